This is an optimization exercise on Yosys and OpenROAD, whose aim is small area, a short achievable clock period and few clock cycles, not a production implementation.
Function was checked by simulation only, so behaviour that the tests miss may differ from the original.
Runs are listed by start time; runs that overlapped did not see each other's results, and the first one shown may already differ from the original design.
Not every run is shown, and edits may drop behaviour that the tests do not exercise.
Power and IR drop assume default switching activity.

## design/flow/run.sh

```bash
#!/bin/bash
# synth_recipe.tcl (not shown) runs the flow's synth.tcl, then flattens the netlist and writes it again
# the make line also repeats each setting of config.mk as NAME=value (left out here)
make -C /OpenROAD-flow-scripts/flow DESIGN_CONFIG=/design/flow/config.mk WORK_HOME=/design/flow/orfs CLKGATE_MAP_FILE= SYNTH_SCRIPT=/design/flow/synth_recipe.tcl finish
```

## design/flow/config.mk

```make
export PLATFORM = sky130hd
export DESIGN_NAME = leg_mix
export DESIGN_NICKNAME = leg_mix
export VERILOG_FILES = /design/flow/design.v
export SDC_FILE = /design/flow/constraint.sdc
export NUM_CORES = 4
export LEC_CHECK = 0
export CAP_MARGIN = 20
export CORE_MARGIN = 2
export CORE_UTILIZATION = 40
export SLEW_MARGIN = 20
export SYNTH_MEMORY_MAX_BITS = 16384
```

## design/flow/constraint.sdc

```tcl
create_clock -name core_clock -period 15.0 [get_ports {clk}]
set_input_delay 3.0000 -clock core_clock [delete_from_list [all_inputs] [get_ports {clk}]]
set_output_delay 3.0000 -clock core_clock [all_outputs]
set_load 0.01 [all_outputs]
```

## design/flow/design.v

```verilog
module leg_mix (
    input  wire         clk,
    input  wire         rst,
    input  wire         in_valid,
    output wire         in_ready,
    input  wire [4:0]   in_k,          
    input  wire [7:0]   in_outgain,    
    input  wire         in_out16,      
    input  wire [127:0] in_gain,       
    input  wire [31:0]  in_fade,       
    input  wire [511:0] in_mix,        
    output reg          out_valid,
    output reg  [23:0]  out_sample
);
    localparam [3:0] S_IDLE = 4'd0,
                     S_GW   = 4'd1,
                     S_P    = 4'd2,
                     S_ACC  = 4'd3,
                     S_Y    = 4'd4,
                     S_CLIP = 4'd5,
                     S_U    = 4'd6,
                     S_D    = 4'd7,
                     S_DIVS = 4'd8,
                     S_DIVW = 4'd9,
                     S_Z1   = 4'd10,
                     S_Z2   = 4'd11,
                     S_OUT  = 4'd12;
    localparam [1:0] FADE_STEADY = 2'd0,
                     FADE_IN     = 2'd1,
                     FADE_OFF    = 2'd3;     
    localparam [31:0] F_ONE     = 32'h3f800000,
                      F_QUARTER = 32'h3e800000,
                      F_FOUR    = 32'h40800000,
                      F_075     = 32'h3f400000,
                      F_M075    = 32'hbf400000;
    reg [3:0]   state;
    reg [3:0]   slot;
    reg [4:0]   k_r;
    reg [7:0]   outgain_r;
    reg         out16_r;
    reg [127:0] gain_r;
    reg [31:0]  fade_r;
    reg [511:0] mix_r;
    reg [31:0]  acc;
    reg [31:0]  tmp;      
    reg [31:0]  y;        
    reg [31:0]  u;
    assign in_ready = (state == S_IDLE);
    wire [7:0]  cur_code = gain_r[slot*8 +: 8];
    wire [1:0]  cur_fade = fade_r[slot*2 +: 2];
    wire [31:0] cur_mix  = mix_r[slot*32 +: 32];
    wire        cur_on   = (cur_code != 8'd0) && (cur_fade != FADE_OFF);
    wire [31:0] gain_lin;
    wire [31:0] og_lin;
    wire [31:0] w_in;
    wire [31:0] w_out;
    lm_gain_rom u_gain_rom (.code(cur_code),  .lin(gain_lin));
    lm_gain_rom u_og_rom   (.code(outgain_r), .lin(og_lin));
    lm_weight_rom u_w_rom  (.k(k_r), .w_in(w_in), .w_out(w_out));
    wire [31:0] cur_w = (cur_fade == FADE_IN) ? w_in : w_out;
    reg  [31:0] mul_a, mul_b, add_a, add_b;
    wire [31:0] mul_y, add_y;
    lm_fmul u_mul (.a(mul_a), .b(mul_b), .y(mul_y));
    lm_fadd u_add (.a(add_a), .b(add_b), .y(add_y));
    wire        div_done;
    wire [31:0] div_y;
    lm_fdiv u_div (.clk(clk), .rst(rst), .start(state == S_DIVS),
                   .a(u), .b(tmp), .done(div_done), .y(div_y));
    wire [31:0] y_abs = {1'b0, y[30:0]};
    always @(*) begin
        mul_a = 32'd0;
        mul_b = 32'd0;
        add_a = 32'd0;
        add_b = 32'd0;
        case (state)
            S_GW:   begin mul_a = gain_lin; mul_b = cur_w;     end
            S_P:    begin mul_a = tmp;      mul_b = cur_mix;   end
            S_ACC:  begin add_a = acc;      add_b = tmp;       end
            S_Y:    begin mul_a = acc;      mul_b = og_lin;    end
            S_CLIP: begin add_a = y_abs;    add_b = F_M075;    end
            S_U:    begin mul_a = tmp;      mul_b = F_FOUR;    end
            S_D:    begin add_a = F_ONE;    add_b = u;         end
            S_Z1:   begin mul_a = F_QUARTER; mul_b = tmp;      end
            S_Z2:   begin add_a = F_075;    add_b = tmp;       end
            default: ;
        endcase
    end
    reg  [31:0] fin;
    reg  [24:0] ival;
    reg  [24:0] sval;
    reg  [8:0]  rsh;
    reg  [23:0] mant;
    reg  [23:0] rounded;
    reg  [49:0] ext;
    always @(*) begin
        fin  = (state == S_OUT) ? tmp : 32'd0;
        mant = {1'b1, fin[22:0]};
        rsh  = 9'd150 - (out16_r ? 9'd15 : 9'd23) - {1'b0, fin[30:23]};
        ext  = {mant, 26'd0} >> rsh[4:0];
        if (fin[30:23] == 8'd0 || rsh > 9'd25)
            ival = 25'd0;
        else
            ival = {1'b0, ext[49:26]}
                 + {24'd0, ext[25] & ((ext[24:0] != 25'd0) || ext[26])};
        if (out16_r) begin
            if (ival > 25'd32767 && !fin[31])
                ival = 25'd32767;
        end else begin
            if (ival > 25'd8388607 && !fin[31])
                ival = 25'd8388607;
        end
        sval    = fin[31] ? (25'd0 - ival) : ival;
        rounded = sval[23:0];
    end
    integer j;
    always @(posedge clk) begin
        if (rst) begin
            state      <= S_IDLE;
            slot       <= 4'd0;
            out_valid  <= 1'b0;
            out_sample <= 24'd0;
            k_r        <= 5'd0;
            outgain_r  <= 8'd0;
            out16_r    <= 1'b0;
            gain_r     <= 128'd0;
            fade_r     <= 32'd0;
            mix_r      <= 512'd0;
            acc        <= 32'd0;
            tmp        <= 32'd0;
            y          <= 32'd0;
            u          <= 32'd0;
        end else begin
            out_valid <= 1'b0;
            case (state)
                S_IDLE: begin
                    if (in_valid) begin
                        k_r       <= in_k;
                        outgain_r <= in_outgain;
                        out16_r   <= in_out16;
                        gain_r    <= in_gain;
                        fade_r    <= in_fade;
                        mix_r     <= in_mix;
                        acc       <= 32'd0;
                        slot      <= 4'd0;
                        state     <= S_GW;
                    end
                end
                S_GW: begin
                    if (!cur_on) begin
                        slot  <= slot + 4'd1;
                        state <= (slot == 4'd15) ? S_Y : S_GW;
                    end else begin
                        tmp   <= (cur_fade == FADE_STEADY) ? gain_lin : mul_y;
                        state <= S_P;
                    end
                end
                S_P: begin
                    tmp   <= mul_y;
                    state <= S_ACC;
                end
                S_ACC: begin
                    acc   <= add_y;
                    slot  <= slot + 4'd1;
                    state <= (slot == 4'd15) ? S_Y : S_GW;
                end
                S_Y: begin
                    y     <= mul_y;
                    state <= S_CLIP;
                end
                S_CLIP: begin
                    if (y_abs <= F_075) begin
                        tmp   <= y;
                        state <= S_OUT;
                    end else begin
                        tmp   <= add_y;             
                        state <= S_U;
                    end
                end
                S_U: begin
                    u     <= mul_y;                 
                    state <= S_D;
                end
                S_D: begin
                    tmp   <= add_y;                 
                    state <= S_DIVS;
                end
                S_DIVS: begin
                    state <= S_DIVW;
                end
                S_DIVW: begin
                    if (div_done) begin
                        tmp   <= div_y;             
                        state <= S_Z1;
                    end
                end
                S_Z1: begin
                    tmp   <= mul_y;                 
                    state <= S_Z2;
                end
                S_Z2: begin
                    tmp   <= {y[31], add_y[30:0]};  
                    state <= S_OUT;
                end
                S_OUT: begin
                    out_valid  <= 1'b1;
                    out_sample <= rounded;
                    state      <= S_IDLE;
                end
                default: state <= S_IDLE;
            endcase
        end
    end
endmodule
module lm_fmul (
    input  wire [31:0] a,
    input  wire [31:0] b,
    output reg  [31:0] y
);
    wire        sa = a[31];
    wire        sb = b[31];
    wire [7:0]  ea = a[30:23];
    wire [7:0]  eb = b[30:23];
    wire        s  = sa ^ sb;
    reg  [47:0] prod;
    reg  [22:0] frac;
    reg         guard;
    reg         sticky;
    reg  [9:0]  e;
    reg  [23:0] rnd;
    always @(*) begin
        prod   = {1'b1, a[22:0]} * {1'b1, b[22:0]};
        e      = {2'b00, ea} + {2'b00, eb} - 10'd127;
        if (prod[47]) begin
            frac   = prod[46:24];
            guard  = prod[23];
            sticky = |prod[22:0];
            e      = e + 10'd1;
        end else begin
            frac   = prod[45:23];
            guard  = prod[22];
            sticky = |prod[21:0];
        end
        rnd = {1'b0, frac} + {23'd0, guard & (sticky | frac[0])};
        if (rnd[23])
            e = e + 10'd1;               
        if (ea == 8'd0 || eb == 8'd0)
            y = {s, 31'd0};
        else if (e[9] || e == 10'd0)
            y = {s, 31'd0};              
        else if (e >= 10'd255)
            y = {s, 8'hff, 23'd0};       
        else
            y = {s, e[7:0], rnd[22:0]};
    end
endmodule
module lm_fadd (
    input  wire [31:0] a,
    input  wire [31:0] b,
    output reg  [31:0] y
);
    wire a_zero = (a[30:23] == 8'd0);
    wire b_zero = (b[30:23] == 8'd0);
    reg  [31:0] opb;
    reg  [31:0] ops;
    reg  [7:0]  d;
    reg  [26:0] mb;
    reg  [26:0] ms;
    reg  [26:0] ms_sh;
    reg         st;
    reg  [27:0] sum;
    reg  [9:0]  e;
    reg  [4:0]  lz;
    reg         found;
    reg  [26:0] norm;
    reg  [24:0] rnd;
    reg         rup;
    integer     i;
    always @(*) begin
        if (a[30:0] >= b[30:0]) begin
            opb   = a;
            ops = b;
        end else begin
            opb   = b;
            ops = a;
        end
        d  = opb[30:23] - ops[30:23];
        mb = {1'b1, opb[22:0], 3'b000};
        ms = {1'b1, ops[22:0], 3'b000};
        if (d >= 8'd27) begin
            ms_sh = 27'd0;
            st    = 1'b1;
        end else begin
            ms_sh = ms >> d;
            st    = |(ms & ((27'd1 << d) - 27'd1));
        end
        ms_sh[0] = ms_sh[0] | st;
        if (opb[31] == ops[31])
            sum = {1'b0, mb} + {1'b0, ms_sh};
        else
            sum = {1'b0, mb} - {1'b0, ms_sh};
        e     = {2'b00, opb[30:23]};
        norm  = 27'd0;
        found = 1'b0;
        lz   = 5'd0;
        if (sum[27]) begin
            norm = {sum[27:2], sum[1] | sum[0]};
            e    = e + 10'd1;
        end else begin
            for (i = 26; i >= 0; i = i - 1) begin
                if (!found && sum[i]) begin
                    found = 1'b1;
                    lz    = 5'd26 - i[4:0];
                end
            end
            norm = sum[26:0] << lz;
            e    = e - {5'd0, lz};
        end
        rup = norm[2] & (norm[1] | norm[0] | norm[3]);
        rnd = {1'b0, norm[26:3]} + {24'd0, rup};
        if (rnd[24]) begin
            rnd = rnd >> 1;
            e   = e + 10'd1;
        end
        if (a_zero && b_zero)
            y = {a[31] & b[31], 31'd0};
        else if (a_zero)
            y = b;
        else if (b_zero)
            y = a;
        else if (sum == 28'd0)
            y = 32'd0;                   
        else if (e[9] || e == 10'd0)
            y = {opb[31], 31'd0};        
        else if (e >= 10'd255)
            y = {opb[31], 8'hff, 23'd0};
        else
            y = {opb[31], e[7:0], rnd[22:0]};
    end
endmodule
module lm_fdiv (
    input  wire        clk,
    input  wire        rst,
    input  wire        start,
    input  wire [31:0] a,
    input  wire [31:0] b,
    output reg         done,
    output reg  [31:0] y
);
    reg        busy;
    reg [4:0]  cnt;
    reg [25:0] rem;
    reg [23:0] div;
    reg [24:0] q;
    reg [9:0]  e;
    reg        s;
    wire [23:0] ma = {1'b1, a[22:0]};
    wire [23:0] mb = {1'b1, b[22:0]};
    wire        lt = ma < mb;
    wire [25:0] diff = rem - {2'b00, div};
    wire        qb   = ~diff[25];
    wire        g    = q[0];
    wire        stk  = (rem != 26'd0);
    wire [24:0] rnd  = {1'b0, q[24:1]} + {24'd0, g & (stk | q[1])};
    wire [9:0]  ef   = rnd[24] ? e + 10'd1 : e;
    always @(posedge clk) begin
        if (rst) begin
            busy <= 1'b0;
            done <= 1'b0;
            cnt  <= 5'd0;
            rem  <= 26'd0;
            div  <= 24'd0;
            q    <= 25'd0;
            e    <= 10'd0;
            s    <= 1'b0;
            y    <= 32'd0;
        end else begin
            done <= 1'b0;
            if (start) begin
                busy <= 1'b1;
                cnt  <= 5'd0;
                div  <= mb;
                rem  <= lt ? {1'b0, ma, 1'b0} : {2'b00, ma};
                e    <= {2'b00, a[30:23]} - {2'b00, b[30:23]} + 10'd127 - (lt ? 10'd1 : 10'd0);
                s    <= a[31] ^ b[31];
                q    <= 25'd0;
            end else if (busy) begin
                if (cnt == 5'd25) begin
                    busy <= 1'b0;
                    done <= 1'b1;
                    if (ef[9] || ef == 10'd0)
                        y <= {s, 31'd0};
                    else if (ef >= 10'd255)
                        y <= {s, 8'hff, 23'd0};
                    else
                        y <= {s, ef[7:0], rnd[22:0]};
                end else begin
                    q   <= {q[23:0], qb};
                    rem <= (qb ? diff : rem) << 1;
                    cnt <= cnt + 5'd1;
                end
            end
        end
    end
endmodule
module lm_gain_rom (
    input  wire [7:0]  code,
    output reg  [31:0] lin
);
    always @(*) begin
        case (code)
            8'h00: lin = 32'h00000000;
            8'h01: lin = 32'h3a2f33cd;
            8'h02: lin = 32'h3a399570;
            8'h03: lin = 32'h3a44948c;
            8'h04: lin = 32'h3a503a77;
            8'h05: lin = 32'h3a5c9112;
            8'h06: lin = 32'h3a69a2d7;
            8'h07: lin = 32'h3a777ada;
            8'h08: lin = 32'h3a83126f;
            8'h09: lin = 32'h3a8ad6a8;
            8'h0a: lin = 32'h3a9310b1;
            8'h0b: lin = 32'h3a9bc784;
            8'h0c: lin = 32'h3aa50287;
            8'h0d: lin = 32'h3aaec98e;
            8'h0e: lin = 32'h3ab924e5;
            8'h0f: lin = 32'h3ac41d56;
            8'h10: lin = 32'h3acfbc31;
            8'h11: lin = 32'h3adc0b51;
            8'h12: lin = 32'h3ae91528;
            8'h13: lin = 32'h3af6e4c6;
            8'h14: lin = 32'h3b02c2f2;
            8'h15: lin = 32'h3b0a8276;
            8'h16: lin = 32'h3b12b782;
            8'h17: lin = 32'h3b1b690d;
            8'h18: lin = 32'h3b249e76;
            8'h19: lin = 32'h3b2e5f8f;
            8'h1a: lin = 32'h3b38b49f;
            8'h1b: lin = 32'h3b43a669;
            8'h1c: lin = 32'h3b4f3e37;
            8'h1d: lin = 32'h3b5b85e0;
            8'h1e: lin = 32'h3b6887cf;
            8'h1f: lin = 32'h3b764f0e;
            8'h20: lin = 32'h3b8273a6;
            8'h21: lin = 32'h3b8a2e77;
            8'h22: lin = 32'h3b925e89;
            8'h23: lin = 32'h3b9b0ace;
            8'h24: lin = 32'h3ba43aa2;
            8'h25: lin = 32'h3badf5d1;
            8'h26: lin = 32'h3bb8449c;
            8'h27: lin = 32'h3bc32fc3;
            8'h28: lin = 32'h3bcec08a;
            8'h29: lin = 32'h3bdb00c0;
            8'h2a: lin = 32'h3be7facc;
            8'h2b: lin = 32'h3bf5b9b0;
            8'h2c: lin = 32'h3c02248a;
            8'h2d: lin = 32'h3c09daac;
            8'h2e: lin = 32'h3c1205c6;
            8'h2f: lin = 32'h3c1aacc8;
            8'h30: lin = 32'h3c23d70a;
            8'h31: lin = 32'h3c2d8c52;
            8'h32: lin = 32'h3c37d4dd;
            8'h33: lin = 32'h3c42b965;
            8'h34: lin = 32'h3c4e4329;
            8'h35: lin = 32'h3c5a7bf1;
            8'h36: lin = 32'h3c676e1e;
            8'h37: lin = 32'h3c7524ac;
            8'h38: lin = 32'h3c81d59f;
            8'h39: lin = 32'h3c898712;
            8'h3a: lin = 32'h3c91ad39;
            8'h3b: lin = 32'h3c9a4efc;
            8'h3c: lin = 32'h3ca373af;
            8'h3d: lin = 32'h3cad2314;
            8'h3e: lin = 32'h3cb76563;
            8'h3f: lin = 32'h3cc24350;
            8'h40: lin = 32'h3ccdc614;
            8'h41: lin = 32'h3cd9f773;
            8'h42: lin = 32'h3ce6e1c6;
            8'h43: lin = 32'h3cf49003;
            8'h44: lin = 32'h3d0186e2;
            8'h45: lin = 32'h3d0933ac;
            8'h46: lin = 32'h3d1154e1;
            8'h47: lin = 32'h3d19f169;
            8'h48: lin = 32'h3d231090;
            8'h49: lin = 32'h3d2cba15;
            8'h4a: lin = 32'h3d36f62b;
            8'h4b: lin = 32'h3d41cd81;
            8'h4c: lin = 32'h3d4d494a;
            8'h4d: lin = 32'h3d597345;
            8'h4e: lin = 32'h3d6655c3;
            8'h4f: lin = 32'h3d73fbb4;
            8'h50: lin = 32'h3d813856;
            8'h51: lin = 32'h3d88e078;
            8'h52: lin = 32'h3d90fcbf;
            8'h53: lin = 32'h3d99940e;
            8'h54: lin = 32'h3da2adad;
            8'h55: lin = 32'h3dac5156;
            8'h56: lin = 32'h3db68738;
            8'h57: lin = 32'h3dc157fb;
            8'h58: lin = 32'h3dcccccd;
            8'h59: lin = 32'h3dd8ef67;
            8'h5a: lin = 32'h3de5ca15;
            8'h5b: lin = 32'h3df367bf;
            8'h5c: lin = 32'h3e00e9f9;
            8'h5d: lin = 32'h3e088d77;
            8'h5e: lin = 32'h3e10a4d3;
            8'h5f: lin = 32'h3e1936ec;
            8'h60: lin = 32'h3e224b06;
            8'h61: lin = 32'h3e2be8d7;
            8'h62: lin = 32'h3e361887;
            8'h63: lin = 32'h3e40e2bb;
            8'h64: lin = 32'h3e4c509b;
            8'h65: lin = 32'h3e586bd9;
            8'h66: lin = 32'h3e653ebb;
            8'h67: lin = 32'h3e72d424;
            8'h68: lin = 32'h3e809bcc;
            8'h69: lin = 32'h3e883aa8;
            8'h6a: lin = 32'h3e904d1c;
            8'h6b: lin = 32'h3e98da02;
            8'h6c: lin = 32'h3ea1e89b;
            8'h6d: lin = 32'h3eab8097;
            8'h6e: lin = 32'h3eb5aa1a;
            8'h6f: lin = 32'h3ec06dc3;
            8'h70: lin = 32'h3ecbd4b4;
            8'h71: lin = 32'h3ed7e89b;
            8'h72: lin = 32'h3ee4b3b6;
            8'h73: lin = 32'h3ef240e2;
            8'h74: lin = 32'h3f004dce;
            8'h75: lin = 32'h3f07e80b;
            8'h76: lin = 32'h3f0ff59a;
            8'h77: lin = 32'h3f187d50;
            8'h78: lin = 32'h3f21866c;
            8'h79: lin = 32'h3f2b1896;
            8'h7a: lin = 32'h3f353bef;
            8'h7b: lin = 32'h3f3ff911;
            8'h7c: lin = 32'h3f4b5918;
            8'h7d: lin = 32'h3f5765ac;
            8'h7e: lin = 32'h3f642905;
            8'h7f: lin = 32'h3f71adf9;
            8'h80: lin = 32'h3f800000;
            8'h81: lin = 32'h3f8795a0;
            8'h82: lin = 32'h3f8f9e4d;
            8'h83: lin = 32'h3f9820d7;
            8'h84: lin = 32'h3fa12478;
            8'h85: lin = 32'h3faab0d5;
            8'h86: lin = 32'h3fb4ce08;
            8'h87: lin = 32'h3fbf84a6;
            8'h88: lin = 32'h3fcaddc8;
            8'h89: lin = 32'h3fd6e30d;
            8'h8a: lin = 32'h3fe39ea9;
            8'h8b: lin = 32'h3ff11b6a;
            8'h8c: lin = 32'h3fff64c1;
            8'h8d: lin = 32'h40074368;
            8'h8e: lin = 32'h400f4735;
            8'h8f: lin = 32'h4017c496;
            8'h90: lin = 32'h4020c2bf;
            8'h91: lin = 32'h402a4952;
            8'h92: lin = 32'h40346063;
            8'h93: lin = 32'h403f1082;
            8'h94: lin = 32'h404a62c2;
            8'h95: lin = 32'h405660bd;
            8'h96: lin = 32'h406314a0;
            8'h97: lin = 32'h40708933;
            8'h98: lin = 32'h407ec9e1;
            default: lin = 32'h00000000;
        endcase
    end
endmodule
module lm_weight_rom (
    input  wire [4:0]  k,
    output reg  [31:0] w_in,
    output reg  [31:0] w_out
);
    always @(*) begin
        case (k)
            5'd0: begin w_in = 32'h3d2aaaab; w_out = 32'h3f755555; end
            5'd1: begin w_in = 32'h3daaaaab; w_out = 32'h3f6aaaab; end
            5'd2: begin w_in = 32'h3e000000; w_out = 32'h3f600000; end
            5'd3: begin w_in = 32'h3e2aaaab; w_out = 32'h3f555555; end
            5'd4: begin w_in = 32'h3e555555; w_out = 32'h3f4aaaab; end
            5'd5: begin w_in = 32'h3e800000; w_out = 32'h3f400000; end
            5'd6: begin w_in = 32'h3e955555; w_out = 32'h3f355555; end
            5'd7: begin w_in = 32'h3eaaaaab; w_out = 32'h3f2aaaab; end
            5'd8: begin w_in = 32'h3ec00000; w_out = 32'h3f200000; end
            5'd9: begin w_in = 32'h3ed55555; w_out = 32'h3f155555; end
            5'd10: begin w_in = 32'h3eeaaaab; w_out = 32'h3f0aaaab; end
            5'd11: begin w_in = 32'h3f000000; w_out = 32'h3f000000; end
            5'd12: begin w_in = 32'h3f0aaaab; w_out = 32'h3eeaaaab; end
            5'd13: begin w_in = 32'h3f155555; w_out = 32'h3ed55555; end
            5'd14: begin w_in = 32'h3f200000; w_out = 32'h3ec00000; end
            5'd15: begin w_in = 32'h3f2aaaab; w_out = 32'h3eaaaaab; end
            5'd16: begin w_in = 32'h3f355555; w_out = 32'h3e955555; end
            5'd17: begin w_in = 32'h3f400000; w_out = 32'h3e800000; end
            5'd18: begin w_in = 32'h3f4aaaab; w_out = 32'h3e555555; end
            5'd19: begin w_in = 32'h3f555555; w_out = 32'h3e2aaaab; end
            5'd20: begin w_in = 32'h3f600000; w_out = 32'h3e000000; end
            5'd21: begin w_in = 32'h3f6aaaab; w_out = 32'h3daaaaab; end
            5'd22: begin w_in = 32'h3f755555; w_out = 32'h3d2aaaab; end
            5'd23: begin w_in = 32'h3f800000; w_out = 32'h00000000; end
            default: begin w_in = 32'h00000000; w_out = 32'h00000000; end
        endcase
    end
endmodule
```

==> results.txt, run 1 <==
Synthesis
The post-synth net total is 13700. In this run the biggest area consumer among cell types represents between 20 and 25% of the synthesized area. The count of warnings emitted by yosys is 6. A synthesized cell averages around 7.5 µm².

The post-synth design cell area is just over 90000 µm². The count of mapped cells out of synthesis is ~12000. The part of the Yosys area used for sequential elements is 22.5%.

The synthesized design contains 1018 register bits. By area the synthesized netlist is led by sky130_fd_sc_hd__dfxtp_1, sky130_fd_sc_hd__nand2_1, sky130_fd_sc_hd__fa_1, sky130_fd_sc_hd__a21oi_1, sky130_fd_sc_hd__mux4_2. The share of flip-flops with an asynchronous set or reset is 0%. The predominant post-synthesis flop cell is sky130_fd_sc_hd__dfxtp_1. The largest total area in the synthesized netlist belongs to sky130_fd_sc_hd__dfxtp_1. The number of distinct library cell variants in the gate-level netlist after synthesis is between 100 and 150.

Yosys mapped a number of flops with a built-in enable equal to 0. Sorting the synthesized cells by how often they occur yields sky130_fd_sc_hd__nand2_1, sky130_fd_sc_hd__a21oi_1, sky130_fd_sc_hd__dfxtp_1. The most frequent cell after synthesis is sky130_fd_sc_hd__nand2_1.

Clock tree
The clock insertion delay at the later pin of the skew report is approximately 0.83 ns. The number of buffers added to fix hold violations after cts is 0. The number of buffers inserted during clock tree synthesis is 113. The CTS tree is built. The tree is rooted in a sky130_fd_sc_hd__clkbuf_16.

Counting along the longest clock path gives a buffer depth of 3. For this design, the sink count on the clock tree is between 1000 and 1500. The number of H-tree levels is 3.

The clock edge transition at the registers on the reported setup and hold paths is around 0.06 ns.

Worst hold path
In this run the most critical hold path is launched from mix_r[464]. The class of the tightest hold or removal check is register to register.

GRT
Summed over all layers, the global routing overflow is 0. Global routing used 39.4% of the available tracks. The number of antenna violations at the first check in global routing is 62.

The number of global-route vias before repair is 94500. The pin count of the biggest net entering global routing is 231. The first global-routing pass estimated about 670000 µm of wire.

Worst setup path
The depth of the worst register-to-register path is slightly above 50. The startpoint identified for the worst register-to-register timing path is slot[0]. The top fanout value on the critical path is 21. The most critical setup path has its endpoint at tmp[5].

The data arrival time of the worst path is 15.02 ns. The critical path runs through a total of 51 cells. The source of the critical timing path is slot[0]. STA classifies the critical path endpoint as a register. The top cell family by delay on the critical path is adder cells. STA classifies the critical path startpoint as a register. The cell with the largest stage delay on the worst path is sky130_fd_sc_hd__fa_1. The critical path in this run is classified as register to register. The worst stage delay on the critical path is 0.60 ns. The internal reg-to-reg setup slack is ~0.67 ns. Together, buffers and inverters on the worst path number 12. STA puts the critical path data required time at 15.69 ns. The reg-to-reg endpoint is tmp[5].

Pwr
In this run switching power makes up 48.1% of total power. The ratio of total power to cell area is 144 nW/µm². Summed over all cells, the static leakage comes to 43.8 nW. The design draws roughly 16 mW.

The clock network burns 19.5% of the power. The combinational cell fraction of total power is 60.1%. The share of total power dissipated in sequential elements is 20.4%.

The internal power summed over all cells is between 8 and 9 mW. Summed over all nets, the switching power comes to 7.55 mW. The worst vdd rail ir drop is 157 µV.

Detailed routing
The post-detailed-routing wire length is 470000 µm. After detailed routing, the number of vias per cell comes to 6.13. The remaining antenna violation count after routing is 0. After detailed routing, the number of remaining DRC violations is 0. The average wire per cell in the routed design is 29.5 µm.

The first-pass iteration count of the detailed router is 9. The first routing iteration left 12100 violations. The via count of the routed design is just under 100k.

STA
After layout, the worst path uses 95.5% of the clock period. The summed negative setup slack over all endpoints is 0 ns. The total count of max-transition violations in the final report is 0. The setup-violating endpoint count in the final report is 0.

The worst path in the final design needs a cycle of 14.33 ns, including I/O delays and setup. The worst-case headroom to the max-slew limit is a little under an eighth. Derived from the worst setup path, the maximum achievable clock frequency is 69.8 MHz.

At the pin with the least slew margin, the transition time is about 1.3 ns. The clock arrives with 0.0780 ns of skew. The count of final hold-check violations is 0.

Cells and area
The area growth from synthesis to layout is 20.2%. The number of nets in the finished design is ~14000. The post-route netlist has 11.1% of its cells at a drive strength greater than 1.

Floorplanning
The die is 480 µm wide. The total core area is 225000 µm². The initialized floorplan defines 174 standard-cell rows. The number of I/O pins is 715.

The initial standard-cell utilization of the core is roughly two fifths. The die is 480 µm tall. The area of the die is 230000 µm².

Place
During placement, the flow inserted port buffers numbering between 700 and 800. Detailed placement finished with a half-perimeter wire length of 370000 µm. The congestion estimate from routability-driven global placement came to 1.04.

Job
The tool flagged a number of max-cap violations equal to 0.

Outcome
The flow ran to the end and the layout has no timing, DRC or antenna violations.
## cell usage in the layout, fill, tap and decap left out, drive strengths merged, types with 401 or more instances in the layout
cell type	Yosys	routed
nor2	817	817
dfxtp	1018	1018
o21ai	582	582
ha	401	401
a21oi	1389	1389
buf	147	787
inv	816	819
nand2	2736	2736
clkdlybuf4s50	0	713
fa	493	493
## per-layer routing
layer	vias up	wire length (µm)	global-route usage [%]
li1	43400	-	-
met1	47900	184000	50.0
met2	5344	208000	61.3
met3	1086	44400	8.51
met4	38	33400	23.5
met5	-	261	0
## final cells by class
cell class | count | area, µm²
Antenna cell | 62 | 155
Clock buffer | 146 | 3110
Clock inverter | 58 | 931
Fill cell | 22400 | 116000
Inverter | 823 | 3090
Multi-Input combinational cell | 9338 | 63900
Sequential cell | 1018 | 20400
Tap cell | 2992 | 3740
Timing Repair Buffer | 1501 | 13500
## per-stage QoR
step | hold slack, ns | util, % | cells | cell area [µm²] | worst slack (ns)
after floorplan | 0.431 | - | 12100 | 90600 | 0.0564
after CTS | 0.452 | 48.2 | 15900 | 108000 | 0.0227
after detailed placement | 0.443 | 46.4 | 15700 | 104000 | 0.109
final | 0.450 | 48.4 | 15900 | 109000 | 0.671
after global routing | 0.467 | 48.4 | 15900 | 109000 | -0.0180
after global placement | 0.438 | 46.4 | 15700 | 104000 | 0.108
## how the worst min path moves through the flow
stage	depth (start not counted)	slack, ns	to
after global placement	2	0.44	u_div.q[24]
after CTS	2	0.45	mix_r[469]
after global routing	2	0.47	mix_r[64]
after detailed placement	2	0.44	mix_r[469]
after floorplan	2	0.43	acc[24]
final	2	0.45	mix_r[464]
## power groups by stage
| stage | Clock, mW | Sequential, mW | Combinational [mW] |
|---|---|---|---|
| 6_report | 3.06 | 3.20 | 9.42 |
| 5_1_grt | 3.20 | 3.21 | 9.95 |
| 4_1_cts | 3.09 | 3.19 | 9.13 |
| 3_5_place_dp | 0 | 3.25 | 9.08 |
| 3_3_place_gp | 0 | 3.25 | 9.13 |
| 2_1_floorplan | 0 | 3.09 | 5.18 |
## cell families after synthesis
| logic type | share of synthesized area [%] |
|---|---|
| AND/OR/NAND/NOR | 21.5 |
| AO/OA/AOI/OAI | 22.2 |
| buffers and inverters | 7.36 |
| flip-flops | 22.5 |
| adder cells (fa/ha/maj) | 16.5 |
| multiplexers | 7.58 |
| XOR/XNOR | 2.43 |
## tightest hold or removal path: cells and delay by family, from the launching register on
family           cells  cell delay, ns
AO/OA/AOI/OAI        1            0.05
AND/OR/NAND/NOR      1            0.05
flip-flops           1            0.31
## sequential cells by signal, indices dropped and copies added, names as in the netlist, 5 cells and up
| name | flops |
|---|---|
| mix_r | 512 |
| gain_r | 128 |
| acc | 32 |
| fade_r | 32 |
| tmp | 32 |
| u | 32 |
| u_div.y | 32 |
| y | 32 |
| og_lin | 29 |
| u_div.rem | 26 |
| u_div.q | 25 |
| out_sample | 24 |
| u_div.div | 24 |
| u_div.e | 10 |
| w_out | 9 |
| outgain_r | 8 |
| w_in | 8 |
| k_r | 5 |
| u_div.cnt | 5 |
## timing repair
| item | in CTS | in global routing |
|---|---|---|
| resized for setup | 0 | 50 |
| setup buffers | 0 | 14 |
| endpoints found under the setup margin | 0 | 109 |
Testbench counts, summed over its fixed seeds: cycles 147,820.
==> run 2, diff against run 1 <==
==> design/flow/design.v (replaced) <==
module leg_mix (
    input  wire         clk,
    input  wire         rst,
    input  wire         in_valid,
    output wire         in_ready,
    input  wire [4:0]   in_k,          
    input  wire [7:0]   in_outgain,    
    input  wire         in_out16,      
    input  wire [127:0] in_gain,       
    input  wire [31:0]  in_fade,       
    input  wire [511:0] in_mix,        
    output reg          out_valid,
    output reg  [23:0]  out_sample
);
    localparam integer QD = 8;           
    localparam [31:0] F_ONE  = 32'h3f800000,
                      F_075  = 32'h3f400000,
                      F_M075 = 32'hbf400000;
    reg [1:0]   g_cnt;
    reg [64:0]  gb0, gb1;
    wire        g_pop;
    wire        g_push;
    reg         ib_full;
    reg         ib_first;
    reg [15:0]  ib_mask;       
    reg [4:0]   k_r;
    reg [7:0]   og_r;
    reg         o16_r;
    reg [127:0] gain_r;
    reg [31:0]  fade_r;
    reg [511:0] mix_r;
    wire        stall;
    reg  [7:0]  sel_code;
    reg  [1:0]  sel_fade;
    reg  [31:0] sel_mix;
    reg         d2_v, d2_last;
    wire [15:0] sel      = ib_mask & (~ib_mask + 16'd1);
    wire        ib_last  = ((ib_mask & ~sel) == 16'd0);
    wire        sel_fading = (sel_fade != 2'd0);
    wire [1:0]  g_cnt_nx = g_cnt + {1'b0, g_push} - {1'b0, g_pop};
    wire        a_go     = ~stall & ~(sel_fading & g_cnt_nx[1]);
    wire        a_take   = ib_full & a_go;
    assign in_ready = ~ib_full | (ib_last & a_go);
    wire        accept   = in_valid & in_ready;
    reg  [15:0] in_act;
    integer s;
    always @(*)
        for (s = 0; s < 16; s = s + 1)
            in_act[s] = (in_gain[8*s +: 8] != 8'd0) && (in_fade[2*s +: 2] != 2'd3);
    always @(*) begin
        sel_code = 8'd0;
        sel_fade = 2'd0;
        sel_mix  = 32'd0;
        for (s = 0; s < 16; s = s + 1) begin
            sel_code = sel_code | (gain_r[8*s +: 8] & {8{sel[s]}});
            sel_fade = sel_fade | (fade_r[2*s +: 2] & {2{sel[s]}});
            sel_mix  = sel_mix  | (mix_r[32*s +: 32] & {32{sel[s]}});
        end
    end
    wire [31:0] sel_lin;
    wire [31:0] w_in, w_out;
    lm_gain_rom   u_gain_rom (.code(sel_code), .lin(sel_lin));
    lm_weight_rom u_w_rom    (.k(k_r), .w_in(w_in), .w_out(w_out));
    always @(posedge clk) begin
        if (rst) begin
            ib_full <= 1'b0;
        end else if (accept) begin
            ib_full <= 1'b1;
        end else if (a_take && ib_last) begin
            ib_full <= 1'b0;
        end
        if (accept) begin
            ib_first <= 1'b1;
            ib_mask  <= in_act;
            k_r      <= in_k;
            og_r     <= in_outgain;
            o16_r    <= in_out16;
            gain_r   <= in_gain;
            fade_r   <= in_fade;
            mix_r    <= in_mix;
        end else if (a_take) begin
            ib_first <= 1'b0;
            ib_mask  <= ib_mask & ~sel;
        end
    end
    reg         a_v, a_first, a_last, a_fading, a_o16;
    reg [7:0]   a_og;
    reg [31:0]  a_lin, a_w, a_mix;
    always @(posedge clk) begin
        if (rst)
            a_v <= 1'b0;
        else if (!stall)
            a_v <= a_take;
        if (!stall) begin
            a_first  <= ib_first;
            a_last   <= ib_last;
            a_fading <= a_take & sel_fading;
            a_lin    <= sel_lin;
            a_w      <= (sel_fade == 2'd1) ? w_in : w_out;
            a_mix    <= sel_mix;       
            a_og     <= og_r;
            a_o16    <= o16_r;
        end
    end
    wire [31:0] c_gw_m;
    wire        mx_fade = a_v & a_fading;
    assign      g_pop   = ~mx_fade & (g_cnt != 2'd0);
    lm_fmul2 u_mx (.clk(clk), .en(~stall), .a(mx_fade ? a_lin : gb0[31:0]),
                   .b(mx_fade ? a_w : gb0[63:32]), .y(c_gw_m));
    reg         c1_v, c1_first, c1_last, c1_fading, c1_o16;
    reg [7:0]   c1_og;
    reg [31:0]  c1_lin, c1_mix;
    reg         c2_v, c2_first, c2_last, c2_fading, c2_o16;
    reg [7:0]   c2_og;
    reg [31:0]  c2_lin, c2_mix;
    always @(posedge clk) begin
        if (rst) begin
            c1_v <= 1'b0;
            c2_v <= 1'b0;
        end else if (!stall) begin
            c1_v <= a_v;
            c2_v <= c1_v;
        end
        if (!stall) begin
            c1_first <= a_first;  c1_last <= a_last;  c1_fading <= a_fading;
            c1_o16   <= a_o16;    c1_og   <= a_og;    c1_lin    <= a_lin;
            c1_mix   <= a_mix;
            c2_first <= c1_first; c2_last <= c1_last; c2_fading <= c1_fading;
            c2_o16   <= c1_o16;   c2_og   <= c1_og;   c2_lin    <= c1_lin;
            c2_mix   <= c1_mix;
        end
    end
    wire [31:0] c2_gw = c2_fading ? c_gw_m : c2_lin;
    wire [31:0] d_p;
    lm_fmul2 u_m1 (.clk(clk), .en(~stall), .a(c2_gw), .b(c2_mix), .y(d_p));
    reg         d1_v, d1_first, d1_last, d1_o16;
    reg [7:0]   d1_og;
    reg         d2_first, d2_o16;
    reg [7:0]   d2_og;
    always @(posedge clk) begin
        if (rst) begin
            d1_v <= 1'b0;
            d2_v <= 1'b0;
        end else if (!stall) begin
            d1_v <= c2_v;
            d2_v <= d1_v;
        end
        if (!stall) begin
            d1_first <= c2_first; d1_last <= c2_last; d1_o16 <= c2_o16; d1_og <= c2_og;
            d2_first <= d1_first; d2_last <= d1_last; d2_o16 <= d1_o16; d2_og <= d1_og;
        end
    end
    reg  [31:0] acc;
    wire [31:0] sum;
    lm_fadd u_acc (.a(acc), .b(d_p), .y(sum));
    wire [31:0] acc_next = d2_first ? ((d_p[30:23] == 8'd0) ? 32'd0 : d_p) : sum;
    wire [31:0] og_lin;
    lm_gain_rom u_og_rom (.code(d2_og), .lin(og_lin));
    assign g_push = d2_v & d2_last;
    wire [64:0] g_new = {d2_o16, og_lin, acc_next};
    always @(posedge clk) begin
        if (rst)
            g_cnt <= 2'd0;
        else if (!stall)
            g_cnt <= g_cnt_nx;
        if (!stall) begin
            if (d2_v)
                acc <= acc_next;
            if (g_pop)
                gb0 <= (g_cnt == 2'd2) ? gb1 : g_new;
            else if (g_cnt == 2'd0)
                gb0 <= g_new;
            if ((g_cnt == 2'd2) || (g_cnt == 2'd1 && !g_pop))
                gb1 <= g_new;
        end
    end
    wire [31:0] g_y = c_gw_m;
    reg         g1_v, g1_o16, g2_v, g2_o16;
    always @(posedge clk) begin
        if (rst) begin
            g1_v <= 1'b0;
            g2_v <= 1'b0;
        end else if (!stall) begin
            g1_v <= g_pop;
            g2_v <= g1_v;
        end
        if (!stall) begin
            g1_o16 <= gb0[64];
            g2_o16 <= g1_o16;
        end
    end
    reg [32:0]  q_mem [0:QD-1];
    localparam integer QW = 3;               
    reg [QW-1:0] q_wp, q_rp;
    reg [QW:0]   q_n;
    wire        q_full  = (q_n == QD);
    wire        q_empty = (q_n == 0);
    wire        q_pop;
    assign stall = g2_v & q_full;
    wire        q_push = g2_v & ~q_full;
    wire [32:0] q_head = q_mem[q_rp];
    always @(posedge clk) begin
        if (rst) begin
            q_wp <= 0;
            q_rp <= 0;
            q_n  <= 0;
        end else begin
            if (q_push)
                q_wp <= (q_wp == QD - 1) ? 0 : q_wp + 1'b1;
            if (q_pop)
                q_rp <= (q_rp == QD - 1) ? 0 : q_rp + 1'b1;
            q_n <= q_n + q_push - q_pop;
        end
        if (q_push)
            q_mem[q_wp] <= {g2_o16, g_y};
    end
    localparam integer DIV_R = 4;
    localparam integer DIV_C = (25 + DIV_R - 1) / DIV_R;
    localparam [2:0] T_IDLE = 3'd0, T_D = 3'd1, T_S = 3'd2, T_DIV = 3'd3, T_Z = 3'd4;
    reg  [2:0]  t_st;
    reg  [3:0]  t_cnt;
    reg  [31:0] t_u;           
    reg  [31:0] t_d;           
    wire [31:0] hy     = q_head[31:0];
    wire [31:0] hy_abs = {1'b0, hy[30:0]};
    wire        h_clip = (hy_abs > F_075);
    wire [31:0] ta_y;
    lm_fadd u_tadd (.a((t_st == T_D) ? F_ONE : hy_abs), .b((t_st == T_D) ? t_u : F_M075),
                    .y(ta_y));
    wire [31:0] div_y;
    lm_fdiv #(.R(DIV_R)) u_div (.clk(clk), .start(t_st == T_S), .a(t_u), .b(t_d), .y(div_y));
    wire [30:0] z_abs;
    lm_zadd u_zadd (.v(div_y[30:0]), .z(z_abs));
    reg         f_v, f_o16;
    reg  [31:0] f_val;
    assign q_pop = (t_st == T_IDLE && !q_empty && !h_clip) || (t_st == T_Z);
    always @(posedge clk) begin
        if (rst) begin
            t_st <= T_IDLE;
            f_v  <= 1'b0;
        end else begin
            f_v <= q_pop;
            case (t_st)
                T_IDLE: if (!q_empty && h_clip) t_st <= T_D;
                T_D:    t_st <= T_S;
                T_S:    t_st <= T_DIV;
                T_DIV:  if (t_cnt == DIV_C - 1) t_st <= T_Z;
                default: t_st <= T_IDLE;
            endcase
        end
        t_cnt <= (t_st == T_DIV) ? t_cnt + 4'd1 : 4'd0;
        if (t_st == T_IDLE)
            t_u <= {ta_y[31], ta_y[30:23] + 8'd2, ta_y[22:0]};    
        if (t_st == T_D)
            t_d <= ta_y;
        f_o16 <= q_head[32];
        f_val <= (t_st == T_Z) ? {hy[31], z_abs} : hy;
    end
    reg  [31:0] fin;
    reg  [24:0] ival;
    reg  [24:0] sval;
    reg  [8:0]  rsh;
    reg  [23:0] mant;
    reg  [49:0] ext;
    always @(*) begin
        fin  = f_val;
        mant = {1'b1, fin[22:0]};
        rsh  = 9'd150 - (f_o16 ? 9'd15 : 9'd23) - {1'b0, fin[30:23]};
        ext  = {mant, 26'd0} >> rsh[4:0];
        if (fin[30:23] == 8'd0 || rsh > 9'd25)
            ival = 25'd0;
        else
            ival = {1'b0, ext[49:26]}
                 + {24'd0, ext[25] & ((ext[24:0] != 25'd0) || ext[26])};
        if (f_o16) begin
            if (ival > 25'd32767 && !fin[31])
                ival = 25'd32767;
        end else begin
            if (ival > 25'd8388607 && !fin[31])
                ival = 25'd8388607;
        end
        sval = fin[31] ? (25'd0 - ival) : ival;
    end
    always @(posedge clk) begin
        if (rst)
            out_valid <= 1'b0;
        else
            out_valid <= f_v;
        out_sample <= sval[23:0];
    end
endmodule
module lm_add #(parameter W = 28) (
    input  wire [W-1:0] a,
    input  wire [W-1:0] b,
    input  wire         cin,
    output reg  [W-1:0] s,
    output reg          cout
);
    reg [W:0] p0, g, p, gn, pn;
    integer i, d;
    always @(*) begin
        g  = {a, cin} & {b, cin};
        p0 = {a, cin} ^ {b, cin};
        p  = p0;
        for (d = 1; d < W + 1; d = d * 2) begin
            gn = g;
            pn = p;
            for (i = d; i < W + 1; i = i + 1) begin
                gn[i] = g[i] | (p[i] & g[i-d]);
                pn[i] = p[i] & p[i-d];
            end
            g = gn;
            p = pn;
        end
        s    = p0[W:1] ^ g[W-1:0];
        cout = g[W];
    end
endmodule
module lm_mul24 (
    input  wire [23:0] a,
    input  wire [23:0] b,
    output wire [47:0] p
);
    wire [26:0]  bx = {2'b00, b, 1'b0};
    wire [12:0]  neg;
    wire [623:0] rows;           
    genvar j;
    generate
        for (j = 0; j < 13; j = j + 1) begin : g_pp
            wire [2:0]  dg  = bx[2*j +: 3];
            wire        one = dg[0] ^ dg[1];
            wire        two = (dg == 3'b011) | (dg == 3'b100);
            wire [24:0] sel = ({25{one}} & {1'b0, a}) | ({25{two}} & {a, 1'b0});
            assign neg[j] = dg[2];
            wire [25:0] r26 = {~neg[j], sel ^ {25{neg[j]}}};
            if (j == 0) begin : g0
                assign rows[47:0] = {22'd0, r26};
            end else begin : gj
                wire [49:0] wide = {24'd0, r26, 1'b0, neg[j-1]} << (2 * j - 2);
                assign rows[48*j +: 48] = wide[47:0];
            end
        end
    endgenerate
    localparam [47:0] OFFS = 48'h000002000000 + 48'h000008000000 + 48'h000020000000
                           + 48'h000080000000 + 48'h000200000000 + 48'h000800000000
                           + 48'h002000000000 + 48'h008000000000 + 48'h020000000000
                           + 48'h080000000000 + 48'h200000000000 + 48'h800000000000;
    localparam [47:0] KCON = 48'd0 - OFFS;
    wire [47:0] r13 = KCON;
    function [95:0] csa;
        input [47:0] x, y, z;
        begin
            csa[47:0]  = x ^ y ^ z;
            csa[95:48] = ((x & y) | (x & z) | (y & z)) << 1;
        end
    endfunction
    wire [47:0] r0  = rows[0*48 +: 48],  r1  = rows[1*48 +: 48],  r2  = rows[2*48 +: 48];
    wire [47:0] r3  = rows[3*48 +: 48],  r4  = rows[4*48 +: 48],  r5  = rows[5*48 +: 48];
    wire [47:0] r6  = rows[6*48 +: 48],  r7  = rows[7*48 +: 48],  r8  = rows[8*48 +: 48];
    wire [47:0] r9  = rows[9*48 +: 48],  r10 = rows[10*48 +: 48], r11 = rows[11*48 +: 48];
    wire [47:0] r12 = rows[12*48 +: 48];
    wire [95:0] l1a = csa(r0, r1, r2);
    wire [95:0] l1b = csa(r3, r4, r5);
    wire [95:0] l1c = csa(r6, r7, r8);
    wire [95:0] l1d = csa(r9, r10, r11);
    wire [95:0] l2a = csa(l1a[47:0], l1a[95:48], l1b[47:0]);
    wire [95:0] l2b = csa(l1b[95:48], l1c[47:0], l1c[95:48]);
    wire [95:0] l2c = csa(l1d[47:0], l1d[95:48], r12);
    wire [95:0] l3a = csa(l2a[47:0], l2a[95:48], l2b[47:0]);
    wire [95:0] l3b = csa(l2b[95:48], l2c[47:0], l2c[95:48]);
    wire [95:0] l4a = csa(l3a[47:0], l3a[95:48], l3b[47:0]);
    wire [95:0] l5a = csa(l4a[47:0], l4a[95:48], l3b[95:48]);
    wire [95:0] l6a = csa(l5a[47:0], l5a[95:48], r13);
    wire        p_co;
    lm_add #(48) u_fa (.a(l6a[47:0]), .b(l6a[95:48]), .cin(1'b0), .s(p), .cout(p_co));
endmodule
module lm_fmul2 (
    input  wire        clk,
    input  wire        en,
    input  wire [31:0] a,
    input  wire [31:0] b,
    output reg  [31:0] y
);
    wire [47:0] prod;
    lm_mul24 u_m (.a({1'b1, a[22:0]}), .b({1'b1, b[22:0]}), .p(prod));
    reg  [47:0] p_r;
    reg  [8:0]  e_r;       
    reg         s_r;
    reg         z_r;
    always @(posedge clk) begin
        if (en) begin
            p_r <= prod;
            e_r <= {1'b0, a[30:23]} + {1'b0, b[30:23]} - 9'd127;
            s_r <= a[31] ^ b[31];
            z_r <= (a[30:23] == 8'd0) || (b[30:23] == 8'd0);
        end
    end
    reg  [22:0] frac;
    reg         guard;
    reg         sticky;
    reg  [8:0]  e;
    wire [23:0] rnd;
    lm_add #(23) u_ri (.a(frac), .b(23'd0), .cin(guard & (sticky | frac[0])), .s(rnd[22:0]), .cout(rnd[23]));
    always @(*) begin
        if (p_r[47]) begin
            frac   = p_r[46:24];
            guard  = p_r[23];
            sticky = |p_r[22:0];
            e      = e_r + 9'd1;
        end else begin
            frac   = p_r[45:23];
            guard  = p_r[22];
            sticky = |p_r[21:0];
            e      = e_r;
        end
    end
    wire [8:0] e_f = rnd[23] ? e + 9'd1 : e;
    always @(posedge clk) begin
        if (en)
            y <= z_r ? {s_r, 31'd0} : {s_r, e_f[7:0], rnd[22:0]};
    end
endmodule
module lm_lzc25 (
    input  wire [24:0] x,
    output wire [4:0]  n
);
    wire [31:0] v = {x, 7'h7f};
    reg  [15:0] z1; reg [15:0] c1;
    reg  [7:0]  z2; reg [15:0] c2;
    reg  [3:0]  z3; reg [11:0] c3;
    reg  [1:0]  z4; reg [7:0]  c4;
    reg         z5; reg [4:0]  c5;
    integer i;
    always @(*) begin
        for (i = 0; i < 16; i = i + 1) begin
            z1[i] = ~v[31-2*i] & ~v[30-2*i];
            c1[i] = ~v[31-2*i];
        end
        for (i = 0; i < 8; i = i + 1) begin
            z2[i]       = z1[2*i] & z1[2*i+1];
            c2[2*i +: 2] = z1[2*i] ? {1'b1, c1[2*i+1]} : {1'b0, c1[2*i]};
        end
        for (i = 0; i < 4; i = i + 1) begin
            z3[i]        = z2[2*i] & z2[2*i+1];
            c3[3*i +: 3] = z2[2*i] ? {1'b1, c2[4*i+2 +: 2]} : {1'b0, c2[4*i +: 2]};
        end
        for (i = 0; i < 2; i = i + 1) begin
            z4[i]        = z3[2*i] & z3[2*i+1];
            c4[4*i +: 4] = z3[2*i] ? {1'b1, c3[6*i+3 +: 3]} : {1'b0, c3[6*i +: 3]};
        end
        c5 = z4[0] ? {1'b1, c4[7:4]} : {1'b0, c4[3:0]};
    end
    assign n = c5;
endmodule
module lm_fadd (
    input  wire [31:0] a,
    input  wire [31:0] b,
    output reg  [31:0] y
);
    wire        sa = a[31];
    wire        sb = b[31];
    wire [7:0]  ea = a[30:23];
    wire [7:0]  eb = b[30:23];
    wire        za = (ea == 8'd0);
    wire        zb = (eb == 8'd0);
    wire [23:0] ma = {1'b1, a[22:0]};
    wire [23:0] mb = {1'b1, b[22:0]};
    wire        sub = sa ^ sb;
    wire [8:0]  dab;
    wire [7:0]  dba;
    lm_add #(9) u_dab (.a({1'b0, ea}), .b(~{1'b0, eb}), .cin(1'b1), .s(dab), .cout());
    lm_add #(8) u_dba (.a(eb), .b(~ea), .cin(1'b1), .s(dba), .cout());
    wire        a_ge = ~dab[8];
    wire [23:0] mbig = a_ge ? ma : mb;
    wire [23:0] msml = a_ge ? mb : ma;
    wire [7:0]  ebig = a_ge ? ea : eb;
    wire        sbig = a_ge ? sa : sb;
    wire        d0   = (ea == eb);
    wire        d1   = (dab[7:0] == 8'd1) | (dba == 8'd1);
    wire        near = sub & (d0 | d1);
    reg  [26:0] sha, shb;      
    reg         sta, stb;
    always @(*) begin
        if (dba >= 8'd27) begin
            sha = 27'd0;
            sta = 1'b1;
        end else begin
            sha = {ma, 3'b000} >> dba[4:0];
            sta = |({ma, 3'b000} & ((27'd1 << dba[4:0]) - 27'd1));
        end
        if (dab[7:0] >= 8'd27) begin
            shb = 27'd0;
            stb = 1'b1;
        end else begin
            shb = {mb, 3'b000} >> dab[4:0];
            stb = |({mb, 3'b000} & ((27'd1 << dab[4:0]) - 27'd1));
        end
    end
    wire [26:0] sh = a_ge ? {shb[26:1], shb[0] | stb} : {sha[26:1], sha[0] | sta};
    wire [27:0] fsum;
    lm_add #(28) u_fs (.a({1'b0, mbig, 3'b000}), .b({1'b0, sh} ^ {28{sub}}), .cin(sub),
                       .s(fsum), .cout());
    reg  [26:0] fnorm;
    reg  [1:0]  fsel;      
    always @(*) begin
        if (fsum[27]) begin
            fnorm = {fsum[27:2], fsum[1] | fsum[0]};
            fsel  = 2'd2;
        end else if (fsum[26]) begin
            fnorm = fsum[26:0];
            fsel  = 2'd1;
        end else begin
            fnorm = {fsum[25:0], 1'b0};
            fsel  = 2'd0;
        end
    end
    wire [23:0] frnd;
    wire        fco;
    lm_add #(24) u_fr (.a(fnorm[26:3]), .b(24'd0),
                       .cin(fnorm[2] & (fnorm[1] | fnorm[0] | fnorm[3])), .s(frnd), .cout(fco));
    wire [7:0]  ebm1 = ebig - 8'd1;
    wire [7:0]  ebp1 = ebig + 8'd1;
    wire [7:0]  ebp2 = ebig + 8'd2;
    reg  [7:0]  fe;
    always @(*) begin
        case ({fsel, fco})
            3'b000:  fe = ebm1;
            3'b001:  fe = ebig;
            3'b010:  fe = ebig;
            3'b011:  fe = ebp1;
            3'b100:  fe = ebp1;
            default: fe = ebp2;
        endcase
    end
    wire [31:0] far_y = {sbig, fe, frnd[22:0]};
    wire [24:0] nx  = d0 ? {ma, 1'b0} : {mbig, 1'b0};
    wire [24:0] ny  = d0 ? {mb, 1'b0} : {1'b0, msml};
    wire [24:0] dxy, dyx;
    wire        cxy;
    lm_add #(25) u_nxy (.a(nx), .b(~ny), .cin(1'b1), .s(dxy), .cout(cxy));
    lm_add #(25) u_nyx (.a(ny), .b(~nx), .cin(1'b1), .s(dyx), .cout());
    wire        nneg = ~cxy;
    wire [24:0] nd  = nneg ? dyx : dxy;
    wire        nsgn = d0 ? (nneg ? sb : sa) : sbig;
    wire        nzero = (nd == 25'd0);
    wire [4:0]  lz;
    lm_lzc25 u_lz (.x(nd), .n(lz));
    wire [24:0] nnorm = nd << lz;
    wire [23:0] nr0;
    wire        nco;
    lm_add #(24) u_nr (.a(nd[24:1]), .b(24'd0), .cin(nd[0] & nd[1]), .s(nr0), .cout(nco));
    wire        nl0 = nd[24];                  
    wire [7:0]  eblz;
    lm_add #(8) u_elz (.a(ebig), .b(~{3'd0, lz}), .cin(1'b1), .s(eblz), .cout());
    wire [7:0]  ne  = nl0 ? (nco ? ebp1 : ebig) : eblz;
    wire [22:0] nm  = nl0 ? nr0[22:0] : nnorm[23:1];
    wire [31:0] near_y = nzero ? 32'd0 : {nsgn, ne, nm};
    always @(*) begin
        if (za && zb)
            y = {sa & sb, 31'd0};
        else if (za)
            y = b;
        else if (zb)
            y = a;
        else if (near)
            y = near_y;
        else
            y = far_y;
    end
endmodule
module lm_fdiv #(parameter R = 6) (
    input  wire        clk,
    input  wire        start,
    input  wire [31:0] a,
    input  wire [31:0] b,
    output wire [31:0] y
);
    localparam integer C = (25 + R - 1) / R;    
    localparam integer Q = C * R;               
    localparam integer S = R / 2;               
    reg [25:0]  rem;       
    reg [23:0]  dv;
    reg [25:0]  dv3;       
    reg [Q-1:0] q;
    reg [9:0]   e;
    wire [23:0] ma = {1'b1, a[22:0]};
    wire [23:0] mb = {1'b1, b[22:0]};
    wire        lt = ma < mb;
    wire [25:0] xs   [0:S];      
    wire [2*S-1:0] qb;
    assign xs[0] = rem;
    genvar k;
    generate
        for (k = 0; k < S; k = k + 1) begin : g_st
            wire [26:0] x = {xs[k], 1'b0};
            wire [26:0] t1, t2, t3;
            wire        c1, c2, c3;
            lm_add #(27) u_s1 (.a(x), .b(~{3'd0, dv}),       .cin(1'b1), .s(t1), .cout(c1));
            lm_add #(27) u_s2 (.a(x), .b(~{2'd0, dv, 1'b0}), .cin(1'b1), .s(t2), .cout(c2));
            lm_add #(27) u_s3 (.a(x), .b(~{1'b0, dv3}),      .cin(1'b1), .s(t3), .cout(c3));
            wire [26:0] r = c3 ? t3 : c2 ? t2 : c1 ? t1 : x;
            assign qb[2*S-1-2*k -: 2] = {c2, c3 | (c1 & ~c2)};
            assign xs[k+1] = {r[24:0], 1'b0};
        end
    endgenerate
    wire [25:0] rem_nx = xs[S];
    wire        g   = q[Q-25];
    wire        stk = (rem != 26'd0) || ((Q > 25) ? (|(q & ((1 << (Q - 25)) - 1))) : 1'b0);
    wire [24:0] rnd;
    lm_add #(24) u_r (.a(q[Q-1:Q-24]), .b(24'd0), .cin(g & (stk | q[Q-24])), .s(rnd[23:0]),
                      .cout(rnd[24]));
    wire [9:0]  ef  = rnd[24] ? e + 10'd1 : e;
    assign y = {1'b0, ef[7:0], rnd[22:0]};
    always @(posedge clk) begin
        if (start) begin
            dv  <= mb;
            dv3 <= {2'b00, mb} + {1'b0, mb, 1'b0};
            rem <= lt ? {1'b0, ma, 1'b0} : {2'b00, ma};
            e   <= {2'b00, a[30:23]} - {2'b00, b[30:23]} + 10'd127 - (lt ? 10'd1 : 10'd0);
        end else begin
            q   <= {q[Q-1-R:0], qb};
            rem <= rem_nx;
        end
    end
endmodule
module lm_zadd (
    input  wire [30:0] v,
    output wire [30:0] z
);
    wire [7:0]  sd = 8'd128 - v[30:23];        
    reg  [26:0] sh;
    reg         st;
    always @(*) begin
        if (sd >= 8'd27) begin
            sh = 27'd0;
            st = 1'b1;
        end else begin
            sh = {1'b1, v[22:0], 3'b000} >> sd[4:0];
            st = |({1'b1, v[22:0], 3'b000} & ((27'd1 << sd[4:0]) - 27'd1));
        end
        sh[0] = sh[0] | st;
    end
    wire [27:0] sum = {4'b0110, 24'd0} + {1'b0, sh};
    wire [26:0] nrm = sum[27] ? {sum[27:2], sum[1] | sum[0]} : sum[26:0];
    wire [23:0] rnd;
    wire        co;
    lm_add #(24) u_r (.a(nrm[26:3]), .b(24'd0), .cin(nrm[2] & (nrm[1] | nrm[0] | nrm[3])),
                      .s(rnd), .cout(co));
    wire [7:0]  e = (sum[27] | co) ? 8'd127 : 8'd126;
    assign z = {e, rnd[22:0]};
endmodule
module lm_gain_rom (
    input  wire [7:0]  code,
    output reg  [31:0] lin
);
    always @(*) begin
        case (code)
            8'h00: lin = 32'h00000000;
            8'h01: lin = 32'h3a2f33cd;
            8'h02: lin = 32'h3a399570;
            8'h03: lin = 32'h3a44948c;
            8'h04: lin = 32'h3a503a77;
            8'h05: lin = 32'h3a5c9112;
            8'h06: lin = 32'h3a69a2d7;
            8'h07: lin = 32'h3a777ada;
            8'h08: lin = 32'h3a83126f;
            8'h09: lin = 32'h3a8ad6a8;
            8'h0a: lin = 32'h3a9310b1;
            8'h0b: lin = 32'h3a9bc784;
            8'h0c: lin = 32'h3aa50287;
            8'h0d: lin = 32'h3aaec98e;
            8'h0e: lin = 32'h3ab924e5;
            8'h0f: lin = 32'h3ac41d56;
            8'h10: lin = 32'h3acfbc31;
            8'h11: lin = 32'h3adc0b51;
            8'h12: lin = 32'h3ae91528;
            8'h13: lin = 32'h3af6e4c6;
            8'h14: lin = 32'h3b02c2f2;
            8'h15: lin = 32'h3b0a8276;
            8'h16: lin = 32'h3b12b782;
            8'h17: lin = 32'h3b1b690d;
            8'h18: lin = 32'h3b249e76;
            8'h19: lin = 32'h3b2e5f8f;
            8'h1a: lin = 32'h3b38b49f;
            8'h1b: lin = 32'h3b43a669;
            8'h1c: lin = 32'h3b4f3e37;
            8'h1d: lin = 32'h3b5b85e0;
            8'h1e: lin = 32'h3b6887cf;
            8'h1f: lin = 32'h3b764f0e;
            8'h20: lin = 32'h3b8273a6;
            8'h21: lin = 32'h3b8a2e77;
            8'h22: lin = 32'h3b925e89;
            8'h23: lin = 32'h3b9b0ace;
            8'h24: lin = 32'h3ba43aa2;
            8'h25: lin = 32'h3badf5d1;
            8'h26: lin = 32'h3bb8449c;
            8'h27: lin = 32'h3bc32fc3;
            8'h28: lin = 32'h3bcec08a;
            8'h29: lin = 32'h3bdb00c0;
            8'h2a: lin = 32'h3be7facc;
            8'h2b: lin = 32'h3bf5b9b0;
            8'h2c: lin = 32'h3c02248a;
            8'h2d: lin = 32'h3c09daac;
            8'h2e: lin = 32'h3c1205c6;
            8'h2f: lin = 32'h3c1aacc8;
            8'h30: lin = 32'h3c23d70a;
            8'h31: lin = 32'h3c2d8c52;
            8'h32: lin = 32'h3c37d4dd;
            8'h33: lin = 32'h3c42b965;
            8'h34: lin = 32'h3c4e4329;
            8'h35: lin = 32'h3c5a7bf1;
            8'h36: lin = 32'h3c676e1e;
            8'h37: lin = 32'h3c7524ac;
            8'h38: lin = 32'h3c81d59f;
            8'h39: lin = 32'h3c898712;
            8'h3a: lin = 32'h3c91ad39;
            8'h3b: lin = 32'h3c9a4efc;
            8'h3c: lin = 32'h3ca373af;
            8'h3d: lin = 32'h3cad2314;
            8'h3e: lin = 32'h3cb76563;
            8'h3f: lin = 32'h3cc24350;
            8'h40: lin = 32'h3ccdc614;
            8'h41: lin = 32'h3cd9f773;
            8'h42: lin = 32'h3ce6e1c6;
            8'h43: lin = 32'h3cf49003;
            8'h44: lin = 32'h3d0186e2;
            8'h45: lin = 32'h3d0933ac;
            8'h46: lin = 32'h3d1154e1;
            8'h47: lin = 32'h3d19f169;
            8'h48: lin = 32'h3d231090;
            8'h49: lin = 32'h3d2cba15;
            8'h4a: lin = 32'h3d36f62b;
            8'h4b: lin = 32'h3d41cd81;
            8'h4c: lin = 32'h3d4d494a;
            8'h4d: lin = 32'h3d597345;
            8'h4e: lin = 32'h3d6655c3;
            8'h4f: lin = 32'h3d73fbb4;
            8'h50: lin = 32'h3d813856;
            8'h51: lin = 32'h3d88e078;
            8'h52: lin = 32'h3d90fcbf;
            8'h53: lin = 32'h3d99940e;
            8'h54: lin = 32'h3da2adad;
            8'h55: lin = 32'h3dac5156;
            8'h56: lin = 32'h3db68738;
            8'h57: lin = 32'h3dc157fb;
            8'h58: lin = 32'h3dcccccd;
            8'h59: lin = 32'h3dd8ef67;
            8'h5a: lin = 32'h3de5ca15;
            8'h5b: lin = 32'h3df367bf;
            8'h5c: lin = 32'h3e00e9f9;
            8'h5d: lin = 32'h3e088d77;
            8'h5e: lin = 32'h3e10a4d3;
            8'h5f: lin = 32'h3e1936ec;
            8'h60: lin = 32'h3e224b06;
            8'h61: lin = 32'h3e2be8d7;
            8'h62: lin = 32'h3e361887;
            8'h63: lin = 32'h3e40e2bb;
            8'h64: lin = 32'h3e4c509b;
            8'h65: lin = 32'h3e586bd9;
            8'h66: lin = 32'h3e653ebb;
            8'h67: lin = 32'h3e72d424;
            8'h68: lin = 32'h3e809bcc;
            8'h69: lin = 32'h3e883aa8;
            8'h6a: lin = 32'h3e904d1c;
            8'h6b: lin = 32'h3e98da02;
            8'h6c: lin = 32'h3ea1e89b;
            8'h6d: lin = 32'h3eab8097;
            8'h6e: lin = 32'h3eb5aa1a;
            8'h6f: lin = 32'h3ec06dc3;
            8'h70: lin = 32'h3ecbd4b4;
            8'h71: lin = 32'h3ed7e89b;
            8'h72: lin = 32'h3ee4b3b6;
            8'h73: lin = 32'h3ef240e2;
            8'h74: lin = 32'h3f004dce;
            8'h75: lin = 32'h3f07e80b;
            8'h76: lin = 32'h3f0ff59a;
            8'h77: lin = 32'h3f187d50;
            8'h78: lin = 32'h3f21866c;
            8'h79: lin = 32'h3f2b1896;
            8'h7a: lin = 32'h3f353bef;
            8'h7b: lin = 32'h3f3ff911;
            8'h7c: lin = 32'h3f4b5918;
            8'h7d: lin = 32'h3f5765ac;
            8'h7e: lin = 32'h3f642905;
            8'h7f: lin = 32'h3f71adf9;
            8'h80: lin = 32'h3f800000;
            8'h81: lin = 32'h3f8795a0;
            8'h82: lin = 32'h3f8f9e4d;
            8'h83: lin = 32'h3f9820d7;
            8'h84: lin = 32'h3fa12478;
            8'h85: lin = 32'h3faab0d5;
            8'h86: lin = 32'h3fb4ce08;
            8'h87: lin = 32'h3fbf84a6;
            8'h88: lin = 32'h3fcaddc8;
            8'h89: lin = 32'h3fd6e30d;
            8'h8a: lin = 32'h3fe39ea9;
            8'h8b: lin = 32'h3ff11b6a;
            8'h8c: lin = 32'h3fff64c1;
            8'h8d: lin = 32'h40074368;
            8'h8e: lin = 32'h400f4735;
            8'h8f: lin = 32'h4017c496;
            8'h90: lin = 32'h4020c2bf;
            8'h91: lin = 32'h402a4952;
            8'h92: lin = 32'h40346063;
            8'h93: lin = 32'h403f1082;
            8'h94: lin = 32'h404a62c2;
            8'h95: lin = 32'h405660bd;
            8'h96: lin = 32'h406314a0;
            8'h97: lin = 32'h40708933;
            8'h98: lin = 32'h407ec9e1;
            default: lin = 32'h00000000;
        endcase
    end
endmodule
module lm_weight_rom (
    input  wire [4:0]  k,
    output reg  [31:0] w_in,
    output reg  [31:0] w_out
);
    always @(*) begin
        case (k)
            5'd0: begin w_in = 32'h3d2aaaab; w_out = 32'h3f755555; end
            5'd1: begin w_in = 32'h3daaaaab; w_out = 32'h3f6aaaab; end
            5'd2: begin w_in = 32'h3e000000; w_out = 32'h3f600000; end
            5'd3: begin w_in = 32'h3e2aaaab; w_out = 32'h3f555555; end
            5'd4: begin w_in = 32'h3e555555; w_out = 32'h3f4aaaab; end
            5'd5: begin w_in = 32'h3e800000; w_out = 32'h3f400000; end
            5'd6: begin w_in = 32'h3e955555; w_out = 32'h3f355555; end
            5'd7: begin w_in = 32'h3eaaaaab; w_out = 32'h3f2aaaab; end
            5'd8: begin w_in = 32'h3ec00000; w_out = 32'h3f200000; end
            5'd9: begin w_in = 32'h3ed55555; w_out = 32'h3f155555; end
            5'd10: begin w_in = 32'h3eeaaaab; w_out = 32'h3f0aaaab; end
            5'd11: begin w_in = 32'h3f000000; w_out = 32'h3f000000; end
            5'd12: begin w_in = 32'h3f0aaaab; w_out = 32'h3eeaaaab; end
            5'd13: begin w_in = 32'h3f155555; w_out = 32'h3ed55555; end
            5'd14: begin w_in = 32'h3f200000; w_out = 32'h3ec00000; end
            5'd15: begin w_in = 32'h3f2aaaab; w_out = 32'h3eaaaaab; end
            5'd16: begin w_in = 32'h3f355555; w_out = 32'h3e955555; end
            5'd17: begin w_in = 32'h3f400000; w_out = 32'h3e800000; end
            5'd18: begin w_in = 32'h3f4aaaab; w_out = 32'h3e555555; end
            5'd19: begin w_in = 32'h3f555555; w_out = 32'h3e2aaaab; end
            5'd20: begin w_in = 32'h3f600000; w_out = 32'h3e000000; end
            5'd21: begin w_in = 32'h3f6aaaab; w_out = 32'h3daaaaab; end
            5'd22: begin w_in = 32'h3f755555; w_out = 32'h3d2aaaab; end
            5'd23: begin w_in = 32'h3f800000; w_out = 32'h00000000; end
            default: begin w_in = 32'h00000000; w_out = 32'h00000000; end
        endcase
    end
endmodule
==> run 2 against run 1 <==
  * Still clean on timing, DRC and antenna
  * Synthesized area increased by 70%
  * Wire length increased by 22%
  * Die area increased by 69%
  * Count of clock-buffer cells in the layout increased by 116
  * Critical path depth decreased by 7
  * Final cell count increased by 37%
  * Sequential cell count increased by 845
  * Worst hold slack got worse by 0.038 ns
  * First-iteration DRC count increased by 18%
  * Utilization decreased by 3.0 points
  * Global-route usage decreased by 11 points
  * Synthesized cell count increased by 35%
==> results.txt, run 2 <==
Synthesis
Yosys mapped the design onto 129 distinct sky130hd cell types. Yosys mapped a number of flops with a built-in enable equal to 1701. The most frequent cell after synthesis is sky130_fd_sc_hd__edfxtp_1. A synthesized cell averages 9.39 µm².

The share of flip-flops with an asynchronous set or reset is 0%. Summed over all instances, the cell type with the most area after synthesis is sky130_fd_sc_hd__edfxtp_1. The predominant post-synthesis flop cell is sky130_fd_sc_hd__edfxtp_1. The number of nets handed over by synthesis was 18400. For this run, the register share of the synthesized area comes to between 30% and 40%.

The count of warnings emitted by yosys is 17. By area the synthesized netlist is led by sky130_fd_sc_hd__edfxtp_1, sky130_fd_sc_hd__ha_1, sky130_fd_sc_hd__fa_1, sky130_fd_sc_hd__xnor2_1, sky130_fd_sc_hd__nand2_1. The count of mapped cells out of synthesis is 16300. The area fraction of the dominant cell type after synthesis is roughly a third. In this run the cell area of the synthesized design comes to 153000 µm². In the synthesized netlist, the cells that appear most often are sky130_fd_sc_hd__edfxtp_1, sky130_fd_sc_hd__nand2_1, sky130_fd_sc_hd__inv_1. The flip-flop and latch count after synthesis is 1863.

Worst setup path
Data on the critical path arrives at its endpoint at about 14 ns. The top fanout value on the critical path is 30. The slowest stage of the critical path is the sky130_fd_sc_hd__dfxtp_2 cell. The critical path in this run is classified as register to register. The worst setup path is captured at a register. The sort of element at the start of the critical path is a register. The largest single stage delay on the critical path is 0.94 ns. STA puts the critical path data required time at between 15 and 20 ns.

Clock tree
The clock edge transition at the registers on the reported setup and hold paths is 0.06 ns. The largest buffer count on any clock path is 4. The number of cells upsized or downsized after cts is 0. CTS placed an instance of sky130_fd_sc_hd__clkbuf_16 at the clock tree root. The TritonCTS sink count is between 1500 and 2000.

The number of setup buffers added after CTS is 0. The number of buffers inserted during clock tree synthesis is 213. TritonCTS built the clock tree.

The number of H-tree levels is 4. The number of buffers added to fix hold violations after cts is 0. The later pin in the worst-skew pair is clocked with a latency of 0.97 ns.

STA
For the final database, setup skew stands at 0.133 ns. Dividing the final minimum period by the clock period gives 90.2%. The measured slew at the worst slew-check pin is 1.34 ns. The total count of max-transition violations in the final report was 0.

The maximum clock frequency is between 70 and 80 MHz. The routed design could run at a clock period as short as approximately 14 ns. The summed negative setup slack over all endpoints is 0 ns. The count of final hold-check violations came to 0. Setup violations remaining at the end of the flow were counted as 0. In this run the tightest slew margin relative to its limit is about a tenth. The final-layout worst hold slack is 0.413 ns. Setup repair after global routing left no endpoint under its margin.

GRT
Global routing consumed, over all layers together, 28.5% of the routing resources. The number of global-route vias before repair is 127000. After global routing the overflow that remains totals 0. The first-pass GRT wire length is 846000 µm. The number of antenna violations at the first check in global routing came to a little over 40. Entering global routing, the biggest net connects 218 pins.

Floorplanning
The core region is 382000 µm². The area of the die is 389000 µm². The horizontal die dimension is 623 µm.

After floorplanning, the core was divided into 227 placement rows. The number of I/O pins is between 700 and 800. The die is 623 µm tall.

The initial standard-cell utilization of the core is 40.2%.

Cells and area
The layout cell share with drive strength beyond 1 is 7.53%. The top cell types in the final layout, fill and taps aside, are sky130_fd_sc_hd__edfxtp_1, sky130_fd_sc_hd__nand2_1, sky130_fd_sc_hd__inv_1. The net count of the finished layout is 18700. The largest registers in the layout are mix_r: 512 flops, q_mem: 264 flops, gain_r: 128 flops. The area growth from synthesis to final layout is 13.0%.

The commonest non-fill, non-tap cell in the layout is sky130_fd_sc_hd__edfxtp_1. The register with the most flip-flops in the layout has 512 of them. The fill cell instance count of the final layout is between 30000 and 40000.

The largest register by flop count is mix_r.

Place
Port buffering added roughly 700 buffers. Detailed placement finished with a half-perimeter wire length of approximately 420000 µm. The global placement routability congestion is 1.00.

Detailed routing
The number of vias per cell after detailed routing is 6.04. The via count of the routed design is 132000. The first-pass iteration count of the detailed router is 6. The remaining antenna violation count after routing is 0.

Dividing the detail-routed wire length by the instance count gives 26.2 µm. For this block, the routed nets add up to 572000 µm of wire. For this block, the initial DRC count from the detailed router was between 10000 and 15000. In the routed design, unresolved DRC markers number 0.

Outcome
The run finished with no timing, DRC or antenna violations.

Job
The number of max-capacitance violations reported is 0.

Worst hold path
The tightest min-delay check is of the register to register type.
run 2: per-stage QoR:
stage	setup WS, ns	util [%]	std cells	instance area, µm²
CTS	1.85	45.4	21800	173000
finish	1.47	45.4	21800	173000
floorplan	0.214	-	16300	153000
global placement	2.02	43.5	21400	166000
global route	0.704	45.4	21800	173000
detailed placement	1.94	43.5	21400	166000
run 2: cells by family (layout without fill, tap and decap cells):
group,after synthesis,in the layout,share of synthesized area (%)
compound gates,4689,4689,20.4
simple gates,4368,4368,13.1
buf+inv,2275,2702,5.67
flops,1863,1863,35.4
fa+ha+maj,1396,1396,13.9
xor+xnor,1102,1102,6.32
mux,655,655,5.29
other cells,1,36,0.00244
run 2: cell type report:
type	count	area [µm²]	area share [%]
well taps	5038	6300	3.63
multi-input cells	12200	90900	52.4
repair buffers	1102	10100	5.82
flip-flops and latches	1863	54300	31.3
clock buffers	262	5620	3.24
clock inverters	129	1480	0.856
inverters	1209	4560	2.63
diodes	35	87.6	0.0505
run 2: final timing paths:
kind                                start          to  slack (ns)  cells after the start
worst min register to register  a_mix[22]  c1_mix[22]        0.41                      0
worst max-delay path             register     t_u[30]        1.47                     44
worst min-delay path            a_mix[22]  c1_mix[22]        0.41                      0
worst max register to register   register     t_u[30]        1.47                     44
run 2: critical path: cells and delay by family, from the launching register on:
kind / cells / cell delay [ns]
AOI/OAI and AO/OA: 22 / 6.59
xor gates and xnor gates: 2 / 0.43
adders and majority gates: 3 / 1.19
buffers and inverters: 4 / 1.03
DFF: 1 / 0.94
muxes: 1 / 0.36
and+or+nand+nor: 12 / 2.68
run 2: routing by layer:
| layer | global-route usage [%] | vias up | share of wire (%) |
|---|---|---|---|
| li1 | - | 60500 | - |
| met1 | 37.5 | 64500 | 42 |
| met2 | 46.8 | 5810 | 47 |
| met3 | 4.45 | 1084 | 7.4 |
| met4 | 11.3 | 32 | 4.4 |
| met5 | 0 | - | 0.039 |
Testbench counts for the RTL of run 2, summed over its fixed seeds: cycles 14,927.
Power of run 2 is left out: the tool's default activity adds up to more than one toggle a clock period on the data nets, which glitch-free logic cannot reach.
==> run 3, diff against run 2 <==
--- a/design/flow/config.mk
+++ b/design/flow/config.mk
@@ -9,4 +9,5 @@
 export CORE_MARGIN = 2
 export CORE_UTILIZATION = 40
+export SETUP_SLACK_MARGIN = 3
 export SLEW_MARGIN = 20
 export SYNTH_MEMORY_MAX_BITS = 16384
==> run 3 against run 2 <==
  * Setup slack better by 2.0 ns
  * Wire length is 0.15% higher
  * Sequential share of layout area fell by 0.054 points
==> results.txt, run 3 <==
STA
Counting I/O delays and the setup requirement, the final critical path takes 11.49 ns. On the final layout, the worst clock skew is 0.0967 ns. The count of final hold-check violations is 0.

The final critical path takes up 76.6% of the cycle. Setup repair after global routing could not meet its margin everywhere. Static timing analysis puts the maximum clock frequency at 87.1 MHz. After routing, the total negative slack on setup checks comes to 0 ns. The tightest hold path in the finished design has a slack of 0.381 ns. The total count of max-transition violations in the final report is 0. The measured slew at the worst slew-check pin is 1.28 ns.

The setup-violating endpoint count in the final report is 0. The worst-case headroom to the max-slew limit is 13.9%.

GRT
The routing usage on met1 is 37.9%. For this run, global-route usage on met2 was measured as a little under half. The first-pass GRT wire length is 843000 µm. The peak-usage layer in the global routing report is met2. The overall track demand over capacity in global routing is 28.4%. The routing usage on met3 is under 10%.

The residual overflow from global routing is 0. The number of antenna violations at the first check in global routing is 33. The number of global-route vias before repair is about 130k.

Entering global routing, the biggest net connects 190 pins.

Worst hold path
The path class of the tightest hold or removal check is register to register. In this run the most critical hold path is launched from c1_og[7].

Clock tree
The largest buffer count on any clock path is 4. Counting the buffers created by CTS gives around 210. The H-tree generated during clock tree synthesis spans 4 levels. The CTS tree is built. The number of buffers added to fix hold violations after cts is 0. After clock tree synthesis, the clock-pin slew on the worst setup and hold paths is roughly 0.060 ns. The root cell of the clock tree is sky130_fd_sc_hd__clkbuf_16. The later pin in the worst-skew pair is clocked with a latency of a little under 1 ns. The tree built by TritonCTS fans out to 1863 sinks.

Worst setup path
For the worst setup path, the data arrival time is 12.09 ns. STA classifies the critical path endpoint as a register. The internal reg-to-reg setup slack is 3.51 ns. The most numerous cell type found on the critical path is sky130_fd_sc_hd__a21o_1.

The buffer and inverter count on the worst path is 5. For the worst setup path, the data required time is roughly 16 ns. The critical path is of the register to register type. Among all stages on the critical path, the largest delay is contributed by sky130_fd_sc_hd__a222oi_1.

In this design, the stage delay of the slowest critical-path cell is 0.49 ns. The worst setup path is launched from a register. The top cell family by delay on the critical path is compound AO/OA/AOI/OAI gates. The top fanout value on the critical path is 24.

Cells and area
Cells fill 45.5% of the core in the end. Cells with a size suffix above 1 make up 7.92% of the layout. The filler cells instantiated in the layout total 36800. The largest registers in the layout are mix_r: 512 flops, q_mem: 264 flops, gain_r: 128 flops. The final layout contains 18700 nets. The commonest non-fill, non-tap cell in the layout is sky130_fd_sc_hd__edfxtp_1. The flip-flop count of the largest register, all copies and words added is between 500 and 600.

More flip-flops sit in one register than any other, and that register is mix_r. The finished cells cover 174000 µm². The area growth from synthesis to final layout is 13.2%. Leaving out fill and tap cells, the most frequent cells in the layout are sky130_fd_sc_hd__edfxtp_1, sky130_fd_sc_hd__nand2_1, sky130_fd_sc_hd__inv_1.

Synthesis
The number of enable flip-flop cells after synthesis is between 1500 and 2000. In this run the mean area of a mapped cell was 9.39 µm². By area the synthesized netlist is led by sky130_fd_sc_hd__edfxtp_1, sky130_fd_sc_hd__ha_1, sky130_fd_sc_hd__fa_1, sky130_fd_sc_hd__xnor2_1, sky130_fd_sc_hd__nand2_1. After synthesis, the share of flip-flops with an asynchronous set or reset is 0%. The synthesized design spends more area on one cell type than any other, namely sky130_fd_sc_hd__edfxtp_1. After synthesis, the largest area contributor takes up 33.3% of total cell area. The Yosys step of the flow raised 17 warnings. Sorting the synthesized cells by how often they occur yields sky130_fd_sc_hd__edfxtp_1, sky130_fd_sc_hd__nand2_1, sky130_fd_sc_hd__inv_1.

The post-synth design cell area is 153000 µm². The part of the Yosys area used for sequential elements is 35.4%. The number of distinct library cell variants in the gate-level netlist after synthesis is around 130. Among all flip-flop cells after synthesis, the most frequent one is sky130_fd_sc_hd__edfxtp_1. The most common cell in the synthesized netlist is sky130_fd_sc_hd__edfxtp_1. Synthesis produced a netlist whose cell count is ~16000. The synthesized design contains about 1900 register bits. Synthesis produced a netlist with a net count of 18400.

Place
The total cell area at the placement stage is roughly 170000 µm². Input and output buffers added on the ports amount to between 700 and 800. Routability-driven placement finished with a final weighted congestion of 0.995.

The detailed placer's ending HPWL is between 400000 and 500000 µm.

Detailed routing
The first-pass iteration count of the detailed router is 9. The number of vias per cell after detailed routing is around 6. The number of design-rule violations left by the first detailed-router iteration is 14600.

The remaining antenna violation count after routing is 0. The final routed DRC violation total is 0. The via count of the routed design is 132000. The average wire per cell in the routed design is 26.2 µm. For this block, the routed nets add up to roughly 570000 µm of wire.

Job
The number of max-capacitance violations reported is 0.

Floorplanning
The floorplan step defined a die boundary enclosing ~400000 µm². The total core area is 382000 µm². The number of rows created at floorplan is about 230. For this design the top-level I/O count stands at 715. The floorplan step set the die height to 623 µm.

The initial standard-cell utilization of the core is between 40% and 50%. Measured along the x axis, the die boundary spans 623 µm.

Outcome
The run finished with no timing, DRC or antenna violations.
-- run 3: what timing repair did --
| action | CTS | global route |
|---|---|---|
| setup buffers | 2 | 12 |
| setup endpoints to repair | 129 | 181 |
| pin swaps | 2 | 5 |
| resized for setup | 21 | 68 |
| gates cloned | 0 | 2 |
-- run 3: metrics by stage --
| step | worst slack (ns) | instances |
|---|---|---|
| after floorplan | 3.06 | 16300 |
| after global placement | 2.05 | 21400 |
| after detailed placement | 2.04 | 21400 |
| after CTS | 2.96 | 21800 |
| after global routing | 2.91 | 21800 |
| final | 3.51 | 21900 |
-- run 3: final timing paths --
path | end | cells past startpoint
min | c2_og[7] | 0
min reg2reg | c2_og[7] | 0
max | t_u[30] | 44
max reg2reg | t_u[30] | 44
-- run 3: logic make-up (layout without fill, tap and decap cells) --
family | count (synthesis) | in the layout | synth area share [%]
AND/OR/NAND/NOR | 4368 | 4368 | 13.1
flip-flops | 1863 | 1863 | 35.4
buffers and inverters | 2275 | 2722 | 5.67
multiplexers | 655 | 655 | 5.29
AO/OA/AOI/OAI | 4689 | 4690 | 20.4
adder cells (fa/ha/maj) | 1396 | 1396 | 13.9
other | 1 | 21 | 0.00244
XOR/XNOR | 1102 | 1102 | 6.32
-- run 3: final cells by class --
| type | count | area [µm²] | area share, % |
|---|---|---|---|
| diodes | 20 | 50.0 | 0.0288 |
| clock buffers | 260 | 5510 | 3.17 |
| clock inverters | 132 | 1420 | 0.815 |
| inverters | 1209 | 4580 | 2.64 |
| multi-input cells | 12200 | 91300 | 52.5 |
| flip-flops and latches | 1863 | 54300 | 31.3 |
| well taps | 5038 | 6300 | 3.63 |
| repair buffers | 1120 | 10300 | 5.92 |
| repair inverters | 1 | 5.00 | 0.00288 |
-- run 3: metal layers --
| layer | share of wire (%) | up-vias |
|---|---|---|
| met3 | 8.1 | 1109 |
| li1 | - | 60500 |
| met2 | 46 | 6039 |
| met4 | 4.3 | 28 |
| met1 | 42 | 64700 |
| met5 | 0.040 | - |
Power of run 3 is left out for the same reason.
==> run 4, diff against run 3 <==
--- a/design/flow/design.v
+++ b/design/flow/design.v
@@ -199,5 +199,9 @@
     assign stall = g2_v & q_full;
     wire        q_push = g2_v & ~q_full;
-    wire [32:0] q_head = q_mem[q_rp];
+    wire [32:0] q_out  = q_mem[q_rp];
+    reg         hd_v;
+    reg  [32:0] q_head;
+    wire        t_done;
+    wire        hd_load = ~q_empty & (~hd_v | t_done);
     always @(posedge clk) begin
         if (rst) begin
@@ -217,7 +221,7 @@
     localparam integer DIV_R = 4;
     localparam integer DIV_C = (25 + DIV_R - 1) / DIV_R;
-    localparam [2:0] T_IDLE = 3'd0, T_D = 3'd1, T_S = 3'd2, T_DIV = 3'd3, T_Z = 3'd4;
-    reg  [2:0]  t_st;
-    reg  [3:0]  t_cnt;
+    localparam [1:0] P_IDLE = 2'd0, P_D = 2'd1, P_S = 2'd2;
+    reg  [1:0]  p_st;
+    reg         p_selD;        
     reg  [31:0] t_u;           
     reg  [31:0] t_d;           
@@ -226,34 +230,89 @@
     wire        h_clip = (hy_abs > F_075);
     wire [31:0] ta_y;
-    lm_fadd u_tadd (.a((t_st == T_D) ? F_ONE : hy_abs), .b((t_st == T_D) ? t_u : F_M075),
-                    .y(ta_y));
+    lm_fadd u_tadd (.a(p_selD ? F_ONE : hy_abs), .b(p_selD ? t_u : F_M075), .y(ta_y));
+    wire [25:0] dp_rem;
+    wire [23:0] dp_dv;
+    wire [25:0] dp_dv3;
+    wire [9:0]  dp_e;
+    lm_fdiv_prep u_dprep (.a(t_u), .b(t_d), .rem(dp_rem), .dv(dp_dv), .dv3(dp_dv3), .e(dp_e));
+    reg         s_v, s_clip, s_o16;
+    reg  [31:0] s_y;           
+    reg  [25:0] s_rem;
+    reg  [23:0] s_dv;
+    reg  [25:0] s_dv3;
+    reg  [9:0]  s_e;
+    localparam V_IDLE = 1'b0, V_DIV = 1'b1;
+    reg         v_st;
+    reg  [3:0]  v_cnt;
+    reg         v_sign, v_o16;
+    wire        v_last  = (v_st == V_DIV) && (v_cnt == DIV_C - 1);
+    reg         v_zout;    
+    wire        v_take  = s_v & (v_zout ? s_clip : (v_st == V_IDLE));
+    wire        s_free  = ~s_v | v_take;
+    wire        p_pass  = (p_st == P_IDLE) & hd_v & ~h_clip & s_free;
+    wire        p_send  = (p_st == P_S) & s_free;
+    assign t_done = p_pass | p_send;
+    assign q_pop  = hd_load;
+    wire        div_load = v_take & s_clip;
     wire [31:0] div_y;
-    lm_fdiv #(.R(DIV_R)) u_div (.clk(clk), .start(t_st == T_S), .a(t_u), .b(t_d), .y(div_y));
+    lm_fdiv #(.R(DIV_R)) u_div (.clk(clk), .load(div_load), .rem0(s_rem), .dv0(s_dv),
+                                .dv30(s_dv3), .e0(s_e), .y(div_y));
     wire [30:0] z_abs;
     lm_zadd u_zadd (.v(div_y[30:0]), .z(z_abs));
     reg         f_v, f_o16;
     reg  [31:0] f_val;
-    assign q_pop = (t_st == T_IDLE && !q_empty && !h_clip) || (t_st == T_Z);
     always @(posedge clk) begin
         if (rst) begin
-            t_st <= T_IDLE;
-            f_v  <= 1'b0;
+            p_st   <= P_IDLE;
+            p_selD <= 1'b0;
+            hd_v   <= 1'b0;
+            s_v    <= 1'b0;
+            v_st   <= V_IDLE;
+            v_zout <= 1'b0;
+            f_v    <= 1'b0;
         end else begin
-            f_v <= q_pop;
-            case (t_st)
-                T_IDLE: if (!q_empty && h_clip) t_st <= T_D;
-                T_D:    t_st <= T_S;
-                T_S:    t_st <= T_DIV;
-                T_DIV:  if (t_cnt == DIV_C - 1) t_st <= T_Z;
-                default: t_st <= T_IDLE;
+            if (hd_load)
+                hd_v <= 1'b1;
+            else if (t_done)
+                hd_v <= 1'b0;
+            p_selD <= (p_st == P_IDLE) & hd_v & h_clip;
+            case (p_st)
+                P_IDLE:  if (hd_v && h_clip) p_st <= P_D;
+                P_D:     p_st <= P_S;
+                default: if (s_free) p_st <= P_IDLE;
             endcase
-        end
-        t_cnt <= (t_st == T_DIV) ? t_cnt + 4'd1 : 4'd0;
-        if (t_st == T_IDLE)
+            if (t_done)
+                s_v <= 1'b1;
+            else if (v_take)
+                s_v <= 1'b0;
+            v_zout <= v_last;
+            if (div_load)
+                v_st <= V_DIV;
+            else if (v_last)
+                v_st <= V_IDLE;
+            f_v <= v_zout | (v_take & ~s_clip);
+        end
+        v_cnt <= (v_st == V_DIV && !div_load) ? v_cnt + 4'd1 : 4'd0;
+        if (hd_load)
+            q_head <= q_out;
+        if (p_st == P_IDLE)
             t_u <= {ta_y[31], ta_y[30:23] + 8'd2, ta_y[22:0]};    
-        if (t_st == T_D)
+        if (p_st == P_D)
             t_d <= ta_y;
-        f_o16 <= q_head[32];
-        f_val <= (t_st == T_Z) ? {hy[31], z_abs} : hy;
+        if (t_done) begin
+            s_clip <= p_send;
+            s_o16  <= q_head[32];
+            s_y    <= hy;
+            s_rem  <= dp_rem;
+            s_dv   <= dp_dv;
+            s_dv3  <= dp_dv3;
+            s_e    <= dp_e;
+        end
+        if (div_load) begin
+            v_sign <= s_y[31];
+            v_o16  <= s_o16;
+        end
+        f_o16 <= v_zout ? v_o16 : s_o16;
+        f_val <= v_zout ? {v_sign, z_abs} : s_y;
     end
     reg  [31:0] fin;
@@ -569,9 +628,27 @@
     end
 endmodule
-module lm_fdiv #(parameter R = 6) (
-    input  wire        clk,
-    input  wire        start,
+module lm_fdiv_prep (
     input  wire [31:0] a,
     input  wire [31:0] b,
+    output wire [25:0] rem,
+    output wire [23:0] dv,
+    output wire [25:0] dv3,
+    output wire [9:0]  e
+);
+    wire [23:0] ma = {1'b1, a[22:0]};
+    wire [23:0] mb = {1'b1, b[22:0]};
+    wire        lt = ma < mb;
+    assign dv  = mb;
+    assign dv3 = {2'b00, mb} + {1'b0, mb, 1'b0};
+    assign rem = lt ? {1'b0, ma, 1'b0} : {2'b00, ma};
+    assign e   = {2'b00, a[30:23]} - {2'b00, b[30:23]} + 10'd127 - (lt ? 10'd1 : 10'd0);
+endmodule
+module lm_fdiv #(parameter R = 4) (
+    input  wire        clk,
+    input  wire        load,
+    input  wire [25:0] rem0,
+    input  wire [23:0] dv0,
+    input  wire [25:0] dv30,
+    input  wire [9:0]  e0,
     output wire [31:0] y
 );
@@ -584,7 +661,4 @@
     reg [Q-1:0] q;
     reg [9:0]   e;
-    wire [23:0] ma = {1'b1, a[22:0]};
-    wire [23:0] mb = {1'b1, b[22:0]};
-    wire        lt = ma < mb;
     wire [25:0] xs   [0:S];      
     wire [2*S-1:0] qb;
@@ -604,5 +678,4 @@
         end
     endgenerate
-    wire [25:0] rem_nx = xs[S];
     wire        g   = q[Q-25];
     wire        stk = (rem != 26'd0) || ((Q > 25) ? (|(q & ((1 << (Q - 25)) - 1))) : 1'b0);
@@ -613,12 +686,12 @@
     assign y = {1'b0, ef[7:0], rnd[22:0]};
     always @(posedge clk) begin
-        if (start) begin
-            dv  <= mb;
-            dv3 <= {2'b00, mb} + {1'b0, mb, 1'b0};
-            rem <= lt ? {1'b0, ma, 1'b0} : {2'b00, ma};
-            e   <= {2'b00, a[30:23]} - {2'b00, b[30:23]} + 10'd127 - (lt ? 10'd1 : 10'd0);
+        if (load) begin
+            dv  <= dv0;
+            dv3 <= dv30;
+            rem <= rem0;
+            e   <= e0;
         end else begin
             q   <= {q[Q-1-R:0], qb};
-            rem <= rem_nx;
+            rem <= xs[S];
         end
     end
--- a/design/flow/config.mk
+++ b/design/flow/config.mk
@@ -9,5 +9,5 @@
 export CORE_MARGIN = 2
 export CORE_UTILIZATION = 40
-export SETUP_SLACK_MARGIN = 3
+export SETUP_SLACK_MARGIN = 5
 export SLEW_MARGIN = 20
 export SYNTH_MEMORY_MAX_BITS = 16384
==> run 4 against run 3 <==
  * Count of clock-buffer cells in the layout rose by 15
  * Wire length is 6.7% higher
  * Synthesized cell count is 0.48% lower
  * Utilization is 0.13 points higher
  * Sequential cell count increased by 151
  * First-iteration DRC count up 17%
  * Via count increased by 2.7%
  * Still clean on timing, DRC and antenna
==> results.txt, run 4 <==
Synthesis
When the netlist entered floorplanning its net count stood at 18300. In this run the biggest area consumer among cell types represents 34.9% of the synthesized area. The flip-flop and latch count after synthesis is 2014. The mean area per synthesized cell is 9.78 µm². The biggest area consumer among synthesized cells is sky130_fd_sc_hd__edfxtp_1.

For this run, the register share of the synthesized area comes to 37.0%. The largest family of logic cells by synthesized area is compound AO/OA/AOI/OAI gates. The Yosys step of the flow raised 17 warnings. The count of mapped cells out of synthesis is 16300.

The commonest cells after synthesis are sky130_fd_sc_hd__edfxtp_1, sky130_fd_sc_hd__nand2_1, sky130_fd_sc_hd__nor2_1. The mux share of post-synthesis cell area is 6.11%. The share of flip-flops with an asynchronous set or reset is 0%. Among all flip-flop cells after synthesis, the most frequent one is sky130_fd_sc_hd__edfxtp_1. The synthesized netlist devotes between 6 and 7% of its cell area to XOR and XNOR gates. Counting distinct cell types in the post-synthesis netlist gives 138. The fraction of the mapped netlist area in compound gates is 19.7%. Yosys instantiated no cell more often than sky130_fd_sc_hd__edfxtp_1. The synthesized design contains 1851 enable-type register cells.

The post-synth design cell area is 159000 µm². Of the total synthesized cell area, the portion taken by full adders, half adders and majority gates is 13.3%. The synthesized netlist devotes 12.3% of its cell area to simple gates. Yosys attributes the largest share of cell area to sky130_fd_sc_hd__edfxtp_1, sky130_fd_sc_hd__ha_1, sky130_fd_sc_hd__fa_1, sky130_fd_sc_hd__xnor2_1, sky130_fd_sc_hd__nand2_1.

STA
The routed design could run at a clock period as short as 9.64 ns. Setup repair after global routing left no endpoint under its margin. The clock arrives with 0.116 ns of skew. Headroom to the max-slew limit came out at 20.2%.

In the finished design, the share of the clock period the worst path needs comes to 64.2%. Static timing analysis puts the maximum clock frequency at 104 MHz. The measured slew at the worst slew-check pin is 1.18 ns. The total count of max-transition violations in the final report is 0. The worst path meets setup with about 5.4 ns of slack. Setup violations remaining at the end of the flow were counted as 0. After routing, the total negative slack on setup checks comes to 0 ns. The final-layout worst hold slack is 0.394 ns. The count of final hold-check violations is 0.

Worst setup path
The class of the most critical setup path is register to register. Of all nets on the critical path, the largest fanout is 40. STA classifies the critical path endpoint as a register. The most used cell along the critical path is sky130_fd_sc_hd__o21a_1.

The worst stage delay on the critical path is 0.51 ns. The data arrival time of the worst path is around 10 ns. Together, buffers and inverters on the worst path number 5. The required arrival time at the worst endpoint is ~16 ns. The worst setup path is launched from a register. The top cell family by delay on the critical path is compound AO/OA/AOI/OAI gates. On the critical path, the stage with the largest delay is an instance of sky130_fd_sc_hd__o41ai_2.

Floorplanning
In this run the count of I/O pins placed on the die edge is 715. The floorplan step set the die width to 635 µm. The area of the die is roughly 400000 µm². In this run the standard cell core region covers 396000 µm². The vertical die dimension is 635 µm. The number of rows created at floorplan is between 200 and 250. The initial standard-cell utilization of the core is between 40% and 50%.

Cells and area
The library cells used most frequently in the layout, excluding fill and tap cells, are sky130_fd_sc_hd__edfxtp_1, sky130_fd_sc_hd__nand2_1, sky130_fd_sc_hd__nor2_1. The register with the most flip-flops in the final layout is mix_r. The library cell used most frequently in the layout, excluding fill and tap cells, is sky130_fd_sc_hd__edfxtp_1. Cells with a size suffix above 1 make up 9.18% of the layout. The flip-flop count of the largest register, all copies and words added is 512. In the final layout, the registers with the most flip-flops are mix_r: 512 flops, q_mem: 264 flops, gain_r: 128 flops. After filler insertion, the fill cell instance count of the layout stands at around 38000. The non-filler instance count after layout is between 20000 and 25000. The final layout contains 18600 nets.

The area growth from synthesis to final layout is 13.5%.

Detailed routing
The final routed DRC violation total is 0. The post-detailed-routing wire length is 611000 µm. The first-pass iteration count of the detailed router is 9. The average wire per cell in the routed design is 27.8 µm. The via count of the routed design is 136000. The number of vias per cell after detailed routing is 6.18. The number of design-rule violations left by the first detailed-router iteration is roughly 17000. In this run the remaining antenna-violating nets after routing total 0.

Clock tree
In this run the number of H-tree levels came out at 4. In this run the clock root is driven by a sky130_fd_sc_hd__clkbuf_16. The number of hold buffers added after CTS was 0.

The clock passes through at most 4 buffers. The clock drives 2014 sinks. The number of buffers inserted during clock tree synthesis is 224. The clock edge transition at the registers on the reported setup and hold paths is 0.06 ns.

For the worst-skew pair, the clock arrives at the later sink with an insertion delay of 1.02 ns. TritonCTS built the clock tree.

GRT
The number of antenna violations at the first check in global routing is 77. Global routing used between 20% and 30% of the available tracks across all layers. After global routing the overflow that remains totals 0. The number of global-route vias before repair was 130000. The pin count of the biggest net entering global routing is around 170. The first-pass GRT wire length is 889000 µm.

Outcome
The run finished with no timing, DRC or antenna violations.

Place
The detailed placer's ending HPWL is between 400000 and 500000 µm. Before CTS, the worst setup slack after placement is ~3.5 ns. At the end of routability-driven placement, the weighted congestion stood at between 1 and 1.5. In this run, placement finished with an instance count of 21500. The count of input and output buffers is roughly 710.

Job
Across the run, the number of max-cap violations was 0.

Worst hold path
The min-delay analysis places its worst path in the category register to register.
run 4: cell types whose count changed in the layout (fill, tap and decap cells not counted), sizes merged, moves of 40 or more:
cell    delta
a21oi     -92
nand2    -288
nand4     -79
o21ai     -97
nand3     +86
a22oi     -81
a221o    +120
edfxtp   +150
mux2i     -65
inv       -59
mux2      +77
mux4      +62
a221oi    -40
run 4: worst paths after layout:
path | start | endpoint | slack (ns) | cells past startpoint
worst max register to register | u_div.dv3[0] | u_div.rem[16] | 5.36 | 40
worst min-delay path | s_dv[12] | u_div.dv[12] | 0.39 | 0
worst min register to register | s_dv[12] | u_div.dv[12] | 0.39 | 0
worst max-delay path | u_div.dv3[0] | u_div.rem[16] | 5.36 | 40
run 4: what timing repair did:
action	CTS	global route
resized for setup	53	152
pin swaps	3	13
setup buffers	6	32
endpoints found under the setup margin	137	134
cloned	2	4
hold endpoints to repair	0	0
run 4: worst reg2reg max path, delay by kind of cell, from the launching register on:
kind	cells	cell delay, ns
compound gates	29	6.64
simple gates	4	0.87
fa+ha+maj	2	0.59
buf+inv	5	0.94
flops	1	0.49
run 4: per-stage QoR:
step	cell area (µm²)	utilization, %
finish	181000	45.6
detailed placement	172000	43.4
CTS	180000	45.3
floorplan	159000	-
global placement	172000	43.4
global route	181000	45.6
run 4: area by class of cell:
class,instances,area [µm²],share of cell area [%]
antenna,45,113,0.0624
clock inverter,141,1520,0.840
clock buffer,275,5910,3.27
multi-input combinational,12000,92900,51.4
tap,5242,6560,3.63
inverter,1140,4350,2.41
timing repair buffer,1115,10400,5.76
sequential,2014,58900,32.6
run 4: cell families (layout without fill, tap and decap cells):
family	count (synthesis)	after routing
simple gates	4202	4205
flops	2014	2014
buf+inv	2254	2671
compound gates	4566	4566
xor+xnor	1117	1117
mux	729	729
fa+ha+maj	1389	1389
other cells	0	45
run 4: per-layer routing:
layer  part of all wire (%)  global-route usage [%]
met5                  0.046                       0
met4                    4.4                    11.2
met3                    9.3                    5.71
met2                     45                    46.0
met1                     41                    39.2
Testbench counts for the RTL of run 4, summed over its fixed seeds: cycles 14,030.
Power of run 4 is left out for the same reason.
==> run 5, diff against run 4 <==
--- a/design/flow/design.v
+++ b/design/flow/design.v
@@ -47,5 +47,7 @@
     always @(*)
         for (s = 0; s < 16; s = s + 1)
-            in_act[s] = (in_gain[8*s +: 8] != 8'd0) && (in_fade[2*s +: 2] != 2'd3);
+            in_act[s] = (in_gain[8*s +: 8] != 8'd0) && (in_fade[2*s +: 2] != 2'd3)
+                     && (in_mix[32*s+23 +: 8] != 8'd0)
+                     && !((in_fade[2*s +: 2] == 2'd2) && (in_k == 5'd23));
     always @(*) begin
         sel_code = 8'd0;
@@ -443,5 +445,6 @@
     wire [47:0] prod;
     lm_mul24 u_m (.a({1'b1, a[22:0]}), .b({1'b1, b[22:0]}), .p(prod));
-    reg  [47:0] p_r;
+    reg  [47:22] p_r;      
+    reg         st_r;      
     reg  [8:0]  e_r;       
     reg         s_r;
@@ -449,5 +452,6 @@
     always @(posedge clk) begin
         if (en) begin
-            p_r <= prod;
+            p_r  <= prod[47:22];
+            st_r <= |prod[21:0];
             e_r <= {1'b0, a[30:23]} + {1'b0, b[30:23]} - 9'd127;
             s_r <= a[31] ^ b[31];
@@ -465,10 +469,10 @@
             frac   = p_r[46:24];
             guard  = p_r[23];
-            sticky = |p_r[22:0];
+            sticky = p_r[22] | st_r;
             e      = e_r + 9'd1;
         end else begin
             frac   = p_r[45:23];
             guard  = p_r[22];
-            sticky = |p_r[21:0];
+            sticky = st_r;
             e      = e_r;
         end
==> run 5 against run 4 <==
  * Critical path depth fell by 25
  * Register-to-register slack lost 0.09 ns
  * Design area fell by 1.4%
  * Global-route usage is essentially flat
  * Worst hold slack lost 0.019 ns
  * Wire length down 2.3%
  * Synthesized area fell by 1.8%
  * Final cell count down 1.1%
  * Via count down 1.9%
  * Fmax down 2.0%
  * Setup slack lost 0.20 ns
  * Largest cell class unchanged
==> results.txt, run 5 <==
Floorplanning
The die covers 396000 µm². The core region is 389000 µm². The vertical die dimension is 629 µm. For this configuration, the core starts out at a cell density of approximately two fifths. The number of I/O pins is 715. The number of rows created at floorplan is 229. From left edge to right edge, the die measures about 630 µm.

STA
Setup repair after global routing could not meet its margin everywhere. The total count of max-transition violations in the final report is 0. Headroom to the max-slew limit came out at between 15 and 20%. Setup violations remaining at the end of the flow were counted as 0. The count of final hold-check violations came to 0. The final critical path takes up 65.6% of the cycle. The clock arrives with 0.117 ns of skew. For the pin with the worst max-slew slack, the measured transition is about 1.2 ns.

The final critical-path required period is ~10 ns. The summed negative setup slack over all endpoints is 0 ns. The maximum clock frequency is between 100 and 150 MHz.

Cells and area
The largest registers in the layout are mix_r: 512 flops, q_mem: 264 flops, gain_r: 128 flops. The register with the most flip-flops in the layout has 512 of them. The library cell used most frequently in the layout, excluding fill and tap cells, is sky130_fd_sc_hd__edfxtp_1. The area growth from synthesis to final layout is 13.8%. The layout cell share with drive strength beyond 1 is 9.35%. The largest register by flop count is mix_r.

The library cells used most frequently in the layout, excluding fill and tap cells, are sky130_fd_sc_hd__edfxtp_1, sky130_fd_sc_hd__nand2_1, sky130_fd_sc_hd__inv_1. The final layout contains 18400 nets.

Place
Buffers placed on the I/O ports in this run total 714. At the end of routability-driven placement, the weighted congestion stood at 0.996. The detailed placer's ending HPWL is roughly 450000 µm.

Clock tree
The number of H-tree levels is 4. The root cell of the clock tree is sky130_fd_sc_hd__clkbuf_16. Clock-pin slew was measured on the worst setup and hold paths at 0.06 ns. The TritonCTS sink count is 1972. The CTS tree is built. The number of buffers inserted during clock tree synthesis is 215.

In this run the deepest clock path goes through 4 buffers. Clock latency on the worst-skew pair, taken at its later pin, is about 0.96 ns.

Outcome
The flow ran to the end and the layout has no timing, DRC or antenna violations.

Detailed routing
Using the TritonRoute via totals, the vias-per-cell ratio works out to between 6 and 7. The average wire per cell in the routed design is about 27 µm. The via count of the routed design is 133000. For this run, design rule violations remaining after detail routing come to 0. The first-pass iteration count of the detailed router is 9. The remaining antenna violation count after routing is 0. The post-detailed-routing wire length is 598000 µm. After the first detailed-routing iteration, the DRC count stood at 15900.

Synthesis
The count of mapped cells out of synthesis is 16100. The flip-flop and latch count after synthesis is slightly below 2000. The post-synth net total is 18100. The share of the Yosys chip area taken by registers is 36.8%. The biggest area consumer among synthesized cells is sky130_fd_sc_hd__edfxtp_1. The most used flip-flop cell after synthesis is sky130_fd_sc_hd__edfxtp_1. The count of warnings emitted by yosys is 17. The mean area per synthesized cell is 9.74 µm².

The number of distinct library cell variants in the gate-level netlist after synthesis is 115. Counting flops with an async set or reset pin after synthesis yields a share of 0%. By count the netlist is led by sky130_fd_sc_hd__edfxtp_1, sky130_fd_sc_hd__nand2_1, sky130_fd_sc_hd__nor2_1. In the post-synthesis netlist, the biggest area contributors are sky130_fd_sc_hd__edfxtp_1, sky130_fd_sc_hd__ha_1, sky130_fd_sc_hd__fa_1, sky130_fd_sc_hd__xnor2_1, sky130_fd_sc_hd__nand2_1. The area fraction of the dominant cell type after synthesis is 34.7%. By instance count, the leading cell after synthesis is sky130_fd_sc_hd__edfxtp_1. The synthesized netlist occupies a cell area of 156000 µm². The number of enable flip-flop cells after synthesis is 1809.

GRT
The first-pass GRT wire length is 871000 µm. The number of antenna violations at the first check in global routing is 53. The total overflow left after global routing is 0. For this run, the total global-route usage over all layers was measured as 29.1%.

Entering global routing, the biggest net connects 166 pins. The number of global-route vias before repair came to 127000.

Worst setup path
The sort of element at the start of the critical path is a register. The endpoint class of the critical path is an output pin. The setup path with the least slack is of type register to output pin. Of all nets on the critical path, the largest fanout is 42. The required arrival time at the worst endpoint is 12.00 ns. STA puts the critical path data arrival time at 6.83 ns.

Worst hold path
The class of the tightest hold or removal check is register to register.

Job
The tool flagged a number of max-cap violations equal to 0.
## run 5: per-stage QoR
stage | utilization (%) | hold WS [ns] | instances | setup WS (ns) | area (µm²)
CTS | 45.4 | 0.375 | 21700 | 4.83 | 177000
global route | 45.7 | 0.368 | 21700 | 4.91 | 178000
global placement | 43.5 | 0.398 | 21200 | 3.47 | 169000
floorplan | - | 0.386 | 16100 | 5.10 | 156000
finish | 45.8 | 0.375 | 21700 | 5.17 | 178000
detailed placement | 43.5 | 0.396 | 21300 | 3.32 | 169000
## run 5: metal layers
metal / track usage, % / vias to the layer above / share of wire [%]
li1: - / 59900 / -
met1: 38.5 / 65200 / 40
met2: 45.2 / 6820 / 44
met3: 5.35 / 1325 / 8.9
met4: 15.6 / 20 / 6.4
met5: 0 / - / 0.021
## run 5: logic make-up (layout without fill, tap and decap cells)
logic type	Yosys count	in the layout	synth area share [%]
XOR/XNOR	1132	1132	6.36
AO/OA/AOI/OAI	4423	4424	19.2
multiplexers	805	805	6.52
adder cells (fa/ha/maj)	1389	1389	13.6
buffers and inverters	2199	2655	5.35
other	0	27	0
AND/OR/NAND/NOR	4140	4144	12.2
flip-flops	1972	1972	36.8
## run 5: final cells by class
class / count / area (µm²)
well taps: 5197 / 6500
fillers: 37300 / 211000
diodes: 27 / 67.6
clock inverters: 135 / 1580
clock buffers: 262 / 5580
multi-input cells: 11900 / 91900
repair buffers: 1124 / 10500
inverters: 1134 / 4320
flip-flops and latches: 1972 / 57600
## run 5: worst paths after layout
check	depth (start not counted)	startpoint	slack (ns)	endpoint
worst min register to register	0	s_dv3[17]	0.38	u_div.dv3[17]
worst max register to register	32	c2_fading	5.27	u_m1.p_r[47]
worst max-delay path	15	ib_mask[1]	5.17	in_ready
worst min-delay path	0	s_dv3[17]	0.38	u_div.dv3[17]
## run 5: critical path: stages (launching register included)
cell and delay [ns]:
sky130_fd_sc_hd__edfxtp_1 0.71, sky130_fd_sc_hd__buf_4 0.62, sky130_fd_sc_hd__nor2_1 0.13, sky130_fd_sc_hd__nand2_1 0.15, sky130_fd_sc_hd__nor3b_2 0.06, sky130_fd_sc_hd__buf_4 0.33
sky130_fd_sc_hd__a221oi_1 0.41, sky130_fd_sc_hd__nand2_1 0.13, sky130_fd_sc_hd__a221oi_1 0.54, sky130_fd_sc_hd__nand3_1 0.21, sky130_fd_sc_hd__a221oi_1 0.31, sky130_fd_sc_hd__nand2_1 0.14
sky130_fd_sc_hd__nor2_2 0.60, sky130_fd_sc_hd__o21ai_0 0.29, sky130_fd_sc_hd__o21ai_0 0.39, sky130_fd_sc_hd__clkdlybuf4s50_1 0.85
## run 5: repair_timing
| action | 4_1_cts | 5_1_grt |
|---|---|---|
| setup buffers | 15 | 51 |
| cloned | 2 | 3 |
| hold buffers | 0 | 0 |
| resized for setup | 79 | 158 |
| setup endpoints to repair | 201 | 163 |
| pin swaps | 7 | 24 |
Testbench counts for the RTL of run 5, summed over its fixed seeds: cycles 13,865.
Power of run 5 is left out for the same reason.
==> run 6, diff against run 5 <==
--- a/design/flow/design.v
+++ b/design/flow/design.v
@@ -192,23 +192,37 @@
         end
     end
-    reg [32:0]  q_mem [0:QD-1];
     localparam integer QW = 3;               
+    reg [31:0]   q_y   [0:QD-1];
+    reg [QD-1:0] q_o16;
+    reg [QD-1:0] q_clip;
+    reg          zr_v;
+    reg  [31:0]  zr;
     reg [QW-1:0] q_wp, q_rp;
     reg [QW:0]   q_n;
     wire        q_full  = (q_n == QD);
     wire        q_empty = (q_n == 0);
-    wire        q_pop;
     assign stall = g2_v & q_full;
     wire        q_push = g2_v & ~q_full;
-    wire [32:0] q_out  = q_mem[q_rp];
-    reg         hd_v;
-    reg  [32:0] q_head;
-    wire        t_done;
-    wire        hd_load = ~q_empty & (~hd_v | t_done);
+    wire        g_clip = ({1'b0, g_y[30:0]} > F_075);
+    wire        q_pop  = ~q_empty & (~q_clip[q_rp] | zr_v);
+    wire        zr_use = q_pop & q_clip[q_rp];
+    reg [QW-1:0] cf_idx [0:QD-1];
+    reg [QW-1:0] cf_wp, cf_rp;
+    reg [QW:0]   cf_n;
+    wire         cf_pop;
+    wire         p_byp;       
+    wire         cf_push = q_push & g_clip & ~p_byp;
+    wire         zw;
+    wire [31:0]  zw_val;
+    integer qi;
     always @(posedge clk) begin
         if (rst) begin
-            q_wp <= 0;
-            q_rp <= 0;
-            q_n  <= 0;
+            q_wp  <= 0;
+            q_rp  <= 0;
+            q_n   <= 0;
+            cf_wp <= 0;
+            cf_rp <= 0;
+            cf_n  <= 0;
+            zr_v  <= 1'b0;
         end else begin
             if (q_push)
@@ -217,20 +231,39 @@
                 q_rp <= (q_rp == QD - 1) ? 0 : q_rp + 1'b1;
             q_n <= q_n + q_push - q_pop;
+            if (cf_push)
+                cf_wp <= (cf_wp == QD - 1) ? 0 : cf_wp + 1'b1;
+            if (cf_pop)
+                cf_rp <= (cf_rp == QD - 1) ? 0 : cf_rp + 1'b1;
+            cf_n <= cf_n + cf_push - cf_pop;
+            if (zw)
+                zr_v <= 1'b1;
+            else if (zr_use)
+                zr_v <= 1'b0;
+        end
+        if (zw)
+            zr <= zw_val;
+        for (qi = 0; qi < QD; qi = qi + 1) begin
+            if (q_push && q_wp == qi) begin
+                q_y[qi]    <= g_y;
+                q_o16[qi]  <= g2_o16;
+                q_clip[qi] <= g_clip;
+            end
         end
-        if (q_push)
-            q_mem[q_wp] <= {g2_o16, g_y};
+        if (cf_push)
+            cf_idx[cf_wp] <= q_wp;
     end
     localparam integer DIV_R = 4;
     localparam integer DIV_C = (25 + DIV_R - 1) / DIV_R;
-    localparam [1:0] P_IDLE = 2'd0, P_D = 2'd1, P_S = 2'd2;
+    localparam [1:0] P_IDLE = 2'd0, P_T = 2'd1, P_D = 2'd2, P_S = 2'd3;
     reg  [1:0]  p_st;
     reg         p_selD;        
+    reg  [31:0] p_y;
+    reg  [QW-1:0] p_idx;
     reg  [31:0] t_u;           
     reg  [31:0] t_d;           
-    wire [31:0] hy     = q_head[31:0];
-    wire [31:0] hy_abs = {1'b0, hy[30:0]};
-    wire        h_clip = (hy_abs > F_075);
+    assign cf_pop = (p_st == P_IDLE) & (cf_n != 0);
+    assign p_byp  = (p_st == P_IDLE) & (cf_n == 0) & q_push & g_clip;
     wire [31:0] ta_y;
-    lm_fadd u_tadd (.a(p_selD ? F_ONE : hy_abs), .b(p_selD ? t_u : F_M075), .y(ta_y));
+    lm_fadd u_tadd (.a(p_selD ? F_ONE : {1'b0, p_y[30:0]}), .b(p_selD ? t_u : F_M075), .y(ta_y));
     wire [25:0] dp_rem;
     wire [23:0] dp_dv;
@@ -238,6 +271,6 @@
     wire [9:0]  dp_e;
     lm_fdiv_prep u_dprep (.a(t_u), .b(t_d), .rem(dp_rem), .dv(dp_dv), .dv3(dp_dv3), .e(dp_e));
-    reg         s_v, s_clip, s_o16;
-    reg  [31:0] s_y;           
+    reg         s_v, s_sign;
+    reg  [QW-1:0] s_idx;
     reg  [25:0] s_rem;
     reg  [23:0] s_dv;
@@ -247,63 +280,67 @@
     reg         v_st;
     reg  [3:0]  v_cnt;
-    reg         v_sign, v_o16;
+    reg         v_sign;
+    reg  [QW-1:0] v_idx;
     wire        v_last  = (v_st == V_DIV) && (v_cnt == DIV_C - 1);
     reg         v_zout;    
-    wire        v_take  = s_v & (v_zout ? s_clip : (v_st == V_IDLE));
+    wire        zr_free = ~zr_v | zr_use;
+    wire        v_zgo   = v_zout & zr_free;
+    wire        v_free  = v_zgo | ((v_st == V_IDLE) & ~v_zout);
+    wire        p_direct = (p_st == P_S) & ~s_v & v_free;
+    wire        v_take  = (s_v | p_direct) & v_free;
     wire        s_free  = ~s_v | v_take;
-    wire        p_pass  = (p_st == P_IDLE) & hd_v & ~h_clip & s_free;
     wire        p_send  = (p_st == P_S) & s_free;
-    assign t_done = p_pass | p_send;
-    assign q_pop  = hd_load;
-    wire        div_load = v_take & s_clip;
+    wire        s_load  = p_send & ~p_direct;
     wire [31:0] div_y;
-    lm_fdiv #(.R(DIV_R)) u_div (.clk(clk), .load(div_load), .rem0(s_rem), .dv0(s_dv),
-                                .dv30(s_dv3), .e0(s_e), .y(div_y));
+    lm_fdiv #(.R(DIV_R)) u_div (.clk(clk), .load(v_take), .run(v_st == V_DIV),
+                                .rem0(s_v ? s_rem : dp_rem), .dv0(s_v ? s_dv : dp_dv),
+                                .dv30(s_v ? s_dv3 : dp_dv3), .e0(s_v ? s_e : dp_e), .y(div_y));
     wire [30:0] z_abs;
     lm_zadd u_zadd (.v(div_y[30:0]), .z(z_abs));
-    reg         f_v, f_o16;
-    reg  [31:0] f_val;
+    assign zw     = v_zgo;
+    assign zw_val = {v_sign, z_abs};
     always @(posedge clk) begin
         if (rst) begin
             p_st   <= P_IDLE;
             p_selD <= 1'b0;
-            hd_v   <= 1'b0;
             s_v    <= 1'b0;
             v_st   <= V_IDLE;
             v_zout <= 1'b0;
-            f_v    <= 1'b0;
         end else begin
-            if (hd_load)
-                hd_v <= 1'b1;
-            else if (t_done)
-                hd_v <= 1'b0;
-            p_selD <= (p_st == P_IDLE) & hd_v & h_clip;
+            p_selD <= (p_st == P_T);
             case (p_st)
-                P_IDLE:  if (hd_v && h_clip) p_st <= P_D;
+                P_IDLE:  if (cf_n != 0 || p_byp) p_st <= P_T;
+                P_T:     p_st <= P_D;
                 P_D:     p_st <= P_S;
                 default: if (s_free) p_st <= P_IDLE;
             endcase
-            if (t_done)
+            if (s_load)
                 s_v <= 1'b1;
             else if (v_take)
                 s_v <= 1'b0;
-            v_zout <= v_last;
-            if (div_load)
+            if (v_last)
+                v_zout <= 1'b1;
+            else if (v_zgo)
+                v_zout <= 1'b0;
+            if (v_take)
                 v_st <= V_DIV;
             else if (v_last)
                 v_st <= V_IDLE;
-            f_v <= v_zout | (v_take & ~s_clip);
         end
-        v_cnt <= (v_st == V_DIV && !div_load) ? v_cnt + 4'd1 : 4'd0;
-        if (hd_load)
-            q_head <= q_out;
-        if (p_st == P_IDLE)
+        v_cnt <= (v_st == V_DIV && !v_take) ? v_cnt + 4'd1 : 4'd0;
+        if (cf_pop) begin
+            p_y   <= q_y[cf_idx[cf_rp]];
+            p_idx <= cf_idx[cf_rp];
+        end else if (p_byp) begin
+            p_y   <= g_y;
+            p_idx <= q_wp;
+        end
+        if (p_st == P_T)
             t_u <= {ta_y[31], ta_y[30:23] + 8'd2, ta_y[22:0]};    
         if (p_st == P_D)
             t_d <= ta_y;
-        if (t_done) begin
-            s_clip <= p_send;
-            s_o16  <= q_head[32];
-            s_y    <= hy;
+        if (s_load) begin
+            s_sign <= p_y[31];
+            s_idx  <= p_idx;
             s_rem  <= dp_rem;
             s_dv   <= dp_dv;
@@ -311,10 +348,18 @@
             s_e    <= dp_e;
         end
-        if (div_load) begin
-            v_sign <= s_y[31];
-            v_o16  <= s_o16;
+        if (v_take) begin
+            v_sign <= s_v ? s_sign : p_y[31];
+            v_idx  <= s_v ? s_idx : p_idx;
         end
-        f_o16 <= v_zout ? v_o16 : s_o16;
-        f_val <= v_zout ? {v_sign, z_abs} : s_y;
+    end
+    reg         f_v, f_o16;
+    reg  [31:0] f_val;
+    always @(posedge clk) begin
+        if (rst)
+            f_v <= 1'b0;
+        else
+            f_v <= q_pop;
+        f_o16 <= q_o16[q_rp];
+        f_val <= q_clip[q_rp] ? zr : q_y[q_rp];
     end
     reg  [31:0] fin;
@@ -651,4 +696,5 @@
     input  wire        clk,
     input  wire        load,
+    input  wire        run,
     input  wire [25:0] rem0,
     input  wire [23:0] dv0,
@@ -695,5 +741,5 @@
             rem <= rem0;
             e   <= e0;
-        end else begin
+        end else if (run) begin
             q   <= {q[Q-1-R:0], qb};
             rem <= xs[S];
==> run 6 against run 5 <==
  * Still clean
  * Count of clock-buffer cells in the layout increased by 17
  * Via count increased by 6.3%
  * Fmax increased by 1.1%
  * Register-to-register slack about the same
  * Die area increased by 4.0%
  * Setup slack improved by 0.11 ns
  * Utilization decreased by 0.23 points
  * Non-clock buffer count decreased by 10
  * First-iteration DRC count increased by 7.3%
  * Design area increased by 3.7%
  * Global-route usage about the same
  * Critical path depth increased by 12
==> results.txt, run 6 <==
Clock tree
In this run the number of H-tree levels came out at 4. Buffers inserted to repair hold after CTS numbered 0. The clock edge transition at the registers on the reported setup and hold paths is 0.06 ns. The TritonCTS sink count is 2007.

The number of clock buffers added by TritonCTS is 225. The root cell of the clock tree is sky130_fd_sc_hd__clkbuf_16. TritonCTS built the clock tree. The largest buffer count on any clock path is 4. At the later pin of the worst-skew pair, clock insertion delay measures approximately 1.0 ns.

Worst setup path
The reg-to-reg startpoint is u_m1.y[23]. For the worst setup path, the data required time is around 16 ns. Data arrives at the worst endpoint at 10.45 ns. Tracing the worst setup path back leads to its startpoint at u_m1.y[23].

The top fanout value on the critical path is 36. The sort of element at the start of the critical path is a register. The class of the most critical setup path is register to register. The endpoint class of the critical path is a register.

Synthesis
The count of mapped cells out of synthesis is 17100. The post-synth net total is 19200. The mean area per synthesized cell is 9.53 µm². The predominant post-synthesis flop cell is sky130_fd_sc_hd__edfxtp_1.

Of the synthesized area, sequential elements account for a little over a third. Of the post-synthesis cell area, the dominant cell type holds 34.3%. The number of enable flip-flop cells after synthesis is 1857. In the post-synthesis netlist, the cell with the most instances is sky130_fd_sc_hd__edfxtp_1.

After synthesis the netlist holds a flip-flop and latch count of around 2000. Of all cell types, the one taking the most synthesized area is sky130_fd_sc_hd__edfxtp_1. After synthesis, the cell types taking the most area are sky130_fd_sc_hd__edfxtp_1, sky130_fd_sc_hd__ha_1, sky130_fd_sc_hd__fa_1, sky130_fd_sc_hd__xnor2_1, sky130_fd_sc_hd__nand2_1. Counting distinct cell types in the post-synthesis netlist gives 133. The share of flip-flops with an asynchronous set or reset is 0%. The post-synth design cell area is 163000 µm². Yosys printed 18 warnings. Counting instances in the post-synthesis netlist gives the leading cell types as sky130_fd_sc_hd__edfxtp_1, sky130_fd_sc_hd__nand2_1, sky130_fd_sc_hd__nor2_1.

Floorplanning
The number of rows created at floorplan is 234. The vertical die dimension is 642 µm. The initial standard-cell utilization of the core is between 40 and 50%. The number of I/O pins is 715. After floorplanning, the core was sized to cover 406000 µm². The area of the die is 412000 µm².

The die is 642 µm wide.

Place
The detailed placer's ending HPWL is 464000 µm. The count of input and output buffers is 714. Routability-driven placement finished with a final weighted congestion of roughly 1.0.

Outcome
The run finished with no timing, DRC or antenna violations.

Cells and area
mix_r holds more flip-flops than any other register. The footprint of the multi-input gates is 96200 µm². The flip-flop count of the largest register, all copies and words added is 512. The largest registers in the layout are mix_r: 512 flops, q_y: 256 flops, gain_r: 128 flops.

The library cells used most frequently in the layout, excluding fill and tap cells, are sky130_fd_sc_hd__edfxtp_1, sky130_fd_sc_hd__nand2_1, sky130_fd_sc_hd__nor2_1. The layout has slightly below 40000 filler cells. The commonest non-fill, non-tap cell in the layout is sky130_fd_sc_hd__edfxtp_1. The layout cell share with drive strength beyond 1 is 8.83%. Compared with the post-synthesis result, the final layout area differs by 13.4%. The core utilization of the finished layout is 45.5%.

For this run, the post-layout net count is slightly below 20000. Registers take 58800 µm².

GRT
The overall track demand over capacity in global routing is 29.1%. The residual overflow from global routing is 0. Entering global routing, the biggest net connects 161 pins. The first-pass GRT wire length is 912000 µm. The number of global-route vias before repair is 135000. The number of antenna violations at the first check in global routing came to 76.

Detailed routing
The first-pass iteration count of the detailed router is 10. The average wire per cell in the routed design is 27.3 µm. In the routed layout, each cell is associated on average with a via count of just over 6. The post-detailed-routing wire length is 628000 µm. The remaining antenna violation count after routing is 0. The final routed DRC violation total is 0. The number of design-rule violations left by the first detailed-router iteration is 17100. Across all layers, the routed design uses 142000 vias.

Worst hold path
The class of the tightest hold or removal check is register to register. The hold path startpoint is c1_lin[10].

STA
The worst-case headroom to the max-slew limit is between 10% and 20%. The total count of max-transition violations in the final report is 0. The final clock skew is 0.141 ns. At the pin with the least slew margin, the transition time is 1.31 ns. The final period utilization is 64.9%. Setup violations remaining at the end of the flow were counted as 0. The summed negative setup slack over all endpoints is 0 ns.

Subtracting the final worst setup slack from the clock period gives 9.73 ns. The maximum clock frequency is 103 MHz. Setup repair after global routing could not meet its margin everywhere. The count of final hold-check violations was 0.

Job
The number of max-capacitance violations reported is 0.
[run 6: cell types whose count changed after synthesis, moves of 48 or more]
cell / previous run / this run
sky130_fd_sc_hd__a21oi_1: 930 / 1018
sky130_fd_sc_hd__a221o_1: 32 / 176
sky130_fd_sc_hd__a221oi_1: 182 / 104
sky130_fd_sc_hd__a22o_1: 165 / 92
sky130_fd_sc_hd__buf_1: 206 / 116
sky130_fd_sc_hd__clkbuf_1: 802 / 933
sky130_fd_sc_hd__edfxtp_1: 1809 / 1857
sky130_fd_sc_hd__nand2_1: 1391 / 1502
sky130_fd_sc_hd__nor2_1: 1121 / 1250
sky130_fd_sc_hd__o21ai_0: 805 / 934
sky130_fd_sc_hd__o22ai_1: 123 / 171
[run 6: logic make-up after synthesis]
kind of cell,after synthesis,synth area share [%]
multiplexers,731,5.51
XOR/XNOR,1125,6.10
adder cells (fa/ha/maj),1410,13.2
buffers and inverters,2304,5.44
AND/OR/NAND/NOR,4552,13.0
AO/OA/AOI/OAI,4947,20.6
flip-flops,2007,36.1
[run 6: layer usage]
metal / part of all wire (%) / track usage (%) / up-vias
met5: 0.049 / 0 / -
met4: 6.5 / 15.9 / 48
met3: 8.8 / 5.25 / 1470
met2: 46 / 47.0 / 7466
met1: 39 / 36.9 / 69000
li1: - / - / 63600
[run 6: repair_timing]
action,in CTS,in global routing
resized for setup,52,135
setup buffers,9,33
pin swaps,4,18
gates cloned,4,3
endpoints found under the setup margin,192,183
endpoints found under the hold margin,0,0
[run 6: cell type report]
| class | count | area share (%) |
|---|---|---|
| Multi-Input combinational cell | 12800 | 52.1 |
| Sequential cell | 2007 | 31.8 |
| Timing Repair Buffer | 1114 | 5.65 |
| Tap cell | 5428 | 3.68 |
| Clock buffer | 279 | 3.28 |
| Inverter | 1161 | 2.39 |
| Clock inverter | 141 | 0.961 |
| Antenna cell | 64 | 0.0868 |
| Timing Repair inverter | 1 | 0.00271 |
[run 6: worst paths after layout]
path | end | slack (ns) | depth (start not counted)
worst max-delay path | gb0[24] | 5.27 | 27
worst min-delay path | c2_lin[10] | 0.35 | 0
worst max register to register | gb0[24] | 5.27 | 27
worst min register to register | c2_lin[10] | 0.35 | 0
[run 6: through the flow]
stage               cells  setup WS [ns]  instance area [µm²]  hold WS, ns
finish              23000           5.27               185000        0.354
global route        22900           4.91               185000        0.355
CTS                 22900           5.01               184000        0.347
detailed placement  22400           3.59               175000        0.390
global placement    22400           3.72               175000        0.389
floorplan           17100           5.36               163000        0.386
[run 6: worst max-delay path: stages (launching register included)]
cell and delay, ns:
sky130_fd_sc_hd__edfxtp_1 0.50, sky130_fd_sc_hd__inv_1 0.17, sky130_fd_sc_hd__ha_4 0.30, sky130_fd_sc_hd__o21a_1 0.28
sky130_fd_sc_hd__o22a_2 0.30, sky130_fd_sc_hd__a221oi_4 0.34, sky130_fd_sc_hd__clkbuf_16 0.31, sky130_fd_sc_hd__o2111a_1 0.40
sky130_fd_sc_hd__nand2b_2 0.21, sky130_fd_sc_hd__o22ai_1 0.35, sky130_fd_sc_hd__xnor2_1 0.16, sky130_fd_sc_hd__ha_1 0.48
sky130_fd_sc_hd__and3_1 0.27, sky130_fd_sc_hd__a31oi_1 0.21, sky130_fd_sc_hd__o21a_1 0.24, sky130_fd_sc_hd__or3_1 0.17
sky130_fd_sc_hd__or3b_2 0.49, sky130_fd_sc_hd__or4_4 0.52, sky130_fd_sc_hd__a21o_1 0.20, sky130_fd_sc_hd__nand3_2 0.35
sky130_fd_sc_hd__buf_4 0.44, sky130_fd_sc_hd__mux2_2 0.46, sky130_fd_sc_hd__nor4_4 0.41, sky130_fd_sc_hd__nand3_4 0.37
sky130_fd_sc_hd__mux2i_1 0.22, sky130_fd_sc_hd__o21ai_0 0.66, sky130_fd_sc_hd__a221oi_1 0.29, sky130_fd_sc_hd__mux2_2 0.34
Testbench counts for the RTL of run 6, summed over its fixed seeds: cycles 12,231.
Power of run 6 is left out for the same reason.
==> run 7, diff against run 6 <==
--- a/design/flow/design.v
+++ b/design/flow/design.v
@@ -13,5 +13,5 @@
     output reg  [23:0]  out_sample
 );
-    localparam integer QD = 8;           
+    localparam integer QD = 10;           
     localparam [31:0] F_ONE  = 32'h3f800000,
                       F_075  = 32'h3f400000,
@@ -192,5 +192,5 @@
         end
     end
-    localparam integer QW = 3;               
+    localparam integer QW = 4;               
     reg [31:0]   q_y   [0:QD-1];
     reg [QD-1:0] q_o16;
--- a/design/flow/config.mk
+++ b/design/flow/config.mk
@@ -8,5 +8,6 @@
 export CAP_MARGIN = 20
 export CORE_MARGIN = 2
-export CORE_UTILIZATION = 40
+export CORE_UTILIZATION = 55
+export PLACE_DENSITY = 0.65
 export SETUP_SLACK_MARGIN = 5
 export SLEW_MARGIN = 20
==> run 7 against run 6 <==
  * Still clean on timing, DRC and antenna
  * Die area decreased by 26%
  * Non-clock buffer count decreased by 2
  * Register-to-register slack got worse by 0.03 ns
  * Global-route usage increased by 10 points
  * Worst hold slack improved by 0.021 ns
  * Wire length decreased by 2.1%
  * Via count increased by 1.2%
  * Final cell count decreased by 7.5%
  * Largest cell class unchanged
==> results.txt, run 7 <==
STA
Setup repair after global routing could not meet its margin everywhere. The final period utilization is roughly two thirds. The total count of max-transition violations in the final report was 0.

The measured slew at the worst slew-check pin is between 1 and 1.5 ns. Summed over all failing endpoints, the final setup total negative slack is 0 ns. The count of final hold-check violations is 0. The final critical-path required period is 9.76 ns.

The post-route worst setup slack is 5.24 ns. The final clock skew is 0.0898 ns. The setup-violating endpoint count in the final report is 0. The worst pin sits at a relative slew slack of 18.3%. Based on the critical path, the design can be clocked at up to 102 MHz.

Synthesis
Ranked by total cell area, the synthesized netlist is headed by sky130_fd_sc_hd__edfxtp_1, sky130_fd_sc_hd__ha_1, sky130_fd_sc_hd__fa_1, sky130_fd_sc_hd__xnor2_1, sky130_fd_sc_hd__nand2_1. When the netlist entered floorplanning its net count stood at 18900. The flip-flop and latch count after synthesis is 2098. The biggest area consumer among synthesized cells is sky130_fd_sc_hd__edfxtp_1. In this run, distinct cell masters in the synthesized netlist total between 100 and 150. Synthesis handed over a netlist of 16900 instances. For this run, asynchronously set or reset flops after synthesis account for 0%. The mapped netlist covers 165000 µm². The number of enable flip-flop cells after synthesis is 1941. The most frequent cell after synthesis is sky130_fd_sc_hd__edfxtp_1. After synthesis, the mean cell area works out to between 9 and 10 µm². The predominant post-synthesis flop cell is sky130_fd_sc_hd__edfxtp_1. The part of the Yosys area used for sequential elements is 37.3%. The top cell type by area accounts for between 30% and 40% of the synthesized area. For this run, the number of Yosys warnings is 18. Ranked by instance count, the synthesized netlist is headed by sky130_fd_sc_hd__edfxtp_1, sky130_fd_sc_hd__nand2_1, sky130_fd_sc_hd__nor2_1.

GRT
Entering global routing, the biggest net connects 175 pins. For this run, the total global-route usage over all layers was measured as 39.2%. The number of antenna violations at the first check in global routing is 71. The residual overflow from global routing is 0.

The first-pass GRT wire length is ~900000 µm. The number of global-route vias before repair came to 136000.

Cells and area
The core utilization of the finished layout is 62.0%. In the layout the commonest cells are sky130_fd_sc_hd__edfxtp_1, sky130_fd_sc_hd__nand2_1, sky130_fd_sc_hd__nor2_1. The layout cell share with drive strength beyond 1 is 8.66%. The fill cell instance count of the final layout is 25100. The flip-flop count of the largest register, all copies and words added is just over 500. The area growth from synthesis to final layout is 11.9%. The commonest non-fill, non-tap cell in the layout is sky130_fd_sc_hd__edfxtp_1.

The largest registers in the layout are mix_r: 512 flops, q_y: 320 flops, gain_r: 128 flops. The largest register by flop count is mix_r. At the end of the flow, the number of nets in the layout was between 15000 and 20000.

Floorplanning
The die covers 304000 µm². The floorplan step set the die height to 551 µm. The number of I/O pins is 715. The horizontal die dimension is 551 µm. The total core area is 297000 µm². The initial standard-cell utilization of the core is between 50% and 60%.

The number of rows created at floorplan is 200.

Clock tree
The root buffer cell chosen for the clock tree is sky130_fd_sc_hd__clkbuf_16. The clock passes through at most 4 buffers. The number of clock buffers added by TritonCTS is 225. The H-tree was split into 4 levels. The CTS tree is built. The clock insertion delay at the later pin of the skew report is 0.95 ns. After clock tree synthesis, the clock-pin slew on the worst setup and hold paths is approximately 0.06 ns. In this run, post-CTS hold repair placed 0 buffers. Counting every sink on the clock net gives between 2000 and 2500.

Worst setup path
At the worst endpoint, the required time is between 15 and 20 ns. At the worst endpoint, the arrival time is 10.41 ns. The buffer and inverter count on the worst path is 1. The cell with the largest stage delay on the worst path is sky130_fd_sc_hd__or4_4. The top cell family by delay on the critical path is compound AO/OA/AOI/OAI gates.

The sort of element at the start of the critical path is a register. The endpoint class of the critical path is a register. The top fanout value on the critical path is around 50. The class of the most critical setup path is register to register.

On the worst path, the slowest cell contributes a delay of 0.69 ns. Counting stages on the worst path, the most repeated cell is sky130_fd_sc_hd__a21o_1.

Detailed routing
For this block, the initial DRC count from the detailed router was 20500. Summing over every cut layer, the via total after detailed routing is about 140k. After detailed routing, the number of remaining DRC violations is 0. Dividing the detail-routed via count by the number of cells gives 6.75. The routed design has 615000 µm of wire.

The remaining antenna violation count after routing is 0. Dividing the detail-routed wire length by the instance count gives 29.0 µm. The first TritonRoute pass finished after 13 iterations.

Place
Input and output buffers added on the ports amount to 714. The congestion estimate from routability-driven global placement came to around 1.1. Before CTS, the worst setup slack after placement is 3.40 ns. The detailed placer's ending HPWL is approximately 450000 µm.

Worst hold path
The class of the tightest hold or removal check is register to register.

Outcome
The flow ran to the end and the layout has no timing, DRC or antenna violations.

Job
Max-cap violations in this run came to 0.
## run 7: cell count changes after synthesis, moves of 32 or more
| cell | before | now |
|---|---|---|
| sky130_fd_sc_hd__o22ai_1 | 171 | 118 |
| sky130_fd_sc_hd__a222oi_1 | 33 | 160 |
| sky130_fd_sc_hd__buf_1 | 116 | 148 |
| sky130_fd_sc_hd__a22o_1 | 92 | 208 |
| sky130_fd_sc_hd__edfxtp_1 | 1857 | 1941 |
| sky130_fd_sc_hd__a22oi_1 | 673 | 634 |
| sky130_fd_sc_hd__clkbuf_1 | 933 | 876 |
| sky130_fd_sc_hd__a21oi_1 | 1018 | 958 |
| sky130_fd_sc_hd__nor2_1 | 1250 | 1150 |
| sky130_fd_sc_hd__mux2_2 | 317 | 239 |
| sky130_fd_sc_hd__and2_1 | 131 | 95 |
| sky130_fd_sc_hd__o21ai_0 | 934 | 821 |
## run 7: layout make-up
type	count	area [µm²]	area share [%]
Inverter	1137	4320	2.34
Tap cell	3939	4930	2.67
Clock buffer	275	5950	3.23
Multi-Input combinational cell	12500	95800	52.0
Sequential cell	2098	61400	33.3
Antenna cell	48	120	0.0652
Clock inverter	140	1440	0.781
Timing Repair Buffer	1112	10400	5.63
## run 7: final timing paths
| path | from | end | slack [ns] | cells after the start |
|---|---|---|---|---|
| worst max-delay path | acc[27] | gb0[15] | 5.24 | 33 |
| worst min-delay path | c1_lin[19] | c2_lin[19] | 0.38 | 0 |
| worst max register to register | acc[27] | gb0[15] | 5.24 | 33 |
| worst min register to register | c1_lin[19] | c2_lin[19] | 0.38 | 0 |
## run 7: repair_timing
| item | in CTS | in global routing |
|---|---|---|
| resized for setup | 62 | 136 |
| setup buffers | 14 | 30 |
| setup endpoints to repair | 186 | 127 |
| pin swaps | 6 | 17 |
| gates cloned | 4 | 2 |
## run 7: logic make-up (layout without fill, tap and decap cells)
group / Yosys count / count (layout) / share of synthesized area, %
compound gates: 4923 / 4928 / 20.9
mux: 649 / 649 / 4.97
other cells: 0 / 48 / 0
fa+ha+maj: 1396 / 1396 / 13.0
buf+inv: 2271 / 2664 / 5.37
xor+xnor: 1125 / 1125 / 6.02
simple gates: 4394 / 4395 / 12.5
flops: 2098 / 2098 / 37.3
## run 7: metrics by stage
step           area [µm²]  hold WS, ns  instances
2_1_floorplan      165000        0.386      16900
3_3_place_gp       176000        0.399      20700
3_5_place_dp       176000        0.405      20700
4_1_cts            183000        0.386      21200
5_1_grt            184000        0.375      21200
6_report           184000        0.375      21200
## run 7: layer usage
layer  share of wire, %  global-route usage (%)
met1                 38                    51.3
met2                 44                    60.2
met3                 11                    9.41
met4                6.3                    21.2
met5              0.047                       0
## run 7: worst register-to-register path: cells and delay by family (launching register included)
family | cells | cell delay (ns)
AOI/OAI and AO/OA | 19 | 4.46
and+or+nand+nor | 7 | 2.21
adders and majority gates | 3 | 1.14
muxes | 2 | 0.62
DFF | 1 | 0.49
buffers and inverters | 1 | 0.29
xor gates and xnor gates | 1 | 0.28
Testbench counts for the RTL of run 7, summed over its fixed seeds: cycles 11,879.
Power of run 7 is left out for the same reason.
==> run 8, diff against run 7 <==
==> design/flow/flow/run.sh (new file) <==
#!/bin/bash
# The standard layout, with the smallest plain buffer on every port instead of
# the delay buffer buffer_ports picks by default. make's output goes to
# standard_flow.log here; ORFS's own step logs stay under orfs/logs.
set -euo pipefail
export BUFFER_PORTS_ARGS="-buffer_cell sky130_fd_sc_hd__buf_1"
bash standard.sh > standard_flow.log 2>&1
==> design/flow/standard.sh (new file) <==
#!/bin/bash
# synth_recipe.tcl (not shown) runs the flow's synth.tcl, then flattens the netlist and writes it again
# the make line also repeats each setting of config.mk as NAME=value (left out here)
make -C /OpenROAD-flow-scripts/flow DESIGN_CONFIG=/design/flow/config.mk WORK_HOME=/design/flow/orfs CLKGATE_MAP_FILE= SYNTH_SCRIPT=/design/flow/synth_recipe.tcl "${@:-finish}"
--- a/design/flow/config.mk
+++ b/design/flow/config.mk
@@ -8,6 +8,5 @@
 export CAP_MARGIN = 20
 export CORE_MARGIN = 2
-export CORE_UTILIZATION = 55
-export PLACE_DENSITY = 0.65
+export CORE_UTILIZATION = 40
 export SETUP_SLACK_MARGIN = 5
 export SLEW_MARGIN = 20
removed: design/flow/run.sh
==> run 8 against run 7 <==
  * Synthesized cell count is the same
  * Non-clock buffer count is 23 higher
  * First-iteration DRC count fell by 9.7%
  * Register-to-register slack gained 0.17 ns
  * Worst hold slack gained 0.029 ns
  * Global-route usage down 11 points
  * Design area down 1.2%
  * Wire length increased by 1.4%
  * Largest cell class unchanged
  * Highest routed layer unchanged
==> results.txt, run 8 <==
Synthesis
The number of distinct library cell variants in the gate-level netlist after synthesis is roughly 140. The commonest cells after synthesis are sky130_fd_sc_hd__edfxtp_1, sky130_fd_sc_hd__nand2_1, sky130_fd_sc_hd__nor2_1. The part of the Yosys area used for sequential elements is 37.3%. The mean area per synthesized cell is 9.77 µm². In the post-synthesis netlist, the biggest area contributors are sky130_fd_sc_hd__edfxtp_1, sky130_fd_sc_hd__ha_1, sky130_fd_sc_hd__fa_1, sky130_fd_sc_hd__xnor2_1, sky130_fd_sc_hd__nand2_1. The cell area that synthesis handed to floorplanning was between 150000 and 200000 µm². The predominant post-synthesis flop cell is sky130_fd_sc_hd__edfxtp_1.

The share of flip-flops with an asynchronous set or reset is 0%. The synthesized design contains slightly below 2000 enable-type register cells. The count of mapped cells out of synthesis is 16900. Yosys printed 18 warnings. The flip-flop and latch count after synthesis is 2098.

The biggest area consumer among synthesized cells is sky130_fd_sc_hd__edfxtp_1. The most frequent cell after synthesis is sky130_fd_sc_hd__edfxtp_1. Summed over its instances, the top area cell type makes up 35.4% of the synthesized netlist area. The number of nets in the synthesized netlist is 18900.

Cells and area
In the final layout, the registers with the most flip-flops are mix_r: 512 flops, q_y: 320 flops, gain_r: 128 flops. More flip-flops sit in one register than any other, and that register is mix_r. In the final layout, the share of cells above drive strength 1 is 8.89%. In the layout the commonest cells are sky130_fd_sc_hd__edfxtp_1, sky130_fd_sc_hd__nand2_1, sky130_fd_sc_hd__nor2_1. The area taken by flip-flops and latches is 61400 µm². The flip-flop count of the largest register, all copies and words added is 512.

The footprint of the multi-input gates is 95800 µm². The layout has 39600 filler cells. Relative to the synthesized area, the layout overhead comes to 10.6%. Leaving out fill and tap cells, the most frequent cell in the layout is sky130_fd_sc_hd__edfxtp_1. The number of nets in the finished design is 19200.

Place
At the placement stage, the worst setup path has a slack of approximately 3.7 ns. The global placement routability congestion is 1.02. Buffers placed on the I/O ports in this run total 714. Summed over all nets, the half-perimeter wirelength after detailed placement is 456000 µm.

STA
The total count of max-transition violations in the final report is 0. Summed over all failing endpoints, the final setup total negative slack is 0 ns. Setup repair after global routing could not meet its margin everywhere.

The worst-case headroom to the max-slew limit is 16.3%. For the finished layout, the period the worst path requires is 9.59 ns. The setup-violating endpoint count in the final report is 0. The final period utilization is 63.9%. The count of final hold-check violations came to 0. Across all setup checks in the final design, the least slack found is 5.41 ns. The measured slew at the worst slew-check pin is 1.25 ns. The final clock skew is 0.172 ns. Static timing analysis puts the maximum clock frequency at 104 MHz.

Detailed routing
The first TritonRoute pass finished after 9 iterations. After detailed routing, the average wire length per cell comes to approximately 27 µm. The final routed DRC violation total is 0. The number of vias per cell after detailed routing is a little over 6. The detailed router placed 142000 vias in this run. The remaining antenna violation count after routing is 0. The final layout contains routed wiring with a total length of between 600000 and 700000 µm. The first routing iteration left 18500 violations.

GRT
Global routing finished with a remaining overflow of 0. The number of global-route vias before repair is 135000. The first-pass GRT wire length is 909000 µm. Entering global routing, the biggest net connects ~180 pins. Across every metal layer, demand over resource in global routing totals 28.7%. The number of antenna violations at the first check in global routing is 72.

Worst setup path
The cell with the largest stage delay on the worst path is sky130_fd_sc_hd__nor4_2. Data on the critical path is required at its endpoint by 15.71 ns. The data arrival time of the worst path is 10.30 ns. The endpoint class of the critical path is a register.

The internal reg-to-reg setup slack is 5.41 ns. The sort of element at the start of the critical path is a register. The reg-to-reg startpoint is u_m1.y[26]. Along the worst path, the maximum fanout reaches 45. In this run the critical register-to-register path is captured at gb0[30]. The largest single stage delay on the critical path is 0.78 ns. The number of cells on the worst reg-to-reg path is 31. The critical path in this run is classified as register to register.

Clock tree
The tree is rooted in a sky130_fd_sc_hd__clkbuf_16. The H-tree generated during clock tree synthesis spans 4 levels. The clock insertion delay at the later pin of the skew report is approximately 1 ns. The number of buffers inserted during clock tree synthesis is 227.

The number of buffers added to fix hold violations after cts is 0. The TritonCTS sink count is 2098. In this run the deepest clock path goes through 4 buffers. After clock tree synthesis, the clock-pin slew on the worst setup and hold paths is 0.07 ns. TritonCTS built the clock tree.

Floorplanning
The vertical die dimension is 646 µm. Pin placement for this block handled 715 I/O pins. In this run the standard cell core region covers slightly above 400000 µm². Row generation in the floorplan step produced roughly 240 rows. The area of the die is 417000 µm².

The horizontal die dimension is between 600 and 700 µm. Once the floorplan was initialized, standard cells occupied ~40% of the core.

Worst hold path
The class of the tightest hold or removal check is register to register. The worst hold path begins at w_out[0]. The worst hold path was traced through 0 stages. The sink of the worst hold path is a_w[0].

Outcome
The flow ran to the end and the layout has no timing, DRC or antenna violations.

Job
Across the run, the number of max-cap violations was 0.
## run 8: cell counts after synthesis
No cell type changed its count.
## run 8: repair_timing
| item | 4_1_cts | 5_1_grt |
|---|---|---|
| pin swaps | 4 | 19 |
| setup endpoints to repair | 144 | 136 |
| cloned | 1 | 5 |
| hold endpoints to repair | 0 | 0 |
| resized for setup | 48 | 163 |
| setup buffers | 8 | 54 |
## run 8: area by class of cell
type / instances / area share [%]
Sequential cell: 2098 / 33.7
Inverter: 1137 / 2.37
Multi-Input combinational cell: 12500 / 52.6
Clock inverter: 131 / 0.797
Tap cell: 5451 / 3.74
Clock buffer: 287 / 3.33
Timing Repair inverter: 1 / 0.00275
Antenna cell: 43 / 0.0591
Timing Repair Buffer: 1135 / 3.38
## run 8: per-stage QoR
stage                     instance area, µm²  util [%]  cells  hold WS (ns)
after floorplan                       165000         -  16900         0.386
after global placement                173000      42.2  22200         0.390
after detailed placement              173000      42.2  22200         0.389
after CTS                             181000      44.1  22700         0.401
after global routing                  182000      44.4  22800         0.405
final                                 182000      44.4  22800         0.404
## run 8: kinds of logic after synthesis
kind of cell             count (synthesis)  synth area share (%)
AO/OA/AOI/OAI                         4923                  20.9
AND/OR/NAND/NOR                       4394                  12.5
buffers and inverters                 2271                  5.37
flip-flops                            2098                  37.3
adder cells (fa/ha/maj)               1396                  13.0
XOR/XNOR                              1125                  6.02
multiplexers                           649                  4.97
## run 8: metal layers
layer | up-vias | track usage, % | part of all wire [%]
li1 | 63500 | - | -
met4 | 18 | 13.2 | 5.4
met1 | 69400 | 37.7 | 40
met5 | - | 0 | 0.018
met3 | 1414 | 5.14 | 9.2
met2 | 7702 | 46.0 | 46
## run 8: critical path, delay by kind of cell (launching register included)
family / cells / cell delay (ns)
buffers and inverters: 5 / 1.01
AND/OR/NAND/NOR: 9 / 2.85
XOR/XNOR: 1 / 0.16
multiplexers: 1 / 0.27
adder cells (fa/ha/maj): 3 / 1.18
flip-flops: 1 / 0.46
AO/OA/AOI/OAI: 12 / 3.32
## run 8: worst max path at each step
stage                     startpoint    endpoint  slack (ns)  depth (start not counted)
final                     u_m1.y[26]     gb0[30]        5.41                         31
after global routing      u_m1.y[28]     gb0[30]        4.88                         32
after global placement    u_m1.y[23]     gb0[30]        3.86                         40
after floorplan           ib_mask[0]  ib_mask[5]        5.63                         16
after CTS                 u_m1.y[23]     gb0[30]        4.87                         36
after detailed placement  u_m1.y[23]     gb0[30]        3.70                         40
Power of run 8 is left out for the same reason.
==> run 9, diff against run 8 <==
==> design/flow/run.sh (new file) <==
#!/bin/bash
# synth_recipe.tcl (not shown) runs the flow's synth.tcl, then flattens the netlist and writes it again
# the make line also repeats each setting of config.mk as NAME=value (left out here)
make -C /OpenROAD-flow-scripts/flow DESIGN_CONFIG=/design/flow/config.mk WORK_HOME=/design/flow/orfs CLKGATE_MAP_FILE= SYNTH_SCRIPT=/design/flow/synth_recipe.tcl finish
removed: design/flow/flow/run.sh
removed: design/flow/standard.sh
==> run 9 against run 8 <==
  * Final cell count is 0.22% higher
  * First-iteration DRC count fell by 4.4%
  * Worst hold slack worse by 0.031 ns
  * Sequential share of layout area shrank 0.85 points
  * Clock skew decreased by 0.0013 ns
  * Synthesized cell count did not move
  * Via count hardly changed
  * Global-route usage is 0.25 points higher
  * Setup slack worse by 0.15 ns
  * Sequential cell count is the same
  * Count of clock-buffer cells in the layout decreased by 14
  * Synthesized area stayed put
  * Critical path type is now register to output pin
  * Critical endpoint is now in_ready
  * Highest routed layer unchanged
==> results.txt, run 9 <==
Outcome
The flow ran to the end and the layout has no timing, DRC or antenna violations.

STA
For the pin with the worst max-slew slack, the measured transition is 1.22 ns. The count of final hold-check violations is 0. The total count of max-transition violations in the final report is 0. In this run the tightest slew margin relative to its limit is 18.0%.

The maximum clock frequency is 103 MHz. After routing, the total negative slack on setup checks comes to 0 ns. The clock period could shrink to 9.74 ns.

For the final database, setup skew stands at 0.170 ns. The setup-violating endpoint count in the final report is 0. Setup repair after global routing could not meet its margin everywhere. The final period utilization is about 65%.

Detailed routing
The detail route stage leaves a number of antenna-violating nets equal to 0. After detailed routing, the number of vias per cell comes to ~6.2. The final routed DRC violation total is 0. The first-pass iteration count of the detailed router is 8. After detailed routing, the average wire length per cell comes to 27.6 µm.

For this block, the initial DRC count from the detailed router was 17700. The post-detailed-routing wire length is 629000 µm. The via count of the routed design is ~140k.

Clock tree
The CTS tree is built. The number of buffers inserted during clock tree synthesis is 228. The longest clock path from root to sink contains 4 buffers. The TritonCTS sink count is around 2100. The root cell of the clock tree is sky130_fd_sc_hd__clkbuf_16. CTS built an H-tree with a depth of 4. The later pin in the worst-skew pair is clocked with a latency of 1.02 ns. The number of hold buffers added after CTS was 0. The clock edge transition at the registers on the reported setup and hold paths is 0.06 ns.

Floorplanning
The vertical die dimension is 646 µm. Row generation in the floorplan step produced approximately 240 rows. The initial standard-cell utilization of the core is between 40% and 50%.

The number of I/O pins is between 700 and 800. The area of the die is approximately 420000 µm². In this run the standard cell core region covers 410000 µm². The horizontal die dimension is 646 µm.

Synthesis
The number of nets in the synthesized netlist is roughly 19000. The share of the synthesized netlist area taken by xor and xnor gates is 6.02%. Sequential cells were found to cover 37.3% of the synthesized design area. Sorting the synthesized cells by how often they occur yields sky130_fd_sc_hd__edfxtp_1, sky130_fd_sc_hd__nand2_1, sky130_fd_sc_hd__nor2_1. The number of distinct library cell variants in the gate-level netlist after synthesis is about 140. The biggest area consumer among synthesized cells is sky130_fd_sc_hd__edfxtp_1. In the synthesized netlist the dominant register cell turns out to be sky130_fd_sc_hd__edfxtp_1. The portion of synthesized area spent on multiplexers is about 5%. By area the synthesized netlist is led by sky130_fd_sc_hd__edfxtp_1, sky130_fd_sc_hd__ha_1, sky130_fd_sc_hd__fa_1, sky130_fd_sc_hd__xnor2_1, sky130_fd_sc_hd__nand2_1.

Dividing the synthesized area by the synthesized cell count gives between 9 and 10 µm². The largest family of logic cells by synthesized area is compound AO/OA/AOI/OAI gates. The count of mapped cells out of synthesis is approximately 17000.

The share of synthesized cell area in full adder, half adder and majority cells is about an eighth. Counting flops and latches in the post-synthesis netlist gives 2098. In the synthesized netlist the async set-or-reset flop fraction comes to 0%. The fraction of the mapped netlist area in compound gates is 20.9%.

The simple logic cell fraction of the synthesized area is 12.5%. The post-synth design cell area is ~160000 µm². Of the post-synthesis cell area, the dominant cell type holds a little over a third. The count of warnings emitted by yosys is 18. Yosys mapped a number of flops with a built-in enable equal to 1941. By instance count, the leading cell after synthesis is sky130_fd_sc_hd__edfxtp_1.

GRT
The number of global-route vias before repair is 135000. Entering global routing, the biggest net connects approximately 180 pins. In the global route stage, overall resource usage came out at 29.0%. The first global-routing pass estimated 915000 µm of wire. The number of antenna violations at the first check in global routing is 66. For this run the aggregate overflow at the end of global routing stands at 0.

Worst setup path
Together, buffers and inverters on the worst path number 2. The sort of element at the start of the critical path is a register. The endpoint class of the critical path is an output pin. The internal reg-to-reg setup slack is between 5 and 6 ns.

For the worst setup path, the data required time is 12.00 ns. The critical path crosses 12 cells after its start point. On the critical path, the stage with the largest delay is an instance of sky130_fd_sc_hd__clkdlybuf4s50_1. The worst stage delay on the critical path is roughly 0.7 ns. The most critical setup path has its startpoint at ib_mask[2]. The depth of the worst register-to-register path is 42.

The critical path goes through nor4_1 -> nand2_1 -> or2_1 -> or4_1 -> or4_1 -> nor4b_4 -> buf_4 -> a221o_1 -> nor2_1 -> o21ai_0 -> o21ai_1 -> clkdlybuf4s50_1. On the critical path the largest part of the delay comes from simple AND/OR/NAND/NOR gates. The data arrival time of the worst path is 6.74 ns. The class of the most critical setup path is register to output pin. In this run the worst setup path terminates at in_ready. The cell that appears most often on the critical path is sky130_fd_sc_hd__or4_1. The worst register-to-register path ends at gb0[30]. Along the worst path, the maximum fanout reaches 43.

The reg-to-reg startpoint is u_m1.y[26].

Cells and area
The footprint of the multi-input gates is about 96000 µm². The fill cell instance count of the final layout is 38900. In the final layout, the registers with the most flip-flops are mix_r: 512 flops, q_y: 320 flops, gain_r: 128 flops. The area taken by flip-flops and latches is 61400 µm².

The flip-flop count of the largest register, all copies and words added is a little over 500. Ranked by flip-flop count, first place goes to mix_r. The layout cell share with drive strength beyond 1 is around 9%. The library cells used most frequently in the layout, excluding fill and tap cells, are sky130_fd_sc_hd__edfxtp_1, sky130_fd_sc_hd__nand2_1, sky130_fd_sc_hd__nor2_1.

Leaving out fill and tap cells, the most frequent cell in the layout is sky130_fd_sc_hd__edfxtp_1. The area growth from synthesis to final layout is 13.5%. The number of nets in the finished design is 19200.

Place
Buffers placed on the I/O ports in this run total between 700 and 800. The global placement routability congestion is 1.01. After legalization and detailed placement, the total HPWL measured approximately 460000 µm.

Job
The number of max-capacitance violations reported is 0.

Worst hold path
The class of the tightest hold or removal check is register to register. The worst hold path begins at og_lin[25].
-- run 9: cell count changes in the layout (fill, tap and decap cells not counted), sizes merged, moves of 3 or more --
cell and change:
diode +11, clkdlybuf4s50 +713, bufinv -3, clkinvlp +7
clkbuf -13, buf -679, clkinv +14
-- run 9: cell families (layout without fill, tap and decap cells) --
group | count (synthesis) | count (layout)
compound gates | 4923 | 4927
xor+xnor | 1125 | 1125
fa+ha+maj | 1396 | 1396
buf+inv | 2271 | 2729
flops | 2098 | 2098
mux | 649 | 649
other cells | 0 | 54
simple gates | 4394 | 4394
-- run 9: metal layers --
| layer | wire (µm) | part of all wire, % | vias up | global-route usage, % |
|---|---|---|---|---|
| li1 | - | - | 63500 | - |
| met1 | 251000 | 40 | 69400 | 37.9 |
| met2 | 289000 | 46 | 7568 | 46.7 |
| met3 | 57500 | 9.1 | 1359 | 5.42 |
| met4 | 31900 | 5.1 | 30 | 12.9 |
| met5 | 209 | 0.033 | - | 0 |
-- run 9: through the flow --
stage / hold WS, ns / setup WS [ns] / util (%) / std cells / instance area, µm²
3_5_place_dp: 0.393 / 3.45 / 43.3 / 22200 / 177000
6_report: 0.373 / 5.26 / 45.6 / 22800 / 187000
2_1_floorplan: 0.386 / 5.63 / - / 16900 / 165000
3_3_place_gp: 0.387 / 3.09 / 43.3 / 22200 / 177000
5_1_grt: 0.392 / 4.91 / 45.6 / 22800 / 187000
4_1_cts: 0.371 / 4.99 / 45.2 / 22700 / 185000
-- run 9: cell type report --
cell class                 instances  share of cell area (%)
multi-input combinational      12500                    51.3
sequential                      2098                    32.9
timing repair buffer            1170                    5.80
tap                             5451                    3.65
clock buffer                     273                    3.18
inverter                        1137                    2.32
clock inverter                   149                   0.812
antenna                           54                  0.0723
-- run 9: worst min path at each step --
stage	cells past startpoint	slack, ns	end
final	0	0.37	gb1[57]
after global routing	0	0.39	gb1[57]
after CTS	0	0.37	gb1[57]
after detailed placement	0	0.39	a_w[0]
after global placement	0	0.39	a_w[0]
after floorplan	0	0.39	a_w[0]
-- run 9: what timing repair did --
action / in CTS / in global routing
pin swaps: 6 / 32
resized for setup: 71 / 174
setup endpoints to repair: 154 / 115
cloned: 3 / 3
setup buffers: 10 / 85
Power of run 9 is left out for the same reason.

-- afterwards: timing with drivers on the ports --
How much do the figures lean on ideal ports? The routed layouts below were timed once more, with nothing changed but the port constraints.
Step 1 sets driving cells, clkbuf_16 on the clock port and buf_2 on the other inputs (assumed; they add their load-dependent delay and slew).
Step 2 adds t to the input delays and takes it off the output delays; t is the mean of the earliest and latest rising clock arrival at the registers after step 1. Input paths then give back, and output paths get back, about the clock's delay inside the block.
Three values: no drivers, after step 1, after step 2; two values: the first two.
| run | shift t [ns] | slack for setup (ns) | hold slack, ns | clock arrival spread, ns |
|---|---|---|---|---|
| run 1 | 0.889 | 0.671 / 0.671 / 0.671 | 0.450 / 0.450 / 0.450 | 0.078 / 0.078 |
| run 2 | 1.035 | 1.471 / 1.471 / 1.471 | 0.413 / 0.413 / 0.413 | 0.152 / 0.152 |
| run 3 | 1.042 | 3.514 / 3.514 / 3.514 | 0.381 / 0.381 / 0.381 | 0.125 / 0.125 |
| run 4 | 1.057 | 5.364 / 5.258 / 5.364 | 0.394 / 0.394 / 0.394 | 0.153 / 0.153 |
| run 5 | 1.021 | 5.165 / 5.049 / 5.275 | 0.375 / 0.375 / 0.375 | 0.121 / 0.120 |
| run 6 | 1.071 | 5.271 / 5.189 / 5.271 | 0.354 / 0.354 / 0.354 | 0.189 / 0.189 |
| run 7 | 1.028 | 5.239 / 5.239 / 5.239 | 0.375 / 0.375 / 0.375 | 0.100 / 0.100 |
| run 8 | 1.056 | 5.410 / 5.410 / 5.410 | 0.404 / 0.404 / 0.404 | 0.174 / 0.174 |
| run 9 | 1.062 | 5.263 / 5.134 / 5.404 | 0.373 / 0.373 / 0.373 | 0.174 / 0.174 |
After both steps every run listed still meets setup and hold.
